This design comes from an exercise in tuning for small area, a short achievable clock period and few clock cycles per item on the open sky130 flow, not from production work.
Where RTL was checked, it was by simulation tests only, not by an equivalence proof against the original.
Runs are listed by start time; runs that overlapped did not see each other's results, and the first one shown may already differ from the original design.
Not every run is shown, and edits may drop behaviour that the tests do not exercise.
For run 3, only the layout was checked, not whether the RTL still works.

===== design/flow/run.sh =====
#!/bin/bash
# synth_recipe.tcl (not shown) runs the flow's synth.tcl, then flattens the netlist and writes it again
# the make line also repeats each setting of config.mk as NAME=value (left out here)
make -C /OpenROAD-flow-scripts/flow DESIGN_CONFIG=/design/flow/config.mk WORK_HOME=/design/flow/orfs CLKGATE_MAP_FILE= SYNTH_SCRIPT=/design/flow/synth_recipe.tcl finish

===== design/flow/design.v =====
module cymal_xu (
    input             clk,
    input             rst,
    input             in_valid,
    output            in_ready,
    input      [31:0] in_insn,
    input      [31:0] in_a,
    input      [31:0] in_b,
    input      [31:0] in_c,
    output reg        out_valid,
    output reg  [1:0] out_cause,
    output reg        out_wr0,
    output reg        out_wr1,
    output reg [31:0] out_data0,
    output reg [31:0] out_data1
);
    localparam C_OK      = 2'd0;
    localparam C_RSVD_OP = 2'd1;
    localparam C_RSVD_BT = 2'd2;
    localparam C_FOREIGN = 2'd3;
    localparam O_ADD   = 6'd0,  O_SUB   = 6'd1,  O_AND   = 6'd2,  O_OR    = 6'd3;
    localparam O_XOR   = 6'd4,  O_ANDN  = 6'd5,  O_SHL   = 6'd6,  O_SHR   = 6'd7;
    localparam O_SAR   = 6'd8,  O_ROL   = 6'd9,  O_ROR   = 6'd10, O_EQ    = 6'd11;
    localparam O_NE    = 6'd12, O_LT    = 6'd13, O_LTU   = 6'd14, O_LE    = 6'd15;
    localparam O_LEU   = 6'd16, O_MIN   = 6'd17, O_MAX   = 6'd18, O_MINU  = 6'd19;
    localparam O_MAXU  = 6'd20, O_MUL   = 6'd21, O_MULH  = 6'd22, O_MULHU = 6'd23;
    localparam O_DIVS  = 6'd24, O_DIVU  = 6'd25, O_CARRY = 6'd26, O_BORROW= 6'd27;
    localparam O_ADDS  = 6'd28, O_SUBS  = 6'd29;
    localparam O_NEG   = 6'd32, O_NOT   = 6'd33, O_ABS   = 6'd34, O_CLZ   = 6'd35;
    localparam O_CTZ   = 6'd36, O_POPC  = 6'd37, O_PAR   = 6'd38, O_BREV  = 6'd39;
    localparam O_BREV8 = 6'd40, O_BSWAP = 6'd41, O_SEXTB = 6'd42, O_SEXTH = 6'd43;
    localparam O_ZEXTH = 6'd44, O_CRC32B= 6'd48, O_CRC32W= 6'd49, O_CRC16B= 6'd50;
    localparam O_SEL   = 6'd56, O_MOVY  = 6'd57, O_BITT  = 6'd58, O_NOP   = 6'd59;
    wire        is_short = in_insn[31];
    wire  [5:0] op       = in_insn[30:25];
    wire  [5:0] fn       = in_insn[5:0];
    wire [14:0] imm15    = in_insn[14:0];
    wire [31:0] sx15     = {{17{imm15[14]}}, imm15};
    wire [31:0] zx15     = {17'd0, imm15};
    wire  [4:0] sop      = in_insn[14:10];
    wire  [4:0] f5       = in_insn[4:0];
    wire [31:0] sx5      = {{27{f5[4]}}, f5};
    wire [31:0] zx5      = {27'd0, f5};
    reg  [1:0] d_cause;
    reg  [5:0] d_op;
    reg [31:0] d_x, d_y;
    always @* begin
        d_cause = C_OK;
        d_op    = O_NOP;
        d_x     = in_a;
        d_y     = in_b;
        if (is_short) begin
            case (sop)
                5'h00: begin d_op = O_NOP;  if (in_insn[9:0] != 10'd0) d_cause = C_RSVD_BT; end
                5'h01: d_op = O_MOVY;
                5'h02: d_op = O_ADD;
                5'h03: d_op = O_SUB;
                5'h04: d_op = O_AND;
                5'h05: d_op = O_OR;
                5'h06: d_op = O_XOR;
                5'h07: d_op = O_SHL;
                5'h08: d_op = O_SHR;
                5'h09: d_op = O_SAR;
                5'h0A: d_op = O_EQ;
                5'h0B: d_op = O_NE;
                5'h0C: d_op = O_LT;
                5'h0D: d_op = O_LTU;
                5'h0E: begin d_op = O_NEG;  d_x = in_b; end
                5'h0F: begin d_op = O_NOT;  d_x = in_b; end
                5'h10: d_op = O_MUL;
                5'h11: begin d_op = O_POPC; d_x = in_b; end
                5'h12: begin d_op = O_PAR;  d_x = in_b; end
                5'h14: begin d_op = O_MOVY; d_y = sx5; end
                5'h15: begin d_op = O_ADD;  d_y = sx5; end
                5'h16: begin d_op = O_SHL;  d_y = zx5; end
                5'h17: begin d_op = O_SHR;  d_y = zx5; end
                5'h18: begin d_op = O_SAR;  d_y = zx5; end
                5'h19: begin d_op = O_BITT; d_y = zx5; end
                5'h1A, 5'h1B, 5'h1C, 5'h1D: d_cause = C_FOREIGN;
                default: d_cause = C_RSVD_OP;
            endcase
        end else begin
            case (op)
                6'h00: begin
                    d_op = fn;
                    if ((fn >= 6'h1E && fn <= 6'h1F) || (fn >= 6'h2D && fn <= 6'h2F) || fn >= 6'h33)
                        d_cause = C_RSVD_OP;
                    else if (in_insn[9:6] != 4'd0)
                        d_cause = C_RSVD_BT;
                    else if (fn >= 6'h20 && fn <= 6'h2C && in_insn[14:10] != 5'd0)
                        d_cause = C_RSVD_BT;
                    else if ((fn == 6'h18 || fn == 6'h19) && in_insn[20])
                        d_cause = C_RSVD_BT;
                end
                6'h01: begin d_op = O_SEL; if (in_insn[4:0] != 5'd0) d_cause = C_RSVD_BT; end
                6'h03: begin d_op = O_MOVY; d_y = {in_insn[19:0], 12'd0}; end
                6'h04: begin d_op = O_ADD;  d_y = sx15; end
                6'h05: begin d_op = O_AND;  d_y = zx15; end
                6'h06: begin d_op = O_OR;   d_y = zx15; end
                6'h07: begin d_op = O_XOR;  d_y = zx15; end
                6'h08: begin d_op = O_EQ;   d_y = sx15; end
                6'h09: begin d_op = O_NE;   d_y = sx15; end
                6'h0A: begin d_op = O_LT;   d_y = sx15; end
                6'h0B: begin d_op = O_LTU;  d_y = sx15; end
                6'h0C: begin d_op = O_SHL;  d_y = zx15; if (imm15[14:8] != 7'd0) d_cause = C_RSVD_BT; end
                6'h0D: begin d_op = O_SHR;  d_y = zx15; if (imm15[14:8] != 7'd0) d_cause = C_RSVD_BT; end
                6'h0E: begin d_op = O_SAR;  d_y = zx15; if (imm15[14:8] != 7'd0) d_cause = C_RSVD_BT; end
                6'h0F: begin d_op = O_MUL;  d_y = sx15; end
                6'h02, 6'h10, 6'h11, 6'h12, 6'h13, 6'h14, 6'h15, 6'h16, 6'h17,
                6'h18, 6'h19, 6'h1A, 6'h1B, 6'h20, 6'h21, 6'h22, 6'h24, 6'h25, 6'h26:
                    d_cause = C_FOREIGN;
                default: d_cause = C_RSVD_OP;
            endcase
        end
    end
    wire d_ok  = (d_cause == C_OK);
    wire d_div = d_ok && (d_op == O_DIVS || d_op == O_DIVU);
    function [5:0] clz32(input [31:0] v);
        integer i;
        reg     done;
        begin
            clz32 = 6'd0;
            done  = 1'b0;
            for (i = 31; i >= 0; i = i - 1) begin
                if (!done) begin
                    if (v[i]) done = 1'b1;
                    else      clz32 = clz32 + 6'd1;
                end
            end
        end
    endfunction
    function [5:0] ctz32(input [31:0] v);
        integer i;
        reg     done;
        begin
            ctz32 = 6'd0;
            done  = 1'b0;
            for (i = 0; i < 32; i = i + 1) begin
                if (!done) begin
                    if (v[i]) done = 1'b1;
                    else      ctz32 = ctz32 + 6'd1;
                end
            end
        end
    endfunction
    function [5:0] popc32(input [31:0] v);
        integer i;
        begin
            popc32 = 6'd0;
            for (i = 0; i < 32; i = i + 1)
                popc32 = popc32 + {5'd0, v[i]};
        end
    endfunction
    function [31:0] crc32_byte(input [31:0] c_in, input [7:0] data);
        integer i;
        reg [31:0] c;
        begin
            c = c_in ^ {24'd0, data};
            for (i = 0; i < 8; i = i + 1)
                c = c[0] ? ((c >> 1) ^ 32'hEDB8_8320) : (c >> 1);
            crc32_byte = c;
        end
    endfunction
    function [15:0] crc16_byte(input [15:0] c_in, input [7:0] data);
        integer i;
        reg [15:0] c;
        begin
            c = c_in ^ {data, 8'd0};
            for (i = 0; i < 8; i = i + 1)
                c = c[15] ? ((c << 1) ^ 16'h1021) : (c << 1);
            crc16_byte = c;
        end
    endfunction
    wire [31:0] x = d_x;
    wire [31:0] y = d_y;
    wire  [7:0] cnt = y[7:0];
    wire [32:0] sum   = {1'b0, x} + {1'b0, y};
    wire [32:0] diff  = {1'b0, x} - {1'b0, y};
    wire        lt_s  = ($signed(x) < $signed(y));
    wire        lt_u  = (x < y);
    wire        eq    = (x == y);
    wire        add_ovf = (x[31] == y[31]) && (sum[31] != x[31]);
    wire        sub_ovf = (x[31] != y[31]) && (diff[31] != x[31]);
    wire [31:0] adds_r  = add_ovf ? (x[31] ? 32'h8000_0000 : 32'h7FFF_FFFF) : sum[31:0];
    wire [31:0] subs_r  = sub_ovf ? (x[31] ? 32'h8000_0000 : 32'h7FFF_FFFF) : diff[31:0];
    wire        m_sgn = (d_op == O_MULH);
    wire signed [32:0] mx = {m_sgn & x[31], x};
    wire signed [32:0] my = {m_sgn & y[31], y};
    wire signed [65:0] prod = mx * my;
    wire [31:0] rotl = (x << y[4:0]) | (x >> (6'd32 - {1'b0, y[4:0]}));
    wire [31:0] rotr = (x >> y[4:0]) | (x << (6'd32 - {1'b0, y[4:0]}));
    reg [31:0] brev_r, brev8_r;
    integer k;
    always @* begin
        for (k = 0; k < 32; k = k + 1) begin
            brev_r[k]  = x[31 - k];
            brev8_r[k] = x[(k & ~7) + 7 - (k & 7)];
        end
    end
    reg [31:0] alu_r;
    always @* begin
        case (d_op)
            O_ADD:    alu_r = sum[31:0];
            O_SUB:    alu_r = diff[31:0];
            O_AND:    alu_r = x & y;
            O_OR:     alu_r = x | y;
            O_XOR:    alu_r = x ^ y;
            O_ANDN:   alu_r = x & ~y;
            O_SHL:    alu_r = x << cnt;
            O_SHR:    alu_r = x >> cnt;
            O_SAR:    alu_r = $signed(x) >>> cnt;
            O_ROL:    alu_r = (y[4:0] == 5'd0) ? x : rotl;
            O_ROR:    alu_r = (y[4:0] == 5'd0) ? x : rotr;
            O_EQ:     alu_r = {31'd0, eq};
            O_NE:     alu_r = {31'd0, ~eq};
            O_LT:     alu_r = {31'd0, lt_s};
            O_LTU:    alu_r = {31'd0, lt_u};
            O_LE:     alu_r = {31'd0, lt_s | eq};
            O_LEU:    alu_r = {31'd0, lt_u | eq};
            O_MIN:    alu_r = lt_s ? x : y;
            O_MAX:    alu_r = lt_s ? y : x;
            O_MINU:   alu_r = lt_u ? x : y;
            O_MAXU:   alu_r = lt_u ? y : x;
            O_MUL:    alu_r = prod[31:0];
            O_MULH:   alu_r = prod[63:32];
            O_MULHU:  alu_r = prod[63:32];
            O_CARRY:  alu_r = {31'd0, sum[32]};
            O_BORROW: alu_r = {31'd0, lt_u};
            O_ADDS:   alu_r = adds_r;
            O_SUBS:   alu_r = subs_r;
            O_NEG:    alu_r = 32'd0 - x;
            O_NOT:    alu_r = ~x;
            O_ABS:    alu_r = x[31] ? (32'd0 - x) : x;
            O_CLZ:    alu_r = {26'd0, clz32(x)};
            O_CTZ:    alu_r = {26'd0, ctz32(x)};
            O_POPC:   alu_r = {26'd0, popc32(x)};
            O_PAR:    alu_r = {31'd0, ^x};
            O_BREV:   alu_r = brev_r;
            O_BREV8:  alu_r = brev8_r;
            O_BSWAP:  alu_r = {x[7:0], x[15:8], x[23:16], x[31:24]};
            O_SEXTB:  alu_r = {{24{x[7]}}, x[7:0]};
            O_SEXTH:  alu_r = {{16{x[15]}}, x[15:0]};
            O_ZEXTH:  alu_r = {16'd0, x[15:0]};
            O_CRC32B: alu_r = crc32_byte(x, y[7:0]);
            O_CRC32W: alu_r = crc32_byte(crc32_byte(crc32_byte(crc32_byte(x, y[7:0]),
                                         y[15:8]), y[23:16]), y[31:24]);
            O_CRC16B: alu_r = {16'd0, crc16_byte(x[15:0], y[7:0])};
            O_SEL:    alu_r = (in_c != 32'd0) ? x : y;
            O_MOVY:   alu_r = y;
            O_BITT:   alu_r = {31'd0, x[y[4:0]]};
            default:  alu_r = 32'd0;
        endcase
    end
    reg         busy;
    reg   [5:0] div_cnt;
    reg  [31:0] div_q;       
    reg  [32:0] div_r;       
    reg  [31:0] div_d;       
    reg         div_negq, div_negr, div_zero;
    reg  [31:0] div_x;       
    wire        div_sgn = (d_op == O_DIVS);
    wire        xa_neg  = div_sgn & x[31];
    wire        yb_neg  = div_sgn & y[31];
    wire [31:0] x_mag   = xa_neg ? (32'd0 - x) : x;
    wire [31:0] y_mag   = yb_neg ? (32'd0 - y) : y;
    wire [32:0] r_shift = {div_r[31:0], div_q[31]};
    wire [32:0] r_try   = r_shift - {1'b0, div_d};
    wire        r_fits  = ~r_try[32];
    wire [32:0] r_next  = r_fits ? r_try : r_shift;
    wire [31:0] q_next  = {div_q[30:0], r_fits};
    assign in_ready = ~busy;
    wire accept = in_valid & in_ready;
    always @(posedge clk) begin
        if (rst) begin
            busy      <= 1'b0;
            out_valid <= 1'b0;
            out_cause <= C_OK;
            out_wr0   <= 1'b0;
            out_wr1   <= 1'b0;
            out_data0 <= 32'd0;
            out_data1 <= 32'd0;
            div_cnt   <= 6'd0;
        end else begin
            out_valid <= 1'b0;
            if (busy) begin
                div_q   <= q_next;
                div_r   <= r_next;
                div_cnt <= div_cnt - 6'd1;
                if (div_cnt == 6'd1) begin
                    busy      <= 1'b0;
                    out_valid <= 1'b1;
                    out_cause <= C_OK;
                    out_wr0   <= 1'b1;
                    out_wr1   <= 1'b1;
                    if (div_zero) begin
                        out_data0 <= 32'hFFFF_FFFF;
                        out_data1 <= div_x;
                    end else begin
                        out_data0 <= div_negq ? (32'd0 - q_next) : q_next;
                        out_data1 <= div_negr ? (32'd0 - r_next[31:0]) : r_next[31:0];
                    end
                end
            end else if (accept) begin
                if (d_div) begin
                    busy     <= 1'b1;
                    div_cnt  <= 6'd32;
                    div_q    <= x_mag;
                    div_r    <= 33'd0;
                    div_d    <= y_mag;
                    div_negq <= xa_neg ^ yb_neg;
                    div_negr <= xa_neg;
                    div_zero <= (y == 32'd0);
                    div_x    <= x;
                end else begin
                    out_valid <= 1'b1;
                    out_cause <= d_cause;
                    out_wr0   <= d_ok && (d_op != O_NOP);
                    out_wr1   <= 1'b0;
                    out_data0 <= d_ok ? alu_r : 32'd0;
                    out_data1 <= 32'd0;
                end
            end
        end
    end
endmodule

===== design/flow/config.mk =====
export PLATFORM = sky130hd
export DESIGN_NAME = cymal_xu
export DESIGN_NICKNAME = cymal_xu
export VERILOG_FILES = /design/flow/design.v
export SDC_FILE = /design/flow/constraint.sdc
export NUM_CORES = 4
export LEC_CHECK = 0
export CAP_MARGIN = 40
export CORE_MARGIN = 2
export CORE_UTILIZATION = 30
export PLACE_DENSITY = 0.45
export SLEW_MARGIN = 20

===== design/flow/constraint.sdc =====
create_clock -name core_clock -period 26.0 [get_ports {clk}]
set_input_delay 5.2000 -clock core_clock [delete_from_list [all_inputs] [get_ports {clk}]]
set_output_delay 5.2000 -clock core_clock [all_outputs]
set_load 0.01 [all_outputs]

==> results of run 1 <==
cells by family after synthesis:
family | after synthesis
adders and majority gates | 1594
buffers and inverters | 1924
muxes | 175
xor gates and xnor gates | 758
and+or+nand+nor | 3352
AOI/OAI and AO/OA | 2189
DFF | 207
state kept, by name, summed over array words and instances, names as in the netlist, 2 cells and up:
name       count
div_d         32
div_q         32
div_r         32
div_x         32
out_data0     32
out_data1     32
div_cnt        6
out_cause      2
per-stage QoR:
stage,worst slack [ps],hold slack [ps],instances,instance area (µm²)
after CTS,647,462,13700,88000
after global placement,73.1,448,13600,86300
after global routing,151,497,13800,88300
final,1390,458,13800,88300
after floorplan,90.4,441,10200,78200
after detailed placement,146,453,13700,87000
critical path: cells and delay by family:
family	cells	cell delay (ps)
adder cells (fa/ha/maj)	29	8180
AO/OA/AOI/OAI	33	5020
AND/OR/NAND/NOR	27	2610
multiplexers	12	2350
buffers and inverters	14	1580
XOR/XNOR	1	130
layout make-up:
cell class | count | area (µm²)
clock buffer | 39 | 806
sequential | 207 | 5460
tap | 3402 | 4260
inverter | 1277 | 4800
fill | 27600 | 171000
multi-input combinational | 8068 | 66400
clock inverter | 9 | 113
antenna | 24 | 60.1
timing repair buffer | 754 | 6410
worst min-delay path by stage:
stage	cells after the start	startpoint	to
CTS	2	out_data0[18]	out_data0[18]
global route	2	div_x[13]	out_data1[13]
global placement	2	out_data0[18]	out_data0[18]
floorplan	2	div_x[13]	out_data1[13]
finish	2	out_data0[18]	out_data0[18]
detailed placement	2	out_data0[18]	out_data0[18]
layout by cell type (no fill, tap or decap), types with 77 or more instances in the layout:
cell type and count:
nand3_1 147, a21oi_1 601, xnor2_1 559, o21ai_0 591, fa_1 1151, a22oi_1 77
nand2_1 1513, xor2_1 172, a221oi_1 126, mux2i_1 123, clkdlybuf4s50_1 189, o22ai_1 103
ha_1 439, nor2_1 1097, buf_4 506, inv_1 1224, edfxtp_1 131, nor3_1 139
repair_timing:
action	in CTS	in global routing
resized for setup	0	36
setup buffers	0	5
setup endpoints to repair	0	5
Yosys cell counts (all sizes together), types with 28 or more instances:
master,instances
o21ai,606
o22ai,126
nor3,146
edfxtp,131
a21oi,612
a21boi,30
o221ai,44
nor4,57
a221oi,129
nand4,42
ha,441
o211ai,62
and3,43
o21bai,33
nor2b,40
fa,1151
buf,165
and2,42
nor2,1112
or2,30
a2111oi,28
inv,1260
a21o,58
dfxtp,76
xnor2,566
a31oi,59
xor2,176
nand3,147
a211oi,65
o31ai,28
or3,40
nand2b,45
a22oi,77
clkbuf,482
o21a,32
mux2i,154
nand2,1516
metal layers:
metal	up-vias	GRT usage [%]	part of all wire [%]	wire, µm
li1	34100	-	-	-
met3	1174	8.77	9.8	48200
met4	48	20.9	7.3	35900
met1	42000	47.2	41	200000
met2	4910	54.5	42	207000
met5	-	0.639	0.11	559
==> summary.txt, run 1 <==
# TYPE chip_impl_metric gauge
chip_impl_metric{name="worst_margin_pin_slew",unit="ps"} 1250
chip_impl_info{name="r2r-end",value="out_data0[26]"} 1
chip_impl_info{name="r2r-start",value="div_q[31]"} 1
chip_impl_metric{name="worst-r2r-cell-count",unit=""} 41
chip_impl_metric{name="std_cell_rows",unit=""} 187
chip_impl_info{name="synth_top_cell_by_area",value="fa_1"} 1
chip_impl_info{name="holdCritPathClass",value="reg -> reg"} 1
chip_impl_metric{name="synth.area.mux_share",unit="%"} 2.35
chip_impl_metric{name="syn_to_final_growth",unit="%"} 13.0
chip_impl_metric{name="dp.final_hpwl",unit="µm"} 382000
chip_impl_metric{name="finalWorstPathRequiredPeriod",unit="ps"} 24610
chip_impl_metric{name="detailroute.via_count",unit=""} 82200
chip_impl_metric{name="synth-simple-area-share",unit="%"} 18.2
chip_impl_metric{name="core_region_area",unit="mm²"} 0.259
chip_impl_metric{name="timing.setup.tns",unit="ps"} 0
chip_impl_metric{name="clock_tree.buffer_depth",unit=""} 3
chip_impl_info{name="critical_path_cell_with_the_highest_stage_delay",value="or3_4"} 1
chip_impl_info{name="main_combinational_cell_family_by_area_after_synthesis",value="adder cells"} 1
chip_impl_metric{name="path_max_fanout",unit=""} 4
chip_impl_info{name="crit_path_end_kind",value="register"} 1
chip_impl_metric{name="io_buffers",unit=""} 196
chip_impl_metric{name="synthXorXnorAreaFrac",unit="%"} 8.89
chip_impl_metric{name="r2r_setup_slack",unit="ps"} 15250
chip_impl_metric{name="compound_cell_area_share_of_the_yosys_netlist",unit="%"} 17.6
chip_impl_info{name="clock_tree_root_buffer_cell",value="clkbuf_16"} 1
chip_impl_metric{name="number_of_buffers_added_by_the_clock_tree_synthesis_step",unit=""} 26
chip_impl_info{name="crit_end",value="out_data0[2]"} 1
chip_impl_metric{name="floorplan.die.width",unit="µm"} 514
chip_impl_metric{name="final-hold-violation-count",unit=""} 0
chip_impl_metric{name="ctsHtreeMaxLevel",unit=""} 1
chip_impl_metric{name="yosysWarnings",unit=""} 1
chip_impl_info{name="ys.flop_type",value="edfxtp_1"} 1
chip_impl_metric{name="synth_sequential_area_ratio",unit="%"} 6.98
chip_impl_metric{name="final_net_count",unit=""} 12100
chip_impl_metric{name="first_global_vias",unit=""} 80900
chip_impl_metric{name="setup_viol_count_final",unit=""} 0
chip_impl_metric{name="cts_num_sinks",unit=""} 207
chip_impl_metric{name="globalplace.congestion",unit=""} 1.12
chip_impl_metric{name="floorplan.io_pins",unit=""} 201
chip_impl_metric{name="synth.avg_cell_area",unit="µm²"} 7.66
chip_impl_metric{name="achievable-frequency",unit="MHz"} 40.6
chip_impl_metric{name="overflow",unit=""} 0
chip_impl_metric{name="arrival",unit="ps"} 25090
chip_impl_metric{name="post-route-drc-count",unit=""} 0
chip_impl_metric{name="wp_data_required",unit="ps"} 26480
chip_impl_metric{name="postSynth.asyncResetShare",unit="%"} 0
chip_impl_info{name="worst_setup_path_start",value="in_insn[12]"} 1
chip_impl_metric{name="cp_peak_stage_delay",unit="ps"} 400
chip_impl_metric{name="drt_first_pass_iters",unit=""} 7
chip_impl_metric{name="mappedNetlistNets",unit=""} 11900
chip_impl_metric{name="synthesis.area",unit="mm²"} 0.0782
chip_impl_metric{name="dieArea",unit="mm²"} 0.265
chip_impl_info{name="cts_tree",value="done"} 1
chip_impl_metric{name="groute.usage.overall",unit="%"} 36.3
chip_impl_metric{name="max-slew-margin-rel",unit="%"} 16.9
chip_impl_metric{name="cts_hold_buf",unit=""} 0
chip_impl_metric{name="route.antenna.remaining_nets",unit=""} 0
chip_impl_metric{name="drt-vias-per-instance",unit=""} 5.96
chip_impl_metric{name="synth_top_area_share",unit="%"} 29.5
chip_impl_metric{name="wl",unit="µm"} 492000
chip_impl_metric{name="max-cap-violations",unit=""} 0
chip_impl_metric{name="ys_seq_elements",unit=""} 207
chip_impl_metric{name="synth_cell_type_count",unit=""} 116
chip_impl_metric{name="grt_start_max_net_pins",unit=""} 78
chip_impl_metric{name="netlist_instances",unit=""} 10200
chip_impl_metric{name="wire_length_of_the_first_global_routing_pass",unit="µm"} 670000
chip_impl_info{name="start_kind",value="primary input"} 1
chip_impl_metric{name="fp.dieH",unit="µm"} 514
chip_impl_metric{name="fin_worst_skew",unit="ps"} 49.6
chip_impl_metric{name="cts.clk_slew.worst_paths",unit="ps"} 60
chip_impl_metric{name="start_util",unit="%"} 30.1
chip_impl_info{name="synthTopCellsByArea",value="fa_1, nand2_1, ha_1"} 1
chip_impl_metric{name="number_of_antenna_violations_at_the_first_check_in_global_routing",unit=""} 71
chip_impl_metric{name="synth-edff-count",unit=""} 131
chip_impl_metric{name="drtIter0Drc",unit=""} 10400
chip_impl_metric{name="slew_viol_final",unit=""} 0
chip_impl_info{name="grt_setup_unrepaired",value="no"} 1
chip_impl_info{name="worst-setup-path-type",value="in -> reg"} 1
chip_impl_metric{name="post_route_cells_drive_above_1_share",unit="%"} 8.34
chip_impl_metric{name="synth_adder_area_share",unit="%"} 36.6
chip_impl_metric{name="routedWlPerCell",unit="µm"} 35.7
chip_impl_metric{name="final_core_utilization",unit="%"} 34.0
chip_impl_metric{name="layout_worst_path_cycle_share",unit="%"} 94.6
chip_impl_metric{name="clk_latency",unit="ps"} 610
chip_impl_info{name="run_status",value="complete, no violations"} 1
chip_impl_info{name="cp_common_cell",value="ha_1"} 1
Testbench counts, summed over its fixed seeds: cycles 124,800, insns 80,000.
Power of run 1 is not shown: default switching activity piles up to over one toggle a cycle in this logic, so the estimate is an artifact.
==> run 2: changes to the inputs <==
==> design/flow/design.v (replaced) <==
module cymal_xu (
    input             clk,
    input             rst,
    input             in_valid,
    output            in_ready,
    input      [31:0] in_insn,
    input      [31:0] in_a,
    input      [31:0] in_b,
    input      [31:0] in_c,
    output reg        out_valid,
    output reg  [1:0] out_cause,
    output reg        out_wr0,
    output reg        out_wr1,
    output reg [31:0] out_data0,
    output reg [31:0] out_data1
);
    localparam C_OK      = 2'd0;
    localparam C_RSVD_OP = 2'd1;
    localparam C_RSVD_BT = 2'd2;
    localparam C_FOREIGN = 2'd3;
    localparam O_ADD   = 6'd0,  O_SUB   = 6'd1,  O_AND   = 6'd2,  O_OR    = 6'd3;
    localparam O_XOR   = 6'd4,  O_ANDN  = 6'd5,  O_SHL   = 6'd6,  O_SHR   = 6'd7;
    localparam O_SAR   = 6'd8,  O_ROL   = 6'd9,  O_ROR   = 6'd10, O_EQ    = 6'd11;
    localparam O_NE    = 6'd12, O_LT    = 6'd13, O_LTU   = 6'd14, O_LE    = 6'd15;
    localparam O_LEU   = 6'd16, O_MIN   = 6'd17, O_MAX   = 6'd18, O_MINU  = 6'd19;
    localparam O_MAXU  = 6'd20, O_MUL   = 6'd21, O_MULH  = 6'd22, O_MULHU = 6'd23;
    localparam O_DIVS  = 6'd24, O_DIVU  = 6'd25, O_CARRY = 6'd26, O_BORROW= 6'd27;
    localparam O_ADDS  = 6'd28, O_SUBS  = 6'd29;
    localparam O_NEG   = 6'd32, O_NOT   = 6'd33, O_ABS   = 6'd34, O_CLZ   = 6'd35;
    localparam O_CTZ   = 6'd36, O_POPC  = 6'd37, O_PAR   = 6'd38, O_BREV  = 6'd39;
    localparam O_BREV8 = 6'd40, O_BSWAP = 6'd41, O_SEXTB = 6'd42, O_SEXTH = 6'd43;
    localparam O_ZEXTH = 6'd44, O_CRC32B= 6'd48, O_CRC32W= 6'd49, O_CRC16B= 6'd50;
    localparam O_SEL   = 6'd56, O_MOVY  = 6'd57, O_BITT  = 6'd58, O_NOP   = 6'd59;
    reg         rdy;
    reg         s1_v;
    reg  [31:0] s1_i, s1_a, s1_b;
    reg         s1_cnz;
    reg         s1_mul;      
    reg         s1_mph;      
    assign in_ready = rdy;
    wire accept = in_valid & rdy;
    wire  [5:0] in_op  = in_insn[30:25];
    wire  [5:0] in_fn  = in_insn[5:0];
    wire in_is_mul = in_insn[31] ? (in_insn[14:10] == 5'h10)
                               : (in_op == 6'h0F ||
                                  (in_op == 6'h00 && in_fn[5:2] == 4'b0101 && in_fn[1:0] != 2'b00));
    wire        is_short = s1_i[31];
    wire  [5:0] op       = s1_i[30:25];
    wire  [5:0] fn       = s1_i[5:0];
    wire [14:0] imm15    = s1_i[14:0];
    wire [31:0] sx15     = {{17{imm15[14]}}, imm15};
    wire [31:0] zx15     = {17'd0, imm15};
    wire  [4:0] sop      = s1_i[14:10];
    wire  [4:0] f5       = s1_i[4:0];
    wire [31:0] sx5      = {{27{f5[4]}}, f5};
    wire [31:0] zx5      = {27'd0, f5};
    reg  [1:0] d_cause;
    reg  [5:0] d_op;
    reg        d_xb;         
    reg        d_x0;         
    reg        d_ya;         
    reg [31:0] d_y;
    always @* begin
        d_cause = C_OK;
        d_op    = O_NOP;
        d_xb    = 1'b0;
        d_x0    = 1'b0;
        d_ya    = 1'b0;
        d_y     = s1_b;
        if (is_short) begin
            case (sop)
                5'h00: begin d_op = O_NOP;  if (s1_i[9:0] != 10'd0) d_cause = C_RSVD_BT; end
                5'h01: d_op = O_MOVY;
                5'h02: d_op = O_ADD;
                5'h03: d_op = O_SUB;
                5'h04: d_op = O_AND;
                5'h05: d_op = O_OR;
                5'h06: d_op = O_XOR;
                5'h07: d_op = O_SHL;
                5'h08: d_op = O_SHR;
                5'h09: d_op = O_SAR;
                5'h0A: d_op = O_EQ;
                5'h0B: d_op = O_NE;
                5'h0C: d_op = O_LT;
                5'h0D: d_op = O_LTU;
                5'h0E: begin d_op = O_NEG;  d_x0 = 1'b1; end
                5'h0F: d_op = O_NOT;
                5'h10: d_op = O_MUL;
                5'h11: begin d_op = O_POPC; d_xb = 1'b1; end
                5'h12: begin d_op = O_PAR;  d_xb = 1'b1; end
                5'h14: begin d_op = O_MOVY; d_y = sx5; end
                5'h15: begin d_op = O_ADD;  d_y = sx5; end
                5'h16: begin d_op = O_SHL;  d_y = zx5; end
                5'h17: begin d_op = O_SHR;  d_y = zx5; end
                5'h18: begin d_op = O_SAR;  d_y = zx5; end
                5'h19: begin d_op = O_BITT; d_y = zx5; end
                5'h1A, 5'h1B, 5'h1C, 5'h1D: d_cause = C_FOREIGN;
                default: d_cause = C_RSVD_OP;
            endcase
        end else begin
            case (op)
                6'h00: begin
                    d_op = fn;
                    if (fn == O_NEG || fn == O_ABS) begin d_x0 = 1'b1; d_ya = 1'b1; end
                    if (fn == O_NOT) d_ya = 1'b1;
                    if ((fn >= 6'h1E && fn <= 6'h1F) || (fn >= 6'h2D && fn <= 6'h2F) || fn >= 6'h33)
                        d_cause = C_RSVD_OP;
                    else if (s1_i[9:6] != 4'd0)
                        d_cause = C_RSVD_BT;
                    else if (fn >= 6'h20 && fn <= 6'h2C && s1_i[14:10] != 5'd0)
                        d_cause = C_RSVD_BT;
                    else if ((fn == 6'h18 || fn == 6'h19) && s1_i[20])
                        d_cause = C_RSVD_BT;
                end
                6'h01: begin d_op = O_SEL; if (s1_i[4:0] != 5'd0) d_cause = C_RSVD_BT; end
                6'h03: begin d_op = O_MOVY; d_y = {s1_i[19:0], 12'd0}; end
                6'h04: begin d_op = O_ADD;  d_y = sx15; end
                6'h05: begin d_op = O_AND;  d_y = zx15; end
                6'h06: begin d_op = O_OR;   d_y = zx15; end
                6'h07: begin d_op = O_XOR;  d_y = zx15; end
                6'h08: begin d_op = O_EQ;   d_y = sx15; end
                6'h09: begin d_op = O_NE;   d_y = sx15; end
                6'h0A: begin d_op = O_LT;   d_y = sx15; end
                6'h0B: begin d_op = O_LTU;  d_y = sx15; end
                6'h0C: begin d_op = O_SHL;  d_y = zx15; if (imm15[14:8] != 7'd0) d_cause = C_RSVD_BT; end
                6'h0D: begin d_op = O_SHR;  d_y = zx15; if (imm15[14:8] != 7'd0) d_cause = C_RSVD_BT; end
                6'h0E: begin d_op = O_SAR;  d_y = zx15; if (imm15[14:8] != 7'd0) d_cause = C_RSVD_BT; end
                6'h0F: begin d_op = O_MUL;  d_y = sx15; end
                6'h02, 6'h10, 6'h11, 6'h12, 6'h13, 6'h14, 6'h15, 6'h16, 6'h17,
                6'h18, 6'h19, 6'h1A, 6'h1B, 6'h20, 6'h21, 6'h22, 6'h24, 6'h25, 6'h26:
                    d_cause = C_FOREIGN;
                default: d_cause = C_RSVD_OP;
            endcase
        end
    end
    wire d_ok  = (d_cause == C_OK);
    wire d_div = d_ok && (d_op == O_DIVS || d_op == O_DIVU);
    wire [31:0] x = d_x0 ? 32'd0 : (d_xb ? s1_b : s1_a);
    wire [31:0] y = d_ya ? s1_a : d_y;
    function [5:0] clz32(input [31:0] v);
        reg [15:0] v16;
        reg  [7:0] v8;
        reg  [3:0] v4;
        reg  [1:0] v2;
        begin
            if (v == 32'd0) clz32 = 6'd32;
            else begin
                clz32[5] = 1'b0;
                clz32[4] = (v[31:16] == 16'd0);
                v16      = clz32[4] ? v[15:0] : v[31:16];
                clz32[3] = (v16[15:8] == 8'd0);
                v8       = clz32[3] ? v16[7:0] : v16[15:8];
                clz32[2] = (v8[7:4] == 4'd0);
                v4       = clz32[2] ? v8[3:0] : v8[7:4];
                clz32[1] = (v4[3:2] == 2'd0);
                v2       = clz32[1] ? v4[1:0] : v4[3:2];
                clz32[0] = ~v2[1];
            end
        end
    endfunction
    function [31:0] crc32_byte(input [31:0] c_in, input [7:0] data);
        integer i;
        reg [31:0] c;
        begin
            c = c_in ^ {24'd0, data};
            for (i = 0; i < 8; i = i + 1)
                c = c[0] ? ((c >> 1) ^ 32'hEDB8_8320) : (c >> 1);
            crc32_byte = c;
        end
    endfunction
    function [15:0] crc16_byte(input [15:0] c_in, input [7:0] data);
        integer i;
        reg [15:0] c;
        begin
            c = c_in ^ {data, 8'd0};
            for (i = 0; i < 8; i = i + 1)
                c = c[15] ? ((c << 1) ^ 16'h1021) : (c << 1);
            crc16_byte = c;
        end
    endfunction
    function [31:0] rev32(input [31:0] v);
        integer i;
        begin
            for (i = 0; i < 32; i = i + 1) rev32[i] = v[31 - i];
        end
    endfunction
    wire op_sub = (d_op == O_SUB) || (d_op == O_NEG) || (d_op == O_ABS) ||
                  (d_op == O_SUBS) || (d_op >= O_EQ && d_op <= O_MAXU) ||
                  (d_op == O_BORROW);
    wire [31:0] yb   = y ^ {32{op_sub}};
    wire [32:0] sum  = {1'b0, x} + {1'b0, yb} + {32'd0, op_sub};
    wire        lt_u = ~sum[32];
    wire        lt_s = (x[31] ^ y[31]) ? x[31] : sum[31];
    wire        eq   = (x == y);
    wire        ovf  = (x[31] == yb[31]) && (sum[31] != x[31]);
    reg [31:0] add_r;
    always @* begin
        if ((d_op == O_ADDS || d_op == O_SUBS) && ovf)
            add_r = x[31] ? 32'h8000_0000 : 32'h7FFF_FFFF;
        else if (d_op == O_ABS && !y[31])
            add_r = y;
        else
            add_r = sum[31:0];
    end
    reg flag;
    always @* begin
        case (d_op)
            O_EQ:     flag = eq;
            O_NE:     flag = ~eq;
            O_LT:     flag = lt_s;
            O_LTU:    flag = lt_u;
            O_LE:     flag = lt_s | eq;
            O_LEU:    flag = lt_u | eq;
            O_CARRY:  flag = sum[32];
            default:  flag = lt_u;   
        endcase
    end
    reg [3:0] tt;
    always @* begin
        case (d_op)
            O_AND:  tt = 4'b1000;
            O_OR:   tt = 4'b1110;
            O_XOR:  tt = 4'b0110;
            O_ANDN: tt = 4'b0100;
            O_NOT:  tt = 4'b0101;
            O_SEL:  tt = s1_cnz ? 4'b1100 : 4'b1010;
            O_MIN:  tt = lt_s ? 4'b1100 : 4'b1010;
            O_MAX:  tt = lt_s ? 4'b1010 : 4'b1100;
            O_MINU: tt = lt_u ? 4'b1100 : 4'b1010;
            O_MAXU: tt = lt_u ? 4'b1010 : 4'b1100;
            default: tt = 4'b1010;   
        endcase
    end
    wire [31:0] log_r = ({32{tt[3]}} &  x &  y) | ({32{tt[2]}} &  x & ~y) |
                        ({32{tt[1]}} & ~x &  y) | ({32{tt[0]}} & ~x & ~y);
    wire sh_left = (d_op == O_SHL) || (d_op == O_ROL);
    wire sh_rot  = (d_op == O_ROL) || (d_op == O_ROR);
    wire sh_ar   = (d_op == O_SAR);
    wire [62:0] sh_w = sh_left ? {x, (sh_rot ? x[31:1] : 31'd0)}
                               : {(sh_rot ? x[30:0] : {31{sh_ar & x[31]}}), x};
    wire  [4:0] sh_k = sh_left ? ~y[4:0] : y[4:0];
    wire [62:0] sh_o = sh_w >> sh_k;
    wire        sh_big = ~sh_rot && (y[7:5] != 3'd0);
    wire [31:0] sh_r = sh_big ? {32{sh_ar & x[31]}} : sh_o[31:0];
    wire [31:0] xr   = rev32(x);
    wire  [5:0] clz_r = clz32(d_op == O_CTZ ? xr : x);
    reg   [5:0] pop_r;
    integer k;
    always @* begin
        pop_r = 6'd0;
        for (k = 0; k < 32; k = k + 1) pop_r = pop_r + {5'd0, x[k]};
    end
    reg [31:0] perm_r;
    always @* begin
        case (d_op)
            O_BREV:  perm_r = xr;
            O_BREV8: perm_r = {xr[7:0], xr[15:8], xr[23:16], xr[31:24]};
            O_BSWAP: perm_r = {x[7:0], x[15:8], x[23:16], x[31:24]};
            O_SEXTB: perm_r = {{24{x[7]}}, x[7:0]};
            O_SEXTH: perm_r = {{16{x[15]}}, x[15:0]};
            default: perm_r = {16'd0, x[15:0]};
        endcase
    end
    wire [31:0] crc1 = crc32_byte(x, y[7:0]);
    reg  [31:0] crc_r;
    always @* begin
        case (d_op)
            O_CRC32B: crc_r = crc1;
            O_CRC32W: crc_r = crc32_byte(crc32_byte(crc32_byte(crc1, y[15:8]), y[23:16]), y[31:24]);
            default:  crc_r = {16'd0, crc16_byte(x[15:0], y[7:0])};
        endcase
    end
    wire        m_sgn = (d_op == O_MULH);
    wire [32:0] ma    = {m_sgn & x[31], x};
    wire [33:0] mb    = {{2{m_sgn & y[31]}}, y};
    wire        mpass = s1_mph;
    reg  [48:0] p1;      
    wire [34:0] mbx = {mb, 1'b0};
    reg  [314:0] pp;
    reg    [8:0] pneg;
    reg    [2:0] trip;
    integer j;
    always @* begin
        for (j = 0; j < 9; j = j + 1) begin
            if (mpass)
                trip = mbx[16 + 2*j +: 3];
            else if (j == 8)
                trip = 3'b000;
            else
                trip = mbx[2*j +: 3];
            case (trip)
                3'b001, 3'b010: begin pp[35*j +: 35] = {~ma[32], ma[32], ma};  pneg[j] = 1'b0; end
                3'b011:         begin pp[35*j +: 35] = {~ma[32], ma, 1'b0};    pneg[j] = 1'b0; end
                3'b100:         begin pp[35*j +: 35] = {ma[32], ~ma, 1'b1};    pneg[j] = 1'b1; end
                3'b101, 3'b110: begin pp[35*j +: 35] = {ma[32], ~ma[32], ~ma}; pneg[j] = 1'b1; end
                default:        begin pp[35*j +: 35] = {1'b1, 34'd0};          pneg[j] = 1'b0; end
            endcase
        end
    end
    localparam [49:0] M_CORR = 50'h3_FFFF_FFFF_FFFF & (
        ~(50'h4_0000_0000 + 50'h10_0000_0000 + 50'h40_0000_0000 + 50'h100_0000_0000 +
          50'h400_0000_0000 + 50'h1000_0000_0000 + 50'h4000_0000_0000 + 50'h1_0000_0000_0000 +
          50'h4_0000_0000_0000) + 50'd1);
    wire [49:0] macc_in = mpass ? {{17{p1[48]}}, p1[48:16]} : 50'd0;
    wire [49:0] mres = {15'd0, pp[34:0]} + {13'd0, pp[69:35], 2'd0} + {11'd0, pp[104:70], 4'd0} +
                       {9'd0, pp[139:105], 6'd0} + {7'd0, pp[174:140], 8'd0} + {5'd0, pp[209:175], 10'd0} +
                       {3'd0, pp[244:210], 12'd0} + {1'd0, pp[279:245], 14'd0} + {pp[313:280], 16'd0} +
                       {33'd0, pneg[8], 1'b0, pneg[7], 1'b0, pneg[6], 1'b0, pneg[5], 1'b0,
                        pneg[4], 1'b0, pneg[3], 1'b0, pneg[2], 1'b0, pneg[1], 1'b0, pneg[0]} +
                       macc_in + M_CORR;
    wire [31:0] mul_r = (d_op == O_MUL) ? {mres[15:0], p1[15:0]} : mres[47:16];
    reg [31:0] alu_r;
    always @* begin
        case (d_op)
            O_ADD, O_SUB, O_NEG, O_ABS, O_ADDS, O_SUBS:
                alu_r = add_r;
            O_EQ, O_NE, O_LT, O_LTU, O_LE, O_LEU, O_CARRY, O_BORROW:
                alu_r = {31'd0, flag};
            O_SHL, O_SHR, O_SAR, O_ROL, O_ROR:
                alu_r = sh_r;
            O_BITT:
                alu_r = {31'd0, sh_o[0]};
            O_CLZ, O_CTZ:
                alu_r = {26'd0, clz_r};
            O_POPC:
                alu_r = {26'd0, pop_r};
            O_PAR:
                alu_r = {31'd0, pop_r[0]};
            O_BREV, O_BREV8, O_BSWAP, O_SEXTB, O_SEXTH, O_ZEXTH:
                alu_r = perm_r;
            O_CRC32B, O_CRC32W, O_CRC16B:
                alu_r = crc_r;
            O_MUL, O_MULH, O_MULHU:
                alu_r = mul_r;
            default:
                alu_r = log_r;
        endcase
    end
    reg         busy;
    reg   [4:0] dv_cnt;
    reg  [31:0] dv_d;
    reg         dv_negq, dv_negr;
    wire        dv_sgn = (d_op == O_DIVS);
    wire        xa_neg = dv_sgn & x[31];
    wire        yb_neg = dv_sgn & y[31];
    wire [31:0] x_mag  = xa_neg ? (32'd0 - x) : x;
    wire [31:0] y_mag  = yb_neg ? (32'd0 - y) : y;
    wire  [5:0] clzx   = clz32(x_mag);
    wire  [5:0] clzy   = clz32(y_mag);
    wire  [6:0] dv_s   = {1'b0, clzy} - {1'b0, clzx};
    wire        dv_none = (y == 32'd0) || dv_s[6];      
    wire [31:0] d_init = y_mag << dv_s[4:0];
    wire [32:0] r_try  = {1'b0, out_data1} - {1'b0, dv_d};
    wire        r_fits = ~r_try[32];
    wire [31:0] r_next = r_fits ? r_try[31:0] : out_data1;
    wire [31:0] q_next = {out_data0[30:0], r_fits};
    wire        dv_last = (dv_cnt == 5'd0);
    wire ex_go   = s1_v && !busy && (!s1_mul || s1_mph);
    wire ex_div  = ex_go && d_div;
    wire m_first = s1_v && s1_mul && !s1_mph;
    wire busy_n  = ex_div ? !dv_none : (busy && !dv_last);
    wire s1_free = !s1_v || ex_go;
    always @(posedge clk) begin
        if (m_first) p1 <= mres[48:0];
    end
    always @(posedge clk) begin
        if (rst) begin
            rdy       <= 1'b1;
            s1_v      <= 1'b0;
            s1_mph    <= 1'b0;
            busy      <= 1'b0;
            out_valid <= 1'b0;
        end else begin
            if (accept) begin
                s1_v   <= 1'b1;
                s1_i   <= in_insn;
                s1_a   <= in_a;
                s1_b   <= in_b;
                s1_cnz <= (in_c != 32'd0);
                s1_mul <= in_is_mul;
                s1_mph <= 1'b0;
            end else if (ex_go) begin
                s1_v   <= 1'b0;
            end else if (m_first) begin
                s1_mph <= 1'b1;
            end
            rdy <= accept ? !(busy_n || in_is_mul) : (s1_free || !busy_n);
            busy      <= busy_n;
            out_valid <= 1'b0;
            if (busy) begin
                dv_cnt    <= dv_cnt - 5'd1;
                dv_d      <= {1'b0, dv_d[31:1]};
                if (dv_last) begin
                    out_valid <= 1'b1;
                    out_cause <= C_OK;
                    out_wr0   <= 1'b1;
                    out_wr1   <= 1'b1;
                    out_data0 <= dv_negq ? (32'd0 - q_next) : q_next;
                    out_data1 <= dv_negr ? (32'd0 - r_next) : r_next;
                end else begin
                    out_data0 <= q_next;
                    out_data1 <= r_next;
                end
            end else if (ex_div) begin
                if (dv_none) begin
                    out_valid <= 1'b1;
                    out_cause <= C_OK;
                    out_wr0   <= 1'b1;
                    out_wr1   <= 1'b1;
                    out_data0 <= (y == 32'd0) ? 32'hFFFF_FFFF : 32'd0;
                    out_data1 <= x;
                end else begin
                    out_data0 <= 32'd0;
                    out_data1 <= x_mag;
                    dv_d      <= d_init;
                    dv_cnt    <= dv_s[4:0];
                    dv_negq   <= xa_neg ^ yb_neg;
                    dv_negr   <= xa_neg;
                end
            end else if (ex_go) begin
                out_valid <= 1'b1;
                out_cause <= d_cause;
                out_wr0   <= d_ok && (d_op != O_NOP);
                out_wr1   <= 1'b0;
                out_data0 <= alu_r;
            end
        end
    end
endmodule
==> summary.txt, run 2 <==
# TYPE chip_impl_metric gauge
chip_impl_info{name="run_status",value="complete, no violations"} 1
chip_impl_metric{name="ctsHtreeMaxLevel",unit=""} 2
chip_impl_metric{name="worst-r2r-cell-count",unit=""} 38
chip_impl_metric{name="finalWorstPathRequiredPeriod",unit="ps"} 13410
chip_impl_metric{name="timing.setup.tns",unit="ps"} 0
chip_impl_metric{name="yosysWarnings",unit=""} 2
chip_impl_metric{name="arrival",unit="ps"} 13740
chip_impl_info{name="holdCritPathClass",value="reg -> reg"} 1
chip_impl_metric{name="mappedNetlistNets",unit=""} 7512
chip_impl_metric{name="postSynth.asyncResetShare",unit="%"} 0
chip_impl_metric{name="dp.final_hpwl",unit="µm"} 230000
chip_impl_metric{name="wp_data_required",unit="ps"} 26330
chip_impl_metric{name="netlist_instances",unit=""} 6872
chip_impl_metric{name="grt_start_max_net_pins",unit=""} 74
chip_impl_metric{name="start_util",unit="%"} 30.1
chip_impl_metric{name="std_cell_rows",unit=""} 155
chip_impl_info{name="cts_tree",value="done"} 1
chip_impl_metric{name="clock_tree.buffer_depth",unit=""} 3
chip_impl_info{name="layout.cells.most_common",value="nand2_1"} 1
chip_impl_metric{name="synth_sequential_area_ratio",unit="%"} 14.2
chip_impl_metric{name="drt-vias-per-instance",unit=""} 6.22
chip_impl_info{name="crit_end",value="out_data0[30]"} 1
chip_impl_info{name="cp_common_cell",value="buf_4"} 1
chip_impl_info{name="critical_path_cell_with_the_highest_stage_delay",value="a221oi_1"} 1
chip_impl_info{name="most-common-layout-cells",value="nand2_1, xnor2_1, nor2_1, a21oi_1, o21ai_0"} 1
chip_impl_info{name="r2r-start",value="s1_i[25]"} 1
chip_impl_metric{name="final_core_utilization",unit="%"} 34.1
chip_impl_info{name="worst-setup-path-type",value="reg -> reg"} 1
chip_impl_info{name="yosysMostFrequentCell",value="xnor2_1"} 1
chip_impl_metric{name="final-hold-violation-count",unit=""} 0
chip_impl_metric{name="ys_seq_elements",unit=""} 255
chip_impl_metric{name="path_max_fanout",unit=""} 43
chip_impl_metric{name="layout_worst_path_cycle_share",unit="%"} 51.6
chip_impl_info{name="ys.flop_type",value="edfxtp_1"} 1
chip_impl_metric{name="max-slew-margin-rel",unit="%"} 22.2
chip_impl_metric{name="io_buffers",unit=""} 196
chip_impl_metric{name="max_reg_flops",unit=""} 49
chip_impl_metric{name="detailroute.via_count",unit=""} 57500
chip_impl_metric{name="dieArea",unit="mm²"} 0.182
chip_impl_metric{name="cts_num_sinks",unit=""} 255
chip_impl_metric{name="number_of_buffers_added_by_the_clock_tree_synthesis_step",unit=""} 36
chip_impl_metric{name="placed_area",unit="mm²"} 0.0593
chip_impl_metric{name="synth_top_area_share",unit="%"} 14.0
chip_impl_metric{name="fp.dieH",unit="µm"} 427
chip_impl_metric{name="fin_worst_skew",unit="ps"} 31.2
chip_impl_metric{name="floorplan.die.width",unit="µm"} 427
chip_impl_metric{name="slew_viol_final",unit=""} 0
chip_impl_info{name="worst_setup_path_start",value="s1_i[25]"} 1
chip_impl_metric{name="timing.hold.worst_path_depth",unit=""} 1
chip_impl_metric{name="globalplace.congestion",unit=""} 1.06
chip_impl_info{name="start_kind",value="register"} 1
chip_impl_metric{name="synth-edff-count",unit=""} 250
chip_impl_metric{name="routedWlPerCell",unit="µm"} 33.2
chip_impl_info{name="crit_path_end_kind",value="register"} 1
chip_impl_metric{name="r2r_setup_slack",unit="ps"} 12590
chip_impl_info{name="r2r-end",value="out_data0[30]"} 1
chip_impl_metric{name="achievable-frequency",unit="MHz"} 74.6
chip_impl_metric{name="core_region_area",unit="mm²"} 0.178
chip_impl_metric{name="final_net_count",unit=""} 7500
chip_impl_info{name="grt_setup_unrepaired",value="no"} 1
chip_impl_metric{name="synth.avg_cell_area",unit="µm²"} 7.80
chip_impl_metric{name="number_of_setup_buffers_added_after_cts",unit=""} 0
chip_impl_info{name="top_register",value="p1"} 1
chip_impl_metric{name="synthesis.area",unit="mm²"} 0.0536
chip_impl_metric{name="worst_margin_pin_slew",unit="ps"} 1170
chip_impl_metric{name="cts.clk_slew.worst_paths",unit="ps"} 60
chip_impl_metric{name="cp_peak_stage_delay",unit="ps"} 1050
chip_impl_metric{name="post-route-drc-count",unit=""} 0
chip_impl_metric{name="clk_latency",unit="ps"} 630
chip_impl_info{name="synth_top_cell_by_area",value="edfxtp_1"} 1
chip_impl_metric{name="setup_viol_count_final",unit=""} 0
chip_impl_info{name="synthTopCellsByArea",value="edfxtp_1, fa_1, xnor2_1"} 1
chip_impl_metric{name="wire_length_of_the_first_global_routing_pass",unit="µm"} 425000
chip_impl_metric{name="overflow",unit=""} 0
chip_impl_metric{name="cts.repair.resized",unit=""} 0
chip_impl_metric{name="number_of_antenna_violations_at_the_first_check_in_global_routing",unit=""} 23
chip_impl_metric{name="floorplan.io_pins",unit=""} 201
chip_impl_metric{name="stdcell_area",unit="mm²"} 0.0607
chip_impl_metric{name="route.antenna.remaining_nets",unit=""} 0
chip_impl_metric{name="synth_cell_type_count",unit=""} 113
chip_impl_metric{name="drtIter0Drc",unit=""} 7881
chip_impl_metric{name="wl",unit="µm"} 307000
chip_impl_metric{name="groute.usage.overall",unit="%"} 32.6
chip_impl_info{name="synth.top_cells.by_count",value="xnor2_1, nand2_1, nor2_1"} 1
chip_impl_metric{name="post_route_cells_drive_above_1_share",unit="%"} 9.89
chip_impl_metric{name="syn_to_final_growth",unit="%"} 13.2
chip_impl_metric{name="cts_hold_buf",unit=""} 0
chip_impl_metric{name="max-cap-violations",unit=""} 0
chip_impl_metric{name="first_global_vias",unit=""} 53800
chip_impl_info{name="clock_tree_root_buffer_cell",value="clkbuf_16"} 1
chip_impl_metric{name="drt_first_pass_iters",unit=""} 9
==> run 2: cell types whose count changed after synthesis, sizes merged, moves of 95 or more <==
cell | previous run | this run
a21oi | 612 | 508
edfxtp | 131 | 250
fa | 1151 | 300
ha | 441 | 209
inv | 1260 | 416
nand2 | 1516 | 632
nor2 | 1112 | 547
o21ai | 606 | 490
xnor2 | 566 | 661
==> run 2: area by class of cell <==
type | instances | area, µm²
fill | 19000 | 117000
tap | 2355 | 2950
multi-input combinational | 5592 | 42500
timing repair buffer | 551 | 4710
sequential | 255 | 7610
inverter | 424 | 1590
clock inverter | 23 | 357
clock buffer | 40 | 916
antenna | 7 | 17.5
==> run 2: kinds of logic (layout without fill, tap and decap cells) <==
group,after synthesis,in the layout,synth area share (%)
DFF,255,255,14.2
AOI/OAI and AO/OA,2134,2134,26.4
buffers and inverters,1025,1038,7.39
muxes,236,236,4.92
other,1,8,0.00699
adders and majority gates,509,509,16.1
xor gates and xnor gates,820,820,14.7
and+or+nand+nor,1892,1892,16.4
==> run 2: worst min-delay path by stage <==
| stage | from | end | slack [ps] |
|---|---|---|---|
| 2_1_floorplan | s1_v | s1_v | 450 |
| 3_3_place_gp | rdy | s1_mph | 450 |
| 3_5_place_dp | rdy | s1_mph | 460 |
| 4_1_cts | rdy | s1_mph | 470 |
| 5_1_grt | rdy | s1_mph | 500 |
| 6_report | rdy | s1_mph | 460 |
==> run 2: metal layers <==
layer  global-route usage [%]  share of wire, %  wire (µm)
met1                     43.9                42     128000
met2                     45.8                40     123000
met3                     10.4                12      36700
met4                     18.0               6.5      20000
met5                    0.661             0.079        243
==> run 2: per-stage QoR <==
stage	hold WS (ps)	setup WS, ps	cells
global placement	452	12330	9114
detailed placement	458	12850	9162
global route	500	11990	9240
finish	458	12590	9247
floorplan	454	15620	6872
CTS	468	12810	9225
==> run 2: worst max-delay path, delay by kind of cell (launching register included) <==
family | cells | cell delay, ps
compound gates | 15 | 4800
fa+ha+maj | 6 | 2810
simple gates | 8 | 2640
buf+inv | 8 | 1880
flops | 1 | 700
mux | 1 | 200
Testbench counts for the RTL of run 2, summed over its fixed seeds: cycles 98,303, insns 80,000.
Power of run 2 is left out for the same reason.
==> run 3: changes to the inputs <==
==> design/flow/design.v (replaced) <==
module cymal_xu (
    input             clk,
    input             rst,
    input             in_valid,
    output            in_ready,
    input      [31:0] in_insn,
    input      [31:0] in_a,
    input      [31:0] in_b,
    input      [31:0] in_c,
    output reg        out_valid,
    output reg  [1:0] out_cause,
    output reg        out_wr0,
    output reg        out_wr1,
    output reg [31:0] out_data0,
    output reg [31:0] out_data1
);
    localparam C_OK      = 2'd0;
    localparam C_RSVD_OP = 2'd1;
    localparam C_RSVD_BT = 2'd2;
    localparam C_FOREIGN = 2'd3;
    localparam O_ADD   = 6'd0,  O_SUB   = 6'd1,  O_AND   = 6'd2,  O_OR    = 6'd3;
    localparam O_XOR   = 6'd4,  O_ANDN  = 6'd5,  O_SHL   = 6'd6,  O_SHR   = 6'd7;
    localparam O_SAR   = 6'd8,  O_ROL   = 6'd9,  O_ROR   = 6'd10, O_EQ    = 6'd11;
    localparam O_NE    = 6'd12, O_LT    = 6'd13, O_LTU   = 6'd14, O_LE    = 6'd15;
    localparam O_LEU   = 6'd16, O_MIN   = 6'd17, O_MAX   = 6'd18, O_MINU  = 6'd19;
    localparam O_MAXU  = 6'd20, O_MUL   = 6'd21, O_MULH  = 6'd22, O_MULHU = 6'd23;
    localparam O_DIVS  = 6'd24, O_DIVU  = 6'd25, O_CARRY = 6'd26, O_BORROW= 6'd27;
    localparam O_ADDS  = 6'd28, O_SUBS  = 6'd29;
    localparam O_NEG   = 6'd32, O_NOT   = 6'd33, O_ABS   = 6'd34, O_CLZ   = 6'd35;
    localparam O_CTZ   = 6'd36, O_POPC  = 6'd37, O_PAR   = 6'd38, O_BREV  = 6'd39;
    localparam O_BREV8 = 6'd40, O_BSWAP = 6'd41, O_SEXTB = 6'd42, O_SEXTH = 6'd43;
    localparam O_ZEXTH = 6'd44, O_CRC32B= 6'd48, O_CRC32W= 6'd49, O_CRC16B= 6'd50;
    localparam O_SEL   = 6'd56, O_MOVY  = 6'd57, O_BITT  = 6'd58, O_NOP   = 6'd59;
    localparam Y_B = 0, Y_A = 1, Y_SX15 = 2, Y_ZX15 = 3, Y_SX5 = 4, Y_ZX5 = 5, Y_LUI = 6;
    reg  [5:0] i_op;
    reg        i_xa, i_xb;       
    reg  [6:0] i_ys;
    always @* begin
        i_op = O_NOP;
        i_xa = 1'b1;
        i_xb = 1'b0;
        i_ys = 7'd1 << Y_B;
        if (in_insn[31]) begin
            case (in_insn[14:10])
                5'h01: i_op = O_MOVY;
                5'h02: i_op = O_ADD;
                5'h03: i_op = O_SUB;
                5'h04: i_op = O_AND;
                5'h05: i_op = O_OR;
                5'h06: i_op = O_XOR;
                5'h07: i_op = O_SHL;
                5'h08: i_op = O_SHR;
                5'h09: i_op = O_SAR;
                5'h0A: i_op = O_EQ;
                5'h0B: i_op = O_NE;
                5'h0C: i_op = O_LT;
                5'h0D: i_op = O_LTU;
                5'h0E: begin i_op = O_NEG;  i_xa = 1'b0; end
                5'h0F: i_op = O_NOT;
                5'h10: i_op = O_MUL;
                5'h11: begin i_op = O_POPC; i_xa = 1'b0; i_xb = 1'b1; end
                5'h12: begin i_op = O_PAR;  i_xa = 1'b0; i_xb = 1'b1; end
                5'h14: begin i_op = O_MOVY; i_ys = 7'd1 << Y_SX5; end
                5'h15: begin i_op = O_ADD;  i_ys = 7'd1 << Y_SX5; end
                5'h16: begin i_op = O_SHL;  i_ys = 7'd1 << Y_ZX5; end
                5'h17: begin i_op = O_SHR;  i_ys = 7'd1 << Y_ZX5; end
                5'h18: begin i_op = O_SAR;  i_ys = 7'd1 << Y_ZX5; end
                5'h19: begin i_op = O_BITT; i_ys = 7'd1 << Y_ZX5; end
                default: i_op = O_NOP;
            endcase
        end else begin
            case (in_insn[30:25])
                6'h00: begin
                    i_op = in_insn[5:0];
                    if (in_insn[5:0] == O_NEG || in_insn[5:0] == O_ABS) begin
                        i_xa = 1'b0; i_ys = 7'd1 << Y_A;
                    end
                    if (in_insn[5:0] == O_NOT) i_ys = 7'd1 << Y_A;
                end
                6'h01: i_op = O_SEL;
                6'h03: begin i_op = O_MOVY; i_ys = 7'd1 << Y_LUI; end
                6'h04: begin i_op = O_ADD;  i_ys = 7'd1 << Y_SX15; end
                6'h05: begin i_op = O_AND;  i_ys = 7'd1 << Y_ZX15; end
                6'h06: begin i_op = O_OR;   i_ys = 7'd1 << Y_ZX15; end
                6'h07: begin i_op = O_XOR;  i_ys = 7'd1 << Y_ZX15; end
                6'h08: begin i_op = O_EQ;   i_ys = 7'd1 << Y_SX15; end
                6'h09: begin i_op = O_NE;   i_ys = 7'd1 << Y_SX15; end
                6'h0A: begin i_op = O_LT;   i_ys = 7'd1 << Y_SX15; end
                6'h0B: begin i_op = O_LTU;  i_ys = 7'd1 << Y_SX15; end
                6'h0C: begin i_op = O_SHL;  i_ys = 7'd1 << Y_ZX15; end
                6'h0D: begin i_op = O_SHR;  i_ys = 7'd1 << Y_ZX15; end
                6'h0E: begin i_op = O_SAR;  i_ys = 7'd1 << Y_ZX15; end
                6'h0F: begin i_op = O_MUL;  i_ys = 7'd1 << Y_SX15; end
                default: i_op = O_NOP;
            endcase
        end
    end
    wire i_mul = (i_op == O_MUL) || (i_op == O_MULH) || (i_op == O_MULHU);
    wire i_div = (i_op == O_DIVS) || (i_op == O_DIVU);
    reg         rdy;
    reg         s1_v;
    reg  [31:0] s1_i, s1_a, s1_b;
    reg         s1_cnz;
    reg   [5:0] s1_op;
    reg         s1_xa, s1_xb;
    reg   [6:0] s1_ys;
    reg         s1_mul, s1_div;
    assign in_ready = rdy;
    wire accept = in_valid & rdy;
    wire        is_short = s1_i[31];
    wire  [5:0] op       = s1_i[30:25];
    wire  [5:0] fn       = s1_i[5:0];
    wire  [4:0] sop      = s1_i[14:10];
    reg  [1:0] d_cause;
    always @* begin
        d_cause = C_OK;
        if (is_short) begin
            case (sop)
                5'h00: if (s1_i[9:0] != 10'd0) d_cause = C_RSVD_BT;
                5'h13, 5'h1E, 5'h1F: d_cause = C_RSVD_OP;
                5'h1A, 5'h1B, 5'h1C, 5'h1D: d_cause = C_FOREIGN;
                default: d_cause = C_OK;
            endcase
        end else begin
            case (op)
                6'h00: begin
                    if ((fn >= 6'h1E && fn <= 6'h1F) || (fn >= 6'h2D && fn <= 6'h2F) || fn >= 6'h33)
                        d_cause = C_RSVD_OP;
                    else if (s1_i[9:6] != 4'd0)
                        d_cause = C_RSVD_BT;
                    else if (fn >= 6'h20 && fn <= 6'h2C && s1_i[14:10] != 5'd0)
                        d_cause = C_RSVD_BT;
                    else if ((fn == 6'h18 || fn == 6'h19) && s1_i[20])
                        d_cause = C_RSVD_BT;
                end
                6'h01: if (s1_i[4:0] != 5'd0) d_cause = C_RSVD_BT;
                6'h0C, 6'h0D, 6'h0E: if (s1_i[14:8] != 7'd0) d_cause = C_RSVD_BT;
                6'h03, 6'h04, 6'h05, 6'h06, 6'h07, 6'h08, 6'h09, 6'h0A, 6'h0B, 6'h0F:
                    d_cause = C_OK;
                6'h02, 6'h10, 6'h11, 6'h12, 6'h13, 6'h14, 6'h15, 6'h16, 6'h17,
                6'h18, 6'h19, 6'h1A, 6'h1B, 6'h20, 6'h21, 6'h22, 6'h24, 6'h25, 6'h26:
                    d_cause = C_FOREIGN;
                default: d_cause = C_RSVD_OP;
            endcase
        end
    end
    wire [5:0] d_op = s1_op;
    wire d_ok  = (d_cause == C_OK);
    wire [14:0] imm15 = s1_i[14:0];
    wire  [4:0] f5    = s1_i[4:0];
    wire [31:0] x = ({32{s1_xa}} & s1_a) | ({32{s1_xb}} & s1_b);
    wire [31:0] y = ({32{s1_ys[Y_B]}}    & s1_b) |
                    ({32{s1_ys[Y_A]}}    & s1_a) |
                    ({32{s1_ys[Y_SX15]}} & {{17{imm15[14]}}, imm15}) |
                    ({32{s1_ys[Y_ZX15]}} & {17'd0, imm15}) |
                    ({32{s1_ys[Y_SX5]}}  & {{27{f5[4]}}, f5}) |
                    ({32{s1_ys[Y_ZX5]}}  & {27'd0, f5}) |
                    ({32{s1_ys[Y_LUI]}}  & {s1_i[19:0], 12'd0});
    function [5:0] clz32(input [31:0] v);
        reg [15:0] v16;
        reg  [7:0] v8;
        reg  [3:0] v4;
        reg  [1:0] v2;
        begin
            if (v == 32'd0) clz32 = 6'd32;
            else begin
                clz32[5] = 1'b0;
                clz32[4] = (v[31:16] == 16'd0);
                v16      = clz32[4] ? v[15:0] : v[31:16];
                clz32[3] = (v16[15:8] == 8'd0);
                v8       = clz32[3] ? v16[7:0] : v16[15:8];
                clz32[2] = (v8[7:4] == 4'd0);
                v4       = clz32[2] ? v8[3:0] : v8[7:4];
                clz32[1] = (v4[3:2] == 2'd0);
                v2       = clz32[1] ? v4[1:0] : v4[3:2];
                clz32[0] = ~v2[1];
            end
        end
    endfunction
    function [31:0] crc32_byte(input [31:0] c_in, input [7:0] data);
        integer i;
        reg [31:0] c;
        begin
            c = c_in ^ {24'd0, data};
            for (i = 0; i < 8; i = i + 1)
                c = c[0] ? ((c >> 1) ^ 32'hEDB8_8320) : (c >> 1);
            crc32_byte = c;
        end
    endfunction
    function [15:0] crc16_byte(input [15:0] c_in, input [7:0] data);
        integer i;
        reg [15:0] c;
        begin
            c = c_in ^ {data, 8'd0};
            for (i = 0; i < 8; i = i + 1)
                c = c[15] ? ((c << 1) ^ 16'h1021) : (c << 1);
            crc16_byte = c;
        end
    endfunction
    function [31:0] rev32(input [31:0] v);
        integer i;
        begin
            for (i = 0; i < 32; i = i + 1) rev32[i] = v[31 - i];
        end
    endfunction
    wire op_sub = (d_op == O_SUB) || (d_op == O_NEG) || (d_op == O_ABS) ||
                  (d_op == O_SUBS) || (d_op >= O_EQ && d_op <= O_MAXU) ||
                  (d_op == O_BORROW);
    wire [31:0] yb   = y ^ {32{op_sub}};
    wire [32:0] sum  = {1'b0, x} + {1'b0, yb} + {32'd0, op_sub};
    wire        lt_u = ~sum[32];
    wire        lt_s = (x[31] ^ y[31]) ? x[31] : sum[31];
    wire        eq   = (x == y);
    wire        ovf  = (x[31] == yb[31]) && (sum[31] != x[31]);
    reg [31:0] add_r;
    always @* begin
        if ((d_op == O_ADDS || d_op == O_SUBS) && ovf)
            add_r = x[31] ? 32'h8000_0000 : 32'h7FFF_FFFF;
        else if (d_op == O_ABS && !y[31])
            add_r = y;
        else
            add_r = sum[31:0];
    end
    reg flag;
    always @* begin
        case (d_op)
            O_EQ:     flag = eq;
            O_NE:     flag = ~eq;
            O_LT:     flag = lt_s;
            O_LTU:    flag = lt_u;
            O_LE:     flag = lt_s | eq;
            O_LEU:    flag = lt_u | eq;
            O_CARRY:  flag = sum[32];
            default:  flag = lt_u;   
        endcase
    end
    reg [3:0] tt;
    always @* begin
        case (d_op)
            O_AND:  tt = 4'b1000;
            O_OR:   tt = 4'b1110;
            O_XOR:  tt = 4'b0110;
            O_ANDN: tt = 4'b0100;
            O_NOT:  tt = 4'b0101;
            O_SEL:  tt = s1_cnz ? 4'b1100 : 4'b1010;
            O_MIN:  tt = lt_s ? 4'b1100 : 4'b1010;
            O_MAX:  tt = lt_s ? 4'b1010 : 4'b1100;
            O_MINU: tt = lt_u ? 4'b1100 : 4'b1010;
            O_MAXU: tt = lt_u ? 4'b1010 : 4'b1100;
            default: tt = 4'b1010;   
        endcase
    end
    wire [31:0] log_r = ({32{tt[3]}} &  x &  y) | ({32{tt[2]}} &  x & ~y) |
                        ({32{tt[1]}} & ~x &  y) | ({32{tt[0]}} & ~x & ~y);
    wire sh_left = (d_op == O_SHL) || (d_op == O_ROL);
    wire sh_rot  = (d_op == O_ROL) || (d_op == O_ROR);
    wire sh_ar   = (d_op == O_SAR);
    wire [62:0] sh_w = sh_left ? {x, (sh_rot ? x[31:1] : 31'd0)}
                               : {(sh_rot ? x[30:0] : {31{sh_ar & x[31]}}), x};
    wire  [4:0] sh_k = sh_left ? ~y[4:0] : y[4:0];
    wire [62:0] sh_o = sh_w >> sh_k;
    wire        sh_big = ~sh_rot && (y[7:5] != 3'd0);
    wire [31:0] sh_r = sh_big ? {32{sh_ar & x[31]}} : sh_o[31:0];
    wire [31:0] xr    = rev32(x);
    wire  [5:0] clz_r = clz32(d_op == O_CTZ ? xr : x);
    reg   [5:0] pop_r;
    integer k;
    always @* begin
        pop_r = 6'd0;
        for (k = 0; k < 32; k = k + 1) pop_r = pop_r + {5'd0, x[k]};
    end
    reg [31:0] perm_r;
    always @* begin
        case (d_op)
            O_BREV:  perm_r = xr;
            O_BREV8: perm_r = {xr[7:0], xr[15:8], xr[23:16], xr[31:24]};
            O_BSWAP: perm_r = {x[7:0], x[15:8], x[23:16], x[31:24]};
            O_SEXTB: perm_r = {{24{x[7]}}, x[7:0]};
            O_SEXTH: perm_r = {{16{x[15]}}, x[15:0]};
            default: perm_r = {16'd0, x[15:0]};
        endcase
    end
    wire [31:0] crc1 = crc32_byte(x, y[7:0]);
    reg  [31:0] crc_r;
    always @* begin
        case (d_op)
            O_CRC32B: crc_r = crc1;
            O_CRC32W: crc_r = crc32_byte(crc32_byte(crc32_byte(crc1, y[15:8]), y[23:16]), y[31:24]);
            default:  crc_r = {16'd0, crc16_byte(x[15:0], y[7:0])};
        endcase
    end
    reg [31:0] alu_r;
    always @* begin
        case (d_op)
            O_ADD, O_SUB, O_NEG, O_ABS, O_ADDS, O_SUBS:
                alu_r = add_r;
            O_EQ, O_NE, O_LT, O_LTU, O_LE, O_LEU, O_CARRY, O_BORROW:
                alu_r = {31'd0, flag};
            O_SHL, O_SHR, O_SAR, O_ROL, O_ROR:
                alu_r = sh_r;
            O_BITT:
                alu_r = {31'd0, sh_o[0]};
            O_CLZ, O_CTZ:
                alu_r = {26'd0, clz_r};
            O_POPC:
                alu_r = {26'd0, pop_r};
            O_PAR:
                alu_r = {31'd0, pop_r[0]};
            O_BREV, O_BREV8, O_BSWAP, O_SEXTB, O_SEXTH, O_ZEXTH:
                alu_r = perm_r;
            O_CRC32B, O_CRC32W, O_CRC16B:
                alu_r = crc_r;
            default:
                alu_r = log_r;
        endcase
    end
    reg         e2_v;
    reg   [1:0] e2_cause;
    reg         e2_wr0, e2_wr1;
    reg  [31:0] e2_res;      
    reg         e2_mul;      
    reg         e2_mlo;      
    reg  [32:0] e2_ma;       
    reg  [18:0] e2_mb;       
    reg  [16:0] e2_p1h;      
    wire        m_sgn  = (d_op == O_MULH);
    wire [32:0] ma1    = {m_sgn & x[31], x};
    wire [33:0] mb1    = {{2{m_sgn & y[31]}}, y};
    wire        mpass  = e2_v & e2_mul;
    wire [32:0] ma     = mpass ? e2_ma : ma1;
    wire [34:0] mbx    = mpass ? {e2_mb, 16'd0} : {18'd0, mb1[15:0], 1'b0};
    reg  [314:0] pp;
    reg    [8:0] pneg;
    reg    [2:0] trip;
    integer j;
    always @* begin
        for (j = 0; j < 9; j = j + 1) begin
            if (mpass)
                trip = mbx[16 + 2*j +: 3];
            else if (j == 8)
                trip = 3'b000;
            else
                trip = mbx[2*j +: 3];
            case (trip)
                3'b001, 3'b010: begin pp[35*j +: 35] = {~ma[32], ma[32], ma};  pneg[j] = 1'b0; end
                3'b011:         begin pp[35*j +: 35] = {~ma[32], ma, 1'b0};    pneg[j] = 1'b0; end
                3'b100:         begin pp[35*j +: 35] = {ma[32], ~ma, 1'b1};    pneg[j] = 1'b1; end
                3'b101, 3'b110: begin pp[35*j +: 35] = {ma[32], ~ma[32], ~ma}; pneg[j] = 1'b1; end
                default:        begin pp[35*j +: 35] = {1'b1, 34'd0};          pneg[j] = 1'b0; end
            endcase
        end
    end
    localparam [49:0] M_CORR = 50'h3_FFFF_FFFF_FFFF & (
        ~(50'h4_0000_0000 + 50'h10_0000_0000 + 50'h40_0000_0000 + 50'h100_0000_0000 +
          50'h400_0000_0000 + 50'h1000_0000_0000 + 50'h4000_0000_0000 + 50'h1_0000_0000_0000) + 50'd1);
    wire [49:0] macc_in = mpass ? {{17{e2_p1h[16]}}, e2_p1h, e2_res[31:16]} : 50'd0;
    wire [49:0] mres = {15'd0, pp[34:0]} + {13'd0, pp[69:35], 2'd0} + {11'd0, pp[104:70], 4'd0} +
                       {9'd0, pp[139:105], 6'd0} + {7'd0, pp[174:140], 8'd0} + {5'd0, pp[209:175], 10'd0} +
                       {3'd0, pp[244:210], 12'd0} + {1'd0, pp[279:245], 14'd0} + {pp[313:280], 16'd0} +
                       {33'd0, pneg[8], 1'b0, pneg[7], 1'b0, pneg[6], 1'b0, pneg[5], 1'b0,
                        pneg[4], 1'b0, pneg[3], 1'b0, pneg[2], 1'b0, pneg[1], 1'b0, pneg[0]} +
                       macc_in + M_CORR;
    reg         busy;        
    reg         dv_first;
    reg   [4:0] dv_cnt;      
    reg  [31:0] dv_d;
    reg         dv_negq, dv_negr;
    wire        dv_sgn = (d_op == O_DIVS);
    wire        xa_neg = dv_sgn & s1_a[31];
    wire        yb_neg = dv_sgn & s1_b[31];
    wire [31:0] x_mag  = xa_neg ? (32'd0 - s1_a) : s1_a;
    wire [31:0] y_mag  = yb_neg ? (32'd0 - s1_b) : s1_b;
    wire  [5:0] clzx   = clz32(x_mag);
    wire  [5:0] clzy   = clz32(y_mag);
    wire  [6:0] dv_s   = {1'b0, clzy} - {1'b0, clzx};
    wire        dv_yz  = (s1_b == 32'd0);
    wire        dv_none = dv_yz || dv_s[6];       
    wire [31:0] d_init = y_mag << dv_s[4:0];
    wire [32:0] r_try  = {1'b0, out_data1} - {1'b0, dv_d};
    wire        r_fits = ~r_try[32];
    wire [31:0] r_next = r_fits ? r_try[31:0] : out_data1;
    wire [31:0] q_next = {(dv_first ? 31'd0 : out_data0[30:0]), r_fits};
    wire        dv_last = (dv_cnt == 5'd0);
    wire e2_div  = e2_v && e2_wr1;
    wire s1_hold = busy && (!dv_last || s1_div) || s1_div && e2_div;
    wire e1_go   = s1_v && !s1_hold && !(s1_mul && mpass);
    wire e1_div  = e1_go && s1_div && d_ok;
    wire s1_free = !s1_v || e1_go;
    wire busy_n  = e1_div ? !dv_none : (busy && !dv_last);
    wire last_n  = e1_div ? (dv_s[4:0] == 5'd0) : (dv_cnt == 5'd1);
    wire e2mul_n = e1_go && s1_mul;
    wire e2div_n = e1_div && dv_none;
    always @(posedge clk) begin
        if (rst) begin
            rdy       <= 1'b1;
            s1_v      <= 1'b0;
            e2_v      <= 1'b0;
            busy      <= 1'b0;
            out_valid <= 1'b0;
        end else begin
            if (accept) begin
                s1_v   <= 1'b1;
                s1_i   <= in_insn;
                s1_a   <= in_a;
                s1_b   <= in_b;
                s1_cnz <= (in_c != 32'd0);
                s1_op  <= i_op;
                s1_xa  <= i_xa;
                s1_xb  <= i_xb;
                s1_ys  <= i_ys;
                s1_mul <= i_mul;
                s1_div <= i_div;
            end else if (e1_go) begin
                s1_v   <= 1'b0;
            end
            if (accept)
                rdy <= !((busy_n && (!last_n || i_div)) || (i_mul && e2mul_n) || (i_div && e2div_n));
            else
                rdy <= s1_free || !(busy_n && (!last_n || s1_div));
            e2_v <= e1_go && !e1_div || e1_div && dv_none;
            if (e1_go) begin
                e2_cause <= d_cause;
                e2_wr0   <= d_ok && (d_op != O_NOP);
                e2_wr1   <= e1_div;
                e2_mul   <= s1_mul;
                e2_mlo   <= (d_op == O_MUL);
                e2_ma    <= ma1;
                e2_mb    <= mb1[33:15];
                e2_p1h   <= mres[48:32];
                e2_res   <= s1_mul ? mres[31:0] : e1_div ? {32{dv_yz}} : alu_r;
            end
            busy <= busy_n;
            if (busy) begin
                dv_cnt   <= dv_cnt - 5'd1;
                dv_d     <= {1'b0, dv_d[31:1]};
                dv_first <= 1'b0;
            end else begin
                dv_cnt   <= dv_s[4:0];
                dv_d     <= d_init;
                dv_first <= 1'b1;
                dv_negq  <= xa_neg ^ yb_neg;
                dv_negr  <= xa_neg;
            end
            out_valid <= 1'b0;
            if (busy) begin
                if (dv_last) begin
                    out_valid <= 1'b1;
                    out_cause <= C_OK;
                    out_wr0   <= 1'b1;
                    out_wr1   <= 1'b1;
                    out_data0 <= dv_negq ? (32'd0 - q_next) : q_next;
                    out_data1 <= dv_negr ? (32'd0 - r_next) : r_next;
                end else begin
                    out_data0 <= q_next;
                    out_data1 <= r_next;
                end
            end else begin
                out_valid <= e2_v;
                out_cause <= e2_cause;
                out_wr0   <= e2_wr0;
                out_wr1   <= e2_wr1;
                out_data0 <= !e2_mul ? e2_res :
                             e2_mlo  ? {mres[15:0], e2_res[15:0]} : mres[47:16];
                if (e1_div) out_data1 <= dv_none ? s1_a : x_mag;
            end
        end
    end
endmodule
==> design/flow/flow/run.sh (new file) <==
#!/bin/bash
# Standard layout, with the timing repair steps aiming for a clock period of
# about 6.5 ns instead of stopping once the 26 ns constraint is met.
set -euo pipefail
bash standard.sh SETUP_SLACK_MARGIN=19.5 finish > standard_flow.log 2>&1
==> design/flow/standard.sh (new file) <==
#!/bin/bash
# synth_recipe.tcl (not shown) runs the flow's synth.tcl, then flattens the netlist and writes it again
# the make line also repeats each setting of config.mk as NAME=value (left out here)
make -C /OpenROAD-flow-scripts/flow DESIGN_CONFIG=/design/flow/config.mk WORK_HOME=/design/flow/orfs CLKGATE_MAP_FILE= SYNTH_SCRIPT=/design/flow/synth_recipe.tcl "${@:-finish}"
removed: design/flow/run.sh
==> summary.txt, run 3 <==
# TYPE chip_impl_metric gauge
chip_impl_info{name="run_status",value="complete, no violations"} 1
chip_impl_metric{name="wire_length_of_the_first_global_routing_pass",unit="µm"} 412000
chip_impl_metric{name="cts.clk_slew.worst_paths",unit="ps"} 60
chip_impl_info{name="ys.flop_type",value="edfxtp_1"} 1
chip_impl_metric{name="layout_worst_path_cycle_share",unit="%"} 31.4
chip_impl_info{name="synthTopCellsByArea",value="edfxtp_1, fa_1, xnor2_1"} 1
chip_impl_metric{name="dp.final_hpwl",unit="µm"} 204000
chip_impl_info{name="critical_path_cell_with_the_highest_stage_delay",value="fa_2"} 1
chip_impl_metric{name="synthXorXnorAreaFrac",unit="%"} 15.1
chip_impl_metric{name="met3RoutedLength",unit="µm"} 28700
chip_impl_metric{name="synth-simple-area-share",unit="%"} 15.2
chip_impl_info{name="synth.top_cells.by_count",value="nor2_1, xnor2_1, nand2_1"} 1
chip_impl_metric{name="drt-vias-per-instance",unit=""} 6.01
chip_impl_info{name="layout.cells.most_common",value="nor2_1"} 1
chip_impl_info{name="crit_path_end_kind",value="register"} 1
chip_impl_metric{name="floorplan.die.width",unit="µm"} 431
chip_impl_info{name="synth_top_cell_by_area",value="edfxtp_1"} 1
chip_impl_metric{name="worst-r2r-cell-count",unit=""} 35
chip_impl_metric{name="wp_data_required",unit="ps"} 26390
chip_impl_metric{name="critical_path.n_buffers_inverters",unit=""} 12
chip_impl_metric{name="clk_latency",unit="ps"} 650
chip_impl_metric{name="setup_viol_count_final",unit=""} 0
chip_impl_metric{name="syn_to_final_growth",unit="%"} 33.4
chip_impl_metric{name="yosysWarnings",unit=""} 1
chip_impl_metric{name="groute.usage.overall",unit="%"} 30.4
chip_impl_metric{name="core_region_area",unit="mm²"} 0.181
chip_impl_metric{name="final-hold-violation-count",unit=""} 0
chip_impl_metric{name="cts_num_sinks",unit=""} 329
chip_impl_info{name="most-common-layout-cells",value="nor2_1, nand2_1, xnor2_1, buf_4"} 1
chip_impl_metric{name="mappedNetlistNets",unit=""} 7507
chip_impl_info{name="worst-setup-path-type",value="reg -> reg"} 1
chip_impl_metric{name="synth_cell_type_count",unit=""} 98
chip_impl_info{name="holdCritPathClass",value="reg -> reg"} 1
chip_impl_metric{name="drt_first_pass_iters",unit=""} 9
chip_impl_metric{name="final_net_count",unit=""} 7979
chip_impl_metric{name="routedWlPerCell",unit="µm"} 30.5
chip_impl_metric{name="fin_worst_skew",unit="ps"} 65.1
chip_impl_metric{name="synth_sequential_area_ratio",unit="%"} 18.0
chip_impl_metric{name="floorplan.io_pins",unit=""} 201
chip_impl_info{name="cts_tree",value="done"} 1
chip_impl_metric{name="first_global_vias",unit=""} 55300
chip_impl_metric{name="arrival",unit="ps"} 8560
chip_impl_metric{name="fp.dieH",unit="µm"} 431
chip_impl_info{name="main_combinational_cell_family_by_area_after_synthesis",value="compound AO/OA/AOI/OAI gates"} 1
chip_impl_metric{name="crit_cells",unit=""} 35
chip_impl_metric{name="wl",unit="µm"} 297000
chip_impl_metric{name="grt_start_max_net_pins",unit=""} 73
chip_impl_metric{name="synth.area.mux_share",unit="%"} 3.41
chip_impl_metric{name="synthesis.area",unit="mm²"} 0.0546
chip_impl_metric{name="slew_viol_final",unit=""} 0
chip_impl_info{name="top_register",value="e2_ma"} 1
chip_impl_metric{name="synth_top_area_share",unit="%"} 17.8
chip_impl_metric{name="start_util",unit="%"} 30.2
chip_impl_metric{name="max-slew-margin-rel",unit="%"} 16.1
chip_impl_metric{name="ctsHtreeMaxLevel",unit=""} 2
chip_impl_metric{name="postSynth.asyncResetShare",unit="%"} 0
chip_impl_metric{name="m1WireLength",unit="µm"} 123000
chip_impl_metric{name="worst_margin_pin_slew",unit="ps"} 1250
chip_impl_metric{name="fillers",unit=""} 18000
chip_impl_metric{name="ys_seq_elements",unit=""} 329
chip_impl_metric{name="finalWorstPathRequiredPeriod",unit="ps"} 8170
chip_impl_metric{name="synth_adder_area_share",unit="%"} 15.9
chip_impl_metric{name="globalplace.congestion",unit=""} 1.02
chip_impl_metric{name="clock_tree.buffer_depth",unit=""} 3
chip_impl_info{name="start_kind",value="register"} 1
chip_impl_metric{name="cts_hold_buf",unit=""} 0
chip_impl_metric{name="std_cell_rows",unit=""} 156
chip_impl_info{name="yosysMostFrequentCell",value="nor2_1"} 1
chip_impl_info{name="family_of_cells_with_the_greatest_summed_delay_on_the_critical_path",value="adder cells"} 1
chip_impl_metric{name="overflow",unit=""} 0
chip_impl_info{name="clock_tree_root_buffer_cell",value="clkbuf_16"} 1
chip_impl_metric{name="synth-edff-count",unit=""} 324
chip_impl_metric{name="max-cap-violations",unit=""} 0
chip_impl_metric{name="synth.avg_cell_area",unit="µm²"} 7.96
chip_impl_metric{name="drtIter0Drc",unit=""} 7357
chip_impl_info{name="top_layer_used",value="met5"} 1
chip_impl_metric{name="number_of_buffers_added_by_the_clock_tree_synthesis_step",unit=""} 42
chip_impl_metric{name="timing.setup.tns",unit="ps"} 0
chip_impl_metric{name="number_of_antenna_violations_at_the_first_check_in_global_routing",unit=""} 13
chip_impl_metric{name="cp_peak_stage_delay",unit="ps"} 590
chip_impl_metric{name="dieArea",unit="mm²"} 0.186
chip_impl_metric{name="netlist_instances",unit=""} 6860
chip_impl_metric{name="io_buffers",unit=""} 196
chip_impl_metric{name="achievable-frequency",unit="MHz"} 122
chip_impl_metric{name="wl_met2",unit="µm"} 127000
chip_impl_metric{name="max_reg_flops",unit=""} 33
chip_impl_metric{name="detailroute.via_count",unit=""} 58500
chip_impl_metric{name="timing.hold.worst_path_depth",unit=""} 1
chip_impl_metric{name="post_route_cells_drive_above_1_share",unit="%"} 24.8
chip_impl_metric{name="route.antenna.remaining_nets",unit=""} 0
chip_impl_info{name="grt_setup_unrepaired",value="yes"} 1
chip_impl_metric{name="post-route-drc-count",unit=""} 0
chip_impl_metric{name="compound_cell_area_share_of_the_yosys_netlist",unit="%"} 25.5
chip_impl_metric{name="path_max_fanout",unit=""} 32
run 3: cell count changes in the layout (fill, tap and decap cells not counted), sizes merged, moves of 26 or more:
cell	before	now
a21oi	508	478
a22oi	42	178
buf	349	816
clkdlybuf4s50	196	109
edfxtp	250	324
mux2i	178	141
nand2	632	591
nand2b	66	40
nor2	547	659
nor3	150	94
o21ai	490	576
o221ai	127	45
xor2	131	216
run 3: worst register-to-register path: cells and delay by family, from the launching register on:
kind | cells | cell delay, ps
compound gates | 11 | 2130
buf+inv | 12 | 1510
fa+ha+maj | 6 | 2730
simple gates | 4 | 820
xor+xnor | 2 | 340
flops | 1 | 410
run 3: layer usage:
layer / GRT usage (%) / up-vias
li1: - / 25600
met1: 41.4 / 28900
met2: 46.0 / 3206
met3: 5.92 / 798
met4: 14.8 / 12
met5: 0 / -
run 3: final timing paths:
path | slack, ps | to | start
worst max-delay path | 17830 | out_data0[26] | s1_ys[1]
worst min-delay path | 530 | out_cause[0] | e2_cause[0]
worst max register to register | 17830 | out_data0[26] | s1_ys[1]
worst min register to register | 530 | out_cause[0] | e2_cause[0]
run 3: what timing repair did:
action | in CTS | in global routing
resized for setup | 1174 | 562
setup buffers | 353 | 134
pin swaps | 190 | 231
cloned | 33 | 11
endpoints found under the setup margin | 402 | 227
run 3: logic make-up after synthesis:
kind of cell | count (synthesis)
flops | 329
xor+xnor | 867
mux | 171
compound gates | 2143
fa+ha+maj | 516
buf+inv | 992
simple gates | 1842
run 3: final cells by class:
type / count / area, µm² / area share [%]
repair inverters: 3 / 41.3 / 0.0567
inverters: 439 / 1740 / 2.39
flip-flops and latches: 329 / 9830 / 13.5
repair buffers: 970 / 10100 / 13.9
multi-input cells: 5547 / 46800 / 64.2
diodes: 4 / 10.0 / 0.0137
well taps: 2370 / 2970 / 4.07
clock buffers: 51 / 1100 / 1.52
clock inverters: 27 / 268 / 0.368
run 3: per-stage QoR:
step / hold WS (ps) / util [%] / setup slack, ps / cell area, µm² / instances
after floorplan: 424 / - / 18410 / 55900 / 6860
after global placement: 534 / 33.3 / 15490 / 60300 / 9095
after detailed placement: 523 / 33.5 / 15460 / 60700 / 9122
after CTS: 538 / 38.2 / 17980 / 69200 / 9586
after global routing: 561 / 40.3 / 17570 / 72800 / 9736
final: 532 / 40.3 / 17830 / 72900 / 9740
Power of run 3 is left out for the same reason.
==> run 4: changes to the inputs <==
--- a/design/flow/design.v
+++ b/design/flow/design.v
@@ -362,8 +362,8 @@
                        macc_in + M_CORR;
     reg         busy;        
     reg         dv_first;
-    reg   [4:0] dv_cnt;      
-    reg  [31:0] dv_d;
+    reg   [3:0] dv_cnt;      
+    reg  [32:0] dv_d;        
     reg         dv_negq, dv_negr;
     wire        dv_sgn = (d_op == O_DIVS);
     wire        xa_neg = dv_sgn & s1_a[31];
@@ -375,19 +375,23 @@
     wire  [6:0] dv_s   = {1'b0, clzy} - {1'b0, clzx};
     wire        dv_yz  = (s1_b == 32'd0);
     wire        dv_none = dv_yz || dv_s[6];       
-    wire [31:0] d_init = y_mag << dv_s[4:0];
-    wire [32:0] r_try  = {1'b0, out_data1} - {1'b0, dv_d};
-    wire        r_fits = ~r_try[32];
-    wire [31:0] r_next = r_fits ? r_try[31:0] : out_data1;
-    wire [31:0] q_next = {(dv_first ? 31'd0 : out_data0[30:0]), r_fits};
-    wire        dv_last = (dv_cnt == 5'd0);
+    wire  [4:0] dv_s2  = dv_s[4:0] | 5'd1;
+    wire [32:0] d_init = {1'b0, y_mag} << dv_s2;
+    wire [33:0] r_try1 = {2'b0, out_data1} - {1'b0, dv_d};
+    wire        r_fit1 = ~r_try1[33];
+    wire [31:0] r_mid  = r_fit1 ? r_try1[31:0] : out_data1;
+    wire [33:0] r_try2 = {2'b0, r_mid} - {2'b0, dv_d[32:1]};
+    wire        r_fit2 = ~r_try2[33];
+    wire [31:0] r_next = r_fit2 ? r_try2[31:0] : r_mid;
+    wire [31:0] q_next = {(dv_first ? 30'd0 : out_data0[29:0]), r_fit1, r_fit2};
+    wire        dv_last = (dv_cnt == 4'd0);
     wire e2_div  = e2_v && e2_wr1;
     wire s1_hold = busy && (!dv_last || s1_div) || s1_div && e2_div;
     wire e1_go   = s1_v && !s1_hold && !(s1_mul && mpass);
     wire e1_div  = e1_go && s1_div && d_ok;
     wire s1_free = !s1_v || e1_go;
     wire busy_n  = e1_div ? !dv_none : (busy && !dv_last);
-    wire last_n  = e1_div ? (dv_s[4:0] == 5'd0) : (dv_cnt == 5'd1);
+    wire last_n  = e1_div ? (dv_s2[4:1] == 4'd0) : (dv_cnt == 4'd1);
     wire e2mul_n = e1_go && s1_mul;
     wire e2div_n = e1_div && dv_none;
     always @(posedge clk) begin
@@ -398,71 +402,71 @@
             busy      <= 1'b0;
             out_valid <= 1'b0;
         end else begin
-            if (accept) begin
-                s1_v   <= 1'b1;
-                s1_i   <= in_insn;
-                s1_a   <= in_a;
-                s1_b   <= in_b;
-                s1_cnz <= (in_c != 32'd0);
-                s1_op  <= i_op;
-                s1_xa  <= i_xa;
-                s1_xb  <= i_xb;
-                s1_ys  <= i_ys;
-                s1_mul <= i_mul;
-                s1_div <= i_div;
-            end else if (e1_go) begin
-                s1_v   <= 1'b0;
-            end
+            if (accept)
+                s1_v <= 1'b1;
+            else if (e1_go)
+                s1_v <= 1'b0;
             if (accept)
                 rdy <= !((busy_n && (!last_n || i_div)) || (i_mul && e2mul_n) || (i_div && e2div_n));
             else
                 rdy <= s1_free || !(busy_n && (!last_n || s1_div));
-            e2_v <= e1_go && !e1_div || e1_div && dv_none;
-            if (e1_go) begin
-                e2_cause <= d_cause;
-                e2_wr0   <= d_ok && (d_op != O_NOP);
-                e2_wr1   <= e1_div;
-                e2_mul   <= s1_mul;
-                e2_mlo   <= (d_op == O_MUL);
-                e2_ma    <= ma1;
-                e2_mb    <= mb1[33:15];
-                e2_p1h   <= mres[48:32];
-                e2_res   <= s1_mul ? mres[31:0] : e1_div ? {32{dv_yz}} : alu_r;
-            end
-            busy <= busy_n;
-            if (busy) begin
-                dv_cnt   <= dv_cnt - 5'd1;
-                dv_d     <= {1'b0, dv_d[31:1]};
-                dv_first <= 1'b0;
-            end else begin
-                dv_cnt   <= dv_s[4:0];
-                dv_d     <= d_init;
-                dv_first <= 1'b1;
-                dv_negq  <= xa_neg ^ yb_neg;
-                dv_negr  <= xa_neg;
-            end
-            out_valid <= 1'b0;
-            if (busy) begin
-                if (dv_last) begin
-                    out_valid <= 1'b1;
-                    out_cause <= C_OK;
-                    out_wr0   <= 1'b1;
-                    out_wr1   <= 1'b1;
-                    out_data0 <= dv_negq ? (32'd0 - q_next) : q_next;
-                    out_data1 <= dv_negr ? (32'd0 - r_next) : r_next;
-                end else begin
-                    out_data0 <= q_next;
-                    out_data1 <= r_next;
-                end
-            end else begin
-                out_valid <= e2_v;
-                out_cause <= e2_cause;
-                out_wr0   <= e2_wr0;
-                out_wr1   <= e2_wr1;
-                out_data0 <= !e2_mul ? e2_res :
-                             e2_mlo  ? {mres[15:0], e2_res[15:0]} : mres[47:16];
-                if (e1_div) out_data1 <= dv_none ? s1_a : x_mag;
-            end
+            e2_v      <= e1_go && !e1_div || e1_div && dv_none;
+            busy      <= busy_n;
+            out_valid <= busy ? dv_last : e2_v;
+        end
+    end
+    always @(posedge clk) begin
+        if (accept) begin
+            s1_i   <= in_insn;
+            s1_a   <= in_a;
+            s1_b   <= in_b;
+            s1_cnz <= (in_c != 32'd0);
+            s1_op  <= i_op;
+            s1_xa  <= i_xa;
+            s1_xb  <= i_xb;
+            s1_ys  <= i_ys;
+            s1_mul <= i_mul;
+            s1_div <= i_div;
+        end
+    end
+    always @(posedge clk) begin
+        e2_cause <= d_cause;
+        e2_wr0   <= d_ok && (d_op != O_NOP);
+        e2_wr1   <= e1_div;
+        e2_mul   <= s1_mul;
+        e2_mlo   <= (d_op == O_MUL);
+        e2_ma    <= e1_div ? {1'b0, s1_a} : ma1;     
+        e2_mb    <= mb1[33:15];
+        e2_p1h   <= mres[48:32];
+        e2_res   <= s1_mul ? mres[31:0] : e1_div ? {32{dv_yz}} : alu_r;
+    end
+    always @(posedge clk) begin
+        if (busy) begin
+            dv_cnt   <= dv_cnt - 4'd1;
+            dv_d     <= {2'b0, dv_d[32:2]};
+            dv_first <= 1'b0;
+        end else begin
+            dv_cnt   <= dv_s2[4:1];
+            dv_d     <= d_init;
+            dv_first <= 1'b1;
+            dv_negq  <= xa_neg ^ yb_neg;
+            dv_negr  <= xa_neg;
+        end
+    end
+    always @(posedge clk) begin
+        if (busy) begin
+            out_cause <= C_OK;
+            out_wr0   <= 1'b1;
+            out_wr1   <= 1'b1;
+            out_data0 <= (dv_last && dv_negq) ? (32'd0 - q_next) : q_next;
+            out_data1 <= (dv_last && dv_negr) ? (32'd0 - r_next) : r_next;
+        end else begin
+            out_cause <= e2_cause;
+            out_wr0   <= e2_wr0;
+            out_wr1   <= e2_wr1;
+            out_data0 <= !e2_mul ? e2_res :
+                         e2_mlo  ? {mres[15:0], e2_res[15:0]} : mres[47:16];
+            out_data1 <= e1_div ? x_mag : e2_ma[31:0];
         end
     end
 endmodule
==> summary.txt, run 4 <==
# TYPE chip_impl_metric gauge
chip_impl_info{name="most-common-layout-cells",value="nor2_1, nand2_1, xnor2_1, buf_4, o21ai_0"} 1
chip_impl_info{name="cts_tree",value="done"} 1
chip_impl_metric{name="slew_viol_final",unit=""} 0
chip_impl_info{name="synth_top_cell_by_area",value="fa_1"} 1
chip_impl_metric{name="post-route-drc-count",unit=""} 0
chip_impl_metric{name="routedWlPerCell",unit="µm"} 30.6
chip_impl_metric{name="globalplace.congestion",unit=""} 1.01
chip_impl_metric{name="final-seq-area",unit="mm²"} 0.00788
chip_impl_metric{name="max-slew-margin-rel",unit="%"} 7.00
chip_impl_metric{name="drt_first_pass_iters",unit=""} 9
chip_impl_metric{name="synth_top_area_share",unit="%"} 11.1
chip_impl_metric{name="std_cell_rows",unit=""} 156
chip_impl_metric{name="detailroute.via_count",unit=""} 60100
chip_impl_metric{name="synth_sequential_area_ratio",unit="%"} 14.2
chip_impl_metric{name="yosysWarnings",unit=""} 1
chip_impl_info{name="crit_path_end_kind",value="register"} 1
chip_impl_metric{name="grt_start_max_net_pins",unit=""} 65
chip_impl_info{name="r2r-start",value="s1_ys[4]"} 1
chip_impl_metric{name="fin_worst_skew",unit="ps"} 59.6
chip_impl_metric{name="start_util",unit="%"} 30.1
chip_impl_metric{name="groute.usage.overall",unit="%"} 31.2
chip_impl_metric{name="clk_latency",unit="ps"} 680
chip_impl_metric{name="hold_ws",unit="ps"} 429
chip_impl_metric{name="cp_peak_stage_delay",unit="ps"} 570
chip_impl_metric{name="io_buffers",unit=""} 196
chip_impl_metric{name="overflow",unit=""} 0
chip_impl_metric{name="synth-edff-count",unit=""} 112
chip_impl_metric{name="floorplan.io_pins",unit=""} 201
chip_impl_info{name="run_status",value="complete, no violations"} 1
chip_impl_metric{name="number_of_buffers_added_by_the_clock_tree_synthesis_step",unit=""} 43
chip_impl_metric{name="fp.dieH",unit="µm"} 430
chip_impl_metric{name="clock_tree.buffer_depth",unit=""} 3
chip_impl_metric{name="timing.hold.worst_path_depth",unit=""} 1
chip_impl_metric{name="post_route_cells_drive_above_1_share",unit="%"} 23.6
chip_impl_metric{name="finish.cell_count_without_fillers",unit=""} 9947
chip_impl_metric{name="final_net_count",unit=""} 8219
chip_impl_info{name="synth.top_cells.by_count",value="nor2_1, nand2_1, xnor2_1"} 1
chip_impl_metric{name="multi_input_comb_area",unit="mm²"} 0.0480
chip_impl_metric{name="first_global_vias",unit=""} 56700
chip_impl_metric{name="core_region_area",unit="mm²"} 0.181
chip_impl_metric{name="ys_seq_elements",unit=""} 329
chip_impl_metric{name="cts.clk_slew.worst_paths",unit="ps"} 70
chip_impl_metric{name="setup_viol_count_final",unit=""} 0
chip_impl_info{name="layout.cells.most_common",value="nor2_1"} 1
chip_impl_metric{name="timing.setup.tns",unit="ps"} 0
chip_impl_metric{name="floorplan.die.width",unit="µm"} 430
chip_impl_metric{name="layout_worst_path_cycle_share",unit="%"} 34.2
chip_impl_metric{name="worst_slack",unit="ps"} 17120
chip_impl_metric{name="synth_cell_type_count",unit=""} 108
chip_impl_metric{name="syn_to_final_growth",unit="%"} 31.2
chip_impl_metric{name="worst_margin_pin_slew",unit="ps"} 1390
chip_impl_info{name="hold_start",value="e2_wr0"} 1
chip_impl_metric{name="synth.avg_cell_area",unit="µm²"} 7.63
chip_impl_info{name="yosysMostFrequentCell",value="nor2_1"} 1
chip_impl_metric{name="synthesis.area",unit="mm²"} 0.0544
chip_impl_metric{name="max-cap-violations",unit=""} 0
chip_impl_metric{name="path_max_fanout",unit=""} 7
chip_impl_metric{name="wire_length_of_the_first_global_routing_pass",unit="µm"} 423000
chip_impl_metric{name="dp.final_hpwl",unit="µm"} 217000
chip_impl_metric{name="wp_data_required",unit="ps"} 26580
chip_impl_metric{name="worst-r2r-cell-count",unit=""} 39
chip_impl_info{name="clock_tree_root_buffer_cell",value="clkbuf_16"} 1
chip_impl_metric{name="route.antenna.remaining_nets",unit=""} 0
chip_impl_metric{name="final-hold-violation-count",unit=""} 0
chip_impl_info{name="start_kind",value="register"} 1
chip_impl_metric{name="dieArea",unit="mm²"} 0.185
chip_impl_metric{name="netlist_instances",unit=""} 7130
chip_impl_info{name="synthTopCellsByArea",value="fa_1, xnor2_1, dfxtp_1"} 1
chip_impl_info{name="worst_setup_path_start",value="s1_ys[4]"} 1
chip_impl_metric{name="postSynth.asyncResetShare",unit="%"} 0
chip_impl_metric{name="drtIter0Drc",unit=""} 7480
chip_impl_metric{name="r2r_setup_slack",unit="ps"} 17120
chip_impl_metric{name="wl",unit="µm"} 304000
chip_impl_info{name="critical_path_cell_with_the_highest_stage_delay",value="fa_2"} 1
chip_impl_info{name="layout_top_registers",value="dv_d (33), e2_ma (33)"} 1
chip_impl_metric{name="achievable-frequency",unit="MHz"} 113
chip_impl_info{name="holdCritPathClass",value="reg -> reg"} 1
chip_impl_metric{name="preCtsSetupSlack",unit="ps"} 14730
chip_impl_info{name="hold-path-endpoint",value="out_wr0"} 1
chip_impl_metric{name="finalWorstPathRequiredPeriod",unit="ps"} 8880
chip_impl_metric{name="dp.cells",unit=""} 9395
chip_impl_info{name="r2r-end",value="out_data0[31]"} 1
chip_impl_metric{name="cts_num_sinks",unit=""} 329
chip_impl_metric{name="fillers",unit=""} 18200
chip_impl_metric{name="ctsHtreeMaxLevel",unit=""} 2
chip_impl_info{name="worst-setup-path-type",value="reg -> reg"} 1
chip_impl_info{name="grt_setup_unrepaired",value="yes"} 1
chip_impl_info{name="ys.flop_type",value="dfxtp_1"} 1
chip_impl_metric{name="arrival",unit="ps"} 9460
chip_impl_metric{name="mappedNetlistNets",unit=""} 7809
chip_impl_metric{name="number_of_antenna_violations_at_the_first_check_in_global_routing",unit=""} 13
chip_impl_metric{name="drt-vias-per-instance",unit=""} 6.04
run 4: cell types whose count changed after synthesis, moves of 31 or more:
cell	change
dfxtp_1	+212
edfxtp_1	-212
xnor2_1	-46
nor2_1	+43
a211oi_1	+40
o22ai_1	-33
ha_1	+31
run 4: routing by layer:
| metal | global-route usage, % | vias to the layer above | wire length, µm |
|---|---|---|---|
| met5 | 0 | - | 81 |
| met4 | 15.5 | 12 | 18800 |
| met3 | 5.66 | 766 | 26900 |
| met2 | 47.5 | 3323 | 131000 |
| met1 | 42.3 | 29700 | 127000 |
| li1 | - | 26300 | - |
run 4: stage by stage:
stage / instance area, µm² / utilization, %
2_1_floorplan: 55400 / -
3_3_place_gp: 60000 / 33.2
3_5_place_dp: 60300 / 33.4
4_1_cts: 68200 / 37.8
5_1_grt: 71400 / 39.5
6_report: 71400 / 39.5
run 4: what timing repair did:
| item | 4_1_cts | 5_1_grt |
|---|---|---|
| cloned | 26 | 13 |
| setup buffers | 273 | 149 |
| pin swaps | 241 | 205 |
| hold buffers | 0 | 0 |
| endpoints found under the hold margin | 0 | 0 |
| resized for setup | 1189 | 371 |
| setup endpoints to repair | 291 | 176 |
run 4: kinds of logic (layout without fill, tap and decap cells):
group | after synthesis | in the layout | share of synthesized area, %
compound gates | 2240 | 2241 | 27.1
simple gates | 1956 | 1965 | 16.4
buf+inv | 1035 | 1469 | 7.27
xor+xnor | 844 | 844 | 14.7
fa+ha+maj | 548 | 548 | 16.8
flops | 329 | 329 | 14.2
mux | 178 | 178 | 3.53
other cells | 0 | 3 | 0
run 4: final cells by class:
cell class / instances / area share [%]
multi-input cells: 5776 / 67.2
repair buffers: 924 / 12.8
flip-flops and latches: 329 / 11.0
well taps: 2370 / 4.15
inverters: 462 / 2.61
clock buffers: 52 / 1.59
clock inverters: 27 / 0.563
repair inverters: 4 / 0.0543
diodes: 3 / 0.0105
run 4: worst max-delay path: cells and delay by family (launching register included):
family / cells / cell delay [ps]
AOI/OAI and AO/OA: 17 / 3230
adders and majority gates: 7 / 2480
buffers and inverters: 11 / 1760
DFF: 1 / 440
and+or+nand+nor: 4 / 820
run 4: worst max-delay path by stage:
stage | slack (ps) | cells after the start | to
final | 17120 | 39 | out_data0[31]
after global routing | 16860 | 39 | out_data0[31]
after CTS | 17210 | 38 | out_data0[31]
after detailed placement | 14730 | 36 | out_data0[31]
after global placement | 14420 | 36 | out_data0[31]
after floorplan | 18220 | 37 | out_data0[28]
Testbench counts for the RTL of run 4, summed over its fixed seeds: cycles 85,056, insns 80,000.
Power of run 4 is left out for the same reason.
==> run 5: changes to the inputs <==
--- a/design/flow/design.v
+++ b/design/flow/design.v
@@ -105,6 +105,7 @@
     reg         s1_xa, s1_xb;
     reg   [6:0] s1_ys;
     reg         s1_mul, s1_div;
+    reg         s1_mulh, s1_muli;    
     assign in_ready = rdy;
     wire accept = in_valid & rdy;
     wire        is_short = s1_i[31];
@@ -323,9 +324,9 @@
     reg  [32:0] e2_ma;       
     reg  [18:0] e2_mb;       
     reg  [16:0] e2_p1h;      
-    wire        m_sgn  = (d_op == O_MULH);
-    wire [32:0] ma1    = {m_sgn & x[31], x};
-    wire [33:0] mb1    = {{2{m_sgn & y[31]}}, y};
+    wire [31:0] my     = s1_muli ? {{17{imm15[14]}}, imm15} : s1_b;
+    wire [32:0] ma1    = {s1_mulh & s1_a[31], s1_a};
+    wire [33:0] mb1    = {{2{s1_mulh & my[31]}}, my};
     wire        mpass  = e2_v & e2_mul;
     wire [32:0] ma     = mpass ? e2_ma : ma1;
     wire [34:0] mbx    = mpass ? {e2_mb, 16'd0} : {18'd0, mb1[15:0], 1'b0};
@@ -427,6 +428,8 @@
             s1_ys  <= i_ys;
             s1_mul <= i_mul;
             s1_div <= i_div;
+            s1_mulh <= !in_insn[31] && in_insn[30:25] == 6'h00 && in_insn[5:0] == O_MULH;
+            s1_muli <= !in_insn[31] && in_insn[30:25] == 6'h0F;
         end
     end
     always @(posedge clk) begin
--- a/design/flow/config.mk
+++ b/design/flow/config.mk
@@ -7,6 +7,6 @@
 export LEC_CHECK = 0
 export CAP_MARGIN = 40
 export CORE_MARGIN = 2
-export CORE_UTILIZATION = 30
-export PLACE_DENSITY = 0.45
+export CORE_UTILIZATION = 55
+export PLACE_DENSITY = 0.65
 export SLEW_MARGIN = 20
==> summary.txt, run 5 <==
# TYPE chip_impl_metric gauge
chip_impl_info{name="run_status",value="complete, no violations"} 1
chip_impl_metric{name="floorplan.die.width",unit="µm"} 319
chip_impl_metric{name="achievable-frequency",unit="MHz"} 114
chip_impl_info{name="hold-path-endpoint",value="out_wr0"} 1
chip_impl_metric{name="cp_peak_stage_delay",unit="ps"} 590
chip_impl_metric{name="cts_hold_buf",unit=""} 0
chip_impl_metric{name="wl",unit="µm"} 281000
chip_impl_info{name="crit_path_end_kind",value="register"} 1
chip_impl_metric{name="groute.usage.overall",unit="%"} 51.1
chip_impl_info{name="critical_path_cell_with_the_highest_stage_delay",value="fa_1"} 1
chip_impl_metric{name="syn_to_final_growth",unit="%"} 28.9
chip_impl_info{name="r2r-end",value="out_data0[31]"} 1
chip_impl_metric{name="max-cap-violations",unit=""} 0
chip_impl_metric{name="setup_viol_count_final",unit=""} 0
chip_impl_metric{name="globalplace.congestion",unit=""} 1.07
chip_impl_info{name="layout_top_registers",value="dv_d (33), e2_ma (33)"} 1
chip_impl_info{name="r2r-start",value="s1_muli"} 1
chip_impl_metric{name="r2r_setup_slack",unit="ps"} 17210
chip_impl_metric{name="synth_cell_type_count",unit=""} 115
chip_impl_metric{name="dp.cells",unit=""} 8296
chip_impl_metric{name="yosysWarnings",unit=""} 1
chip_impl_info{name="synth.top_cells.by_count",value="nor2_1, nand2_1, xnor2_1"} 1
chip_impl_metric{name="dieArea",unit="mm²"} 0.102
chip_impl_info{name="worst_setup_path_start",value="s1_muli"} 1
chip_impl_metric{name="synth-edff-count",unit=""} 114
chip_impl_metric{name="worst-r2r-cell-count",unit=""} 35
chip_impl_metric{name="fillers",unit=""} 7482
chip_impl_info{name="synthTopCellsByArea",value="fa_1, xnor2_1, dfxtp_1"} 1
chip_impl_metric{name="clk_latency",unit="ps"} 630
chip_impl_metric{name="synth.avg_cell_area",unit="µm²"} 7.63
chip_impl_info{name="clock_tree_root_buffer_cell",value="clkbuf_16"} 1
chip_impl_metric{name="synth_top_area_share",unit="%"} 11.0
chip_impl_metric{name="drt-vias-per-instance",unit=""} 7.20
chip_impl_info{name="synth_top_cell_by_area",value="fa_1"} 1
chip_impl_metric{name="clock_tree.buffer_depth",unit=""} 3
chip_impl_metric{name="postSynth.asyncResetShare",unit="%"} 0
chip_impl_info{name="start_kind",value="register"} 1
chip_impl_metric{name="slew_viol_final",unit=""} 0
chip_impl_info{name="grt_setup_unrepaired",value="yes"} 1
chip_impl_metric{name="layout_worst_path_cycle_share",unit="%"} 33.8
chip_impl_metric{name="floorplan.io_pins",unit=""} 201
chip_impl_metric{name="drt_first_pass_iters",unit=""} 14
chip_impl_metric{name="start_util",unit="%"} 55.5
chip_impl_metric{name="worst_margin_pin_slew",unit="ps"} 1020
chip_impl_metric{name="cts.clk_slew.worst_paths",unit="ps"} 70
chip_impl_info{name="layout.cells.most_common",value="nor2_1"} 1
chip_impl_metric{name="post-route-drc-count",unit=""} 0
chip_impl_metric{name="first_global_vias",unit=""} 58500
chip_impl_info{name="yosysMostFrequentCell",value="nor2_1"} 1
chip_impl_info{name="holdCritPathClass",value="reg -> reg"} 1
chip_impl_info{name="cp_common_cell",value="fa_1"} 1
chip_impl_metric{name="core_region_area",unit="mm²"} 0.0984
chip_impl_metric{name="finish.cell_count_without_fillers",unit=""} 8858
chip_impl_metric{name="ctsHtreeMaxLevel",unit=""} 2
chip_impl_info{name="cts_tree",value="done"} 1
chip_impl_metric{name="wire_length_of_the_first_global_routing_pass",unit="µm"} 388000
chip_impl_metric{name="finalWorstPathRequiredPeriod",unit="ps"} 8790
chip_impl_info{name="ys.flop_type",value="dfxtp_1"} 1
chip_impl_metric{name="route.antenna.remaining_nets",unit=""} 0
chip_impl_metric{name="synthesis.area",unit="mm²"} 0.0546
chip_impl_metric{name="dp.final_hpwl",unit="µm"} 182000
chip_impl_metric{name="grt_start_max_net_pins",unit=""} 71
chip_impl_metric{name="detailroute.via_count",unit=""} 63800
chip_impl_info{name="hold_start",value="e2_wr0"} 1
chip_impl_metric{name="number_of_buffers_added_by_the_clock_tree_synthesis_step",unit=""} 39
chip_impl_metric{name="overflow",unit=""} 0
chip_impl_metric{name="final_net_count",unit=""} 8212
chip_impl_metric{name="arrival",unit="ps"} 9300
chip_impl_metric{name="fp.dieH",unit="µm"} 319
chip_impl_metric{name="timing.setup.tns",unit="ps"} 0
chip_impl_metric{name="drtIter0Drc",unit=""} 11100
chip_impl_info{name="worst-setup-path-type",value="reg -> reg"} 1
chip_impl_metric{name="final-hold-violation-count",unit=""} 0
chip_impl_metric{name="cts_num_sinks",unit=""} 331
chip_impl_metric{name="std_cell_rows",unit=""} 115
chip_impl_metric{name="post_route_cells_drive_above_1_share",unit="%"} 22.3
chip_impl_metric{name="netlist_instances",unit=""} 7154
chip_impl_metric{name="synth_sequential_area_ratio",unit="%"} 14.2
chip_impl_metric{name="routedWlPerCell",unit="µm"} 31.7
chip_impl_metric{name="max-slew-margin-rel",unit="%"} 31.1
chip_impl_metric{name="fin_worst_skew",unit="ps"} 39.0
chip_impl_metric{name="io_buffers",unit=""} 196
chip_impl_info{name="most-common-layout-cells",value="nor2_1, nand2_1, xnor2_1, inv_1, a21oi_1"} 1
chip_impl_metric{name="number_of_antenna_violations_at_the_first_check_in_global_routing",unit=""} 13
chip_impl_metric{name="mappedNetlistNets",unit=""} 7833
chip_impl_metric{name="timing.hold.worst_path_depth",unit=""} 1
chip_impl_metric{name="ys_seq_elements",unit=""} 331
chip_impl_metric{name="wp_data_required",unit="ps"} 26510
chip_impl_metric{name="path_max_fanout",unit=""} 11
## run 5: worst max-delay path by stage
stage,to,slack [ps]
after floorplan,out_data0[31],18420
after global placement,out_data0[31],15790
after detailed placement,out_data0[31],15710
after CTS,out_data0[31],17980
after global routing,out_data0[31],17240
final,out_data0[31],17210
## run 5: timing repair
| action | in CTS | in global routing |
|---|---|---|
| endpoints found under the setup margin | 319 | 165 |
| gates cloned | 46 | 13 |
| gates resized for setup | 930 | 436 |
| pin swaps | 210 | 229 |
| setup buffers | 269 | 144 |
## run 5: area by class of cell
type / instances / area, µm² / area share, %
antenna: 8 / 20.0 / 0.0285
clock buffer: 49 / 1050 / 1.50
tap: 1287 / 1610 / 2.29
sequential: 331 / 7910 / 11.2
clock inverter: 22 / 268 / 0.381
inverter: 500 / 2020 / 2.87
timing repair inverter: 4 / 53.8 / 0.0765
multi-input combinational: 5770 / 47900 / 68.1
timing repair buffer: 887 / 9480 / 13.5
## run 5: kinds of logic after synthesis
| group | count (synthesis) | synth area share (%) |
|---|---|---|
| simple gates | 1961 | 16.3 |
| fa+ha+maj | 548 | 16.7 |
| flops | 331 | 14.2 |
| compound gates | 2220 | 26.8 |
| buf+inv | 1065 | 7.39 |
| mux | 197 | 3.85 |
| xor+xnor | 832 | 14.8 |
## run 5: metal layers
metal  track usage (%)  share of wire [%]  wire length [µm]  vias up
met2              73.8                 40            113000     5692
met3              18.5                 15             43300     1974
met4              39.6                 11             30100       14
met5             0.757              0.074               207        -
met1              61.4                 34             94600    29800
li1                  -                  -                 -    26300
## run 5: through the flow
| stage | area, µm² | worst slack [ps] | util, % | hold WS, ps |
|---|---|---|---|---|
| floorplan | 56100 | 18420 | - | 343 |
| global placement | 58700 | 15790 | 59.7 | 398 |
| detailed placement | 59000 | 15710 | 59.9 | 411 |
| CTS | 66900 | 17980 | 68.0 | 426 |
| global route | 70300 | 17240 | 71.5 | 429 |
| finish | 70400 | 17210 | 71.5 | 429 |
## run 5: critical path: cells and delay by family (launching register included)
family | cells | cell delay [ps]
AND/OR/NAND/NOR | 6 | 790
multiplexers | 1 | 180
adder cells (fa/ha/maj) | 6 | 2650
AO/OA/AOI/OAI | 15 | 3250
flip-flops | 1 | 500
XOR/XNOR | 1 | 180
buffers and inverters | 6 | 1120
Testbench counts for the RTL of run 5, summed over its fixed seeds: cycles 85,056, insns 80,000.
Power of run 5 is left out for the same reason.
==> run 6: changes to the inputs <==
--- a/design/flow/design.v
+++ b/design/flow/design.v
@@ -95,8 +95,10 @@
             endcase
         end
     end
-    wire i_mul = (i_op == O_MUL) || (i_op == O_MULH) || (i_op == O_MULHU);
-    wire i_div = (i_op == O_DIVS) || (i_op == O_DIVU);
+    wire i_mul = in_insn[31] ? (in_insn[14:10] == 5'h10)
+                             : (in_insn[30:25] == 6'h0F ||
+                                (in_insn[30:25] == 6'h00 && in_insn[5:2] == 4'b0101 && in_insn[1:0] != 2'b00));
+    wire i_div = !in_insn[31] && in_insn[30:25] == 6'h00 && in_insn[5:1] == 5'b01100;
     reg         rdy;
     reg         s1_v;
     reg  [31:0] s1_i, s1_a, s1_b;
@@ -106,6 +108,7 @@
     reg   [6:0] s1_ys;
     reg         s1_mul, s1_div;
     reg         s1_mulh, s1_muli;    
+    reg         s1_divs;             
     assign in_ready = rdy;
     wire accept = in_valid & rdy;
     wire        is_short = s1_i[31];
@@ -198,6 +201,28 @@
             crc16_byte = c;
         end
     endfunction
+    function [33:0] ks33(input [32:0] a, input [32:0] b, input cin);
+        reg [32:0] g, p, ng, np;
+        integer i, d;
+        begin
+            g = a & b;
+            p = a ^ b;
+            for (d = 1; d < 33; d = d * 2) begin
+                ng = g;
+                np = p;
+                for (i = d; i < 33; i = i + 1) begin
+                    ng[i] = g[i] | (p[i] & g[i - d]);
+                    np[i] = p[i] & p[i - d];
+                end
+                g = ng;
+                p = np;
+            end
+            ks33[0] = a[0] ^ b[0] ^ cin;
+            for (i = 1; i < 33; i = i + 1)
+                ks33[i] = a[i] ^ b[i] ^ (g[i - 1] | (p[i - 1] & cin));
+            ks33[33] = g[32] | (p[32] & cin);
+        end
+    endfunction
     function [31:0] rev32(input [31:0] v);
         integer i;
         begin
@@ -208,7 +233,8 @@
                   (d_op == O_SUBS) || (d_op >= O_EQ && d_op <= O_MAXU) ||
                   (d_op == O_BORROW);
     wire [31:0] yb   = y ^ {32{op_sub}};
-    wire [32:0] sum  = {1'b0, x} + {1'b0, yb} + {32'd0, op_sub};
+    wire [33:0] sum_w = ks33({1'b0, x}, {1'b0, yb}, op_sub);
+    wire [32:0] sum  = sum_w[32:0];
     wire        lt_u = ~sum[32];
     wire        lt_s = (x[31] ^ y[31]) ? x[31] : sum[31];
     wire        eq   = (x == y);
@@ -322,55 +348,732 @@
     reg         e2_mul;      
     reg         e2_mlo;      
     reg  [32:0] e2_ma;       
-    reg  [18:0] e2_mb;       
+    reg   [8:0] e2_one, e2_two, e2_neg;    
+    reg         e2_mp;       
     reg  [16:0] e2_p1h;      
     wire [31:0] my     = s1_muli ? {{17{imm15[14]}}, imm15} : s1_b;
     wire [32:0] ma1    = {s1_mulh & s1_a[31], s1_a};
     wire [33:0] mb1    = {{2{s1_mulh & my[31]}}, my};
-    wire        mpass  = e2_v & e2_mul;
+    wire        mpass  = e2_mp;
     wire [32:0] ma     = mpass ? e2_ma : ma1;
-    wire [34:0] mbx    = mpass ? {e2_mb, 16'd0} : {18'd0, mb1[15:0], 1'b0};
+    function [2:0] booth(input [2:0] t);
+        booth = {t[1] ^ t[0], (t[2] & ~t[1] & ~t[0]) | (~t[2] & t[1] & t[0]), t[2]};
+    endfunction
+    wire [34:0] mbx0 = {18'd0, mb1[15:0], 1'b0};
+    reg   [8:0] d1_one, d1_two, d1_neg;      
+    reg   [8:0] d2_one, d2_two, d2_neg;      
     reg  [314:0] pp;
     reg    [8:0] pneg;
-    reg    [2:0] trip;
+    reg          b_one, b_two;
     integer j;
     always @* begin
         for (j = 0; j < 9; j = j + 1) begin
-            if (mpass)
-                trip = mbx[16 + 2*j +: 3];
-            else if (j == 8)
-                trip = 3'b000;
-            else
-                trip = mbx[2*j +: 3];
-            case (trip)
-                3'b001, 3'b010: begin pp[35*j +: 35] = {~ma[32], ma[32], ma};  pneg[j] = 1'b0; end
-                3'b011:         begin pp[35*j +: 35] = {~ma[32], ma, 1'b0};    pneg[j] = 1'b0; end
-                3'b100:         begin pp[35*j +: 35] = {ma[32], ~ma, 1'b1};    pneg[j] = 1'b1; end
-                3'b101, 3'b110: begin pp[35*j +: 35] = {ma[32], ~ma[32], ~ma}; pneg[j] = 1'b1; end
-                default:        begin pp[35*j +: 35] = {1'b1, 34'd0};          pneg[j] = 1'b0; end
-            endcase
+            {d1_one[j], d1_two[j], d1_neg[j]} = (j == 8) ? 3'b000 : booth(mbx0[2*j +: 3]);
+            {d2_one[j], d2_two[j], d2_neg[j]} = booth(mb1[15 + 2*j +: 3]);
+        end
+        for (j = 0; j < 9; j = j + 1) begin
+            b_one   = mpass ? e2_one[j] : d1_one[j];
+            b_two   = mpass ? e2_two[j] : d1_two[j];
+            pneg[j] = mpass ? e2_neg[j] : d1_neg[j];
+            pp[35*j +: 35] = ({35{b_one}} & {ma[32], ma[32], ma} | {35{b_two}} & {ma[32], ma, 1'b0}) ^
+                             {35{pneg[j]}};
+            pp[35*j + 34]  = ~pp[35*j + 34];
         end
     end
-    localparam [49:0] M_CORR = 50'h3_FFFF_FFFF_FFFF & (
-        ~(50'h4_0000_0000 + 50'h10_0000_0000 + 50'h40_0000_0000 + 50'h100_0000_0000 +
-          50'h400_0000_0000 + 50'h1000_0000_0000 + 50'h4000_0000_0000 + 50'h1_0000_0000_0000) + 50'd1);
     wire [49:0] macc_in = mpass ? {{17{e2_p1h[16]}}, e2_p1h, e2_res[31:16]} : 50'd0;
-    wire [49:0] mres = {15'd0, pp[34:0]} + {13'd0, pp[69:35], 2'd0} + {11'd0, pp[104:70], 4'd0} +
-                       {9'd0, pp[139:105], 6'd0} + {7'd0, pp[174:140], 8'd0} + {5'd0, pp[209:175], 10'd0} +
-                       {3'd0, pp[244:210], 12'd0} + {1'd0, pp[279:245], 14'd0} + {pp[313:280], 16'd0} +
-                       {33'd0, pneg[8], 1'b0, pneg[7], 1'b0, pneg[6], 1'b0, pneg[5], 1'b0,
-                        pneg[4], 1'b0, pneg[3], 1'b0, pneg[2], 1'b0, pneg[1], 1'b0, pneg[0]} +
-                       macc_in + M_CORR;
+    wire [49:0] mres;
+    wire mt1 = pp[14] ^ pp[47];
+    wire mt2 = pp[14] & pp[47];
+    wire mt3 = pp[15] ^ pp[48];
+    wire mt4 = pp[15] & pp[48];
+    wire mt5 = pp[16] ^ pp[49] ^ pp[82];
+    wire mt6 = (pp[16] & pp[49]) | (pp[16] & pp[82]) | (pp[49] & pp[82]);
+    wire mt7 = pp[115] ^ pp[148];
+    wire mt8 = pp[115] & pp[148];
+    wire mt9 = pp[17] ^ pp[50] ^ pp[83];
+    wire mt10 = (pp[17] & pp[50]) | (pp[17] & pp[83]) | (pp[50] & pp[83]);
+    wire mt11 = pp[116] ^ pp[149];
+    wire mt12 = pp[116] & pp[149];
+    wire mt13 = pp[18] ^ pp[51] ^ pp[84];
+    wire mt14 = (pp[18] & pp[51]) | (pp[18] & pp[84]) | (pp[51] & pp[84]);
+    wire mt15 = pp[117] ^ pp[150];
+    wire mt16 = pp[117] & pp[150];
+    wire mt17 = pp[19] ^ pp[52] ^ pp[85];
+    wire mt18 = (pp[19] & pp[52]) | (pp[19] & pp[85]) | (pp[52] & pp[85]);
+    wire mt19 = pp[118] ^ pp[151];
+    wire mt20 = pp[118] & pp[151];
+    wire mt21 = pp[20] ^ pp[53] ^ pp[86];
+    wire mt22 = (pp[20] & pp[53]) | (pp[20] & pp[86]) | (pp[53] & pp[86]);
+    wire mt23 = pp[119] ^ pp[152];
+    wire mt24 = pp[119] & pp[152];
+    wire mt25 = pp[21] ^ pp[54] ^ pp[87];
+    wire mt26 = (pp[21] & pp[54]) | (pp[21] & pp[87]) | (pp[54] & pp[87]);
+    wire mt27 = pp[120] ^ pp[153];
+    wire mt28 = pp[120] & pp[153];
+    wire mt29 = pp[22] ^ pp[55] ^ pp[88];
+    wire mt30 = (pp[22] & pp[55]) | (pp[22] & pp[88]) | (pp[55] & pp[88]);
+    wire mt31 = pp[121] ^ pp[154];
+    wire mt32 = pp[121] & pp[154];
+    wire mt33 = pp[23] ^ pp[56] ^ pp[89];
+    wire mt34 = (pp[23] & pp[56]) | (pp[23] & pp[89]) | (pp[56] & pp[89]);
+    wire mt35 = pp[122] ^ pp[155];
+    wire mt36 = pp[122] & pp[155];
+    wire mt37 = pp[24] ^ pp[57] ^ pp[90];
+    wire mt38 = (pp[24] & pp[57]) | (pp[24] & pp[90]) | (pp[57] & pp[90]);
+    wire mt39 = pp[123] ^ pp[156];
+    wire mt40 = pp[123] & pp[156];
+    wire mt41 = pp[25] ^ pp[58] ^ pp[91];
+    wire mt42 = (pp[25] & pp[58]) | (pp[25] & pp[91]) | (pp[58] & pp[91]);
+    wire mt43 = pp[124] ^ pp[157];
+    wire mt44 = pp[124] & pp[157];
+    wire mt45 = pp[26] ^ pp[59] ^ pp[92];
+    wire mt46 = (pp[26] & pp[59]) | (pp[26] & pp[92]) | (pp[59] & pp[92]);
+    wire mt47 = pp[125] ^ pp[158];
+    wire mt48 = pp[125] & pp[158];
+    wire mt49 = pp[27] ^ pp[60] ^ pp[93];
+    wire mt50 = (pp[27] & pp[60]) | (pp[27] & pp[93]) | (pp[60] & pp[93]);
+    wire mt51 = pp[126] ^ pp[159];
+    wire mt52 = pp[126] & pp[159];
+    wire mt53 = pp[28] ^ pp[61] ^ pp[94];
+    wire mt54 = (pp[28] & pp[61]) | (pp[28] & pp[94]) | (pp[61] & pp[94]);
+    wire mt55 = pp[127] ^ pp[160];
+    wire mt56 = pp[127] & pp[160];
+    wire mt57 = pp[29] ^ pp[62] ^ pp[95];
+    wire mt58 = (pp[29] & pp[62]) | (pp[29] & pp[95]) | (pp[62] & pp[95]);
+    wire mt59 = pp[128] ^ pp[161];
+    wire mt60 = pp[128] & pp[161];
+    wire mt61 = pp[30] ^ pp[63] ^ pp[96];
+    wire mt62 = (pp[30] & pp[63]) | (pp[30] & pp[96]) | (pp[63] & pp[96]);
+    wire mt63 = pp[129] ^ pp[162];
+    wire mt64 = pp[129] & pp[162];
+    wire mt65 = pp[31] ^ pp[64] ^ pp[97];
+    wire mt66 = (pp[31] & pp[64]) | (pp[31] & pp[97]) | (pp[64] & pp[97]);
+    wire mt67 = pp[130] ^ pp[163];
+    wire mt68 = pp[130] & pp[163];
+    wire mt69 = pp[32] ^ pp[65] ^ pp[98];
+    wire mt70 = (pp[32] & pp[65]) | (pp[32] & pp[98]) | (pp[65] & pp[98]);
+    wire mt71 = pp[131] ^ pp[164];
+    wire mt72 = pp[131] & pp[164];
+    wire mt73 = pp[33] ^ pp[66] ^ pp[99];
+    wire mt74 = (pp[33] & pp[66]) | (pp[33] & pp[99]) | (pp[66] & pp[99]);
+    wire mt75 = pp[132] ^ pp[165];
+    wire mt76 = pp[132] & pp[165];
+    wire mt77 = pp[34] ^ pp[67] ^ pp[100];
+    wire mt78 = (pp[34] & pp[67]) | (pp[34] & pp[100]) | (pp[67] & pp[100]);
+    wire mt79 = pp[133] ^ pp[166] ^ pp[199];
+    wire mt80 = (pp[133] & pp[166]) | (pp[133] & pp[199]) | (pp[166] & pp[199]);
+    wire mt81 = pp[68] ^ pp[101] ^ pp[134];
+    wire mt82 = (pp[68] & pp[101]) | (pp[68] & pp[134]) | (pp[101] & pp[134]);
+    wire mt83 = pp[167] ^ pp[200];
+    wire mt84 = pp[167] & pp[200];
+    wire mt85 = pp[69] ^ pp[102] ^ pp[135];
+    wire mt86 = (pp[69] & pp[102]) | (pp[69] & pp[135]) | (pp[102] & pp[135]);
+    wire mt87 = pp[103] ^ pp[136];
+    wire mt88 = pp[103] & pp[136];
+    wire mt89 = pp[8] ^ pp[41];
+    wire mt90 = pp[8] & pp[41];
+    wire mt91 = pp[9] ^ pp[42];
+    wire mt92 = pp[9] & pp[42];
+    wire mt93 = pp[10] ^ pp[43] ^ pp[76];
+    wire mt94 = (pp[10] & pp[43]) | (pp[10] & pp[76]) | (pp[43] & pp[76]);
+    wire mt95 = pp[109] ^ pp[142];
+    wire mt96 = pp[109] & pp[142];
+    wire mt97 = pp[11] ^ pp[44] ^ pp[77];
+    wire mt98 = (pp[11] & pp[44]) | (pp[11] & pp[77]) | (pp[44] & pp[77]);
+    wire mt99 = pp[110] ^ pp[143];
+    wire mt100 = pp[110] & pp[143];
+    wire mt101 = pp[12] ^ pp[45] ^ pp[78];
+    wire mt102 = (pp[12] & pp[45]) | (pp[12] & pp[78]) | (pp[45] & pp[78]);
+    wire mt103 = pp[111] ^ pp[144] ^ pp[177];
+    wire mt104 = (pp[111] & pp[144]) | (pp[111] & pp[177]) | (pp[144] & pp[177]);
+    wire mt105 = pp[210] ^ pneg[6];
+    wire mt106 = pp[210] & pneg[6];
+    wire mt107 = pp[13] ^ pp[46] ^ pp[79];
+    wire mt108 = (pp[13] & pp[46]) | (pp[13] & pp[79]) | (pp[46] & pp[79]);
+    wire mt109 = pp[112] ^ pp[145] ^ pp[178];
+    wire mt110 = (pp[112] & pp[145]) | (pp[112] & pp[178]) | (pp[145] & pp[178]);
+    wire mt111 = pp[211] ^ macc_in[13];
+    wire mt112 = pp[211] & macc_in[13];
+    wire mt113 = mt1 ^ pp[80] ^ pp[113];
+    wire mt114 = (mt1 & pp[80]) | (mt1 & pp[113]) | (pp[80] & pp[113]);
+    wire mt115 = pp[146] ^ pp[179] ^ pp[212];
+    wire mt116 = (pp[146] & pp[179]) | (pp[146] & pp[212]) | (pp[179] & pp[212]);
+    wire mt117 = pp[245] ^ pneg[7] ^ macc_in[14];
+    wire mt118 = (pp[245] & pneg[7]) | (pp[245] & macc_in[14]) | (pneg[7] & macc_in[14]);
+    wire mt119 = mt3 ^ pp[81] ^ pp[114];
+    wire mt120 = (mt3 & pp[81]) | (mt3 & pp[114]) | (pp[81] & pp[114]);
+    wire mt121 = pp[147] ^ pp[180] ^ pp[213];
+    wire mt122 = (pp[147] & pp[180]) | (pp[147] & pp[213]) | (pp[180] & pp[213]);
+    wire mt123 = pp[246] ^ macc_in[15] ^ mt2;
+    wire mt124 = (pp[246] & macc_in[15]) | (pp[246] & mt2) | (macc_in[15] & mt2);
+    wire mt125 = mt5 ^ mt7 ^ pp[181];
+    wire mt126 = (mt5 & mt7) | (mt5 & pp[181]) | (mt7 & pp[181]);
+    wire mt127 = pp[214] ^ pp[247] ^ pp[280];
+    wire mt128 = (pp[214] & pp[247]) | (pp[214] & pp[280]) | (pp[247] & pp[280]);
+    wire mt129 = pneg[8] ^ macc_in[16] ^ mt4;
+    wire mt130 = (pneg[8] & macc_in[16]) | (pneg[8] & mt4) | (macc_in[16] & mt4);
+    wire mt131 = mt9 ^ mt11 ^ pp[182];
+    wire mt132 = (mt9 & mt11) | (mt9 & pp[182]) | (mt11 & pp[182]);
+    wire mt133 = pp[215] ^ pp[248] ^ pp[281];
+    wire mt134 = (pp[215] & pp[248]) | (pp[215] & pp[281]) | (pp[248] & pp[281]);
+    wire mt135 = macc_in[17] ^ mt6 ^ mt8;
+    wire mt136 = (macc_in[17] & mt6) | (macc_in[17] & mt8) | (mt6 & mt8);
+    wire mt137 = mt13 ^ mt15 ^ pp[183];
+    wire mt138 = (mt13 & mt15) | (mt13 & pp[183]) | (mt15 & pp[183]);
+    wire mt139 = pp[216] ^ pp[249] ^ pp[282];
+    wire mt140 = (pp[216] & pp[249]) | (pp[216] & pp[282]) | (pp[249] & pp[282]);
+    wire mt141 = macc_in[18] ^ mt10 ^ mt12;
+    wire mt142 = (macc_in[18] & mt10) | (macc_in[18] & mt12) | (mt10 & mt12);
+    wire mt143 = mt17 ^ mt19 ^ pp[184];
+    wire mt144 = (mt17 & mt19) | (mt17 & pp[184]) | (mt19 & pp[184]);
+    wire mt145 = pp[217] ^ pp[250] ^ pp[283];
+    wire mt146 = (pp[217] & pp[250]) | (pp[217] & pp[283]) | (pp[250] & pp[283]);
+    wire mt147 = macc_in[19] ^ mt14 ^ mt16;
+    wire mt148 = (macc_in[19] & mt14) | (macc_in[19] & mt16) | (mt14 & mt16);
+    wire mt149 = mt21 ^ mt23 ^ pp[185];
+    wire mt150 = (mt21 & mt23) | (mt21 & pp[185]) | (mt23 & pp[185]);
+    wire mt151 = pp[218] ^ pp[251] ^ pp[284];
+    wire mt152 = (pp[218] & pp[251]) | (pp[218] & pp[284]) | (pp[251] & pp[284]);
+    wire mt153 = macc_in[20] ^ mt18 ^ mt20;
+    wire mt154 = (macc_in[20] & mt18) | (macc_in[20] & mt20) | (mt18 & mt20);
+    wire mt155 = mt25 ^ mt27 ^ pp[186];
+    wire mt156 = (mt25 & mt27) | (mt25 & pp[186]) | (mt27 & pp[186]);
+    wire mt157 = pp[219] ^ pp[252] ^ pp[285];
+    wire mt158 = (pp[219] & pp[252]) | (pp[219] & pp[285]) | (pp[252] & pp[285]);
+    wire mt159 = macc_in[21] ^ mt22 ^ mt24;
+    wire mt160 = (macc_in[21] & mt22) | (macc_in[21] & mt24) | (mt22 & mt24);
+    wire mt161 = mt29 ^ mt31 ^ pp[187];
+    wire mt162 = (mt29 & mt31) | (mt29 & pp[187]) | (mt31 & pp[187]);
+    wire mt163 = pp[220] ^ pp[253] ^ pp[286];
+    wire mt164 = (pp[220] & pp[253]) | (pp[220] & pp[286]) | (pp[253] & pp[286]);
+    wire mt165 = macc_in[22] ^ mt26 ^ mt28;
+    wire mt166 = (macc_in[22] & mt26) | (macc_in[22] & mt28) | (mt26 & mt28);
+    wire mt167 = mt33 ^ mt35 ^ pp[188];
+    wire mt168 = (mt33 & mt35) | (mt33 & pp[188]) | (mt35 & pp[188]);
+    wire mt169 = pp[221] ^ pp[254] ^ pp[287];
+    wire mt170 = (pp[221] & pp[254]) | (pp[221] & pp[287]) | (pp[254] & pp[287]);
+    wire mt171 = macc_in[23] ^ mt30 ^ mt32;
+    wire mt172 = (macc_in[23] & mt30) | (macc_in[23] & mt32) | (mt30 & mt32);
+    wire mt173 = mt37 ^ mt39 ^ pp[189];
+    wire mt174 = (mt37 & mt39) | (mt37 & pp[189]) | (mt39 & pp[189]);
+    wire mt175 = pp[222] ^ pp[255] ^ pp[288];
+    wire mt176 = (pp[222] & pp[255]) | (pp[222] & pp[288]) | (pp[255] & pp[288]);
+    wire mt177 = macc_in[24] ^ mt34 ^ mt36;
+    wire mt178 = (macc_in[24] & mt34) | (macc_in[24] & mt36) | (mt34 & mt36);
+    wire mt179 = mt41 ^ mt43 ^ pp[190];
+    wire mt180 = (mt41 & mt43) | (mt41 & pp[190]) | (mt43 & pp[190]);
+    wire mt181 = pp[223] ^ pp[256] ^ pp[289];
+    wire mt182 = (pp[223] & pp[256]) | (pp[223] & pp[289]) | (pp[256] & pp[289]);
+    wire mt183 = macc_in[25] ^ mt38 ^ mt40;
+    wire mt184 = (macc_in[25] & mt38) | (macc_in[25] & mt40) | (mt38 & mt40);
+    wire mt185 = mt45 ^ mt47 ^ pp[191];
+    wire mt186 = (mt45 & mt47) | (mt45 & pp[191]) | (mt47 & pp[191]);
+    wire mt187 = pp[224] ^ pp[257] ^ pp[290];
+    wire mt188 = (pp[224] & pp[257]) | (pp[224] & pp[290]) | (pp[257] & pp[290]);
+    wire mt189 = macc_in[26] ^ mt42 ^ mt44;
+    wire mt190 = (macc_in[26] & mt42) | (macc_in[26] & mt44) | (mt42 & mt44);
+    wire mt191 = mt49 ^ mt51 ^ pp[192];
+    wire mt192 = (mt49 & mt51) | (mt49 & pp[192]) | (mt51 & pp[192]);
+    wire mt193 = pp[225] ^ pp[258] ^ pp[291];
+    wire mt194 = (pp[225] & pp[258]) | (pp[225] & pp[291]) | (pp[258] & pp[291]);
+    wire mt195 = macc_in[27] ^ mt46 ^ mt48;
+    wire mt196 = (macc_in[27] & mt46) | (macc_in[27] & mt48) | (mt46 & mt48);
+    wire mt197 = mt53 ^ mt55 ^ pp[193];
+    wire mt198 = (mt53 & mt55) | (mt53 & pp[193]) | (mt55 & pp[193]);
+    wire mt199 = pp[226] ^ pp[259] ^ pp[292];
+    wire mt200 = (pp[226] & pp[259]) | (pp[226] & pp[292]) | (pp[259] & pp[292]);
+    wire mt201 = macc_in[28] ^ mt50 ^ mt52;
+    wire mt202 = (macc_in[28] & mt50) | (macc_in[28] & mt52) | (mt50 & mt52);
+    wire mt203 = mt57 ^ mt59 ^ pp[194];
+    wire mt204 = (mt57 & mt59) | (mt57 & pp[194]) | (mt59 & pp[194]);
+    wire mt205 = pp[227] ^ pp[260] ^ pp[293];
+    wire mt206 = (pp[227] & pp[260]) | (pp[227] & pp[293]) | (pp[260] & pp[293]);
+    wire mt207 = macc_in[29] ^ mt54 ^ mt56;
+    wire mt208 = (macc_in[29] & mt54) | (macc_in[29] & mt56) | (mt54 & mt56);
+    wire mt209 = mt61 ^ mt63 ^ pp[195];
+    wire mt210 = (mt61 & mt63) | (mt61 & pp[195]) | (mt63 & pp[195]);
+    wire mt211 = pp[228] ^ pp[261] ^ pp[294];
+    wire mt212 = (pp[228] & pp[261]) | (pp[228] & pp[294]) | (pp[261] & pp[294]);
+    wire mt213 = macc_in[30] ^ mt58 ^ mt60;
+    wire mt214 = (macc_in[30] & mt58) | (macc_in[30] & mt60) | (mt58 & mt60);
+    wire mt215 = mt65 ^ mt67 ^ pp[196];
+    wire mt216 = (mt65 & mt67) | (mt65 & pp[196]) | (mt67 & pp[196]);
+    wire mt217 = pp[229] ^ pp[262] ^ pp[295];
+    wire mt218 = (pp[229] & pp[262]) | (pp[229] & pp[295]) | (pp[262] & pp[295]);
+    wire mt219 = macc_in[31] ^ mt62 ^ mt64;
+    wire mt220 = (macc_in[31] & mt62) | (macc_in[31] & mt64) | (mt62 & mt64);
+    wire mt221 = mt69 ^ mt71 ^ pp[197];
+    wire mt222 = (mt69 & mt71) | (mt69 & pp[197]) | (mt71 & pp[197]);
+    wire mt223 = pp[230] ^ pp[263] ^ pp[296];
+    wire mt224 = (pp[230] & pp[263]) | (pp[230] & pp[296]) | (pp[263] & pp[296]);
+    wire mt225 = macc_in[32] ^ mt66 ^ mt68;
+    wire mt226 = (macc_in[32] & mt66) | (macc_in[32] & mt68) | (mt66 & mt68);
+    wire mt227 = mt73 ^ mt75 ^ pp[198];
+    wire mt228 = (mt73 & mt75) | (mt73 & pp[198]) | (mt75 & pp[198]);
+    wire mt229 = pp[231] ^ pp[264] ^ pp[297];
+    wire mt230 = (pp[231] & pp[264]) | (pp[231] & pp[297]) | (pp[264] & pp[297]);
+    wire mt231 = macc_in[33] ^ mt70 ^ mt72;
+    wire mt232 = (macc_in[33] & mt70) | (macc_in[33] & mt72) | (mt70 & mt72);
+    wire mt233 = mt77 ^ mt79 ^ pp[232];
+    wire mt234 = (mt77 & mt79) | (mt77 & pp[232]) | (mt79 & pp[232]);
+    wire mt235 = pp[265] ^ pp[298] ^ macc_in[34];
+    wire mt236 = (pp[265] & pp[298]) | (pp[265] & macc_in[34]) | (pp[298] & macc_in[34]);
+    wire mt237 = 1'b1 ^ mt74 ^ mt76;
+    wire mt238 = (1'b1 & mt74) | (1'b1 & mt76) | (mt74 & mt76);
+    wire mt239 = mt81 ^ mt83 ^ pp[233];
+    wire mt240 = (mt81 & mt83) | (mt81 & pp[233]) | (mt83 & pp[233]);
+    wire mt241 = pp[266] ^ pp[299] ^ macc_in[35];
+    wire mt242 = (pp[266] & pp[299]) | (pp[266] & macc_in[35]) | (pp[299] & macc_in[35]);
+    wire mt243 = 1'b1 ^ mt78 ^ mt80;
+    wire mt244 = (1'b1 & mt78) | (1'b1 & mt80) | (mt78 & mt80);
+    wire mt245 = mt85 ^ pp[168] ^ pp[201];
+    wire mt246 = (mt85 & pp[168]) | (mt85 & pp[201]) | (pp[168] & pp[201]);
+    wire mt247 = pp[234] ^ pp[267] ^ pp[300];
+    wire mt248 = (pp[234] & pp[267]) | (pp[234] & pp[300]) | (pp[267] & pp[300]);
+    wire mt249 = macc_in[36] ^ mt82 ^ mt84;
+    wire mt250 = (macc_in[36] & mt82) | (macc_in[36] & mt84) | (mt82 & mt84);
+    wire mt251 = mt87 ^ pp[169] ^ pp[202];
+    wire mt252 = (mt87 & pp[169]) | (mt87 & pp[202]) | (pp[169] & pp[202]);
+    wire mt253 = pp[235] ^ pp[268] ^ pp[301];
+    wire mt254 = (pp[235] & pp[268]) | (pp[235] & pp[301]) | (pp[268] & pp[301]);
+    wire mt255 = macc_in[37] ^ 1'b1 ^ mt86;
+    wire mt256 = (macc_in[37] & 1'b1) | (macc_in[37] & mt86) | (1'b1 & mt86);
+    wire mt257 = pp[104] ^ pp[137] ^ pp[170];
+    wire mt258 = (pp[104] & pp[137]) | (pp[104] & pp[170]) | (pp[137] & pp[170]);
+    wire mt259 = pp[203] ^ pp[236] ^ pp[269];
+    wire mt260 = (pp[203] & pp[236]) | (pp[203] & pp[269]) | (pp[236] & pp[269]);
+    wire mt261 = pp[302] ^ macc_in[38] ^ mt88;
+    wire mt262 = (pp[302] & macc_in[38]) | (pp[302] & mt88) | (macc_in[38] & mt88);
+    wire mt263 = pp[138] ^ pp[171] ^ pp[204];
+    wire mt264 = (pp[138] & pp[171]) | (pp[138] & pp[204]) | (pp[171] & pp[204]);
+    wire mt265 = pp[237] ^ pp[270] ^ pp[303];
+    wire mt266 = (pp[237] & pp[270]) | (pp[237] & pp[303]) | (pp[270] & pp[303]);
+    wire mt267 = macc_in[39] ^ 1'b1;
+    wire mt268 = macc_in[39] & 1'b1;
+    wire mt269 = pp[139] ^ pp[172] ^ pp[205];
+    wire mt270 = (pp[139] & pp[172]) | (pp[139] & pp[205]) | (pp[172] & pp[205]);
+    wire mt271 = pp[238] ^ pp[271] ^ pp[304];
+    wire mt272 = (pp[238] & pp[271]) | (pp[238] & pp[304]) | (pp[271] & pp[304]);
+    wire mt273 = pp[173] ^ pp[206] ^ pp[239];
+    wire mt274 = (pp[173] & pp[206]) | (pp[173] & pp[239]) | (pp[206] & pp[239]);
+    wire mt275 = pp[272] ^ pp[305];
+    wire mt276 = pp[272] & pp[305];
+    wire mt277 = pp[174] ^ pp[207] ^ pp[240];
+    wire mt278 = (pp[174] & pp[207]) | (pp[174] & pp[240]) | (pp[207] & pp[240]);
+    wire mt279 = pp[208] ^ pp[241];
+    wire mt280 = pp[208] & pp[241];
+    wire mt281 = pp[4] ^ pp[37];
+    wire mt282 = pp[4] & pp[37];
+    wire mt283 = pp[5] ^ pp[38];
+    wire mt284 = pp[5] & pp[38];
+    wire mt285 = pp[6] ^ pp[39] ^ pp[72];
+    wire mt286 = (pp[6] & pp[39]) | (pp[6] & pp[72]) | (pp[39] & pp[72]);
+    wire mt287 = pp[105] ^ pneg[3];
+    wire mt288 = pp[105] & pneg[3];
+    wire mt289 = pp[7] ^ pp[40] ^ pp[73];
+    wire mt290 = (pp[7] & pp[40]) | (pp[7] & pp[73]) | (pp[40] & pp[73]);
+    wire mt291 = pp[106] ^ macc_in[7];
+    wire mt292 = pp[106] & macc_in[7];
+    wire mt293 = mt89 ^ pp[74] ^ pp[107];
+    wire mt294 = (mt89 & pp[74]) | (mt89 & pp[107]) | (pp[74] & pp[107]);
+    wire mt295 = pp[140] ^ pneg[4] ^ macc_in[8];
+    wire mt296 = (pp[140] & pneg[4]) | (pp[140] & macc_in[8]) | (pneg[4] & macc_in[8]);
+    wire mt297 = mt91 ^ pp[75] ^ pp[108];
+    wire mt298 = (mt91 & pp[75]) | (mt91 & pp[108]) | (pp[75] & pp[108]);
+    wire mt299 = pp[141] ^ macc_in[9] ^ mt90;
+    wire mt300 = (pp[141] & macc_in[9]) | (pp[141] & mt90) | (macc_in[9] & mt90);
+    wire mt301 = mt93 ^ mt95 ^ pp[175];
+    wire mt302 = (mt93 & mt95) | (mt93 & pp[175]) | (mt95 & pp[175]);
+    wire mt303 = pneg[5] ^ macc_in[10] ^ mt92;
+    wire mt304 = (pneg[5] & macc_in[10]) | (pneg[5] & mt92) | (macc_in[10] & mt92);
+    wire mt305 = mt97 ^ mt99 ^ pp[176];
+    wire mt306 = (mt97 & mt99) | (mt97 & pp[176]) | (mt99 & pp[176]);
+    wire mt307 = macc_in[11] ^ mt94 ^ mt96;
+    wire mt308 = (macc_in[11] & mt94) | (macc_in[11] & mt96) | (mt94 & mt96);
+    wire mt309 = mt101 ^ mt103 ^ mt105;
+    wire mt310 = (mt101 & mt103) | (mt101 & mt105) | (mt103 & mt105);
+    wire mt311 = macc_in[12] ^ mt98 ^ mt100;
+    wire mt312 = (macc_in[12] & mt98) | (macc_in[12] & mt100) | (mt98 & mt100);
+    wire mt313 = mt107 ^ mt109 ^ mt111;
+    wire mt314 = (mt107 & mt109) | (mt107 & mt111) | (mt109 & mt111);
+    wire mt315 = mt102 ^ mt104 ^ mt106;
+    wire mt316 = (mt102 & mt104) | (mt102 & mt106) | (mt104 & mt106);
+    wire mt317 = mt113 ^ mt115 ^ mt117;
+    wire mt318 = (mt113 & mt115) | (mt113 & mt117) | (mt115 & mt117);
+    wire mt319 = mt108 ^ mt110 ^ mt112;
+    wire mt320 = (mt108 & mt110) | (mt108 & mt112) | (mt110 & mt112);
+    wire mt321 = mt119 ^ mt121 ^ mt123;
+    wire mt322 = (mt119 & mt121) | (mt119 & mt123) | (mt121 & mt123);
+    wire mt323 = mt114 ^ mt116 ^ mt118;
+    wire mt324 = (mt114 & mt116) | (mt114 & mt118) | (mt116 & mt118);
+    wire mt325 = mt125 ^ mt127 ^ mt129;
+    wire mt326 = (mt125 & mt127) | (mt125 & mt129) | (mt127 & mt129);
+    wire mt327 = mt120 ^ mt122 ^ mt124;
+    wire mt328 = (mt120 & mt122) | (mt120 & mt124) | (mt122 & mt124);
+    wire mt329 = mt131 ^ mt133 ^ mt135;
+    wire mt330 = (mt131 & mt133) | (mt131 & mt135) | (mt133 & mt135);
+    wire mt331 = mt126 ^ mt128 ^ mt130;
+    wire mt332 = (mt126 & mt128) | (mt126 & mt130) | (mt128 & mt130);
+    wire mt333 = mt137 ^ mt139 ^ mt141;
+    wire mt334 = (mt137 & mt139) | (mt137 & mt141) | (mt139 & mt141);
+    wire mt335 = mt132 ^ mt134 ^ mt136;
+    wire mt336 = (mt132 & mt134) | (mt132 & mt136) | (mt134 & mt136);
+    wire mt337 = mt143 ^ mt145 ^ mt147;
+    wire mt338 = (mt143 & mt145) | (mt143 & mt147) | (mt145 & mt147);
+    wire mt339 = mt138 ^ mt140 ^ mt142;
+    wire mt340 = (mt138 & mt140) | (mt138 & mt142) | (mt140 & mt142);
+    wire mt341 = mt149 ^ mt151 ^ mt153;
+    wire mt342 = (mt149 & mt151) | (mt149 & mt153) | (mt151 & mt153);
+    wire mt343 = mt144 ^ mt146 ^ mt148;
+    wire mt344 = (mt144 & mt146) | (mt144 & mt148) | (mt146 & mt148);
+    wire mt345 = mt155 ^ mt157 ^ mt159;
+    wire mt346 = (mt155 & mt157) | (mt155 & mt159) | (mt157 & mt159);
+    wire mt347 = mt150 ^ mt152 ^ mt154;
+    wire mt348 = (mt150 & mt152) | (mt150 & mt154) | (mt152 & mt154);
+    wire mt349 = mt161 ^ mt163 ^ mt165;
+    wire mt350 = (mt161 & mt163) | (mt161 & mt165) | (mt163 & mt165);
+    wire mt351 = mt156 ^ mt158 ^ mt160;
+    wire mt352 = (mt156 & mt158) | (mt156 & mt160) | (mt158 & mt160);
+    wire mt353 = mt167 ^ mt169 ^ mt171;
+    wire mt354 = (mt167 & mt169) | (mt167 & mt171) | (mt169 & mt171);
+    wire mt355 = mt162 ^ mt164 ^ mt166;
+    wire mt356 = (mt162 & mt164) | (mt162 & mt166) | (mt164 & mt166);
+    wire mt357 = mt173 ^ mt175 ^ mt177;
+    wire mt358 = (mt173 & mt175) | (mt173 & mt177) | (mt175 & mt177);
+    wire mt359 = mt168 ^ mt170 ^ mt172;
+    wire mt360 = (mt168 & mt170) | (mt168 & mt172) | (mt170 & mt172);
+    wire mt361 = mt179 ^ mt181 ^ mt183;
+    wire mt362 = (mt179 & mt181) | (mt179 & mt183) | (mt181 & mt183);
+    wire mt363 = mt174 ^ mt176 ^ mt178;
+    wire mt364 = (mt174 & mt176) | (mt174 & mt178) | (mt176 & mt178);
+    wire mt365 = mt185 ^ mt187 ^ mt189;
+    wire mt366 = (mt185 & mt187) | (mt185 & mt189) | (mt187 & mt189);
+    wire mt367 = mt180 ^ mt182 ^ mt184;
+    wire mt368 = (mt180 & mt182) | (mt180 & mt184) | (mt182 & mt184);
+    wire mt369 = mt191 ^ mt193 ^ mt195;
+    wire mt370 = (mt191 & mt193) | (mt191 & mt195) | (mt193 & mt195);
+    wire mt371 = mt186 ^ mt188 ^ mt190;
+    wire mt372 = (mt186 & mt188) | (mt186 & mt190) | (mt188 & mt190);
+    wire mt373 = mt197 ^ mt199 ^ mt201;
+    wire mt374 = (mt197 & mt199) | (mt197 & mt201) | (mt199 & mt201);
+    wire mt375 = mt192 ^ mt194 ^ mt196;
+    wire mt376 = (mt192 & mt194) | (mt192 & mt196) | (mt194 & mt196);
+    wire mt377 = mt203 ^ mt205 ^ mt207;
+    wire mt378 = (mt203 & mt205) | (mt203 & mt207) | (mt205 & mt207);
+    wire mt379 = mt198 ^ mt200 ^ mt202;
+    wire mt380 = (mt198 & mt200) | (mt198 & mt202) | (mt200 & mt202);
+    wire mt381 = mt209 ^ mt211 ^ mt213;
+    wire mt382 = (mt209 & mt211) | (mt209 & mt213) | (mt211 & mt213);
+    wire mt383 = mt204 ^ mt206 ^ mt208;
+    wire mt384 = (mt204 & mt206) | (mt204 & mt208) | (mt206 & mt208);
+    wire mt385 = mt215 ^ mt217 ^ mt219;
+    wire mt386 = (mt215 & mt217) | (mt215 & mt219) | (mt217 & mt219);
+    wire mt387 = mt210 ^ mt212 ^ mt214;
+    wire mt388 = (mt210 & mt212) | (mt210 & mt214) | (mt212 & mt214);
+    wire mt389 = mt221 ^ mt223 ^ mt225;
+    wire mt390 = (mt221 & mt223) | (mt221 & mt225) | (mt223 & mt225);
+    wire mt391 = mt216 ^ mt218 ^ mt220;
+    wire mt392 = (mt216 & mt218) | (mt216 & mt220) | (mt218 & mt220);
+    wire mt393 = mt227 ^ mt229 ^ mt231;
+    wire mt394 = (mt227 & mt229) | (mt227 & mt231) | (mt229 & mt231);
+    wire mt395 = mt222 ^ mt224 ^ mt226;
+    wire mt396 = (mt222 & mt224) | (mt222 & mt226) | (mt224 & mt226);
+    wire mt397 = mt233 ^ mt235 ^ mt237;
+    wire mt398 = (mt233 & mt235) | (mt233 & mt237) | (mt235 & mt237);
+    wire mt399 = mt228 ^ mt230 ^ mt232;
+    wire mt400 = (mt228 & mt230) | (mt228 & mt232) | (mt230 & mt232);
+    wire mt401 = mt239 ^ mt241 ^ mt243;
+    wire mt402 = (mt239 & mt241) | (mt239 & mt243) | (mt241 & mt243);
+    wire mt403 = mt234 ^ mt236 ^ mt238;
+    wire mt404 = (mt234 & mt236) | (mt234 & mt238) | (mt236 & mt238);
+    wire mt405 = mt245 ^ mt247 ^ mt249;
+    wire mt406 = (mt245 & mt247) | (mt245 & mt249) | (mt247 & mt249);
+    wire mt407 = mt240 ^ mt242 ^ mt244;
+    wire mt408 = (mt240 & mt242) | (mt240 & mt244) | (mt242 & mt244);
+    wire mt409 = mt251 ^ mt253 ^ mt255;
+    wire mt410 = (mt251 & mt253) | (mt251 & mt255) | (mt253 & mt255);
+    wire mt411 = mt246 ^ mt248 ^ mt250;
+    wire mt412 = (mt246 & mt248) | (mt246 & mt250) | (mt248 & mt250);
+    wire mt413 = mt257 ^ mt259 ^ mt261;
+    wire mt414 = (mt257 & mt259) | (mt257 & mt261) | (mt259 & mt261);
+    wire mt415 = mt252 ^ mt254 ^ mt256;
+    wire mt416 = (mt252 & mt254) | (mt252 & mt256) | (mt254 & mt256);
+    wire mt417 = mt263 ^ mt265 ^ mt267;
+    wire mt418 = (mt263 & mt265) | (mt263 & mt267) | (mt265 & mt267);
+    wire mt419 = mt258 ^ mt260 ^ mt262;
+    wire mt420 = (mt258 & mt260) | (mt258 & mt262) | (mt260 & mt262);
+    wire mt421 = mt269 ^ mt271 ^ macc_in[40];
+    wire mt422 = (mt269 & mt271) | (mt269 & macc_in[40]) | (mt271 & macc_in[40]);
+    wire mt423 = mt264 ^ mt266 ^ mt268;
+    wire mt424 = (mt264 & mt266) | (mt264 & mt268) | (mt266 & mt268);
+    wire mt425 = mt273 ^ mt275 ^ macc_in[41];
+    wire mt426 = (mt273 & mt275) | (mt273 & macc_in[41]) | (mt275 & macc_in[41]);
+    wire mt427 = 1'b1 ^ mt270 ^ mt272;
+    wire mt428 = (1'b1 & mt270) | (1'b1 & mt272) | (mt270 & mt272);
+    wire mt429 = mt277 ^ pp[273] ^ pp[306];
+    wire mt430 = (mt277 & pp[273]) | (mt277 & pp[306]) | (pp[273] & pp[306]);
+    wire mt431 = macc_in[42] ^ mt274 ^ mt276;
+    wire mt432 = (macc_in[42] & mt274) | (macc_in[42] & mt276) | (mt274 & mt276);
+    wire mt433 = mt279 ^ pp[274] ^ pp[307];
+    wire mt434 = (mt279 & pp[274]) | (mt279 & pp[307]) | (pp[274] & pp[307]);
+    wire mt435 = macc_in[43] ^ 1'b1 ^ mt278;
+    wire mt436 = (macc_in[43] & 1'b1) | (macc_in[43] & mt278) | (1'b1 & mt278);
+    wire mt437 = pp[209] ^ pp[242] ^ pp[275];
+    wire mt438 = (pp[209] & pp[242]) | (pp[209] & pp[275]) | (pp[242] & pp[275]);
+    wire mt439 = pp[308] ^ macc_in[44] ^ mt280;
+    wire mt440 = (pp[308] & macc_in[44]) | (pp[308] & mt280) | (macc_in[44] & mt280);
+    wire mt441 = pp[243] ^ pp[276] ^ pp[309];
+    wire mt442 = (pp[243] & pp[276]) | (pp[243] & pp[309]) | (pp[276] & pp[309]);
+    wire mt443 = macc_in[45] ^ 1'b1;
+    wire mt444 = macc_in[45] & 1'b1;
+    wire mt445 = pp[244] ^ pp[277] ^ pp[310];
+    wire mt446 = (pp[244] & pp[277]) | (pp[244] & pp[310]) | (pp[277] & pp[310]);
+    wire mt447 = pp[278] ^ pp[311];
+    wire mt448 = pp[278] & pp[311];
+    wire mt449 = pp[2] ^ pp[35];
+    wire mt450 = pp[2] & pp[35];
+    wire mt451 = pp[3] ^ pp[36];
+    wire mt452 = pp[3] & pp[36];
+    wire mt453 = mt281 ^ pp[70] ^ pneg[2];
+    wire mt454 = (mt281 & pp[70]) | (mt281 & pneg[2]) | (pp[70] & pneg[2]);
+    wire mt455 = mt283 ^ pp[71] ^ macc_in[5];
+    wire mt456 = (mt283 & pp[71]) | (mt283 & macc_in[5]) | (pp[71] & macc_in[5]);
+    wire mt457 = mt285 ^ mt287 ^ macc_in[6];
+    wire mt458 = (mt285 & mt287) | (mt285 & macc_in[6]) | (mt287 & macc_in[6]);
+    wire mt459 = mt289 ^ mt291 ^ mt286;
+    wire mt460 = (mt289 & mt291) | (mt289 & mt286) | (mt291 & mt286);
+    wire mt461 = mt293 ^ mt295 ^ mt290;
+    wire mt462 = (mt293 & mt295) | (mt293 & mt290) | (mt295 & mt290);
+    wire mt463 = mt297 ^ mt299 ^ mt294;
+    wire mt464 = (mt297 & mt299) | (mt297 & mt294) | (mt299 & mt294);
+    wire mt465 = mt301 ^ mt303 ^ mt298;
+    wire mt466 = (mt301 & mt303) | (mt301 & mt298) | (mt303 & mt298);
+    wire mt467 = mt305 ^ mt307 ^ mt302;
+    wire mt468 = (mt305 & mt307) | (mt305 & mt302) | (mt307 & mt302);
+    wire mt469 = mt309 ^ mt311 ^ mt306;
+    wire mt470 = (mt309 & mt311) | (mt309 & mt306) | (mt311 & mt306);
+    wire mt471 = mt313 ^ mt315 ^ mt310;
+    wire mt472 = (mt313 & mt315) | (mt313 & mt310) | (mt315 & mt310);
+    wire mt473 = mt317 ^ mt319 ^ mt314;
+    wire mt474 = (mt317 & mt319) | (mt317 & mt314) | (mt319 & mt314);
+    wire mt475 = mt321 ^ mt323 ^ mt318;
+    wire mt476 = (mt321 & mt323) | (mt321 & mt318) | (mt323 & mt318);
+    wire mt477 = mt325 ^ mt327 ^ mt322;
+    wire mt478 = (mt325 & mt327) | (mt325 & mt322) | (mt327 & mt322);
+    wire mt479 = mt329 ^ mt331 ^ mt326;
+    wire mt480 = (mt329 & mt331) | (mt329 & mt326) | (mt331 & mt326);
+    wire mt481 = mt333 ^ mt335 ^ mt330;
+    wire mt482 = (mt333 & mt335) | (mt333 & mt330) | (mt335 & mt330);
+    wire mt483 = mt337 ^ mt339 ^ mt334;
+    wire mt484 = (mt337 & mt339) | (mt337 & mt334) | (mt339 & mt334);
+    wire mt485 = mt341 ^ mt343 ^ mt338;
+    wire mt486 = (mt341 & mt343) | (mt341 & mt338) | (mt343 & mt338);
+    wire mt487 = mt345 ^ mt347 ^ mt342;
+    wire mt488 = (mt345 & mt347) | (mt345 & mt342) | (mt347 & mt342);
+    wire mt489 = mt349 ^ mt351 ^ mt346;
+    wire mt490 = (mt349 & mt351) | (mt349 & mt346) | (mt351 & mt346);
+    wire mt491 = mt353 ^ mt355 ^ mt350;
+    wire mt492 = (mt353 & mt355) | (mt353 & mt350) | (mt355 & mt350);
+    wire mt493 = mt357 ^ mt359 ^ mt354;
+    wire mt494 = (mt357 & mt359) | (mt357 & mt354) | (mt359 & mt354);
+    wire mt495 = mt361 ^ mt363 ^ mt358;
+    wire mt496 = (mt361 & mt363) | (mt361 & mt358) | (mt363 & mt358);
+    wire mt497 = mt365 ^ mt367 ^ mt362;
+    wire mt498 = (mt365 & mt367) | (mt365 & mt362) | (mt367 & mt362);
+    wire mt499 = mt369 ^ mt371 ^ mt366;
+    wire mt500 = (mt369 & mt371) | (mt369 & mt366) | (mt371 & mt366);
+    wire mt501 = mt373 ^ mt375 ^ mt370;
+    wire mt502 = (mt373 & mt375) | (mt373 & mt370) | (mt375 & mt370);
+    wire mt503 = mt377 ^ mt379 ^ mt374;
+    wire mt504 = (mt377 & mt379) | (mt377 & mt374) | (mt379 & mt374);
+    wire mt505 = mt381 ^ mt383 ^ mt378;
+    wire mt506 = (mt381 & mt383) | (mt381 & mt378) | (mt383 & mt378);
+    wire mt507 = mt385 ^ mt387 ^ mt382;
+    wire mt508 = (mt385 & mt387) | (mt385 & mt382) | (mt387 & mt382);
+    wire mt509 = mt389 ^ mt391 ^ mt386;
+    wire mt510 = (mt389 & mt391) | (mt389 & mt386) | (mt391 & mt386);
+    wire mt511 = mt393 ^ mt395 ^ mt390;
+    wire mt512 = (mt393 & mt395) | (mt393 & mt390) | (mt395 & mt390);
+    wire mt513 = mt397 ^ mt399 ^ mt394;
+    wire mt514 = (mt397 & mt399) | (mt397 & mt394) | (mt399 & mt394);
+    wire mt515 = mt401 ^ mt403 ^ mt398;
+    wire mt516 = (mt401 & mt403) | (mt401 & mt398) | (mt403 & mt398);
+    wire mt517 = mt405 ^ mt407 ^ mt402;
+    wire mt518 = (mt405 & mt407) | (mt405 & mt402) | (mt407 & mt402);
+    wire mt519 = mt409 ^ mt411 ^ mt406;
+    wire mt520 = (mt409 & mt411) | (mt409 & mt406) | (mt411 & mt406);
+    wire mt521 = mt413 ^ mt415 ^ mt410;
+    wire mt522 = (mt413 & mt415) | (mt413 & mt410) | (mt415 & mt410);
+    wire mt523 = mt417 ^ mt419 ^ mt414;
+    wire mt524 = (mt417 & mt419) | (mt417 & mt414) | (mt419 & mt414);
+    wire mt525 = mt421 ^ mt423 ^ mt418;
+    wire mt526 = (mt421 & mt423) | (mt421 & mt418) | (mt423 & mt418);
+    wire mt527 = mt425 ^ mt427 ^ mt422;
+    wire mt528 = (mt425 & mt427) | (mt425 & mt422) | (mt427 & mt422);
+    wire mt529 = mt429 ^ mt431 ^ mt426;
+    wire mt530 = (mt429 & mt431) | (mt429 & mt426) | (mt431 & mt426);
+    wire mt531 = mt433 ^ mt435 ^ mt430;
+    wire mt532 = (mt433 & mt435) | (mt433 & mt430) | (mt435 & mt430);
+    wire mt533 = mt437 ^ mt439 ^ mt434;
+    wire mt534 = (mt437 & mt439) | (mt437 & mt434) | (mt439 & mt434);
+    wire mt535 = mt441 ^ mt443 ^ mt438;
+    wire mt536 = (mt441 & mt443) | (mt441 & mt438) | (mt443 & mt438);
+    wire mt537 = mt445 ^ macc_in[46] ^ mt442;
+    wire mt538 = (mt445 & macc_in[46]) | (mt445 & mt442) | (macc_in[46] & mt442);
+    wire mt539 = mt447 ^ macc_in[47] ^ 1'b1;
+    wire mt540 = (mt447 & macc_in[47]) | (mt447 & 1'b1) | (macc_in[47] & 1'b1);
+    wire mt541 = pp[279] ^ pp[312] ^ macc_in[48];
+    wire mt542 = (pp[279] & pp[312]) | (pp[279] & macc_in[48]) | (pp[312] & macc_in[48]);
+    wire mt543 = pp[313] ^ macc_in[49];
+    wire mt544 = pp[313] & macc_in[49];
+    wire mt545 = pp[0] ^ pneg[0];
+    wire mt546 = pp[0] & pneg[0];
+    wire mt547 = pp[1] ^ macc_in[1];
+    wire mt548 = pp[1] & macc_in[1];
+    wire mt549 = mt449 ^ pneg[1] ^ macc_in[2];
+    wire mt550 = (mt449 & pneg[1]) | (mt449 & macc_in[2]) | (pneg[1] & macc_in[2]);
+    wire mt551 = mt451 ^ macc_in[3] ^ mt450;
+    wire mt552 = (mt451 & macc_in[3]) | (mt451 & mt450) | (macc_in[3] & mt450);
+    wire mt553 = mt453 ^ macc_in[4] ^ mt452;
+    wire mt554 = (mt453 & macc_in[4]) | (mt453 & mt452) | (macc_in[4] & mt452);
+    wire mt555 = mt455 ^ mt282 ^ mt454;
+    wire mt556 = (mt455 & mt282) | (mt455 & mt454) | (mt282 & mt454);
+    wire mt557 = mt457 ^ mt284 ^ mt456;
+    wire mt558 = (mt457 & mt284) | (mt457 & mt456) | (mt284 & mt456);
+    wire mt559 = mt459 ^ mt288 ^ mt458;
+    wire mt560 = (mt459 & mt288) | (mt459 & mt458) | (mt288 & mt458);
+    wire mt561 = mt461 ^ mt292 ^ mt460;
+    wire mt562 = (mt461 & mt292) | (mt461 & mt460) | (mt292 & mt460);
+    wire mt563 = mt463 ^ mt296 ^ mt462;
+    wire mt564 = (mt463 & mt296) | (mt463 & mt462) | (mt296 & mt462);
+    wire mt565 = mt465 ^ mt300 ^ mt464;
+    wire mt566 = (mt465 & mt300) | (mt465 & mt464) | (mt300 & mt464);
+    wire mt567 = mt467 ^ mt304 ^ mt466;
+    wire mt568 = (mt467 & mt304) | (mt467 & mt466) | (mt304 & mt466);
+    wire mt569 = mt469 ^ mt308 ^ mt468;
+    wire mt570 = (mt469 & mt308) | (mt469 & mt468) | (mt308 & mt468);
+    wire mt571 = mt471 ^ mt312 ^ mt470;
+    wire mt572 = (mt471 & mt312) | (mt471 & mt470) | (mt312 & mt470);
+    wire mt573 = mt473 ^ mt316 ^ mt472;
+    wire mt574 = (mt473 & mt316) | (mt473 & mt472) | (mt316 & mt472);
+    wire mt575 = mt475 ^ mt320 ^ mt474;
+    wire mt576 = (mt475 & mt320) | (mt475 & mt474) | (mt320 & mt474);
+    wire mt577 = mt477 ^ mt324 ^ mt476;
+    wire mt578 = (mt477 & mt324) | (mt477 & mt476) | (mt324 & mt476);
+    wire mt579 = mt479 ^ mt328 ^ mt478;
+    wire mt580 = (mt479 & mt328) | (mt479 & mt478) | (mt328 & mt478);
+    wire mt581 = mt481 ^ mt332 ^ mt480;
+    wire mt582 = (mt481 & mt332) | (mt481 & mt480) | (mt332 & mt480);
+    wire mt583 = mt483 ^ mt336 ^ mt482;
+    wire mt584 = (mt483 & mt336) | (mt483 & mt482) | (mt336 & mt482);
+    wire mt585 = mt485 ^ mt340 ^ mt484;
+    wire mt586 = (mt485 & mt340) | (mt485 & mt484) | (mt340 & mt484);
+    wire mt587 = mt487 ^ mt344 ^ mt486;
+    wire mt588 = (mt487 & mt344) | (mt487 & mt486) | (mt344 & mt486);
+    wire mt589 = mt489 ^ mt348 ^ mt488;
+    wire mt590 = (mt489 & mt348) | (mt489 & mt488) | (mt348 & mt488);
+    wire mt591 = mt491 ^ mt352 ^ mt490;
+    wire mt592 = (mt491 & mt352) | (mt491 & mt490) | (mt352 & mt490);
+    wire mt593 = mt493 ^ mt356 ^ mt492;
+    wire mt594 = (mt493 & mt356) | (mt493 & mt492) | (mt356 & mt492);
+    wire mt595 = mt495 ^ mt360 ^ mt494;
+    wire mt596 = (mt495 & mt360) | (mt495 & mt494) | (mt360 & mt494);
+    wire mt597 = mt497 ^ mt364 ^ mt496;
+    wire mt598 = (mt497 & mt364) | (mt497 & mt496) | (mt364 & mt496);
+    wire mt599 = mt499 ^ mt368 ^ mt498;
+    wire mt600 = (mt499 & mt368) | (mt499 & mt498) | (mt368 & mt498);
+    wire mt601 = mt501 ^ mt372 ^ mt500;
+    wire mt602 = (mt501 & mt372) | (mt501 & mt500) | (mt372 & mt500);
+    wire mt603 = mt503 ^ mt376 ^ mt502;
+    wire mt604 = (mt503 & mt376) | (mt503 & mt502) | (mt376 & mt502);
+    wire mt605 = mt505 ^ mt380 ^ mt504;
+    wire mt606 = (mt505 & mt380) | (mt505 & mt504) | (mt380 & mt504);
+    wire mt607 = mt507 ^ mt384 ^ mt506;
+    wire mt608 = (mt507 & mt384) | (mt507 & mt506) | (mt384 & mt506);
+    wire mt609 = mt509 ^ mt388 ^ mt508;
+    wire mt610 = (mt509 & mt388) | (mt509 & mt508) | (mt388 & mt508);
+    wire mt611 = mt511 ^ mt392 ^ mt510;
+    wire mt612 = (mt511 & mt392) | (mt511 & mt510) | (mt392 & mt510);
+    wire mt613 = mt513 ^ mt396 ^ mt512;
+    wire mt614 = (mt513 & mt396) | (mt513 & mt512) | (mt396 & mt512);
+    wire mt615 = mt515 ^ mt400 ^ mt514;
+    wire mt616 = (mt515 & mt400) | (mt515 & mt514) | (mt400 & mt514);
+    wire mt617 = mt517 ^ mt404 ^ mt516;
+    wire mt618 = (mt517 & mt404) | (mt517 & mt516) | (mt404 & mt516);
+    wire mt619 = mt519 ^ mt408 ^ mt518;
+    wire mt620 = (mt519 & mt408) | (mt519 & mt518) | (mt408 & mt518);
+    wire mt621 = mt521 ^ mt412 ^ mt520;
+    wire mt622 = (mt521 & mt412) | (mt521 & mt520) | (mt412 & mt520);
+    wire mt623 = mt523 ^ mt416 ^ mt522;
+    wire mt624 = (mt523 & mt416) | (mt523 & mt522) | (mt416 & mt522);
+    wire mt625 = mt525 ^ mt420 ^ mt524;
+    wire mt626 = (mt525 & mt420) | (mt525 & mt524) | (mt420 & mt524);
+    wire mt627 = mt527 ^ mt424 ^ mt526;
+    wire mt628 = (mt527 & mt424) | (mt527 & mt526) | (mt424 & mt526);
+    wire mt629 = mt529 ^ mt428 ^ mt528;
+    wire mt630 = (mt529 & mt428) | (mt529 & mt528) | (mt428 & mt528);
+    wire mt631 = mt531 ^ mt432 ^ mt530;
+    wire mt632 = (mt531 & mt432) | (mt531 & mt530) | (mt432 & mt530);
+    wire mt633 = mt533 ^ mt436 ^ mt532;
+    wire mt634 = (mt533 & mt436) | (mt533 & mt532) | (mt436 & mt532);
+    wire mt635 = mt535 ^ mt440 ^ mt534;
+    wire mt636 = (mt535 & mt440) | (mt535 & mt534) | (mt440 & mt534);
+    wire mt637 = mt537 ^ mt444 ^ mt536;
+    wire mt638 = (mt537 & mt444) | (mt537 & mt536) | (mt444 & mt536);
+    wire mt639 = mt539 ^ mt446 ^ mt538;
+    wire mt640 = (mt539 & mt446) | (mt539 & mt538) | (mt446 & mt538);
+    wire mt641 = mt541 ^ mt448 ^ mt540;
+    wire mt642 = (mt541 & mt448) | (mt541 & mt540) | (mt448 & mt540);
+    wire mt643 = mt543 ^ 1'b1 ^ mt542;
+    wire mt644 = (mt543 & 1'b1) | (mt543 & mt542) | (1'b1 & mt542);
+    wire [49:0] mt_a = {mt643, mt641, mt639, mt637, mt635, mt633, mt631, mt629, mt627, mt625, mt623, mt621, mt619, mt617, mt615, mt613, mt611, mt609, mt607, mt605, mt603, mt601, mt599, mt597, mt595, mt593, mt591, mt589, mt587, mt585, mt583, mt581, mt579, mt577, mt575, mt573, mt571, mt569, mt567, mt565, mt563, mt561, mt559, mt557, mt555, mt553, mt551, mt549, mt547, mt545};
+    wire [49:0] mt_b = {mt642, mt640, mt638, mt636, mt634, mt632, mt630, mt628, mt626, mt624, mt622, mt620, mt618, mt616, mt614, mt612, mt610, mt608, mt606, mt604, mt602, mt600, mt598, mt596, mt594, mt592, mt590, mt588, mt586, mt584, mt582, mt580, mt578, mt576, mt574, mt572, mt570, mt568, mt566, mt564, mt562, mt560, mt558, mt556, mt554, mt552, mt550, mt548, mt546, macc_in[0]};
+    wire [49:0] mt_g0 = mt_a & mt_b;
+    wire [49:0] mt_p0 = mt_a ^ mt_b;
+    wire [49:0] mt_g1, mt_p1;
+    assign mt_g1[0:0] = mt_g0[0:0];
+    assign mt_p1[0:0] = mt_p0[0:0];
+    assign mt_g1[49:1] = mt_g0[49:1] | (mt_p0[49:1] & mt_g0[48:0]);
+    assign mt_p1[49:1] = mt_p0[49:1] & mt_p0[48:0];
+    wire [49:0] mt_g2, mt_p2;
+    assign mt_g2[1:0] = mt_g1[1:0];
+    assign mt_p2[1:0] = mt_p1[1:0];
+    assign mt_g2[49:2] = mt_g1[49:2] | (mt_p1[49:2] & mt_g1[47:0]);
+    assign mt_p2[49:2] = mt_p1[49:2] & mt_p1[47:0];
+    wire [49:0] mt_g3, mt_p3;
+    assign mt_g3[3:0] = mt_g2[3:0];
+    assign mt_p3[3:0] = mt_p2[3:0];
+    assign mt_g3[49:4] = mt_g2[49:4] | (mt_p2[49:4] & mt_g2[45:0]);
+    assign mt_p3[49:4] = mt_p2[49:4] & mt_p2[45:0];
+    wire [49:0] mt_g4, mt_p4;
+    assign mt_g4[7:0] = mt_g3[7:0];
+    assign mt_p4[7:0] = mt_p3[7:0];
+    assign mt_g4[49:8] = mt_g3[49:8] | (mt_p3[49:8] & mt_g3[41:0]);
+    assign mt_p4[49:8] = mt_p3[49:8] & mt_p3[41:0];
+    wire [49:0] mt_g5, mt_p5;
+    assign mt_g5[15:0] = mt_g4[15:0];
+    assign mt_p5[15:0] = mt_p4[15:0];
+    assign mt_g5[49:16] = mt_g4[49:16] | (mt_p4[49:16] & mt_g4[33:0]);
+    assign mt_p5[49:16] = mt_p4[49:16] & mt_p4[33:0];
+    wire [49:0] mt_g6, mt_p6;
+    assign mt_g6[31:0] = mt_g5[31:0];
+    assign mt_p6[31:0] = mt_p5[31:0];
+    assign mt_g6[49:32] = mt_g5[49:32] | (mt_p5[49:32] & mt_g5[17:0]);
+    assign mt_p6[49:32] = mt_p5[49:32] & mt_p5[17:0];
+    assign mres = mt_p0 ^ {mt_g6[48:0], 1'b0};
     reg         busy;        
     reg         dv_first;
     reg   [3:0] dv_cnt;      
     reg  [32:0] dv_d;        
     reg         dv_negq, dv_negr;
-    wire        dv_sgn = (d_op == O_DIVS);
+    reg         dv_nph;      
+    wire        dv_sgn = s1_divs;
     wire        xa_neg = dv_sgn & s1_a[31];
     wire        yb_neg = dv_sgn & s1_b[31];
-    wire [31:0] x_mag  = xa_neg ? (32'd0 - s1_a) : s1_a;
-    wire [31:0] y_mag  = yb_neg ? (32'd0 - s1_b) : s1_b;
+    wire [33:0] x_mag_w = ks33({1'b0, s1_a ^ {32{xa_neg}}}, 33'd0, xa_neg);
+    wire [31:0] x_mag  = x_mag_w[31:0];
+    wire [33:0] y_mag_w = ks33({1'b0, s1_b ^ {32{yb_neg}}}, 33'd0, yb_neg);
+    wire [31:0] y_mag  = y_mag_w[31:0];
     wire  [5:0] clzx   = clz32(x_mag);
     wire  [5:0] clzy   = clz32(y_mag);
     wire  [6:0] dv_s   = {1'b0, clzy} - {1'b0, clzx};
@@ -378,28 +1081,38 @@
     wire        dv_none = dv_yz || dv_s[6];       
     wire  [4:0] dv_s2  = dv_s[4:0] | 5'd1;
     wire [32:0] d_init = {1'b0, y_mag} << dv_s2;
-    wire [33:0] r_try1 = {2'b0, out_data1} - {1'b0, dv_d};
-    wire        r_fit1 = ~r_try1[33];
+    wire [33:0] r_try1 = ks33({1'b0, out_data1}, ~dv_d, 1'b1);
+    wire        r_fit1 = r_try1[33];
     wire [31:0] r_mid  = r_fit1 ? r_try1[31:0] : out_data1;
-    wire [33:0] r_try2 = {2'b0, r_mid} - {2'b0, dv_d[32:1]};
-    wire        r_fit2 = ~r_try2[33];
+    wire [33:0] r_try2 = ks33({1'b0, r_mid}, ~{1'b0, dv_d[32:1]}, 1'b1);
+    wire        r_fit2 = r_try2[33];
     wire [31:0] r_next = r_fit2 ? r_try2[31:0] : r_mid;
     wire [31:0] q_next = {(dv_first ? 30'd0 : out_data0[29:0]), r_fit1, r_fit2};
-    wire        dv_last = (dv_cnt == 4'd0);
+    wire        dv_need = dv_negq | dv_negr;
+    wire        dv_last = dv_nph || (dv_cnt == 4'd0 && !dv_need);
+    wire [33:0] q_fin  = ks33({1'b0, out_data0 ^ {32{dv_negq}}}, 33'd0, dv_negq);
+    wire [33:0] r_fin  = ks33({1'b0, out_data1 ^ {32{dv_negr}}}, 33'd0, dv_negr);
     wire e2_div  = e2_v && e2_wr1;
     wire s1_hold = busy && (!dv_last || s1_div) || s1_div && e2_div;
     wire e1_go   = s1_v && !s1_hold && !(s1_mul && mpass);
     wire e1_div  = e1_go && s1_div && d_ok;
     wire s1_free = !s1_v || e1_go;
     wire busy_n  = e1_div ? !dv_none : (busy && !dv_last);
-    wire last_n  = e1_div ? (dv_s2[4:1] == 4'd0) : (dv_cnt == 4'd1);
+    wire last_n  = e1_div ? (dv_s2[4:1] == 4'd0 && !(xa_neg || yb_neg)) :
+                   dv_nph ? 1'b0 :
+                   (dv_cnt == 4'd0) || (dv_cnt == 4'd1 && !dv_need);
     wire e2mul_n = e1_go && s1_mul;
     wire e2div_n = e1_div && dv_none;
+    wire rdy_h   = busy_n && !last_n;
+    wire rdy_m   = e2mul_n;
+    wire rdy_d   = busy_n || e2div_n;
+    wire rdy_k   = s1_free || !(busy_n && (!last_n || s1_div));
     always @(posedge clk) begin
         if (rst) begin
             rdy       <= 1'b1;
             s1_v      <= 1'b0;
             e2_v      <= 1'b0;
+            e2_mp     <= 1'b0;
             busy      <= 1'b0;
             out_valid <= 1'b0;
         end else begin
@@ -407,11 +1120,9 @@
                 s1_v <= 1'b1;
             else if (e1_go)
                 s1_v <= 1'b0;
-            if (accept)
-                rdy <= !((busy_n && (!last_n || i_div)) || (i_mul && e2mul_n) || (i_div && e2div_n));
-            else
-                rdy <= s1_free || !(busy_n && (!last_n || s1_div));
+            rdy <= accept ? !(rdy_h || (i_mul && rdy_m) || (i_div && rdy_d)) : rdy_k;
             e2_v      <= e1_go && !e1_div || e1_div && dv_none;
+            e2_mp     <= e1_go && s1_mul;
             busy      <= busy_n;
             out_valid <= busy ? dv_last : e2_v;
         end
@@ -430,6 +1141,7 @@
             s1_div <= i_div;
             s1_mulh <= !in_insn[31] && in_insn[30:25] == 6'h00 && in_insn[5:0] == O_MULH;
             s1_muli <= !in_insn[31] && in_insn[30:25] == 6'h0F;
+            s1_divs <= !in_insn[31] && in_insn[30:25] == 6'h00 && in_insn[5:0] == O_DIVS;
         end
     end
     always @(posedge clk) begin
@@ -439,7 +1151,9 @@
         e2_mul   <= s1_mul;
         e2_mlo   <= (d_op == O_MUL);
         e2_ma    <= e1_div ? {1'b0, s1_a} : ma1;     
-        e2_mb    <= mb1[33:15];
+        e2_one   <= d2_one;
+        e2_two   <= d2_two;
+        e2_neg   <= d2_neg;
         e2_p1h   <= mres[48:32];
         e2_res   <= s1_mul ? mres[31:0] : e1_div ? {32{dv_yz}} : alu_r;
     end
@@ -448,7 +1162,9 @@
             dv_cnt   <= dv_cnt - 4'd1;
             dv_d     <= {2'b0, dv_d[32:2]};
             dv_first <= 1'b0;
+            dv_nph   <= (dv_cnt == 4'd0);
         end else begin
+            dv_nph   <= 1'b0;
             dv_cnt   <= dv_s2[4:1];
             dv_d     <= d_init;
             dv_first <= 1'b1;
@@ -461,8 +1177,8 @@
             out_cause <= C_OK;
             out_wr0   <= 1'b1;
             out_wr1   <= 1'b1;
-            out_data0 <= (dv_last && dv_negq) ? (32'd0 - q_next) : q_next;
-            out_data1 <= (dv_last && dv_negr) ? (32'd0 - r_next) : r_next;
+            out_data0 <= dv_nph ? q_fin[31:0] : q_next;
+            out_data1 <= dv_nph ? r_fin[31:0] : r_next;
         end else begin
             out_cause <= e2_cause;
             out_wr0   <= e2_wr0;
--- a/design/flow/config.mk
+++ b/design/flow/config.mk
@@ -5,8 +5,10 @@
 export SDC_FILE = /design/flow/constraint.sdc
 export NUM_CORES = 4
 export LEC_CHECK = 0
-export CAP_MARGIN = 40
+export ABC_AREA = 1
+export CAP_MARGIN = 20
 export CORE_MARGIN = 2
 export CORE_UTILIZATION = 55
 export PLACE_DENSITY = 0.65
 export SLEW_MARGIN = 20
+export TNS_END_PERCENT = 10
==> summary.txt, run 6 <==
# TYPE chip_impl_metric gauge
chip_impl_info{name="main_combinational_cell_family_by_area_after_synthesis",value="simple AND/OR/NAND/NOR gates"} 1
chip_impl_metric{name="synth.area.mux_share",unit="%"} 0.410
chip_impl_metric{name="synthXorXnorAreaFrac",unit="%"} 11.0
chip_impl_metric{name="start_util",unit="%"} 55.3
chip_impl_info{name="synth.top_cells.by_count",value="nand2_1, inv_1, nor2_1"} 1
chip_impl_metric{name="floorplan.die.width",unit="µm"} 323
chip_impl_metric{name="globalplace.congestion",unit=""} 1.12
chip_impl_metric{name="synth_adder_area_share",unit="%"} 15.4
chip_impl_metric{name="synth_sequential_area_ratio",unit="%"} 14.3
chip_impl_metric{name="synth-edff-count",unit=""} 115
chip_impl_metric{name="dp.final_hpwl",unit="µm"} 215000
chip_impl_metric{name="postSynth.asyncResetShare",unit="%"} 0
chip_impl_metric{name="synth-simple-area-share",unit="%"} 28.7
chip_impl_metric{name="number_of_buffers_added_by_the_clock_tree_synthesis_step",unit=""} 45
chip_impl_metric{name="io_buffers",unit=""} 196
chip_impl_info{name="run_status",value="did not finish"} 1
chip_impl_info{name="ys.flop_type",value="dfxtp_1"} 1
chip_impl_info{name="error",value="[ERROR GRT-0232] Routing congestion too high. Check the congestion heatmap in the GUI."} 1
chip_impl_info{name="synthTopCellsByArea",value="nand2_1, fa_1, xor2_1"} 1
chip_impl_metric{name="synth_top_area_share",unit="%"} 14.8
chip_impl_metric{name="overflow",unit=""} 341
chip_impl_metric{name="grt_start_max_net_pins",unit=""} 96
chip_impl_info{name="clock_tree_root_buffer_cell",value="clkbuf_16"} 1
chip_impl_metric{name="fp.dieH",unit="µm"} 323
chip_impl_info{name="stop_stage",value="5_1_grt"} 1
chip_impl_metric{name="ctsHtreeMaxLevel",unit=""} 2
chip_impl_info{name="yosysMostFrequentCell",value="nand2_1"} 1
chip_impl_metric{name="clock_tree.buffer_depth",unit=""} 3
chip_impl_info{name="synth_top_cell_by_area",value="nand2_1"} 1
chip_impl_metric{name="ys_seq_elements",unit=""} 342
chip_impl_metric{name="cts_hold_buf",unit=""} 0
chip_impl_metric{name="yosysWarnings",unit=""} 1
chip_impl_metric{name="mappedNetlistNets",unit=""} 9436
chip_impl_metric{name="netlist_instances",unit=""} 8793
chip_impl_metric{name="synth.avg_cell_area",unit="µm²"} 6.38
chip_impl_metric{name="std_cell_rows",unit=""} 117
chip_impl_metric{name="cts_num_sinks",unit=""} 342
chip_impl_metric{name="synthesis.area",unit="mm²"} 0.0561
chip_impl_metric{name="synth_cell_type_count",unit=""} 77
chip_impl_metric{name="dp.cells",unit=""} 10100
chip_impl_metric{name="placed_area",unit="mm²"} 0.0596
chip_impl_metric{name="compound_cell_area_share_of_the_yosys_netlist",unit="%"} 19.6
chip_impl_metric{name="groute.usage.overall",unit="%"} 72.0
chip_impl_metric{name="floorplan.io_pins",unit=""} 201
[run 6: cell count changes after synthesis, moves of 176 or more]
cell      before   now
clkbuf_1     485   309
inv_1        482  1055
nand2_1      627  2205
nand3_1      109   543
o22ai_1      131   346
xnor2_1      624   157
xor2_1       139   542
[run 6: worst min path at each step]
stage / to / depth (start not counted)
after floorplan: e2_mul / 0
after global placement: out_cause[1] / 2
after detailed placement: out_cause[0] / 2
after CTS: out_cause[0] / 2
[run 6: repair_timing]
| item | CTS |
|---|---|
| endpoints found under the setup margin | 347 |
| gates resized for setup | 453 |
| pin swaps | 74 |
| setup buffers | 115 |
| cloned | 22 |
[run 6: cells by family after synthesis]
| family | after synthesis |
|---|---|
| XOR/XNOR | 703 |
| adder cells (fa/ha/maj) | 512 |
| multiplexers | 23 |
| AO/OA/AOI/OAI | 1863 |
| AND/OR/NAND/NOR | 3821 |
| buffers and inverters | 1529 |
| flip-flops | 342 |
[run 6: per-layer routing]
layer / GRT overflow / GRT usage (%)
met5: 7 / 41.7
met2: 147 / 88.3
met1: 29 / 74.5
met4: 108 / 63.7
met3: 50 / 55.8
[run 6: metrics by stage]
step           hold slack [ps]  worst slack, ps  util (%)
2_1_floorplan              346            18690         -
3_3_place_gp               401            17170      58.8
3_5_place_dp               410            17080      58.8
4_1_cts                    418            19080      63.7
Testbench counts for the RTL of run 6, summed over its fixed seeds: cycles 85,275, insns 80,000.
==> run 7: changes to the inputs <==
--- a/design/flow/design.v
+++ b/design/flow/design.v
@@ -109,8 +109,11 @@
     reg         s1_mul, s1_div;
     reg         s1_mulh, s1_muli;    
     reg         s1_divs;             
+    reg   [7:0] s1_bone, s1_btwo, s1_bneg;    
     assign in_ready = rdy;
     wire accept = in_valid & rdy;
+    wire [16:0] in_mbx = {(!in_insn[31] && in_insn[30:25] == 6'h0F) ? {in_insn[14], in_insn[14:0]} : in_b[15:0], 1'b0};
+    integer bj;
     wire        is_short = s1_i[31];
     wire  [5:0] op       = s1_i[30:25];
     wire  [5:0] fn       = s1_i[5:0];
@@ -359,7 +362,6 @@
     function [2:0] booth(input [2:0] t);
         booth = {t[1] ^ t[0], (t[2] & ~t[1] & ~t[0]) | (~t[2] & t[1] & t[0]), t[2]};
     endfunction
-    wire [34:0] mbx0 = {18'd0, mb1[15:0], 1'b0};
     reg   [8:0] d1_one, d1_two, d1_neg;      
     reg   [8:0] d2_one, d2_two, d2_neg;      
     reg  [314:0] pp;
@@ -368,7 +370,7 @@
     integer j;
     always @* begin
         for (j = 0; j < 9; j = j + 1) begin
-            {d1_one[j], d1_two[j], d1_neg[j]} = (j == 8) ? 3'b000 : booth(mbx0[2*j +: 3]);
+            {d1_one[j], d1_two[j], d1_neg[j]} = (j == 8) ? 3'b000 : {s1_bone[j], s1_btwo[j], s1_bneg[j]};
             {d2_one[j], d2_two[j], d2_neg[j]} = booth(mb1[15 + 2*j +: 3]);
         end
         for (j = 0; j < 9; j = j + 1) begin
@@ -1128,7 +1130,7 @@
         end
     end
     always @(posedge clk) begin
-        if (accept) begin
+        if (rdy) begin
             s1_i   <= in_insn;
             s1_a   <= in_a;
             s1_b   <= in_b;
@@ -1142,6 +1144,8 @@
             s1_mulh <= !in_insn[31] && in_insn[30:25] == 6'h00 && in_insn[5:0] == O_MULH;
             s1_muli <= !in_insn[31] && in_insn[30:25] == 6'h0F;
             s1_divs <= !in_insn[31] && in_insn[30:25] == 6'h00 && in_insn[5:0] == O_DIVS;
+            for (bj = 0; bj < 8; bj = bj + 1)
+                {s1_bone[bj], s1_btwo[bj], s1_bneg[bj]} <= booth(in_mbx[2*bj +: 3]);
         end
     end
     always @(posedge clk) begin
--- a/design/flow/config.mk
+++ b/design/flow/config.mk
@@ -8,7 +8,7 @@
 export ABC_AREA = 1
 export CAP_MARGIN = 20
 export CORE_MARGIN = 2
-export CORE_UTILIZATION = 55
-export PLACE_DENSITY = 0.65
+export CORE_UTILIZATION = 45
+export PLACE_DENSITY = 0.6
 export SLEW_MARGIN = 20
 export TNS_END_PERCENT = 10
==> summary.txt, run 7 <==
# TYPE chip_impl_metric gauge
chip_impl_metric{name="dieArea",unit="mm²"} 0.130
chip_impl_metric{name="path_max_fanout",unit=""} 14
chip_impl_metric{name="synth-edff-count",unit=""} 139
chip_impl_metric{name="fin_worst_skew",unit="ps"} 44.7
chip_impl_metric{name="max-cap-violations",unit=""} 0
chip_impl_metric{name="synth_adder_area_share",unit="%"} 15.1
chip_impl_metric{name="mappedNetlistNets",unit=""} 9525
chip_impl_metric{name="number_of_buffers_added_by_the_clock_tree_synthesis_step",unit=""} 48
chip_impl_metric{name="synth.avg_cell_area",unit="µm²"} 6.43
chip_impl_info{name="holdCritPathClass",value="reg -> reg"} 1
chip_impl_metric{name="io_buffers",unit=""} 196
chip_impl_info{name="synthTopCellsByArea",value="nand2_1, fa_1, xor2_1"} 1
chip_impl_metric{name="globalplace.congestion",unit=""} 1.07
chip_impl_metric{name="hold_ws",unit="ps"} 416
chip_impl_metric{name="preCtsSetupSlack",unit="ps"} 17070
chip_impl_metric{name="wire_length_of_the_first_global_routing_pass",unit="µm"} 418000
chip_impl_metric{name="setup_viol_count_final",unit=""} 0
chip_impl_metric{name="synth-simple-area-share",unit="%"} 28.2
chip_impl_metric{name="layout_worst_path_cycle_share",unit="%"} 26.0
chip_impl_metric{name="core_region_area",unit="mm²"} 0.126
chip_impl_metric{name="final_net_count",unit=""} 9818
chip_impl_metric{name="overflow",unit=""} 0
chip_impl_metric{name="worst_slack",unit="ps"} 19230
chip_impl_metric{name="ctsHtreeMaxLevel",unit=""} 2
chip_impl_metric{name="synth_top_area_share",unit="%"} 14.8
chip_impl_info{name="clock_tree_root_buffer_cell",value="clkbuf_16"} 1
chip_impl_metric{name="fp.dieH",unit="µm"} 360
chip_impl_metric{name="netlist_instances",unit=""} 8882
chip_impl_info{name="critical_path_cell_with_the_highest_stage_delay",value="xor2_1"} 1
chip_impl_metric{name="drtIter0Drc",unit=""} 8855
chip_impl_metric{name="postSynth.asyncResetShare",unit="%"} 0
chip_impl_info{name="crit_path_end_kind",value="register"} 1
chip_impl_info{name="synth.top_cells.by_count",value="nand2_1, inv_1, nor2_1"} 1
chip_impl_metric{name="dp.final_hpwl",unit="µm"} 221000
chip_impl_metric{name="cts_num_sinks",unit=""} 366
chip_impl_metric{name="timing.hold.worst_path_depth",unit=""} 1
chip_impl_metric{name="achievable-frequency",unit="MHz"} 148
chip_impl_metric{name="floorplan.die.width",unit="µm"} 360
chip_impl_info{name="most-common-layout-cells",value="nand2_1, inv_1, nor2_1, o21ai_0, nand3_1"} 1
chip_impl_metric{name="synthesis.area",unit="mm²"} 0.0571
chip_impl_info{name="synth_top_cell_by_area",value="nand2_1"} 1
chip_impl_metric{name="routedWlPerCell",unit="µm"} 27.6
chip_impl_metric{name="drt_first_pass_iters",unit=""} 7
chip_impl_metric{name="number_of_antenna_violations_at_the_first_check_in_global_routing",unit=""} 13
chip_impl_metric{name="clock_tree.buffer_depth",unit=""} 3
chip_impl_metric{name="clk_latency",unit="ps"} 690
chip_impl_info{name="cp_common_cell",value="fa_1"} 1
chip_impl_info{name="worst-setup-path-type",value="reg -> reg"} 1
chip_impl_metric{name="grt_start_max_net_pins",unit=""} 72
chip_impl_info{name="layout_top_registers",value="dv_d (33), e2_ma (33)"} 1
chip_impl_metric{name="groute.usage.overall",unit="%"} 43.7
chip_impl_info{name="main_combinational_cell_family_by_area_after_synthesis",value="simple AND/OR/NAND/NOR gates"} 1
chip_impl_metric{name="final_core_utilization",unit="%"} 54.4
chip_impl_info{name="ys.flop_type",value="dfxtp_1"} 1
chip_impl_metric{name="worst-r2r-cell-count",unit=""} 28
chip_impl_metric{name="std_cell_rows",unit=""} 130
chip_impl_metric{name="timing.setup.tns",unit="ps"} 0
chip_impl_info{name="cts_tree",value="done"} 1
chip_impl_metric{name="synth.area.mux_share",unit="%"} 0.964
chip_impl_metric{name="final-hold-violation-count",unit=""} 0
chip_impl_metric{name="ys_seq_elements",unit=""} 366
chip_impl_metric{name="post_route_cells_drive_above_1_share",unit="%"} 12.9
chip_impl_metric{name="finalWorstPathRequiredPeriod",unit="ps"} 6770
chip_impl_metric{name="drt-vias-per-instance",unit=""} 6.14
chip_impl_metric{name="detailroute.via_count",unit=""} 66800
chip_impl_info{name="yosysMostFrequentCell",value="nand2_1"} 1
chip_impl_metric{name="synth_sequential_area_ratio",unit="%"} 15.3
chip_impl_metric{name="route.antenna.remaining_nets",unit=""} 0
chip_impl_metric{name="synthXorXnorAreaFrac",unit="%"} 10.8
chip_impl_metric{name="start_util",unit="%"} 45.4
chip_impl_metric{name="wl",unit="µm"} 301000
chip_impl_metric{name="cp_peak_stage_delay",unit="ps"} 880
chip_impl_metric{name="syn_to_final_growth",unit="%"} 19.8
chip_impl_metric{name="post-route-drc-count",unit=""} 0
chip_impl_metric{name="cts.clk_slew.worst_paths",unit="ps"} 70
chip_impl_metric{name="arrival",unit="ps"} 7370
chip_impl_metric{name="worst_margin_pin_slew",unit="ps"} 1140
chip_impl_metric{name="synth_cell_type_count",unit=""} 84
chip_impl_metric{name="floorplan.io_pins",unit=""} 201
chip_impl_metric{name="yosysWarnings",unit=""} 1
chip_impl_metric{name="max-slew-margin-rel",unit="%"} 23.7
chip_impl_metric{name="first_global_vias",unit=""} 61300
chip_impl_info{name="start_kind",value="register"} 1
chip_impl_info{name="layout.cells.most_common",value="nand2_1"} 1
chip_impl_metric{name="slew_viol_final",unit=""} 0
chip_impl_info{name="grt_setup_unrepaired",value="yes"} 1
chip_impl_metric{name="compound_cell_area_share_of_the_yosys_netlist",unit="%"} 18.9
chip_impl_metric{name="wp_data_required",unit="ps"} 26600
chip_impl_info{name="run_status",value="complete, no violations"} 1
-- run 7: critical path, delay by kind of cell, from the launching register on --
family | cells | cell delay (ps)
XOR/XNOR | 2 | 1070
adder cells (fa/ha/maj) | 6 | 2780
AND/OR/NAND/NOR | 11 | 1270
AO/OA/AOI/OAI | 3 | 330
buffers and inverters | 6 | 750
flip-flops | 1 | 460
-- run 7: cell type report --
cell class	instances	area (µm²)
clock buffer	57	1320
fill	12600	57300
timing repair buffer	634	6370
multi-input combinational	6937	44700
inverter	1182	4630
timing repair inverter	6	47.5
clock inverter	33	400
tap	1650	2060
antenna	13	32.5
sequential	366	8790
-- run 7: cells by family (layout without fill, tap and decap cells) --
kind of cell | after synthesis | count (layout)
other cells | 0 | 13
flops | 366 | 366
mux | 55 | 55
fa+ha+maj | 512 | 512
simple gates | 3843 | 3848
xor+xnor | 691 | 691
compound gates | 1831 | 1831
buf+inv | 1584 | 1912
-- run 7: layer usage --
layer	vias to the layer above	track usage [%]	part of all wire, %
met5	-	0	0.025
met4	10	29.9	8.7
met3	1210	11.3	12
met2	4392	66.2	42
met1	31400	54.5	37
li1	29900	-	-
-- run 7: path summary, 6_finish.rpt --
kind | slack [ps] | start | endpoint
min | 420 | e2_wr0 | out_wr0
max reg2reg | 19230 | e2_mp | out_data0[13]
min reg2reg | 420 | e2_wr0 | out_wr0
max | 19230 | e2_mp | out_data0[13]
-- run 7: what timing repair did --
action                                  4_1_cts  5_1_grt
gates cloned                                 16       18
setup buffers                               134      120
endpoints found under the setup margin      257      240
resized for setup                           476      305
hold buffers                                  0        0
pin swaps                                    73      130
-- run 7: per-stage QoR --
stage	area, µm²	cells
4_1_cts	65800	10700
3_3_place_gp	61100	10500
2_1_floorplan	57200	8882
3_5_place_dp	61100	10500
5_1_grt	68400	10900
6_report	68400	10900
Testbench counts for the RTL of run 7, summed over its fixed seeds: cycles 85,275, insns 80,000.
Power of run 7 is left out for the same reason.
==> run 8: changes to the inputs <==
--- a/design/flow/config.mk
+++ b/design/flow/config.mk
@@ -8,7 +8,7 @@
 export ABC_AREA = 1
 export CAP_MARGIN = 20
 export CORE_MARGIN = 2
-export CORE_UTILIZATION = 45
-export PLACE_DENSITY = 0.6
+export CORE_UTILIZATION = 35
+export PLACE_DENSITY = 0.5
 export SLEW_MARGIN = 20
 export TNS_END_PERCENT = 10
==> summary.txt, run 8 <==
# TYPE chip_impl_metric gauge
chip_impl_info{name="run_status",value="complete, no violations"} 1
chip_impl_metric{name="cts_hold_buf",unit=""} 0
chip_impl_metric{name="layout_worst_path_cycle_share",unit="%"} 26.2
chip_impl_info{name="clock_tree_root_buffer_cell",value="clkbuf_16"} 1
chip_impl_info{name="holdCritPathClass",value="reg -> reg"} 1
chip_impl_metric{name="dieArea",unit="mm²"} 0.166
chip_impl_metric{name="synth_top_area_share",unit="%"} 14.8
chip_impl_metric{name="globalplace.congestion",unit=""} 1.02
chip_impl_metric{name="post-route-drc-count",unit=""} 0
chip_impl_info{name="synth_top_cell_by_area",value="nand2_1"} 1
chip_impl_metric{name="floorplan.die.width",unit="µm"} 408
chip_impl_metric{name="worst-r2r-cell-count",unit=""} 28
chip_impl_metric{name="ctsHtreeMaxLevel",unit=""} 2
chip_impl_info{name="synth.top_cells.by_count",value="nand2_1, inv_1, nor2_1"} 1
chip_impl_info{name="layout_top_registers",value="dv_d (33), e2_ma (33)"} 1
chip_impl_metric{name="yosysWarnings",unit=""} 1
chip_impl_metric{name="wire_length_of_the_first_global_routing_pass",unit="µm"} 438000
chip_impl_metric{name="r2r_setup_slack",unit="ps"} 19240
chip_impl_metric{name="wp_data_required",unit="ps"} 26370
chip_impl_metric{name="synth_sequential_area_ratio",unit="%"} 15.3
chip_impl_metric{name="setup_viol_count_final",unit=""} 0
chip_impl_metric{name="final_net_count",unit=""} 9799
chip_impl_info{name="cts_tree",value="done"} 1
chip_impl_metric{name="grt_start_max_net_pins",unit=""} 95
chip_impl_metric{name="groute.usage.overall",unit="%"} 35.8
chip_impl_info{name="grt_setup_unrepaired",value="yes"} 1
chip_impl_metric{name="synth_cell_type_count",unit=""} 84
chip_impl_metric{name="start_util",unit="%"} 35.2
chip_impl_metric{name="post_route_cells_drive_above_1_share",unit="%"} 12.3
chip_impl_metric{name="synthesis.area",unit="mm²"} 0.0571
chip_impl_metric{name="synth.avg_cell_area",unit="µm²"} 6.43
chip_impl_metric{name="timing.setup.tns",unit="ps"} 0
chip_impl_info{name="layout.cells.most_common",value="nand2_1"} 1
chip_impl_metric{name="cp_peak_stage_delay",unit="ps"} 270
chip_impl_metric{name="number_of_antenna_violations_at_the_first_check_in_global_routing",unit=""} 16
chip_impl_metric{name="drtIter0Drc",unit=""} 7808
chip_impl_metric{name="routedWlPerCell",unit="µm"} 27.5
chip_impl_metric{name="dp.final_hpwl",unit="µm"} 233000
chip_impl_info{name="crit_end",value="s1_btwo[5]"} 1
chip_impl_metric{name="arrival",unit="ps"} 7180
chip_impl_metric{name="wl",unit="µm"} 313000
chip_impl_metric{name="core_region_area",unit="mm²"} 0.162
chip_impl_info{name="cp_common_cell",value="nor2_4"} 1
chip_impl_info{name="crit_path_end_kind",value="register"} 1
chip_impl_metric{name="first_global_vias",unit=""} 60800
chip_impl_metric{name="io_buffers",unit=""} 196
chip_impl_metric{name="path_max_fanout",unit=""} 5
chip_impl_metric{name="syn_to_final_growth",unit="%"} 20.3
chip_impl_metric{name="clock_tree.buffer_depth",unit=""} 3
chip_impl_metric{name="cts.clk_slew.worst_paths",unit="ps"} 60
chip_impl_metric{name="fin_worst_skew",unit="ps"} 70.3
chip_impl_metric{name="synth-edff-count",unit=""} 139
chip_impl_info{name="timing.critical_path.cells",value="clkbuf_2 > nor2_4 > inv_4 > nor2_4 > inv_2 > nor2_4 > nand2_2 > nor2_4 > buf_12 > clkinvlp_4 > buf_12 > clkbuf_16 > o21ai_4 > inv_2 > nor2_2 > a211oi_2"} 1
chip_impl_metric{name="finalWorstPathRequiredPeriod",unit="ps"} 6810
chip_impl_info{name="ys.flop_type",value="dfxtp_1"} 1
chip_impl_info{name="r2r-start",value="s1_op[0]"} 1
chip_impl_metric{name="floorplan.io_pins",unit=""} 201
chip_impl_info{name="yosysMostFrequentCell",value="nand2_1"} 1
chip_impl_info{name="start_kind",value="primary input"} 1
chip_impl_metric{name="drt_first_pass_iters",unit=""} 6
chip_impl_info{name="worst_setup_path_start",value="in_insn[29]"} 1
chip_impl_metric{name="final-hold-violation-count",unit=""} 0
chip_impl_metric{name="overflow",unit=""} 0
chip_impl_metric{name="cts_num_sinks",unit=""} 366
chip_impl_metric{name="std_cell_rows",unit=""} 148
chip_impl_metric{name="slew_viol_final",unit=""} 0
chip_impl_metric{name="achievable-frequency",unit="MHz"} 147
chip_impl_info{name="r2r-end",value="e2_res[23]"} 1
chip_impl_metric{name="number_of_buffers_added_by_the_clock_tree_synthesis_step",unit=""} 50
chip_impl_metric{name="detailroute.via_count",unit=""} 65500
chip_impl_info{name="critical_path_cell_with_the_highest_stage_delay",value="o21ai_4"} 1
chip_impl_metric{name="timing.hold.worst_path_depth",unit=""} 2
chip_impl_info{name="synthTopCellsByArea",value="nand2_1, fa_1, xor2_1"} 1
chip_impl_metric{name="route.antenna.remaining_nets",unit=""} 0
chip_impl_metric{name="clk_latency",unit="ps"} 690
chip_impl_metric{name="max-slew-margin-rel",unit="%"} 12.4
chip_impl_metric{name="ys_seq_elements",unit=""} 366
chip_impl_info{name="most-common-layout-cells",value="nand2_1, inv_1, nor2_1, o21ai_0, nand3_1"} 1
chip_impl_metric{name="drt-vias-per-instance",unit=""} 5.76
chip_impl_metric{name="worst_margin_pin_slew",unit="ps"} 1280
chip_impl_metric{name="mappedNetlistNets",unit=""} 9525
chip_impl_metric{name="max-cap-violations",unit=""} 0
chip_impl_metric{name="fp.dieH",unit="µm"} 408
chip_impl_metric{name="netlist_instances",unit=""} 8882
chip_impl_metric{name="postSynth.asyncResetShare",unit="%"} 0
chip_impl_info{name="worst-setup-path-type",value="in -> reg"} 1
==> run 8: cell counts after synthesis <==
Identical to the previous run, type by type.
==> run 8: repair_timing <==
action | 4_1_cts | 5_1_grt
endpoints found under the setup margin | 258 | 239
hold endpoints to repair | 0 | 0
pin swaps | 110 | 74
setup buffers | 163 | 60
gates cloned | 21 | 9
gates resized for setup | 584 | 167
==> run 8: logic make-up after synthesis <==
| kind of cell | synth area share, % |
|---|---|
| AO/OA/AOI/OAI | 18.9 |
| multiplexers | 0.964 |
| XOR/XNOR | 10.8 |
| flip-flops | 15.3 |
| AND/OR/NAND/NOR | 28.2 |
| adder cells (fa/ha/maj) | 15.1 |
| buffers and inverters | 10.8 |
==> run 8: layout make-up <==
class | instances | area [µm²]
inverter | 1182 | 4640
multi-input combinational | 6937 | 44600
clock inverter | 24 | 225
antenna | 4 | 10.0
clock buffer | 67 | 1410
timing repair buffer | 615 | 6260
sequential | 366 | 8790
timing repair inverter | 4 | 30.0
tap | 2175 | 2720
fill | 17400 | 93700
==> run 8: worst min path at each step <==
stage	startpoint	to	slack (ps)
3_3_place_gp	e2_cause[0]	out_cause[0]	400
3_5_place_dp	e2_cause[1]	out_cause[1]	400
6_report	e2_cause[1]	out_cause[1]	410
5_1_grt	e2_cause[1]	out_cause[1]	410
2_1_floorplan	s1_mul	e2_mul	350
4_1_cts	e2_cause[1]	out_cause[1]	410
==> run 8: per-layer routing <==
layer / global-route usage, % / vias up / wire length [µm]
met5: 0 / - / 64
met4: 19.6 / 10 / 21300
met3: 5.63 / 807 / 26900
met2: 55.7 / 3371 / 136000
met1: 47.3 / 31400 / 129000
li1: - / 29800 / -
==> run 8: worst max-delay path: cells and delay by family <==
| family | cells | cell delay (ps) |
|---|---|---|
| buf+inv | 8 | 910 |
| compound gates | 2 | 310 |
| simple gates | 6 | 750 |
==> run 8: metrics by stage <==
step                instances  util [%]  hold WS [ps]  setup slack, ps  instance area [µm²]
finish                  11400      42.3           405            19190                68700
global route            11400      42.3           409            19140                68700
CTS                     11300      41.5           406            19250                67400
detailed placement      11000      38.1           396            16830                61900
global placement        11000      38.1           400            16830                61800
floorplan                8882         -           346            19000                57200
Power of run 8 is left out for the same reason.
==> run 9: changes to the inputs <==
--- a/design/flow/design.v
+++ b/design/flow/design.v
@@ -112,6 +112,7 @@
     reg   [7:0] s1_bone, s1_btwo, s1_bneg;    
     assign in_ready = rdy;
     wire accept = in_valid & rdy;
+    wire in_mulh = !in_insn[31] && in_insn[30:25] == 6'h00 && in_insn[5:0] == O_MULH;
     wire [16:0] in_mbx = {(!in_insn[31] && in_insn[30:25] == 6'h0F) ? {in_insn[14], in_insn[14:0]} : in_b[15:0], 1'b0};
     integer bj;
     wire        is_short = s1_i[31];
@@ -350,15 +351,15 @@
     reg  [31:0] e2_res;      
     reg         e2_mul;      
     reg         e2_mlo;      
-    reg  [32:0] e2_ma;       
-    reg   [8:0] e2_one, e2_two, e2_neg;    
+    reg  [32:0] t_a;         
+    reg   [8:0] t_one, t_two, t_neg;       
+    reg  [32:0] t_acc;       
     reg         e2_mp;       
-    reg  [16:0] e2_p1h;      
     wire [31:0] my     = s1_muli ? {{17{imm15[14]}}, imm15} : s1_b;
     wire [32:0] ma1    = {s1_mulh & s1_a[31], s1_a};
     wire [33:0] mb1    = {{2{s1_mulh & my[31]}}, my};
     wire        mpass  = e2_mp;
-    wire [32:0] ma     = mpass ? e2_ma : ma1;
+    wire [32:0] ma     = t_a;
     function [2:0] booth(input [2:0] t);
         booth = {t[1] ^ t[0], (t[2] & ~t[1] & ~t[0]) | (~t[2] & t[1] & t[0]), t[2]};
     endfunction
@@ -374,15 +375,15 @@
             {d2_one[j], d2_two[j], d2_neg[j]} = booth(mb1[15 + 2*j +: 3]);
         end
         for (j = 0; j < 9; j = j + 1) begin
-            b_one   = mpass ? e2_one[j] : d1_one[j];
-            b_two   = mpass ? e2_two[j] : d1_two[j];
-            pneg[j] = mpass ? e2_neg[j] : d1_neg[j];
+            b_one   = t_one[j];
+            b_two   = t_two[j];
+            pneg[j] = t_neg[j];
             pp[35*j +: 35] = ({35{b_one}} & {ma[32], ma[32], ma} | {35{b_two}} & {ma[32], ma, 1'b0}) ^
                              {35{pneg[j]}};
             pp[35*j + 34]  = ~pp[35*j + 34];
         end
     end
-    wire [49:0] macc_in = mpass ? {{17{e2_p1h[16]}}, e2_p1h, e2_res[31:16]} : 50'd0;
+    wire [49:0] macc_in = {{17{t_acc[32]}}, t_acc};
     wire [49:0] mres;
     wire mt1 = pp[14] ^ pp[47];
     wire mt2 = pp[14] & pp[47];
@@ -1154,11 +1155,27 @@
         e2_wr1   <= e1_div;
         e2_mul   <= s1_mul;
         e2_mlo   <= (d_op == O_MUL);
-        e2_ma    <= e1_div ? {1'b0, s1_a} : ma1;     
-        e2_one   <= d2_one;
-        e2_two   <= d2_two;
-        e2_neg   <= d2_neg;
-        e2_p1h   <= mres[48:32];
+    end
+    always @(posedge clk) begin
+        if (e1_go && s1_mul) begin
+            t_a   <= ma1;
+            t_one <= d2_one;
+            t_two <= d2_two;
+            t_neg <= d2_neg;
+            t_acc <= mres[48:16];
+        end else if (s1_v && s1_mul) begin
+            t_a   <= ma1;
+            t_one <= d1_one;
+            t_two <= d1_two;
+            t_neg <= d1_neg;
+            t_acc <= 33'd0;
+        end else begin
+            t_a   <= {in_mulh & in_a[31], in_a};
+            for (bj = 0; bj < 8; bj = bj + 1)
+                {t_one[bj], t_two[bj], t_neg[bj]} <= booth(in_mbx[2*bj +: 3]);
+            {t_one[8], t_two[8], t_neg[8]} <= 3'b000;
+            t_acc <= 33'd0;
+        end
         e2_res   <= s1_mul ? mres[31:0] : e1_div ? {32{dv_yz}} : alu_r;
     end
     always @(posedge clk) begin
@@ -1189,7 +1206,7 @@
             out_wr1   <= e2_wr1;
             out_data0 <= !e2_mul ? e2_res :
                          e2_mlo  ? {mres[15:0], e2_res[15:0]} : mres[47:16];
-            out_data1 <= e1_div ? x_mag : e2_ma[31:0];
+            if (e1_div) out_data1 <= dv_none ? s1_a : x_mag;
         end
     end
 endmodule
--- a/design/flow/config.mk
+++ b/design/flow/config.mk
@@ -8,7 +8,7 @@
 export ABC_AREA = 1
 export CAP_MARGIN = 20
 export CORE_MARGIN = 2
-export CORE_UTILIZATION = 35
-export PLACE_DENSITY = 0.5
+export CORE_UTILIZATION = 45
+export PLACE_DENSITY = 0.6
 export SLEW_MARGIN = 20
 export TNS_END_PERCENT = 10
==> summary.txt, run 9 <==
# TYPE chip_impl_metric gauge
chip_impl_info{name="hold_start",value="s1_mulh"} 1
chip_impl_info{name="layout.cells.most_common",value="nand2_1"} 1
chip_impl_info{name="grt_setup_unrepaired",value="yes"} 1
chip_impl_metric{name="arrival",unit="ps"} 7380
chip_impl_metric{name="ctsHtreeMaxLevel",unit=""} 2
chip_impl_info{name="ys.flop_type",value="dfxtp_1"} 1
chip_impl_metric{name="compound_cell_area_share_of_the_yosys_netlist",unit="%"} 19.3
chip_impl_info{name="r2r-start",value="s1_a[11]"} 1
chip_impl_metric{name="dieArea",unit="mm²"} 0.132
chip_impl_info{name="yosysMostFrequentCell",value="nand2_1"} 1
chip_impl_metric{name="yosysWarnings",unit=""} 1
chip_impl_metric{name="synthesis.area",unit="mm²"} 0.0579
chip_impl_metric{name="cts.clk_slew.worst_paths",unit="ps"} 60
chip_impl_metric{name="final_net_count",unit=""} 9787
chip_impl_metric{name="synth_adder_area_share",unit="%"} 14.8
chip_impl_metric{name="route.antenna.remaining_nets",unit=""} 0
chip_impl_metric{name="core_region_area",unit="mm²"} 0.128
chip_impl_metric{name="floorplan.die.width",unit="µm"} 363
chip_impl_metric{name="post_route_cells_drive_above_1_share",unit="%"} 8.52
chip_impl_metric{name="floorplan.io_pins",unit=""} 201
chip_impl_metric{name="preCtsSetupSlack",unit="ps"} 17400
chip_impl_metric{name="io_buffers",unit=""} 196
chip_impl_metric{name="overflow",unit=""} 0
chip_impl_metric{name="synth_sequential_area_ratio",unit="%"} 16.2
chip_impl_metric{name="wp_data_required",unit="ps"} 26470
chip_impl_info{name="most-common-layout-cells",value="nand2_1, inv_1, nor2_1, o21ai_0, xor2_1"} 1
chip_impl_metric{name="achievable-frequency",unit="MHz"} 145
chip_impl_metric{name="fp.dieH",unit="µm"} 363
chip_impl_metric{name="max-slew-margin-rel",unit="%"} 11.2
chip_impl_metric{name="worst_slack",unit="ps"} 19090
chip_impl_metric{name="final-hold-violation-count",unit=""} 0
chip_impl_info{name="critical_path_cell_with_the_highest_stage_delay",value="fa_1"} 1
chip_impl_metric{name="synth-edff-count",unit=""} 171
chip_impl_metric{name="number_of_antenna_violations_at_the_first_check_in_global_routing",unit=""} 11
chip_impl_info{name="cts_tree",value="done"} 1
chip_impl_metric{name="setup_viol_count_final",unit=""} 0
chip_impl_info{name="layout_top_registers",value="dv_d (33), t_a (33), t_acc (33)"} 1
chip_impl_metric{name="dp.cells",unit=""} 10600
chip_impl_metric{name="synth_cell_type_count",unit=""} 78
chip_impl_metric{name="max-cap-violations",unit=""} 0
chip_impl_metric{name="layout_worst_path_cycle_share",unit="%"} 26.6
chip_impl_info{name="worst-setup-path-type",value="reg -> reg"} 1
chip_impl_metric{name="fin_worst_skew",unit="ps"} 47.6
chip_impl_metric{name="path_max_fanout",unit=""} 5
chip_impl_info{name="synthTopCellsByArea",value="nand2_1, fa_1, edfxtp_1"} 1
chip_impl_metric{name="syn_to_final_growth",unit="%"} 13.2
chip_impl_info{name="cp_common_cell",value="fa_1"} 1
chip_impl_info{name="synth_top_cell_by_area",value="nand2_1"} 1
chip_impl_metric{name="placed_area",unit="mm²"} 0.0616
chip_impl_info{name="run_status",value="complete, no violations"} 1
chip_impl_metric{name="clk_latency",unit="ps"} 630
chip_impl_metric{name="drt_first_pass_iters",unit=""} 9
chip_impl_metric{name="synth_top_area_share",unit="%"} 14.2
chip_impl_metric{name="drtIter0Drc",unit=""} 8858
chip_impl_metric{name="finish.cell_count_without_fillers",unit=""} 10900
chip_impl_metric{name="groute.usage.overall",unit="%"} 41.9
chip_impl_metric{name="synth.area.mux_share",unit="%"} 0.484
chip_impl_metric{name="wl",unit="µm"} 289000
chip_impl_metric{name="cts_hold_buf",unit=""} 0
chip_impl_metric{name="timing.setup.tns",unit="ps"} 0
chip_impl_metric{name="finalWorstPathRequiredPeriod",unit="ps"} 6910
chip_impl_metric{name="synthXorXnorAreaFrac",unit="%"} 10.5
chip_impl_metric{name="dp.final_hpwl",unit="µm"} 218000
chip_impl_metric{name="postSynth.asyncResetShare",unit="%"} 0
chip_impl_info{name="clock_tree_root_buffer_cell",value="clkbuf_16"} 1
chip_impl_metric{name="wire_length_of_the_first_global_routing_pass",unit="µm"} 409000
chip_impl_metric{name="slew_viol_final",unit=""} 0
chip_impl_metric{name="globalplace.congestion",unit=""} 1.05
chip_impl_metric{name="mappedNetlistNets",unit=""} 9641
chip_impl_metric{name="stdcell_area",unit="mm²"} 0.0655
chip_impl_info{name="main_combinational_cell_family_by_area_after_synthesis",value="simple AND/OR/NAND/NOR gates"} 1
chip_impl_metric{name="std_cell_rows",unit=""} 131
chip_impl_metric{name="detailroute.via_count",unit=""} 66500
chip_impl_metric{name="start_util",unit="%"} 45.4
chip_impl_metric{name="ys_seq_elements",unit=""} 382
chip_impl_metric{name="netlist_instances",unit=""} 9001
chip_impl_info{name="synth.top_cells.by_count",value="nand2_1, inv_1, nor2_1"} 1
chip_impl_metric{name="number_of_buffers_added_by_the_clock_tree_synthesis_step",unit=""} 45
chip_impl_metric{name="post-route-drc-count",unit=""} 0
chip_impl_metric{name="first_global_vias",unit=""} 60600
chip_impl_metric{name="worst_margin_pin_slew",unit="ps"} 1320
chip_impl_info{name="worst_setup_path_start",value="s1_a[11]"} 1
chip_impl_metric{name="grt_start_max_net_pins",unit=""} 77
chip_impl_metric{name="routedWlPerCell",unit="µm"} 26.6
chip_impl_info{name="holdCritPathClass",value="reg -> reg"} 1
chip_impl_metric{name="synth.avg_cell_area",unit="µm²"} 6.43
chip_impl_metric{name="drt-vias-per-instance",unit=""} 6.13
chip_impl_metric{name="cp_peak_stage_delay",unit="ps"} 590
chip_impl_info{name="crit_path_end_kind",value="register"} 1
chip_impl_info{name="start_kind",value="register"} 1
chip_impl_metric{name="synth-simple-area-share",unit="%"} 27.9
chip_impl_metric{name="clock_tree.buffer_depth",unit=""} 3
chip_impl_metric{name="cts_num_sinks",unit=""} 382
## run 9: cell count changes after synthesis, moves of 23 or more
| cell | before | now |
|---|---|---|
| mux2i_1 | 55 | 28 |
| edfxtp_1 | 139 | 171 |
| nor2_1 | 673 | 761 |
| o21ai_1 | 55 | 22 |
| nand2_1 | 2247 | 2193 |
| a221oi_1 | 14 | 44 |
| a21oi_1 | 444 | 479 |
| o21ai_0 | 605 | 678 |
| nor3_1 | 69 | 92 |
## run 9: area by class of cell
cell class	instances	area (µm²)
timing repair inverter	7	56.3
timing repair buffer	496	4520
multi-input combinational	7002	43200
clock inverter	26	220
clock buffer	57	1290
antenna	5	12.5
inverter	1213	4740
sequential	382	9390
tap	1662	2080
fill	13200	62100
## run 9: cells by family after synthesis
family	after synthesis
AOI/OAI and AO/OA	1903
buffers and inverters	1623
muxes	28
and+or+nand+nor	3872
DFF	382
adders and majority gates	509
xor gates and xnor gates	684
## run 9: routing by layer
| layer | global-route usage, % | routed length [µm] | part of all wire [%] |
|---|---|---|---|
| met1 | 54.1 | 114000 | 40 |
| met2 | 64.3 | 123000 | 43 |
| met3 | 9.67 | 31900 | 11 |
| met4 | 23.5 | 19400 | 6.7 |
| met5 | 0 | 27 | 0.0093 |
## run 9: critical path: cells and delay by family (launching register included)
| kind | cells | cell delay (ps) |
|---|---|---|
| fa+ha+maj | 8 | 3710 |
| simple gates | 7 | 750 |
| xor+xnor | 1 | 170 |
| compound gates | 5 | 840 |
| buf+inv | 8 | 830 |
| flops | 1 | 410 |
## run 9: final timing paths
| kind | cells past startpoint | to | slack [ps] |
|---|---|---|---|
| max | 29 | e2_res[4] | 19090 |
| min | 1 | t_one[8] | 440 |
| max reg2reg | 29 | e2_res[4] | 19090 |
| min reg2reg | 1 | t_one[8] | 440 |
## run 9: what timing repair did
action / in CTS / in global routing
pin swaps: 20 / 47
endpoints found under the setup margin: 266 / 255
setup buffers: 77 / 58
cloned: 7 / 14
gates resized for setup: 218 / 169
## run 9: through the flow
stage	hold slack (ps)	util [%]
finish	438	51.3
global route	474	51.3
CTS	442	50.3
detailed placement	431	48.2
global placement	426	48.2
floorplan	388	-
Testbench counts for the RTL of run 9, summed over its fixed seeds: cycles 85,275, insns 80,000.
Power of run 9 is not shown: the default activity estimate is doubtful for this run.
==> run 10: changes to the inputs <==
==> design/flow/flow/run.sh (replaced) <==
#!/bin/bash
# Standard layout, with the timing repair steps aiming for a clock period of
# about 7 ns instead of stopping once the 26 ns constraint is met.
set -euo pipefail
bash standard.sh SETUP_SLACK_MARGIN=19 finish > standard_flow.log 2>&1
==> summary.txt, run 10 <==
# TYPE chip_impl_metric gauge
chip_impl_metric{name="ys_seq_elements",unit=""} 382
chip_impl_metric{name="max-cap-violations",unit=""} 0
chip_impl_metric{name="cts_hold_buf",unit=""} 0
chip_impl_metric{name="floorplan.die.width",unit="µm"} 363
chip_impl_metric{name="final_core_utilization",unit="%"} 50.6
chip_impl_metric{name="wire_length_of_the_first_global_routing_pass",unit="µm"} 404000
chip_impl_info{name="timing.critical_path.cells",value="clkdlybuf4s50_1"} 1
chip_impl_metric{name="synth_top_area_share",unit="%"} 14.2
chip_impl_metric{name="globalplace.congestion",unit=""} 1.04
chip_impl_metric{name="final-hold-violation-count",unit=""} 0
chip_impl_metric{name="ctsHtreeMaxLevel",unit=""} 2
chip_impl_metric{name="groute.usage.overall",unit="%"} 41.3
chip_impl_metric{name="post_route_cells_drive_above_1_share",unit="%"} 6.90
chip_impl_metric{name="mappedNetlistNets",unit=""} 9641
chip_impl_metric{name="cp_peak_stage_delay",unit="ps"} 640
chip_impl_info{name="layout.cells.most_common",value="nand2_1"} 1
chip_impl_metric{name="critical_path.n_buffers_inverters",unit=""} 1
chip_impl_metric{name="floorplan.io_pins",unit=""} 201
chip_impl_info{name="cts_tree",value="done"} 1
chip_impl_info{name="worst-setup-path-type",value="reg -> out"} 1
chip_impl_info{name="holdCritPathClass",value="reg -> reg"} 1
chip_impl_metric{name="synth_cell_type_count",unit=""} 78
chip_impl_metric{name="dieArea",unit="mm²"} 0.132
chip_impl_metric{name="r2r_setup_slack",unit="ps"} 18940
chip_impl_metric{name="clock_tree.buffer_depth",unit=""} 3
chip_impl_metric{name="clk_latency",unit="ps"} 650
chip_impl_metric{name="cts.clk_slew.worst_paths",unit="ps"} 60
chip_impl_metric{name="max-slew-margin-rel",unit="%"} 17.6
chip_impl_metric{name="fillers",unit=""} 13300
chip_impl_metric{name="layout_worst_path_cycle_share",unit="%"} 27.3
chip_impl_metric{name="finalWorstPathRequiredPeriod",unit="ps"} 7090
chip_impl_metric{name="grt_start_max_net_pins",unit=""} 92
chip_impl_metric{name="syn_to_final_growth",unit="%"} 11.5
chip_impl_metric{name="setup_viol_count_final",unit=""} 0
chip_impl_info{name="family_of_cells_with_the_greatest_summed_delay_on_the_critical_path",value="buffers and inverters"} 1
chip_impl_info{name="yosysMostFrequentCell",value="nand2_1"} 1
chip_impl_metric{name="path_max_fanout",unit=""} 3
chip_impl_metric{name="io_buffers",unit=""} 196
chip_impl_metric{name="worst_margin_pin_slew",unit="ps"} 1230
chip_impl_metric{name="wl",unit="µm"} 284000
chip_impl_metric{name="synth.avg_cell_area",unit="µm²"} 6.43
chip_impl_metric{name="start_util",unit="%"} 45.4
chip_impl_metric{name="number_of_antenna_violations_at_the_first_check_in_global_routing",unit=""} 7
chip_impl_info{name="crit_path_end_kind",value="primary output"} 1
chip_impl_metric{name="first_global_vias",unit=""} 60300
chip_impl_metric{name="postSynth.asyncResetShare",unit="%"} 0
chip_impl_metric{name="detailroute.via_count",unit=""} 65800
chip_impl_info{name="synth_top_cell_by_area",value="nand2_1"} 1
chip_impl_metric{name="wp_data_required",unit="ps"} 20800
chip_impl_info{name="synthTopCellsByArea",value="nand2_1, fa_1, edfxtp_1"} 1
chip_impl_metric{name="post-route-drc-count",unit=""} 0
chip_impl_metric{name="arrival",unit="ps"} 1890
chip_impl_info{name="synth.top_cells.by_count",value="nand2_1, inv_1, nor2_1"} 1
chip_impl_metric{name="drt_first_pass_iters",unit=""} 10
chip_impl_metric{name="fin_worst_skew",unit="ps"} 45.6
chip_impl_info{name="layout_top_registers",value="dv_d (33), t_a (33), t_acc (33)"} 1
chip_impl_metric{name="drt-vias-per-instance",unit=""} 6.10
chip_impl_metric{name="route.antenna.remaining_nets",unit=""} 0
chip_impl_metric{name="fp.dieH",unit="µm"} 363
chip_impl_info{name="critical_path_cell_with_the_highest_stage_delay",value="clkdlybuf4s50_1"} 1
chip_impl_metric{name="number_of_buffers_added_by_the_clock_tree_synthesis_step",unit=""} 46
chip_impl_info{name="grt_setup_unrepaired",value="yes"} 1
chip_impl_info{name="start_kind",value="register"} 1
chip_impl_info{name="clock_tree_root_buffer_cell",value="clkbuf_16"} 1
chip_impl_metric{name="yosysWarnings",unit=""} 1
chip_impl_metric{name="timing.setup.tns",unit="ps"} 0
chip_impl_metric{name="overflow",unit=""} 0
chip_impl_info{name="run_status",value="complete, no violations"} 1
chip_impl_metric{name="routedWlPerCell",unit="µm"} 26.4
chip_impl_metric{name="synthesis.area",unit="mm²"} 0.0579
chip_impl_info{name="ys.flop_type",value="dfxtp_1"} 1
chip_impl_metric{name="synth_sequential_area_ratio",unit="%"} 16.2
chip_impl_metric{name="cts_num_sinks",unit=""} 382
chip_impl_metric{name="slew_viol_final",unit=""} 0
chip_impl_metric{name="dp.final_hpwl",unit="µm"} 219000
chip_impl_metric{name="synth-edff-count",unit=""} 171
chip_impl_metric{name="netlist_instances",unit=""} 9001
chip_impl_metric{name="core_region_area",unit="mm²"} 0.128
chip_impl_metric{name="std_cell_rows",unit=""} 131
chip_impl_metric{name="drtIter0Drc",unit=""} 8414
chip_impl_metric{name="final_net_count",unit=""} 9713
chip_impl_info{name="most-common-layout-cells",value="nand2_1, inv_1, nor2_1, o21ai_0, nand3_1"} 1
chip_impl_metric{name="achievable-frequency",unit="MHz"} 141
## run 10: cell types whose count changed in the layout (fill, tap and decap cells not counted), moves of 13 or more
cell	previous run	this run
dfxtp_2	19	6
nor2_1	732	746
clkdlybuf4s50_1	132	189
dlygate4sd2_1	64	2
buf_4	263	205
dfxtp_1	189	203
## run 10: final cells by class
| cell class | instances | area [µm²] | share of cell area [%] |
|---|---|---|---|
| multi-input combinational | 6998 | 42800 | 66.3 |
| sequential | 382 | 9370 | 14.5 |
| inverter | 1213 | 4670 | 7.23 |
| timing repair buffer | 427 | 4010 | 6.21 |
| tap | 1662 | 2080 | 3.22 |
| clock buffer | 55 | 1260 | 1.95 |
| clock inverter | 30 | 337 | 0.521 |
| timing repair inverter | 5 | 32.5 | 0.0504 |
| antenna | 4 | 10.0 | 0.0155 |
## run 10: logic make-up (layout without fill, tap and decap cells)
kind of cell	count (synthesis)	in the layout	synth area share [%]
adder cells (fa/ha/maj)	509	509	14.8
flip-flops	382	382	16.2
AND/OR/NAND/NOR	3872	3874	27.9
buffers and inverters	1623	1730	10.8
XOR/XNOR	684	684	10.5
multiplexers	28	28	0.484
other	0	4	0
AO/OA/AOI/OAI	1903	1903	19.3
## run 10: timing repair
action | 4_1_cts | 5_1_grt
gates cloned | 2 | 12
gates resized for setup | 66 | 136
endpoints found under the setup margin | 155 | 178
pin swaps | 3 | 30
setup buffers | 19 | 52
## run 10: per-layer routing
layer / vias to the layer above / GRT usage, % / wire length, µm
li1: 29800 / - / -
met1: 31100 / 54.1 / 113000
met2: 3943 / 62.7 / 120000
met3: 884 / 9.19 / 30900
met4: 4 / 23.5 / 19600
met5: - / 0 / 21
## run 10: path summary, 6_finish.rpt
check           startpoint             to  depth (start not counted)
max          out_data0[28]  out_data0[28]                          1
min                s1_mulh       t_one[8]                          1
max reg2reg       s1_ys[0]     e2_res[18]                         25
min reg2reg        s1_mulh       t_one[8]                          1
## run 10: stage by stage
step | instance area (µm²) | setup slack [ps] | cells | hold slack [ps]
2_1_floorplan | 57900 | 18950 | 9001 | 388
4_1_cts | 63500 | 18780 | 10700 | 403
5_1_grt | 64600 | 18820 | 10800 | 442
3_5_place_dp | 61500 | 17150 | 10600 | 425
6_report | 64600 | 18910 | 10800 | 419
3_3_place_gp | 61500 | 17160 | 10600 | 419
Power of run 10 is not shown: the default activity estimate is doubtful for this run.
==> run 11: changes to the inputs <==
--- a/design/flow/design.v
+++ b/design/flow/design.v
@@ -1093,8 +1093,8 @@
     wire [31:0] q_next = {(dv_first ? 30'd0 : out_data0[29:0]), r_fit1, r_fit2};
     wire        dv_need = dv_negq | dv_negr;
     wire        dv_last = dv_nph || (dv_cnt == 4'd0 && !dv_need);
-    wire [33:0] q_fin  = ks33({1'b0, out_data0 ^ {32{dv_negq}}}, 33'd0, dv_negq);
-    wire [33:0] r_fin  = ks33({1'b0, out_data1 ^ {32{dv_negr}}}, 33'd0, dv_negr);
+    wire [31:0] q_fin  = dv_negq ? (32'd0 - out_data0) : out_data0;
+    wire [31:0] r_fin  = dv_negr ? (32'd0 - out_data1) : out_data1;
     wire e2_div  = e2_v && e2_wr1;
     wire s1_hold = busy && (!dv_last || s1_div) || s1_div && e2_div;
     wire e1_go   = s1_v && !s1_hold && !(s1_mul && mpass);
==> design/flow/flow/run.sh (replaced) <==
#!/bin/bash
# Standard layout, with the timing repair steps aiming for a clock period of
# about 6.5 ns instead of stopping once the 26 ns constraint is met.
set -euo pipefail
bash standard.sh SETUP_SLACK_MARGIN=19.5 finish > standard_flow.log 2>&1
==> summary.txt, run 11 <==
# TYPE chip_impl_metric gauge
chip_impl_info{name="cts_tree",value="done"} 1
chip_impl_metric{name="start_util",unit="%"} 45.2
chip_impl_metric{name="ctsHtreeMaxLevel",unit=""} 2
chip_impl_metric{name="overflow",unit=""} 0
chip_impl_metric{name="number_of_antenna_violations_at_the_first_check_in_global_routing",unit=""} 18
chip_impl_metric{name="synth.avg_cell_area",unit="µm²"} 6.52
chip_impl_metric{name="synth_adder_area_share",unit="%"} 14.9
chip_impl_info{name="worst-setup-path-type",value="reg -> reg"} 1
chip_impl_metric{name="drt-vias-per-instance",unit=""} 6.15
chip_impl_metric{name="routedWlPerCell",unit="µm"} 26.8
chip_impl_metric{name="setup_viol_count_final",unit=""} 0
chip_impl_metric{name="final_net_count",unit=""} 9702
chip_impl_metric{name="slew_viol_final",unit=""} 0
chip_impl_metric{name="fp.dieH",unit="µm"} 361
chip_impl_metric{name="path_max_fanout",unit=""} 21
chip_impl_metric{name="drtIter0Drc",unit=""} 8833
chip_impl_metric{name="cts_num_sinks",unit=""} 382
chip_impl_metric{name="core_region_area",unit="mm²"} 0.127
chip_impl_metric{name="achievable-frequency",unit="MHz"} 144
chip_impl_metric{name="timing.setup.tns",unit="ps"} 0
chip_impl_metric{name="mappedNetlistNets",unit=""} 9451
chip_impl_info{name="hold_start",value="s1_mulh"} 1
chip_impl_info{name="layout.cells.most_common",value="nand2_1"} 1
chip_impl_metric{name="grt_start_max_net_pins",unit=""} 90
chip_impl_info{name="start_kind",value="register"} 1
chip_impl_metric{name="critical_path.n_buffers_inverters",unit=""} 4
chip_impl_metric{name="clock_tree.buffer_depth",unit=""} 3
chip_impl_metric{name="floorplan.io_pins",unit=""} 201
chip_impl_metric{name="timing.hold.worst_path_depth",unit=""} 1
chip_impl_info{name="layout_top_registers",value="dv_d (33), t_a (33), t_acc (33)"} 1
chip_impl_info{name="r2r-end",value="e2_res[17]"} 1
chip_impl_info{name="synthTopCellsByArea",value="nand2_1, edfxtp_1, fa_1"} 1
chip_impl_metric{name="compound_cell_area_share_of_the_yosys_netlist",unit="%"} 19.2
chip_impl_metric{name="detailroute.via_count",unit=""} 66300
chip_impl_info{name="yosysMostFrequentCell",value="nand2_1"} 1
chip_impl_metric{name="synth_cell_type_count",unit=""} 80
chip_impl_metric{name="post_route_cells_drive_above_1_share",unit="%"} 11.1
chip_impl_info{name="cp_common_cell",value="a21oi_1"} 1
chip_impl_info{name="family_of_cells_with_the_greatest_summed_delay_on_the_critical_path",value="simple AND/OR/NAND/NOR gates"} 1
chip_impl_info{name="worst_setup_path_start",value="s1_ys[6]"} 1
chip_impl_metric{name="wire_length_of_the_first_global_routing_pass",unit="µm"} 412000
chip_impl_metric{name="finalWorstPathRequiredPeriod",unit="ps"} 6940
chip_impl_metric{name="ys_seq_elements",unit=""} 382
chip_impl_metric{name="drt_first_pass_iters",unit=""} 7
chip_impl_metric{name="floorplan.die.width",unit="µm"} 361
chip_impl_info{name="main_combinational_cell_family_by_area_after_synthesis",value="simple AND/OR/NAND/NOR gates"} 1
chip_impl_metric{name="r2r_setup_slack",unit="ps"} 19060
chip_impl_metric{name="syn_to_final_growth",unit="%"} 15.7
chip_impl_info{name="critical_path_cell_with_the_highest_stage_delay",value="edfxtp_1"} 1
chip_impl_metric{name="clk_latency",unit="ps"} 670
chip_impl_info{name="hold-path-endpoint",value="t_one[8]"} 1
chip_impl_info{name="holdCritPathClass",value="reg -> reg"} 1
chip_impl_info{name="ys.flop_type",value="edfxtp_1"} 1
chip_impl_metric{name="max-cap-violations",unit=""} 0
chip_impl_metric{name="wp_data_required",unit="ps"} 26500
chip_impl_metric{name="globalplace.congestion",unit=""} 1.09
chip_impl_metric{name="layout_worst_path_cycle_share",unit="%"} 26.7
chip_impl_info{name="r2r-start",value="s1_ys[6]"} 1
chip_impl_metric{name="fin_worst_skew",unit="ps"} 67.7
chip_impl_metric{name="dp.final_hpwl",unit="µm"} 216000
chip_impl_info{name="run_status",value="complete, no violations"} 1
chip_impl_info{name="clock_tree_root_buffer_cell",value="clkbuf_16"} 1
chip_impl_metric{name="max-slew-margin-rel",unit="%"} 28.3
chip_impl_info{name="timing.critical_path.cells",value="clkinv_1 > o22ai_1 > nor3_2 > buf_4 > inv_1 > xor2_1 > ha_1 > a21oi_1 > o21ai_0 > a21oi_1 > nor2_1 > a2111oi_0 > nand2_1 > nor3_1 > nor2_1 > inv_1 > a21oi_1 > nor4_1 > nand3_1 > nand3_1 > a21boi_1"} 1
chip_impl_metric{name="synth.area.mux_share",unit="%"} 0.331
chip_impl_info{name="crit_path_end_kind",value="register"} 1
chip_impl_metric{name="synthXorXnorAreaFrac",unit="%"} 10.0
chip_impl_metric{name="worst-r2r-cell-count",unit=""} 21
chip_impl_metric{name="first_global_vias",unit=""} 61400
chip_impl_info{name="grt_setup_unrepaired",value="yes"} 1
chip_impl_metric{name="synth_top_area_share",unit="%"} 13.9
chip_impl_metric{name="number_of_buffers_added_by_the_clock_tree_synthesis_step",unit=""} 48
chip_impl_metric{name="final-hold-violation-count",unit=""} 0
chip_impl_metric{name="io_buffers",unit=""} 196
chip_impl_metric{name="postSynth.asyncResetShare",unit="%"} 0
chip_impl_metric{name="wl",unit="µm"} 288000
chip_impl_metric{name="synthesis.area",unit="mm²"} 0.0574
chip_impl_metric{name="cts.clk_slew.worst_paths",unit="ps"} 70
chip_impl_metric{name="synth-edff-count",unit=""} 203
chip_impl_info{name="synth_top_cell_by_area",value="nand2_1"} 1
chip_impl_info{name="synth.top_cells.by_count",value="nand2_1, inv_1, o21ai_0"} 1
chip_impl_metric{name="groute.usage.overall",unit="%"} 42.5
chip_impl_metric{name="std_cell_rows",unit=""} 131
chip_impl_metric{name="route.antenna.remaining_nets",unit=""} 0
chip_impl_metric{name="synth-simple-area-share",unit="%"} 27.8
chip_impl_metric{name="arrival",unit="ps"} 7450
chip_impl_metric{name="cp_peak_stage_delay",unit="ps"} 790
chip_impl_metric{name="synth_sequential_area_ratio",unit="%"} 16.9
chip_impl_metric{name="netlist_instances",unit=""} 8811
chip_impl_metric{name="yosysWarnings",unit=""} 1
chip_impl_metric{name="dieArea",unit="mm²"} 0.130
chip_impl_metric{name="worst_margin_pin_slew",unit="ps"} 1080
chip_impl_info{name="most-common-layout-cells",value="nand2_1, inv_1, nor2_1, o21ai_0, nand3_1"} 1
chip_impl_metric{name="post-route-drc-count",unit=""} 0
-- run 11: how the worst max path moves through the flow --
stage	endpoint	cells after the start
2_1_floorplan	t_two[1]	14
6_report	e2_res[17]	21
3_3_place_gp	t_two[7]	17
5_1_grt	out_data0[26]	29
4_1_cts	out_data0[13]	1
3_5_place_dp	t_two[7]	16
-- run 11: logic make-up (layout without fill, tap and decap cells) --
group,after synthesis,in the layout
xor gates and xnor gates,647,648
muxes,19,19
adders and majority gates,509,509
AOI/OAI and AO/OA,1909,1909
DFF,382,382
and+or+nand+nor,3762,3770
other,0,5
buffers and inverters,1583,1865
-- run 11: worst register-to-register path: stages (launching register included) --
cell       delay (ps)
edfxtp_1          790
clkinv_1          510
o22ai_1           280
nor3_2             70
buf_4             230
inv_1             340
xor2_1            240
ha_1              330
a21oi_1           270
o21ai_0           140
a21oi_1           150
nor2_1             80
a2111oi_0         550
nand2_1           260
nor3_1            360
nor2_1            100
inv_1             650
a21oi_1           150
nor4_1            780
nand3_1           220
nand3_1           220
a21boi_1          110
-- run 11: through the flow --
step,instances,util (%),hold WS (ps),setup slack [ps],instance area (µm²)
global route,10800,52.3,457,18970,66400
finish,10800,52.3,439,19060,66400
global placement,10400,48.1,421,17400,61100
detailed placement,10400,48.1,428,17360,61100
CTS,10700,50.8,436,19290,64600
floorplan,8811,-,388,19110,57500
-- run 11: area by class of cell --
| cell class | instances | area (µm²) |
|---|---|---|
| Tap cell | 1662 | 2080 |
| Antenna cell | 5 | 12.5 |
| Inverter | 1170 | 4570 |
| Clock inverter | 25 | 206 |
| Fill cell | 12900 | 60600 |
| Multi-Input combinational cell | 6855 | 43100 |
| Sequential cell | 382 | 9700 |
| Timing Repair inverter | 6 | 46.3 |
| Clock buffer | 65 | 1410 |
| Timing Repair Buffer | 599 | 5340 |
-- run 11: routing by layer --
metal	global-route usage, %	wire, µm
met3	10.7	33500
met1	53.6	110000
met2	64.0	122000
met4	28.3	23400
met5	0	105
-- run 11: timing repair --
action,in CTS,in global routing
pin swaps,39,88
setup buffers,142,91
hold buffers,0,0
gates cloned,11,10
gates resized for setup,316,275
endpoints found under the setup margin,290,261
Testbench counts for the RTL of run 11, summed over its fixed seeds: cycles 85,275, insns 80,000.
Power of run 11 is not shown: the default activity estimate is doubtful for this run.
==> run 12: changes to the inputs <==
--- a/design/flow/design.v
+++ b/design/flow/design.v
@@ -109,7 +109,6 @@
     reg         s1_mul, s1_div;
     reg         s1_mulh, s1_muli;    
     reg         s1_divs;             
-    reg   [7:0] s1_bone, s1_btwo, s1_bneg;    
     assign in_ready = rdy;
     wire accept = in_valid & rdy;
     wire in_mulh = !in_insn[31] && in_insn[30:25] == 6'h00 && in_insn[5:0] == O_MULH;
@@ -363,6 +362,7 @@
     function [2:0] booth(input [2:0] t);
         booth = {t[1] ^ t[0], (t[2] & ~t[1] & ~t[0]) | (~t[2] & t[1] & t[0]), t[2]};
     endfunction
+    wire [16:0] mbx0 = {mb1[15:0], 1'b0};
     reg   [8:0] d1_one, d1_two, d1_neg;      
     reg   [8:0] d2_one, d2_two, d2_neg;      
     reg  [314:0] pp;
@@ -371,7 +371,7 @@
     integer j;
     always @* begin
         for (j = 0; j < 9; j = j + 1) begin
-            {d1_one[j], d1_two[j], d1_neg[j]} = (j == 8) ? 3'b000 : {s1_bone[j], s1_btwo[j], s1_bneg[j]};
+            {d1_one[j], d1_two[j], d1_neg[j]} = (j == 8) ? 3'b000 : booth(mbx0[2*j +: 3]);
             {d2_one[j], d2_two[j], d2_neg[j]} = booth(mb1[15 + 2*j +: 3]);
         end
         for (j = 0; j < 9; j = j + 1) begin
@@ -1145,8 +1145,6 @@
             s1_mulh <= !in_insn[31] && in_insn[30:25] == 6'h00 && in_insn[5:0] == O_MULH;
             s1_muli <= !in_insn[31] && in_insn[30:25] == 6'h0F;
             s1_divs <= !in_insn[31] && in_insn[30:25] == 6'h00 && in_insn[5:0] == O_DIVS;
-            for (bj = 0; bj < 8; bj = bj + 1)
-                {s1_bone[bj], s1_btwo[bj], s1_bneg[bj]} <= booth(in_mbx[2*bj +: 3]);
         end
     end
     always @(posedge clk) begin
==> summary.txt, run 12 <==
# TYPE chip_impl_metric gauge
chip_impl_metric{name="core_region_area",unit="mm²"} 0.127
chip_impl_metric{name="cts_num_sinks",unit=""} 358
chip_impl_metric{name="final-hold-violation-count",unit=""} 0
chip_impl_metric{name="number_of_buffers_added_by_the_clock_tree_synthesis_step",unit=""} 47
chip_impl_metric{name="synth-edff-count",unit=""} 179
chip_impl_metric{name="final-seq-area",unit="mm²"} 0.00899
chip_impl_metric{name="post_route_cells_drive_above_1_share",unit="%"} 10.8
chip_impl_metric{name="slew_viol_final",unit=""} 0
chip_impl_metric{name="synth.avg_cell_area",unit="µm²"} 6.45
chip_impl_metric{name="path_max_fanout",unit=""} 15
chip_impl_metric{name="ctsHtreeMaxLevel",unit=""} 2
chip_impl_info{name="family_of_cells_with_the_greatest_summed_delay_on_the_critical_path",value="buffers and inverters"} 1
chip_impl_metric{name="route.antenna.remaining_nets",unit=""} 0
chip_impl_metric{name="syn_to_final_growth",unit="%"} 14.7
chip_impl_metric{name="multi_input_comb_area",unit="mm²"} 0.0435
chip_impl_metric{name="synthesis.area",unit="mm²"} 0.0574
chip_impl_info{name="synthTopCellsByArea",value="nand2_1, fa_1, edfxtp_1"} 1
chip_impl_metric{name="finalWorstPathRequiredPeriod",unit="ps"} 6950
chip_impl_metric{name="achievable-frequency",unit="MHz"} 144
chip_impl_metric{name="netlist_instances",unit=""} 8902
chip_impl_metric{name="yosysWarnings",unit=""} 2
chip_impl_metric{name="detailroute.via_count",unit=""} 67700
chip_impl_metric{name="max-cap-violations",unit=""} 0
chip_impl_info{name="layout_top_registers",value="dv_d (33), t_a (33), t_acc (33)"} 1
chip_impl_metric{name="timing.setup.tns",unit="ps"} 0
chip_impl_metric{name="clk_latency",unit="ps"} 680
chip_impl_info{name="crit_path_end_kind",value="register"} 1
chip_impl_info{name="clock_tree_root_buffer_cell",value="clkbuf_16"} 1
chip_impl_info{name="run_status",value="complete, no violations"} 1
chip_impl_info{name="grt_setup_unrepaired",value="yes"} 1
chip_impl_info{name="cts_tree",value="done"} 1
chip_impl_metric{name="mappedNetlistNets",unit=""} 9542
chip_impl_metric{name="arrival",unit="ps"} 7490
chip_impl_metric{name="drt_first_pass_iters",unit=""} 7
chip_impl_info{name="cp_common_cell",value="o21ai_1"} 1
chip_impl_metric{name="fillers",unit=""} 13100
chip_impl_metric{name="postSynth.asyncResetShare",unit="%"} 0
chip_impl_metric{name="fp.dieH",unit="µm"} 361
chip_impl_metric{name="std_cell_rows",unit=""} 131
chip_impl_metric{name="worst-r2r-cell-count",unit=""} 29
chip_impl_metric{name="number_of_antenna_violations_at_the_first_check_in_global_routing",unit=""} 28
chip_impl_info{name="worst-setup-path-type",value="in -> reg"} 1
chip_impl_metric{name="dieArea",unit="mm²"} 0.130
chip_impl_metric{name="fin_worst_skew",unit="ps"} 48.9
chip_impl_metric{name="drt-vias-per-instance",unit=""} 6.26
chip_impl_metric{name="post-route-drc-count",unit=""} 0
chip_impl_info{name="layout.cells.most_common",value="nand2_1"} 1
chip_impl_info{name="most-common-layout-cells",value="nand2_1, inv_1, o21ai_0, nor2_1, nand3_1"} 1
chip_impl_metric{name="max-slew-margin-rel",unit="%"} 13.8
chip_impl_info{name="yosysMostFrequentCell",value="nand2_1"} 1
chip_impl_metric{name="groute.usage.overall",unit="%"} 46.1
chip_impl_metric{name="routedWlPerCell",unit="µm"} 29.2
chip_impl_metric{name="drtIter0Drc",unit=""} 10200
chip_impl_metric{name="first_global_vias",unit=""} 60700
chip_impl_metric{name="setup_viol_count_final",unit=""} 0
chip_impl_metric{name="timing.hold.worst_path_depth",unit=""} 1
chip_impl_metric{name="floorplan.die.width",unit="µm"} 361
chip_impl_metric{name="crit_cells",unit=""} 9
chip_impl_info{name="ys.flop_type",value="edfxtp_1"} 1
chip_impl_metric{name="final_net_count",unit=""} 9738
chip_impl_info{name="holdCritPathClass",value="reg -> reg"} 1
chip_impl_metric{name="synth_top_area_share",unit="%"} 14.2
chip_impl_metric{name="wl",unit="µm"} 316000
chip_impl_metric{name="synth_cell_type_count",unit=""} 76
chip_impl_metric{name="clock_tree.buffer_depth",unit=""} 3
chip_impl_metric{name="start_util",unit="%"} 45.2
chip_impl_metric{name="floorplan.io_pins",unit=""} 201
chip_impl_metric{name="synth_sequential_area_ratio",unit="%"} 15.6
chip_impl_info{name="critical_path_cell_with_the_highest_stage_delay",value="inv_1"} 1
chip_impl_metric{name="ys_seq_elements",unit=""} 358
chip_impl_metric{name="wire_length_of_the_first_global_routing_pass",unit="µm"} 436000
chip_impl_metric{name="layout_worst_path_cycle_share",unit="%"} 26.7
chip_impl_metric{name="critical_path.n_buffers_inverters",unit=""} 3
chip_impl_metric{name="globalplace.congestion",unit=""} 1.11
chip_impl_metric{name="grt_start_max_net_pins",unit=""} 77
chip_impl_info{name="synth_top_cell_by_area",value="nand2_1"} 1
chip_impl_metric{name="cts.clk_slew.worst_paths",unit="ps"} 70
chip_impl_metric{name="io_buffers",unit=""} 196
chip_impl_info{name="start_kind",value="primary input"} 1
chip_impl_metric{name="overflow",unit=""} 0
chip_impl_metric{name="dp.final_hpwl",unit="µm"} 239000
chip_impl_metric{name="worst_margin_pin_slew",unit="ps"} 1280
chip_impl_metric{name="wp_data_required",unit="ps"} 26540
chip_impl_info{name="timing.critical_path.cells",value="clkdlybuf4s50_1 > buf_4 > inv_1 > nand2_1 > o21ai_1 > a21oi_1 > o21ai_1 > a21oi_2 > a31oi_1"} 1
chip_impl_info{name="synth.top_cells.by_count",value="nand2_1, inv_1, o21ai_0"} 1
chip_impl_metric{name="cp_peak_stage_delay",unit="ps"} 490
-- run 12: cell types whose count changed in the layout (fill, tap and decap cells not counted), sizes merged, moves of 12 or more --
cell	previous run	this run
a21oi	478	502
buf	406	348
clkdlybuf4s15	19	3
edfxtp	203	179
inv	1128	1140
nand2	2198	2274
nand3	593	609
nor2	714	671
o21ai	725	768
o22ai	391	365
or2	30	42
xnor2	92	75
-- run 12: cells by family (layout without fill, tap and decap cells) --
family | Yosys count | in the layout | synth area share (%)
muxes | 17 | 17 | 0.299
AOI/OAI and AO/OA | 1971 | 1971 | 19.9
xor gates and xnor gates | 629 | 629 | 9.78
adders and majority gates | 509 | 509 | 14.9
buffers and inverters | 1596 | 1821 | 10.9
DFF | 358 | 358 | 15.6
other | 0 | 10 | 0
and+or+nand+nor | 3822 | 3831 | 28.6
-- run 12: metrics by stage --
step	hold slack (ps)	instances	area [µm²]	utilization, %	setup slack [ps]
floorplan	346	8902	57500	-	19210
finish	437	10800	65800	51.8	19050
global placement	414	10500	61100	48.1	17310
detailed placement	424	10500	61100	48.1	17260
global route	472	10800	65800	51.8	19150
CTS	439	10700	64200	50.6	19210
-- run 12: layer usage --
layer  wire [µm]  track usage [%]  up-vias
met3       45000             16.8     1183
li1            -                -    29900
met1      117000             57.8    31700
met2      126000             66.0     4858
met4       27000             30.8       16
met5          99                0        -
-- run 12: worst register-to-register path: cells and delay by family, from the launching register on --
kind	cells	cell delay (ps)
AO/OA/AOI/OAI	2	670
flip-flops	1	610
AND/OR/NAND/NOR	23	4190
buffers and inverters	3	910
XOR/XNOR	1	310
-- run 12: final cells by class --
class	count	share of cell area, %
Clock inverter	27	0.331
Antenna cell	10	0.0380
Sequential cell	358	13.7
Timing Repair Buffer	550	7.67
Multi-Input combinational cell	6957	66.1
Clock buffer	60	1.95
Timing Repair inverter	7	0.0798
Inverter	1177	7.05
Tap cell	1662	3.16
-- run 12: timing repair --
item                       CTS  global route
hold buffers                 0             0
setup buffers              110            59
gates resized for setup    291           249
pin swaps                   35            71
setup endpoints to repair  269           239
cloned                       9            18
-- run 12: final timing paths --
path                             startpoint        end  slack [ps]
worst max-delay path            in_insn[13]   t_one[7]       19050
worst min-delay path                 e2_wr1    out_wr1         440
worst max register to register      s1_b[2]  e2_res[8]       19160
worst min register to register       e2_wr1    out_wr1         440
Testbench counts for the RTL of run 12, summed over its fixed seeds: cycles 85,275, insns 80,000.
Power of run 12 is not shown: the default activity estimate is doubtful for this run.

-- separate check: timing with driven ports --
The results above use ideal ports. As a check the final layouts listed here were re-extracted and re-timed, cells and wires unchanged. Step 1 (the two cells are an assumption about what drives the block):
set clk [get_ports {clk}]
set_driving_cell -lib_cell sky130_fd_sc_hd__clkbuf_16 $clk
set_driving_cell -lib_cell sky130_fd_sc_hd__buf_2 [delete_from_list [all_inputs] $clk]
Step 2, shift: input delay + t, output delay - t, t = (earliest + latest rising clock arrival at the registers) / 2. This alone moves slack from input paths to output paths. a / b / c = ideal / step 1 / step 2; a / b = the first two.
run	shift t [ns]	setup WS [ns]	worst setup path at the end	latest minus earliest clock arrival (ns)	slew at the worst register clock pin (ns)
run 1	0.641	1.395 / 1.423 / 0.782	input to register	0.050 / 0.049	0.09 / 0.09
run 2	0.695	12.588 / 12.588 / 12.588	register to register	0.031 / 0.031	0.07 / 0.07
run 3	0.686	17.829 / 17.829 / 17.829	register to register	0.065 / 0.066	0.06 / 0.06
run 4	0.716	17.117 / 17.117 / 17.117	register to register	0.060 / 0.060	0.07 / 0.07
run 5	0.699	17.213 / 17.213 / 17.213	register to register	0.042 / 0.041	0.07 / 0.07
run 7	0.745	19.228 / 19.228 / 18.538	input to register	0.045 / 0.044	0.07 / 0.07
run 8	0.736	19.191 / 19.213 / 18.477	input to register	0.071 / 0.071	0.07 / 0.07
run 9	0.678	19.086 / 19.086 / 18.512	input to register	0.050 / 0.050	0.08 / 0.08
run 10	0.692	18.914 / 18.845 / 18.353	input to register	0.046 / 0.046	0.07 / 0.07
run 11	0.706	19.056 / 19.056 / 18.557	input to register	0.067 / 0.068	0.07 / 0.07
run 12	0.740	19.052 / 19.095 / 18.355	input to register	0.049 / 0.050	0.07 / 0.07
After both steps every run listed still meets setup and hold. For run 8, which loses most, drivers alone change the setup slack by +0.022 ns; drivers and shift together by -0.714 ns.
